Context: an optimization exercise on an open-source flow, tuned for small area, a short achievable clock period and few clock cycles per item. The choices shown serve that exercise and are no tape-out recipe.
In this exercise RTL edits were held to simulation tests only and were not proved equivalent to the original.
Order is by start time. A run may have started before the one above it ended, and the first run may already hold edits.
Some runs may be left out. An edit can pass the tests and still lose a function that they never use.

==> design/flow/run.sh <==
#!/bin/bash
# synth_recipe.tcl (not shown) runs the flow's synth.tcl, then flattens the netlist and writes it again
# the make line also repeats each setting of config.mk as NAME=value (left out here)
make -C /OpenROAD-flow-scripts/flow DESIGN_CONFIG=/design/flow/config.mk WORK_HOME=/design/flow/orfs CLKGATE_MAP_FILE= SYNTH_SCRIPT=/design/flow/synth_recipe.tcl finish
==> design/flow/config.mk <==
export PLATFORM = sky130hd
export DESIGN_NAME = fft64
export DESIGN_NICKNAME = fft64
export VERILOG_FILES = /design/flow/design.v
export SDC_FILE = /design/flow/constraint.sdc
export NUM_CORES = 8
export LEC_CHECK = 0
export CAP_MARGIN = 20
export CORE_MARGIN = 2
export CORE_UTILIZATION = 20
export PLACE_DENSITY = 0.4
export SETUP_SLACK_MARGIN = 1.0
export SLEW_MARGIN = 20
==> design/flow/constraint.sdc <==
create_clock -name core_clock -period 24.0 [get_ports {clk}]
set_input_delay 4.8000 -clock core_clock [delete_from_list [all_inputs] [get_ports {clk}]]
set_output_delay 4.8000 -clock core_clock [all_outputs]
set_load 0.01 [all_outputs]
==> design/flow/design.v <==
module fft64_twiddle (
    input  wire        [4:0]  idx,
    output reg  signed [17:0] tw_re,
    output reg  signed [17:0] tw_im
);
    always @* begin
        case (idx)
            5'd0: begin tw_re = 18'sd65536; tw_im = 18'sd0; end
            5'd1: begin tw_re = 18'sd65220; tw_im = -18'sd6424; end
            5'd2: begin tw_re = 18'sd64277; tw_im = -18'sd12785; end
            5'd3: begin tw_re = 18'sd62714; tw_im = -18'sd19024; end
            5'd4: begin tw_re = 18'sd60547; tw_im = -18'sd25080; end
            5'd5: begin tw_re = 18'sd57798; tw_im = -18'sd30893; end
            5'd6: begin tw_re = 18'sd54491; tw_im = -18'sd36410; end
            5'd7: begin tw_re = 18'sd50660; tw_im = -18'sd41576; end
            5'd8: begin tw_re = 18'sd46341; tw_im = -18'sd46341; end
            5'd9: begin tw_re = 18'sd41576; tw_im = -18'sd50660; end
            5'd10: begin tw_re = 18'sd36410; tw_im = -18'sd54491; end
            5'd11: begin tw_re = 18'sd30893; tw_im = -18'sd57798; end
            5'd12: begin tw_re = 18'sd25080; tw_im = -18'sd60547; end
            5'd13: begin tw_re = 18'sd19024; tw_im = -18'sd62714; end
            5'd14: begin tw_re = 18'sd12785; tw_im = -18'sd64277; end
            5'd15: begin tw_re = 18'sd6424; tw_im = -18'sd65220; end
            5'd16: begin tw_re = 18'sd0; tw_im = -18'sd65536; end
            5'd17: begin tw_re = -18'sd6424; tw_im = -18'sd65220; end
            5'd18: begin tw_re = -18'sd12785; tw_im = -18'sd64277; end
            5'd19: begin tw_re = -18'sd19024; tw_im = -18'sd62714; end
            5'd20: begin tw_re = -18'sd25080; tw_im = -18'sd60547; end
            5'd21: begin tw_re = -18'sd30893; tw_im = -18'sd57798; end
            5'd22: begin tw_re = -18'sd36410; tw_im = -18'sd54491; end
            5'd23: begin tw_re = -18'sd41576; tw_im = -18'sd50660; end
            5'd24: begin tw_re = -18'sd46341; tw_im = -18'sd46341; end
            5'd25: begin tw_re = -18'sd50660; tw_im = -18'sd41576; end
            5'd26: begin tw_re = -18'sd54491; tw_im = -18'sd36410; end
            5'd27: begin tw_re = -18'sd57798; tw_im = -18'sd30893; end
            5'd28: begin tw_re = -18'sd60547; tw_im = -18'sd25080; end
            5'd29: begin tw_re = -18'sd62714; tw_im = -18'sd19024; end
            5'd30: begin tw_re = -18'sd64277; tw_im = -18'sd12785; end
            5'd31: begin tw_re = -18'sd65220; tw_im = -18'sd6424; end
            default: begin tw_re = 18'sd0; tw_im = 18'sd0; end
        endcase
    end
endmodule
module fft64 (
    input  wire        clk,
    input  wire        rst,
    input  wire        in_valid,
    output wire        in_ready,
    input  wire [15:0] in_re,
    input  wire [15:0] in_im,
    input  wire [17:0] in_coef,
    output wire        out_valid,
    input  wire        out_ready,
    output wire [23:0] out_re,
    output wire [23:0] out_im,
    output wire [3:0]  out_exp,
    output wire        out_sat,
    output wire        out_last
);
    localparam [1:0] S_LOAD = 2'd0,
                     S_CALC = 2'd1,
                     S_OUT  = 2'd2;
    reg  [1:0] state;
    reg  [5:0] cnt;      
    reg  [2:0] stage;    
    reg  [1:0] kcur;     
    reg        big1;     
    reg        big2;     
    reg  [3:0] expo;     
    reg        sat;      
    reg signed [23:0] mem_re [0:63];
    reg signed [23:0] mem_im [0:63];
    wire in_fire  = (state == S_LOAD) && in_valid;
    wire out_fire = (state == S_OUT) && out_ready;
    wire signed [33:0] wprod_re = $signed(in_re) * $signed(in_coef);
    wire signed [33:0] wprod_im = $signed(in_im) * $signed(in_coef);
    wire signed [34:0] wrnd_re  = ($signed({wprod_re[33], wprod_re}) + 35'sd256) >>> 9;
    wire signed [34:0] wrnd_im  = ($signed({wprod_im[33], wprod_im}) + 35'sd256) >>> 9;
    wire wsat_hi_re = (wrnd_re > 35'sd8388607);
    wire wsat_lo_re = (wrnd_re < -35'sd8388608);
    wire wsat_hi_im = (wrnd_im > 35'sd8388607);
    wire wsat_lo_im = (wrnd_im < -35'sd8388608);
    wire signed [23:0] win_re = wsat_hi_re ? 24'sh7fffff :
                                wsat_lo_re ? 24'sh800000 : wrnd_re[23:0];
    wire signed [23:0] win_im = wsat_hi_im ? 24'sh7fffff :
                                wsat_lo_im ? 24'sh800000 : wrnd_im[23:0];
    wire win_sat = wsat_hi_re | wsat_lo_re | wsat_hi_im | wsat_lo_im;
    reg [5:0] idx_p;
    reg [4:0] tw_idx;
    always @* begin
        case (stage)
            3'd0:    begin idx_p = {1'b0, cnt[4:0]};          tw_idx = cnt[4:0];          end
            3'd1:    begin idx_p = {cnt[4], 1'b0, cnt[3:0]};  tw_idx = {cnt[3:0], 1'b0};  end
            3'd2:    begin idx_p = {cnt[4:3], 1'b0, cnt[2:0]}; tw_idx = {cnt[2:0], 2'b0}; end
            3'd3:    begin idx_p = {cnt[4:2], 1'b0, cnt[1:0]}; tw_idx = {cnt[1:0], 3'b0}; end
            3'd4:    begin idx_p = {cnt[4:1], 1'b0, cnt[0]};  tw_idx = {cnt[0], 4'b0};    end
            default: begin idx_p = {cnt[4:0], 1'b0};          tw_idx = 5'd0;              end
        endcase
    end
    wire [5:0] half  = 6'd32 >> stage;
    wire [5:0] idx_q = idx_p | half;
    wire signed [17:0] tw_re;
    wire signed [17:0] tw_im;
    fft64_twiddle u_tw (
        .idx   (tw_idx),
        .tw_re (tw_re),
        .tw_im (tw_im)
    );
    wire signed [23:0] a_re = mem_re[idx_p];
    wire signed [23:0] a_im = mem_im[idx_p];
    wire signed [23:0] b_re = mem_re[idx_q];
    wire signed [23:0] b_im = mem_im[idx_q];
    wire signed [25:0] sum_re = a_re + b_re;    
    wire signed [25:0] sum_im = a_im + b_im;
    wire signed [24:0] dif_re = a_re - b_re;
    wire signed [24:0] dif_im = a_im - b_im;
    wire signed [43:0] cm_re = dif_re * tw_re - dif_im * tw_im;
    wire signed [43:0] cm_im = dif_re * tw_im + dif_im * tw_re;
    reg signed [25:0] sum_rnd_re, sum_rnd_im;
    reg signed [43:0] cm_rnd_re, cm_rnd_im;
    always @* begin
        case (kcur)
            2'd0: begin
                sum_rnd_re = sum_re;
                sum_rnd_im = sum_im;
                cm_rnd_re  = (cm_re + 44'sd32768) >>> 16;
                cm_rnd_im  = (cm_im + 44'sd32768) >>> 16;
            end
            2'd1: begin
                sum_rnd_re = (sum_re + 26'sd1) >>> 1;
                sum_rnd_im = (sum_im + 26'sd1) >>> 1;
                cm_rnd_re  = (cm_re + 44'sd65536) >>> 17;
                cm_rnd_im  = (cm_im + 44'sd65536) >>> 17;
            end
            default: begin
                sum_rnd_re = (sum_re + 26'sd2) >>> 2;
                sum_rnd_im = (sum_im + 26'sd2) >>> 2;
                cm_rnd_re  = (cm_re + 44'sd131072) >>> 18;
                cm_rnd_im  = (cm_im + 44'sd131072) >>> 18;
            end
        endcase
    end
    wire signed [23:0] bf_p_re = sum_rnd_re[23:0];
    wire signed [23:0] bf_p_im = sum_rnd_im[23:0];
    wire signed [23:0] bf_q_re = cm_rnd_re[23:0];
    wire signed [23:0] bf_q_im = cm_rnd_im[23:0];
    function automatic [1:0] mag_flags(input signed [23:0] v);
        begin
            mag_flags[1] = (v >= 24'sd4194304) || (v <= -24'sd4194304);
            mag_flags[0] = (v >= 24'sd2097152) || (v <= -24'sd2097152);
        end
    endfunction
    wire [1:0] f_win  = mag_flags(win_re) | mag_flags(win_im);
    wire [1:0] f_bf   = mag_flags(bf_p_re) | mag_flags(bf_p_im) |
                        mag_flags(bf_q_re) | mag_flags(bf_q_im);
    wire [1:0] f_new  = (state == S_LOAD) ? f_win : f_bf;
    wire       big1_n = big1 | f_new[0];
    wire       big2_n = big2 | f_new[1];
    wire [1:0] k_next = big2_n ? 2'd2 : (big1_n ? 2'd1 : 2'd0);
    wire [5:0] bin_addr = {cnt[0], cnt[1], cnt[2], cnt[3], cnt[4], ~cnt[5]};
    always @(posedge clk) begin
        if (rst) begin
            state <= S_LOAD;
            cnt   <= 6'd0;
            stage <= 3'd0;
            kcur  <= 2'd0;
            big1  <= 1'b0;
            big2  <= 1'b0;
            expo  <= 4'd0;
            sat   <= 1'b0;
        end else begin
            case (state)
                S_LOAD: begin
                    if (in_fire) begin
                        mem_re[cnt] <= win_re;
                        mem_im[cnt] <= win_im;
                        sat <= sat | win_sat;
                        cnt <= cnt + 6'd1;
                        if (cnt == 6'd63) begin
                            state <= S_CALC;
                            stage <= 3'd0;
                            kcur  <= k_next;
                            expo  <= {2'b00, k_next};
                            big1  <= 1'b0;
                            big2  <= 1'b0;
                        end else begin
                            big1 <= big1_n;
                            big2 <= big2_n;
                        end
                    end
                end
                S_CALC: begin
                    mem_re[idx_p] <= bf_p_re;
                    mem_im[idx_p] <= bf_p_im;
                    mem_re[idx_q] <= bf_q_re;
                    mem_im[idx_q] <= bf_q_im;
                    if (cnt == 6'd31) begin
                        cnt  <= 6'd0;
                        big1 <= 1'b0;
                        big2 <= 1'b0;
                        if (stage == 3'd5) begin
                            state <= S_OUT;
                        end else begin
                            stage <= stage + 3'd1;
                            kcur  <= k_next;
                            expo  <= expo + {2'b00, k_next};
                        end
                    end else begin
                        cnt  <= cnt + 6'd1;
                        big1 <= big1_n;
                        big2 <= big2_n;
                    end
                end
                S_OUT: begin
                    if (out_fire) begin
                        cnt <= cnt + 6'd1;
                        if (cnt == 6'd63) begin
                            state <= S_LOAD;
                            expo  <= 4'd0;
                            sat   <= 1'b0;
                        end
                    end
                end
                default: state <= S_LOAD;
            endcase
        end
    end
    assign in_ready  = (state == S_LOAD);
    assign out_valid = (state == S_OUT);
    assign out_re    = mem_re[bin_addr];
    assign out_im    = mem_im[bin_addr];
    assign out_exp   = expo;
    assign out_sat   = sat;
    assign out_last  = (cnt == 6'd63);
endmodule
==> qor.csv, run 1 <==
stage,metric,value,unit
logic_synthesis,ys_warn_count,2,
detailed_routing,drt-vias-per-instance,5.478,
global_route,grt_start_max_net_pins,146,
logic_synthesis,ys_types,114,
die,io-pin-count,110,
clocking,cts_max_level,5,
detailed_routing,dr.pass1.iters,9,
sta,fin_skew,0.1241,ns
clocking,clockBufferDepth,5,
final_layout,final_nets,36010,
status,outcome,no timing/DRC/antenna violations,
logic_synthesis,syn_area,298800,um2
critical_path,crit_path_start_kind,flop,
logic_synthesis,synth_area_leaders,"edfxtp_1 (31%), fa_1 (17%), nand2_1 (12%)",
critical_path,critPathMaxStageDelay,0.65,ns
sta,fmax,0.04454,GHz
logic_synthesis,synth_compound_area_frac,0.1350,
logic_synthesis,ys_async_sr_fraction,0,
logic_synthesis,synth_fp_nets,37490,
global_route,grt_pass1_vias,275300,
logic_synthesis,ys.flop_type,edfxtp_1,
logic_synthesis,synth_simple_gate_area_frac,0.1964,
logic_synthesis,synthTopCellsByCount,"nand2_1 (9505), o21ai_0 (3652), edfxtp_1 (3072)",
die,num_rows,449,
place,place_congestion,0.9530,
logic_synthesis,synth-adder-area-share,0.1928,
logic_synthesis,ys_seq_area_frac,0.3101,
sta,period_needed,22.45,ns
critical_path,critPathMaxFanout,65,
clocking,cts_buffers,389,
sta,max-slew-margin-rel,0.07601,
detailed_routing,vias,291000,
worst_hold_path,min_path_type,flop to flop,
logic_synthesis,synth-edff-count,3072,
critical_path,path_buf_inv,14,
logic_synthesis,synth_top_area_frac,0.3087,
critical_path,slowest_stage,or4_1,
clocking,cts_tree,done,
clocking,cts_hold_buf,0,
final_layout,drive_gt1_frac,0.1059,
critical_path,cp.required,24.98,ns
sta,tightest_slew,1.364,ns
critical_path,cpMostUsedCell,fa_1,
global_route,antenna_found_initial,206,
logic_synthesis,synth_xor_area_frac,0.01058,
sta,rsz0062_at_grt,false,
detailed_routing,drtAntennaViolNets,0,
critical_path,cp.arrival,23.43,ns
die,die_x,1226,um
logic_synthesis,synth_comb_area_leader,simple AND/OR/NAND/NOR gates,
logic_synthesis,avgSynthCellArea,8.707,um2
logic_synthesis,synth.largest_area_cell,edfxtp_1,
sta,setup_viol,0,
critical_path,crit_family,compound AO/OA/AOI/OAI gates,
die,die_h,1226,um
clocking,cts.sinks,3092,
place,place.detailed.hpwl,1236000,um
logic_synthesis,synth.most_common_cell,nand2_1,
flow_run,maxCapViolCount,0,
die,coreArea,1492000,um2
critical_path,path_class,flop to flop,
detailed_routing,totalWireLength,1893000,um
sta,finalHoldViolCount,0,
global_route,overflow,0,
logic_synthesis,syn_inst,34320,
detailed_routing,drc_errors,0,
global_route,grt_pass1_wl,2519000,um
final_layout,syn_to_final_growth,13.97,%
detailed_routing,dr.first_iter.drc_count,46820,
place,port_buffers,109,
clocking,clk_pin_slew,0.07,ns
clocking,cts-root-buf,clkbuf_16,
logic_synthesis,synth-seq-cells,3092,
sta,fin_tns_setup,0,ns
sta,fin_crit_sh,0.9355,
clocking,clock_latency,1.15,ns
global_route,grt_use_total,0.2425,
logic_synthesis,muxShareOfSynthArea,0.08304,
sta,drv_slew,0,
detailed_routing,wl_per_cell,35.64,um
die,start_util,0.2003,
critical_path,cp-end-kind,flop,
die,dieArea,1504000,um2
-- final timing paths --
kind / from / end / slack [ns] / depth (start not counted)
setup reg to reg: stage[0]$_SDFFE_PP0P_ / expo[1]$_SDFFE_PP0P_ / 1.55 / 71
hold / removal: big1$_SDFFE_PP0P_ / big1$_SDFFE_PP0P_ / 0.52 / 2
setup / recovery: stage[0]$_SDFFE_PP0P_ / expo[1]$_SDFFE_PP0P_ / 1.55 / 71
hold reg to reg: big1$_SDFFE_PP0P_ / big1$_SDFFE_PP0P_ / 0.52 / 2
-- final cells by class --
| class | instances | area, um2 |
|---|---|---|
| clock inverters | 217 | 2208 |
| diodes | 155 | 387.9 |
| flip-flops and latches | 3092 | 92680 |
| clock buffers | 456 | 10100 |
| fillers | 161800 | 1152000 |
| well taps | 19840 | 24830 |
| inverters | 2517 | 9455 |
| repair buffers | 1344 | 11560 |
| multi-input cells | 25500 | 189300 |
-- kinds of logic (layout without fill, tap and decap cells) --
| group | Yosys count | after routing |
|---|---|---|
| AOI/OAI and AO/OA | 6731 | 6731 |
| xor gates and xnor gates | 361 | 361 |
| adders and majority gates | 3114 | 3114 |
| buffers and inverters | 5732 | 4534 |
| DFF | 3092 | 3092 |
| muxes | 1141 | 1141 |
| other | 0 | 155 |
| and+or+nand+nor | 14150 | 14150 |
-- per-layer routing --
layer  GRT usage  vias to the layer above  part of all wire  wire (um)
met5   0.0004709                        -           0.00040        752
met2      0.3610                    23130              0.42     803300
met1      0.3003                   147300              0.37     707000
li1            -                   114900                 -          -
met3     0.07511                     5556              0.12     230000
met4      0.1644                       95             0.080     152000
-- sequential cells by signal, summed over array words and instances, names as in the netlist --
signal,count
state,2
mem_re,1536
stage,3
big2,1
kcur,2
expo,4
sat,1
cnt,6
big1,1
mem_im,1536
-- placed cells by master, fill, tap and decap left out, types with 78 or more instances in the layout --
master and instances:
nor2_4 86, nand2_4 78, o211ai_1 103, nand2_1 9409, edfxtp_1 3072, diode_2 155, a311oi_1 589, xnor2_1 178
buf_12 85, nor3_1 200, clkdlybuf4s50_1 106, o221ai_1 142, nor2_1 1320, and3_1 323, inv_1 2505, fa_1 2481
o22ai_1 348, xnor2_2 85, o21ai_4 89, a211oi_1 101, and2_1 291, o21ai_0 3555, buf_4 1135, mux4_2 1069
a21o_1 109, a31oi_1 469, nand3_1 1958, a21oi_1 582, nand2b_1 105, clkbuf_16 393, ha_1 626
-- stage by stage --
stage | util | instance area (um2) | hold slack (ns) | worst slack [ns] | instances
2_1_floorplan | - | 298800 | 0.4363 | 5.218 | 34320
3_3_place_gp | 0.2191 | 326900 | 0.5040 | 0.4282 | 52250
3_5_place_dp | 0.2193 | 327200 | 0.5127 | 0.6482 | 52260
4_1_cts | 0.2276 | 339500 | 0.5210 | 1.182 | 52930
5_1_grt | 0.2280 | 340200 | 0.5367 | 0.8897 | 52980
6_report | 0.2282 | 340600 | 0.5159 | 1.547 | 53120
-- timing repair --
item                       CTS  global route
gates resized for setup      5            42
setup buffers                1            28
cloned                       1             2
pin swaps                    0             6
hold endpoints to repair     0             0
setup endpoints to repair    4             8
-- worst reg2reg max path: cells and delay by family (launching register included) --
family                   cells  cell delay, ns
AO/OA/AOI/OAI               27            7.37
XOR/XNOR                     2            0.54
adder cells (fa/ha/maj)     13            6.25
buffers and inverters       14            2.51
flip-flops                   1            0.41
AND/OR/NAND/NOR             15            5.28
Testbench counts, summed over its fixed seeds: cycles 20,480, frames 64.
Power of run 1 is not shown: default switching activity piles up to over one toggle a cycle in this logic, so the estimate is an artifact.
## Run 2: large edit since run 1, in outline
design/flow/design.v: 235 -> 3292 lines; modules unchanged: 0
  fft64_twiddle: edited, 43 -> 43 lines
  fft64_benc: new, 19 lines
  fft64_cmul: new, 2798 lines, shown in part
  fft64: edited, 192 -> 307 lines
  fft64_bfly: new, 125 lines
==> module fft64_twiddle as of run 2 <==
module fft64_twiddle (
    input  wire        [4:0]  idx,
    output reg  signed [16:0] tw_re,
    output reg  signed [16:0] tw_im
);
    always @* begin
        case (idx)
            5'd0: begin tw_re = 17'h10000; tw_im = 17'h00000; end
            5'd1: begin tw_re = 17'h0fec4; tw_im = 17'h1e6e8; end
            5'd2: begin tw_re = 17'h0fb15; tw_im = 17'h1ce0f; end
            5'd3: begin tw_re = 17'h0f4fa; tw_im = 17'h1b5b0; end
            5'd4: begin tw_re = 17'h0ec83; tw_im = 17'h19e08; end
            5'd5: begin tw_re = 17'h0e1c6; tw_im = 17'h18753; end
            5'd6: begin tw_re = 17'h0d4db; tw_im = 17'h171c6; end
            5'd7: begin tw_re = 17'h0c5e4; tw_im = 17'h15d98; end
            5'd8: begin tw_re = 17'h0b505; tw_im = 17'h14afb; end
            5'd9: begin tw_re = 17'h0a268; tw_im = 17'h13a1c; end
            5'd10: begin tw_re = 17'h08e3a; tw_im = 17'h12b25; end
            5'd11: begin tw_re = 17'h078ad; tw_im = 17'h11e3a; end
            5'd12: begin tw_re = 17'h061f8; tw_im = 17'h1137d; end
            5'd13: begin tw_re = 17'h04a50; tw_im = 17'h10b06; end
            5'd14: begin tw_re = 17'h031f1; tw_im = 17'h104eb; end
            5'd15: begin tw_re = 17'h01918; tw_im = 17'h1013c; end
            5'd16: begin tw_re = 17'h00000; tw_im = 17'h10000; end
            5'd17: begin tw_re = 17'h1e6e8; tw_im = 17'h1013c; end
            5'd18: begin tw_re = 17'h1ce0f; tw_im = 17'h104eb; end
            5'd19: begin tw_re = 17'h1b5b0; tw_im = 17'h10b06; end
            5'd20: begin tw_re = 17'h19e08; tw_im = 17'h1137d; end
            5'd21: begin tw_re = 17'h18753; tw_im = 17'h11e3a; end
            5'd22: begin tw_re = 17'h171c6; tw_im = 17'h12b25; end
            5'd23: begin tw_re = 17'h15d98; tw_im = 17'h13a1c; end
            5'd24: begin tw_re = 17'h14afb; tw_im = 17'h14afb; end
            5'd25: begin tw_re = 17'h13a1c; tw_im = 17'h15d98; end
            5'd26: begin tw_re = 17'h12b25; tw_im = 17'h171c6; end
            5'd27: begin tw_re = 17'h11e3a; tw_im = 17'h18753; end
            5'd28: begin tw_re = 17'h1137d; tw_im = 17'h19e08; end
            5'd29: begin tw_re = 17'h10b06; tw_im = 17'h1b5b0; end
            5'd30: begin tw_re = 17'h104eb; tw_im = 17'h1ce0f; end
            5'd31: begin tw_re = 17'h1013c; tw_im = 17'h1e6e8; end
            default: begin tw_re = 17'sd0; tw_im = 17'sd0; end
        endcase
    end
endmodule
==> module fft64_benc as of run 2 <==
module fft64_benc (
    input  wire [16:0] y,
    output wire [8:0]  one,
    output wire [8:0]  two,
    output wire [8:0]  neg
);
    wire [18:0] ye = {y[16], y, 1'b0};
    genvar i;
    generate
        for (i = 0; i < 9; i = i + 1) begin : g_d
            wire b0 = ye[2*i];
            wire b1 = ye[2*i+1];
            wire b2 = ye[2*i+2];
            assign one[i] = b1 ^ b0;
            assign two[i] = (b2 & ~b1 & ~b0) | (~b2 & b1 & b0);
            assign neg[i] = b2 & ~(b1 & b0);
        end
    endgenerate
endmodule
==> module fft64_cmul as of run 2, first 32 of 2798 lines <==
module fft64_cmul (
    input  wire [24:0] xr,
    input  wire [24:0] xi,
    input  wire [8:0] yr_one,
    input  wire [8:0] yr_two,
    input  wire [8:0] yr_neg,
    input  wire [8:0] yi_one,
    input  wire [8:0] yi_two,
    input  wire [8:0] yi_neg,
    input  wire rnd8,
    input  wire rnd15,
    output wire [41:0] re_a, re_b, im_a, im_b
);
    wire Rp0d0_ng = yr_neg[0];
    wire [25:0] Rp0d0_r;
    assign Rp0d0_r[0] = ((yr_one[0] & xr[0]) | (yr_two[0] & 1'b0)) ^ Rp0d0_ng;
    assign Rp0d0_r[1] = ((yr_one[0] & xr[1]) | (yr_two[0] & xr[0])) ^ Rp0d0_ng;
    assign Rp0d0_r[2] = ((yr_one[0] & xr[2]) | (yr_two[0] & xr[1])) ^ Rp0d0_ng;
    assign Rp0d0_r[3] = ((yr_one[0] & xr[3]) | (yr_two[0] & xr[2])) ^ Rp0d0_ng;
    assign Rp0d0_r[4] = ((yr_one[0] & xr[4]) | (yr_two[0] & xr[3])) ^ Rp0d0_ng;
    assign Rp0d0_r[5] = ((yr_one[0] & xr[5]) | (yr_two[0] & xr[4])) ^ Rp0d0_ng;
    assign Rp0d0_r[6] = ((yr_one[0] & xr[6]) | (yr_two[0] & xr[5])) ^ Rp0d0_ng;
    assign Rp0d0_r[7] = ((yr_one[0] & xr[7]) | (yr_two[0] & xr[6])) ^ Rp0d0_ng;
    assign Rp0d0_r[8] = ((yr_one[0] & xr[8]) | (yr_two[0] & xr[7])) ^ Rp0d0_ng;
    assign Rp0d0_r[9] = ((yr_one[0] & xr[9]) | (yr_two[0] & xr[8])) ^ Rp0d0_ng;
    assign Rp0d0_r[10] = ((yr_one[0] & xr[10]) | (yr_two[0] & xr[9])) ^ Rp0d0_ng;
    assign Rp0d0_r[11] = ((yr_one[0] & xr[11]) | (yr_two[0] & xr[10])) ^ Rp0d0_ng;
    assign Rp0d0_r[12] = ((yr_one[0] & xr[12]) | (yr_two[0] & xr[11])) ^ Rp0d0_ng;
    assign Rp0d0_r[13] = ((yr_one[0] & xr[13]) | (yr_two[0] & xr[12])) ^ Rp0d0_ng;
    assign Rp0d0_r[14] = ((yr_one[0] & xr[14]) | (yr_two[0] & xr[13])) ^ Rp0d0_ng;
    assign Rp0d0_r[15] = ((yr_one[0] & xr[15]) | (yr_two[0] & xr[14])) ^ Rp0d0_ng;
    assign Rp0d0_r[16] = ((yr_one[0] & xr[16]) | (yr_two[0] & xr[15])) ^ Rp0d0_ng;
==> module fft64 as of run 2 <==
module fft64 (
    input  wire        clk,
    input  wire        rst,
    input  wire        in_valid,
    output wire        in_ready,
    input  wire [15:0] in_re,
    input  wire [15:0] in_im,
    input  wire [17:0] in_coef,
    output wire        out_valid,
    input  wire        out_ready,
    output wire [23:0] out_re,
    output wire [23:0] out_im,
    output wire [3:0]  out_exp,
    output wire        out_sat,
    output wire        out_last
);
    localparam [2:0] P_IO = 3'd7;      
    reg  [3:0] lbl;         
    reg  [2:0] pass;        
    reg  [2:0] ppass;       
    reg        have_old;    
    reg  [6:0] out_idx;     
    reg  [6:0] in_idx;      
    reg  [6:0] ins_idx;     
    reg        bv;          
    reg [15:0] b_re, b_im;
    reg [17:0] b_c;
    reg        in_rdy;
    reg  [1:0] cnt;         
    reg        ov;
    reg [23:0] q0_re, q0_im, q1_re, q1_im;
    reg  [3:0] q0_x, q1_x;
    reg        q0_s, q1_s, q0_l, q1_l;
    reg  [1:0] kreg;        
    reg  [1:0] facc;        
    reg  [3:0] ex;          
    reg  [3:0] ex_out;      
    reg        sacc;        
    reg        sfr;         
    reg        sat_out;     
    reg        en_c, en_t3, en_t2, en_t1, en_t0;    
    reg [14*48-1:0] ch0, ch1, ch2, ch3;
    wire [47:0] hd0 = ch0[13*48 +: 48];
    wire [47:0] hd1 = ch1[13*48 +: 48];
    wire [47:0] hd2 = ch2[13*48 +: 48];
    wire [47:0] hd3 = ch3[13*48 +: 48];
    wire       io       = (pass == P_IO);
    wire       stage    = st_q;
    wire [1:0] cap_ch   = {out_idx[4], out_idx[5]};
    wire [1:0] ins_ch   = {ins_idx[4], ins_idx[5]};
    reg        cap, ins, last_ins;
    reg        st_q, p0_q;              
    reg  [4:0] tw0i, tw1i;              
    wire       in_fire  = in_valid & in_rdy;
    wire       pop      = ov & out_ready;
    wire       rot_end  = (lbl == 4'd15);
    reg  [2:0] pass_n;
    always @* begin
        pass_n = pass;
        if (rot_end) begin
            case (pass)
                P_IO:    pass_n = last_ins ? 3'd5 : P_IO;
                3'd0:    pass_n = P_IO;
                default: pass_n = pass - 3'd1;
            endcase
        end
    end
    wire [3:0] lbl_n      = lbl + 4'd1;
    wire [2:0] ppass_n    = rot_end ? pass : ppass;
    wire       new_out    = rot_end & (pass == 3'd0);
    wire       have_old_n = new_out | (have_old & ~(cap & (out_idx[5:0] == 6'd63)));
    wire [6:0] out_idx_n  = new_out ? 7'd0 : (out_idx + {6'd0, cap});
    wire [6:0] ins_idx_n  = last_ins ? 7'd0 : (ins_idx + {6'd0, ins});
    wire [6:0] in_idx_n   = last_ins ? 7'd0 : (in_idx + {6'd0, in_fire});
    wire       bv_n       = in_fire | (bv & ~ins);
    wire [1:0] cnt_n      = cnt + {1'b0, cap} - {1'b0, pop};
    wire       io_n       = (pass_n == P_IO);
    wire       cap_nx     = io_n & have_old_n & ~out_idx_n[6] & (out_idx_n[3:0] == lbl_n) & (cnt_n != 2'd2);
    wire       free_nx    = ~have_old_n | (out_idx_n > ins_idx_n) | (cap_nx & (out_idx_n == ins_idx_n));
    wire       ins_nx     = io_n & bv_n & ~ins_idx_n[6] & (ins_idx_n[3:0] == lbl_n) & free_nx;
    wire       in_rdy_n   = (~bv_n | ins_nx) & ~in_idx_n[6];
    wire       stage_n    = ~(pass_n[2] & pass_n[1]);
    reg  [4:0] twi_n;
    always @* begin
        case (pass_n)
            3'd5:    twi_n = {1'b0, lbl_n};
            3'd4:    twi_n = {lbl_n, 1'b0};
            3'd3:    twi_n = {lbl_n[2:0], 2'b0};
            3'd2:    twi_n = {lbl_n[1:0], 3'b0};
            3'd1:    twi_n = {lbl_n[0], 4'b0};
            default: twi_n = 5'd0;
        endcase
    end
    wire [3:0] lab1_n = lbl_n - 4'd3;
    wire [3:0] lab2_n = lbl_n - 4'd4;
    wire [3:0] lab8_n = lbl_n - 4'd10;
    wire [2:0] pas1_n = (lbl_n >= 4'd3)  ? pass_n : ppass_n;
    wire [2:0] pas2_n = (lbl_n >= 4'd4)  ? pass_n : ppass_n;
    wire [2:0] pas8_n = (lbl_n >= 4'd10) ? pass_n : ppass_n;
    always @(posedge clk) begin
        if (rst) begin
            lbl      <= 4'd15;
            pass     <= P_IO;
            ppass    <= P_IO;
            have_old <= 1'b0;
            out_idx  <= 7'd0;
            in_idx   <= 7'd0;
            ins_idx  <= 7'd0;
            bv       <= 1'b0;
            in_rdy   <= 1'b1;
            cnt      <= 2'd0;
            ov       <= 1'b0;
            en_c     <= 1'b0;
            en_t3    <= 1'b0;
            en_t2    <= 1'b0;
            en_t1    <= 1'b0;
            en_t0    <= 1'b0;
            cap      <= 1'b0;
            ins      <= 1'b0;
            last_ins <= 1'b0;
            st_q     <= 1'b0;
            p0_q     <= 1'b0;
            tw0i     <= 5'd0;
            tw1i     <= 5'd0;
        end else begin
            cap      <= cap_nx;
            ins      <= ins_nx;
            last_ins <= ins_nx & (ins_idx_n[5:0] == 6'd63);
            st_q     <= stage_n;
            p0_q     <= (pass_n == 3'd0);
            tw0i     <= twi_n;
            tw1i     <= (pass_n == 3'd5) ? {1'b1, lbl_n} : twi_n;
            lbl      <= lbl_n;
            pass     <= pass_n;
            ppass    <= ppass_n;
            have_old <= have_old_n;
            out_idx  <= out_idx_n;
            in_idx   <= in_idx_n;
            ins_idx  <= ins_idx_n;
            bv       <= bv_n;
            in_rdy   <= in_rdy_n;
            cnt      <= cnt_n;
            ov       <= (cnt_n != 2'd0);
            en_c     <= (pas1_n == 3'd5) | (pas1_n == 3'd1);
            en_t3    <= ((pas1_n == 3'd4) | (pas1_n == 3'd2)) & lab1_n[3];
            en_t2    <= (pas1_n == 3'd3) & lab1_n[2];
            en_t1    <= (pas8_n == 3'd2) & lab8_n[1];
            en_t0    <= (pas2_n == 3'd1) & lab2_n[0];
        end
    end
    always @(posedge clk) begin
        if (in_fire) begin
            b_re <= in_re;
            b_im <= in_im;
            b_c  <= in_coef;
        end
    end
    reg  [47:0] cap_d;
    always @* begin
        case (cap_ch)
            2'd0:    cap_d = hd0;
            2'd1:    cap_d = hd1;
            2'd2:    cap_d = hd2;
            default: cap_d = hd3;
        endcase
    end
    wire cap_l = (out_idx[5:0] == 6'd63);
    always @(posedge clk) begin
        if ((cap & ((cnt == 2'd0) | ((cnt == 2'd1) & pop))) ) begin
            q0_re <= cap_d[47:24];
            q0_im <= cap_d[23:0];
            q0_x  <= ex_out;
            q0_s  <= sat_out;
            q0_l  <= cap_l;
        end else if ((cnt == 2'd2) & pop) begin
            q0_re <= q1_re;
            q0_im <= q1_im;
            q0_x  <= q1_x;
            q0_s  <= q1_s;
            q0_l  <= q1_l;
        end
        if (cap & (cnt == 2'd1) & ~pop) begin
            q1_re <= cap_d[47:24];
            q1_im <= cap_d[23:0];
            q1_x  <= ex_out;
            q1_s  <= sat_out;
            q1_l  <= cap_l;
        end
    end
    assign in_ready  = in_rdy;
    assign out_valid = ov;
    assign out_re    = q0_re;
    assign out_im    = q0_im;
    assign out_exp   = q0_x;
    assign out_sat   = q0_s;
    assign out_last  = q0_l;
    wire [47:0] o0, o1, o2, o3;     
    wire [1:0]  fl0, fl1;           
    wire        ws0, ws1;           
    wire        last3;
    wire [2:0]  lpass3;
    wire last1 = (stage & rot_end) | last_ins;
    reg        last2_r, last3_r;
    reg  [2:0] lp2_r, lp3_r;
    always @(posedge clk) begin
        if (rst) begin
            last2_r <= 1'b0;
            last3_r <= 1'b0;
        end else begin
            last2_r <= last1;
            last3_r <= last2_r;
        end
        lp2_r <= pass;
        lp3_r <= lp2_r;
    end
    assign last3  = last3_r;
    assign lpass3 = lp3_r;
    fft64_bfly u_bf0 (
        .clk(clk), .rst(rst), .a(hd0), .b(hd1), .twidx(tw0i), .p0(p0_q),
        .stage(stage), .win(ins & ~ins_ch[1]), .winp(ins & ~ins_ch[1] & ~ins_ch[0]),
        .s_re(b_re), .s_im(b_im), .s_c(b_c), .kreg(kreg),
        .op(o0), .oq(o1), .fl(fl0), .wsat(ws0)
    );
    fft64_bfly u_bf1 (
        .clk(clk), .rst(rst), .a(hd2), .b(hd3), .twidx(tw1i), .p0(p0_q),
        .stage(stage), .win(ins & ins_ch[1]), .winp(ins & ins_ch[1] & ~ins_ch[0]),
        .s_re(b_re), .s_im(b_im), .s_c(b_c), .kreg(kreg),
        .op(o2), .oq(o3), .fl(fl1), .wsat(ws1)
    );
    wire [1:0] fl_all = facc | fl0 | fl1;
    wire [1:0] knew   = fl_all[1] ? 2'd2 : (fl_all[0] ? 2'd1 : 2'd0);
    always @(posedge clk) begin
        if (rst) begin
            kreg    <= 2'd0;
            facc    <= 2'd0;
            sacc    <= 1'b0;
            sfr     <= 1'b0;
            sat_out <= 1'b0;
        end else if (last3) begin
            kreg <= knew;
            facc <= 2'd0;
            case (lpass3)
                P_IO: begin
                    sfr  <= sacc | ws0 | ws1;
                    sacc <= 1'b0;
                end
                3'd1: sat_out <= sfr;
                default: ;
            endcase
        end else begin
            facc <= fl_all;
            sacc <= sacc | ws0 | ws1;
        end
    end
    reg       kadd;
    reg [2:0] kpass;
    always @(posedge clk) begin
        if (rst) begin
            kadd <= 1'b0;
        end else begin
            kadd <= last3 & (lpass3 != 3'd0);
        end
        kpass <= lpass3;
        if (rst) begin
            ex     <= 4'd0;
            ex_out <= 4'd0;
        end else if (kadd) begin
            if (kpass == P_IO)      ex     <= {2'b00, kreg};
            else if (kpass == 3'd1) ex_out <= ex + {2'b00, kreg};
            else                    ex     <= ex + {2'b00, kreg};
        end
    end
    always @(posedge clk) begin
        ch0 <= {ch0[0 +: 13*48], o0};
        ch1 <= {ch1[0 +: 13*48], o1};
        ch2 <= {ch2[0 +: 13*48], o2};
        ch3 <= {ch3[0 +: 13*48], o3};
        if (en_c) begin
            ch1[48*(1) +: 48] <= ch2[48*(0) +: 48];
            ch2[48*(1) +: 48] <= ch1[48*(0) +: 48];
        end
        if (en_t3) begin
            ch0[48*(1) +: 48] <= ch1[48*(8) +: 48];
            ch1[48*(9) +: 48] <= ch0[48*(0) +: 48];
            ch2[48*(1) +: 48] <= ch3[48*(8) +: 48];
            ch3[48*(9) +: 48] <= ch2[48*(0) +: 48];
        end
        if (en_t2) begin
            ch0[48*(1) +: 48] <= ch1[48*(4) +: 48];
            ch1[48*(5) +: 48] <= ch0[48*(0) +: 48];
            ch2[48*(1) +: 48] <= ch3[48*(4) +: 48];
            ch3[48*(5) +: 48] <= ch2[48*(0) +: 48];
        end
        if (en_t1) begin
            ch0[48*(8) +: 48]  <= ch1[48*(9) +: 48];
            ch1[48*(10) +: 48] <= ch0[48*(7) +: 48];
            ch2[48*(8) +: 48]  <= ch3[48*(9) +: 48];
            ch3[48*(10) +: 48] <= ch2[48*(7) +: 48];
        end
        if (en_t0) begin
            ch0[48*(2) +: 48] <= ch1[48*(2) +: 48];
            ch1[48*(3) +: 48] <= ch0[48*(1) +: 48];
            ch2[48*(2) +: 48] <= ch3[48*(2) +: 48];
            ch3[48*(3) +: 48] <= ch2[48*(1) +: 48];
        end
    end
endmodule
==> module fft64_bfly as of run 2 <==
module fft64_bfly (
    input  wire        clk,
    input  wire        rst,
    input  wire [47:0] a,
    input  wire [47:0] b,
    input  wire [4:0]  twidx,    
    input  wire        p0,       
    input  wire        stage,    
    input  wire        win,      
    input  wire        winp,     
    input  wire [15:0] s_re,
    input  wire [15:0] s_im,
    input  wire [17:0] s_c,
    input  wire [1:0]  kreg,
    output wire [47:0] op,       
    output wire [47:0] oq,       
    output wire [1:0]  fl,
    output wire        wsat
);
    wire tw0 = (twidx == 5'd0);
    wire signed [16:0] rom_re, rom_im;
    fft64_twiddle u_tw (.idx(twidx), .tw_re(rom_re), .tw_im(rom_im));
    wire signed [23:0] a_re = a[47:24], a_im = a[23:0];
    wire signed [23:0] b_re = b[47:24], b_im = b[23:0];
    wire sa = stage | ~winp;
    wire sb = stage | winp;
    wire signed [24:0] sum_re = (sa ? a_re : 24'sd0) + (sb ? b_re : 24'sd0);
    wire signed [24:0] sum_im = (sa ? a_im : 24'sd0) + (sb ? b_im : 24'sd0);
    wire signed [23:0] u_re = stage ? (tw0 ? b_re : a_re) : 24'sd0;
    wire signed [23:0] u_im = stage ? (tw0 ? b_im : a_im) : 24'sd0;
    wire signed [23:0] w_re = (stage & tw0) ? a_re : b_re;
    wire signed [23:0] w_im = (stage & tw0) ? a_im : b_im;
    wire signed [24:0] x_re = win ? $signed({{7{s_c[17]}}, s_c}) : (u_re - w_re);
    wire signed [24:0] x_im = win ? 25'sd0 : (u_im - w_im);
    wire signed [16:0] y_re = win ? {s_re[15], s_re} : rom_re;
    wire signed [16:0] y_im = win ? {s_im[15], s_im} : rom_im;
    wire [8:0] yr_one, yr_two, yr_neg, yi_one, yi_two, yi_neg;
    fft64_benc u_er (.y(y_re), .one(yr_one), .two(yr_two), .neg(yr_neg));
    fft64_benc u_ei (.y(y_im), .one(yi_one), .two(yi_two), .neg(yi_neg));
    wire       swp1 = p0 | winp;
    wire [1:0] pm1  = stage ? 2'd0 : (win ? 2'd1 : 2'd2);
    reg signed [24:0] s1_re, s1_im, x1_re, x1_im;
    reg [8:0] r1_one, r1_two, r1_neg, i1_one, i1_two, i1_neg;
    reg       swp2, sk2; reg [1:0] pm2;
    always @(posedge clk) begin
        s1_re  <= sum_re;
        s1_im  <= sum_im;
        x1_re  <= x_re;
        x1_im  <= x_im;
        r1_one <= yr_one; r1_two <= yr_two; r1_neg <= yr_neg;
        i1_one <= yi_one; i1_two <= yi_two; i1_neg <= yi_neg;
        swp2   <= swp1;
        sk2    <= stage;
        pm2    <= pm1;
    end
    wire [41:0] re_a, re_b, im_a, im_b;
    fft64_cmul u_m (
        .xr(x1_re), .xi(x1_im),
        .yr_one(r1_one), .yr_two(r1_two), .yr_neg(r1_neg),
        .yi_one(i1_one), .yi_two(i1_two), .yi_neg(i1_neg),
        .rnd8(pm2 == 2'd1), .rnd15(pm2 != 2'd1),
        .re_a(re_a), .re_b(re_b), .im_a(im_a), .im_b(im_b)
    );
    reg signed [24:0] s2_re, s2_im;
    reg [41:0] p2_ra, p2_rb, p2_ia, p2_ib;
    reg        swp3, sk3; reg [1:0] pm3;
    always @(posedge clk) begin
        s2_re <= s1_re;
        s2_im <= s1_im;
        p2_ra <= re_a;
        p2_rb <= re_b;
        p2_ia <= im_a;
        p2_ib <= im_b;
        swp3  <= swp2;
        sk3   <= sk2;
        pm3   <= pm2;
    end
    reg fs3_r, fp3_r;
    reg fs2_r, fp2_r;
    always @(posedge clk) begin
        if (rst) begin
            fs2_r <= 1'b0; fp2_r <= 1'b0;
            fs3_r <= 1'b0; fp3_r <= 1'b0;
        end else begin
            fs2_r <= stage;
            fp2_r <= stage | win;
            fs3_r <= fs2_r;
            fp3_r <= fp2_r;
        end
    end
    wire [41:0] uu_re = p2_ra + p2_rb;
    wire [41:0] uu_im = p2_ia + p2_ib;
    wire [26:0] w0_re = uu_re[41:15], w0_im = uu_im[41:15];
    wire [26:0] w1_re = w0_re + 27'd1, w1_im = w0_im + 27'd1;
    wire [26:0] w3_re = w0_re + 27'd3, w3_im = w0_im + 27'd3;
    wire signed [25:0] t0_re = {s2_re[24], s2_re}, t0_im = {s2_im[24], s2_im};
    wire signed [25:0] t1_re = t0_re + 26'sd1, t1_im = t0_im + 26'sd1;
    wire signed [25:0] t3_re = t0_re + 26'sd2, t3_im = t0_im + 26'sd2;
    wire sat_re = (uu_re[33] != uu_re[32]);
    wire sat_im = (uu_im[33] != uu_im[32]);
    wire [23:0] wn_re = sat_re ? (uu_re[33] ? 24'h800000 : 24'h7fffff) : uu_re[32:9];
    wire [23:0] wn_im = sat_im ? (uu_im[33] ? 24'h800000 : 24'h7fffff) : uu_im[32:9];
    wire [1:0] ks = sk3 ? kreg : 2'd0;
    wire [1:0] kp = (pm3 == 2'd0) ? kreg : 2'd0;
    wire [23:0] hs0 = {24{ks == 2'd0}}, hs1 = {24{ks == 2'd1}}, hs2 = {24{ks[1]}};
    wire [23:0] hw  = {24{pm3 == 2'd1}};
    wire [23:0] hp0 = {24{(pm3 != 2'd1) & (kp == 2'd0)}};
    wire [23:0] hp1 = {24{(pm3 != 2'd1) & (kp == 2'd1)}};
    wire [23:0] hp2 = {24{(pm3 != 2'd1) & kp[1]}};
    wire [23:0] rs_re = (hs0 & t0_re[23:0]) | (hs1 & t1_re[24:1]) | (hs2 & t3_re[25:2]);
    wire [23:0] rs_im = (hs0 & t0_im[23:0]) | (hs1 & t1_im[24:1]) | (hs2 & t3_im[25:2]);
    wire [23:0] rp_re = (hw & wn_re) | (hp0 & w0_re[24:1]) | (hp1 & w1_re[25:2]) | (hp2 & w3_re[26:3]);
    wire [23:0] rp_im = (hw & wn_im) | (hp0 & w0_im[24:1]) | (hp1 & w1_im[25:2]) | (hp2 & w3_im[26:3]);
    function automatic [1:0] mag(input [23:0] v);
        begin
            mag[1] = v[23] ? ~(v[22] & (v[21:0] != 22'd0)) : v[22];
            mag[0] = v[23] ? ~(v[22] & v[21] & (v[20:0] != 21'd0)) : (v[22] | v[21]);
        end
    endfunction
    assign fl = (fs3_r ? (mag(rs_re) | mag(rs_im)) : 2'b00) |
                (fp3_r ? (mag(rp_re) | mag(rp_im)) : 2'b00);
    assign wsat = fp3_r & (pm3 == 2'd1) & (sat_re | sat_im);
    assign op = swp3 ? {rp_re, rp_im} : {rs_re, rs_im};
    assign oq = swp3 ? {rs_re, rs_im} : {rp_re, rp_im};
endmodule
--- a/design/flow/config.mk
+++ b/design/flow/config.mk
@@ -6,8 +6,9 @@
 export NUM_CORES = 8
 export LEC_CHECK = 0
+export ABC_CLOCK_PERIOD_IN_PS = 6000
 export CAP_MARGIN = 20
 export CORE_MARGIN = 2
-export CORE_UTILIZATION = 20
-export PLACE_DENSITY = 0.4
+export CORE_UTILIZATION = 45
+export PLACE_DENSITY = 0.6
 export SETUP_SLACK_MARGIN = 1.0
 export SLEW_MARGIN = 20
==> qor.csv, run 2 <==
stage,metric,value,unit
clocking,cts_max_level,5,
logic_synthesis,synth_area_leaders,"dfxtp_1 (34%), fa_1 (15%), a22oi_1 (5.0%)",
global_route,grt_use_total,0.3128,
critical_path,crit_chain,"ha_1, a2111oi_0, o21ai_1, o21a_1, a31oi_1, a21oi_1, a21oi_1, xor2_1, inv_1, ha_1, inv_1, nor2_1, nand2_1, o311ai_0, a211o_1, nor2_1, a2111oi_0, nand2_1, nor4b_1, nand4b_1, or4_1, a32oi_1, nor4b_2, o41ai_2",
clocking,clock_latency,0.97,ns
final_layout,layout_common_cells,"dfxtp_1 (3456), inv_1 (2100), nand2_1 (1689)",
sta,period_needed,7.852,ns
logic_synthesis,ys.flop_type,dfxtp_1,
die,start_util,0.4518,
critical_path,crit_family,compound AO/OA/AOI/OAI gates,
sta,rsz0062_at_grt,false,
clocking,post_cts_resized,0,
detailed_routing,wl_per_cell,27.86,um
critical_path,critPathMaxFanout,23,
sta,fin_tns_setup,0,ns
global_route,grt_start_max_net_pins,117,
global_route,overflow,0,
final_layout,drive_gt1_frac,0.1007,
place,place_congestion,0.9635,
detailed_routing,drc_errors,0,
logic_synthesis,ys_async_sr_fraction,0,
clocking,clk_pin_slew,0.06,ns
place,port_buffers,109,
sta,max-slew-margin-rel,0.1454,
place,place.detailed.hpwl,521200,um
global_route,grt_pass1_wl,1091000,um
detailed_routing,drtAntennaViolNets,0,
detailed_routing,vias,160500,
final_layout,final_nets,22700,
clocking,cts.sinks,3758,
sta,drv_slew,0,
clocking,cts-root-buf,clkbuf_16,
die,io-pin-count,110,
sta,fin_skew,0.07931,ns
detailed_routing,drt-vias-per-instance,5.945,
logic_synthesis,synth_top_area_frac,0.3441,
logic_synthesis,synth-edff-count,158,
global_route,antenna_found_initial,82,
critical_path,path_buf_inv,2,
logic_synthesis,ys_types,125,
logic_synthesis,avgSynthCellArea,9.818,um2
logic_synthesis,synth.most_common_cell,dfxtp_1,
logic_synthesis,synth-seq-cells,3758,
clocking,cts_setup_buffers,0,
logic_synthesis,syn_inst,21330,
critical_path,crit_path_start_kind,flop,
logic_synthesis,synthTopCellsByCount,"dfxtp_1 (3600), inv_1 (2101), nand2_1 (1695)",
final_layout,final_common_cell,dfxtp_1,
clocking,cts_hold_buf,0,
die,die_x,686.2,um
place,placed_cells,26290,
critical_path,cp.required,24.84,ns
detailed_routing,dr.pass1.iters,9,
detailed_routing,totalWireLength,752200,um
sta,tightest_slew,1.276,ns
sta,fmax,0.1274,GHz
sta,setup_viol,0,
place,postPlaceCellArea,215200,um2
flow_run,maxCapViolCount,0,
sta,holdWs,0.2948,ns
logic_synthesis,synth_fp_nets,23550,
clocking,cts_buffers,365,
final_layout,final_cell_area,228100,um2
final_layout,final_cells,27000,
die,coreArea,463600,um2
clocking,cts_tree,done,
detailed_routing,dr.first_iter.drc_count,18140,
critical_path,critPathMaxStageDelay,0.82,ns
critical_path,slowest_stage,ha_1,
status,outcome,no timing/DRC/antenna violations,
final_layout,syn_to_final_growth,8.927,%
die,dieArea,470900,um2
global_route,grt_pass1_vias,159000,
die,num_rows,250,
sta,fin_crit_sh,0.3271,
worst_hold_path,min_path_type,flop to flop,
logic_synthesis,syn_area,209400,um2
logic_synthesis,ys_seq_area_frac,0.3668,
final_layout,nFillCells,42610,
critical_path,cp.arrival,8.69,ns
die,die_h,686.2,um
critical_path,cp-end-kind,flop,
clocking,clockBufferDepth,4,
critical_path,path_class,flop to flop,
logic_synthesis,synth.largest_area_cell,dfxtp_1,
logic_synthesis,ys_warn_count,3,
sta,finalHoldViolCount,0,
## run 2: cell types whose count changed after synthesis, moves of 544 or more
cell      before   now
a311oi_1     594    50
dfxtp_1       20  3600
nand3_1     1962   306
fa_1        2483  1581
o21ai_0     3652   674
mux4_2      1069    48
clkbuf_1    2866  1416
edfxtp_1    3072   158
mux2_2        14   710
xnor2_1      268  1047
a22oi_1       26  1403
xor2_1        93   938
nand2_1     9505  1695
## run 2: layout make-up
| cell class | instances | area (um2) | area share |
|---|---|---|---|
| multi-input cells | 13770 | 118500 | 0.5194 |
| flip-flops and latches | 3758 | 77190 | 0.3384 |
| clock buffers | 494 | 10380 | 0.04549 |
| inverters | 2108 | 7915 | 0.03470 |
| well taps | 6174 | 7725 | 0.03386 |
| repair buffers | 474 | 3851 | 0.01688 |
| clock inverters | 184 | 2480 | 0.01087 |
| diodes | 35 | 87.58 | 0.0003839 |
## run 2: worst reg2reg max path: stages (launching register included)
cell	delay [ns]
dfxtp_1	0.30
ha_1	0.38
a2111oi_0	0.54
o21ai_1	0.25
o21a_1	0.29
a31oi_1	0.35
a21oi_1	0.26
a21oi_1	0.22
xor2_1	0.43
inv_1	0.17
ha_1	0.82
inv_1	0.32
nor2_1	0.20
nand2_1	0.06
o311ai_0	0.16
a211o_1	0.40
nor2_1	0.09
a2111oi_0	0.71
nand2_1	0.11
nor4b_1	0.38
nand4b_1	0.16
or4_1	0.47
a32oi_1	0.24
nor4b_2	0.09
o41ai_2	0.36
## run 2: path summary, 6_finish.rpt
path                          start                   end  slack (ns)  depth (start not counted)
min reg2reg        ch0[515]$_DFF_P_      ch0[563]$_DFF_P_        0.29                          0
min                ch0[515]$_DFF_P_      ch0[563]$_DFF_P_        0.29                          0
max          u_bf1.p2_ib[8]$_DFF_P_  kreg[0]$_SDFFE_PP0P_       16.15                         24
max reg2reg  u_bf1.p2_ib[8]$_DFF_P_  kreg[0]$_SDFFE_PP0P_       16.15                         24
## run 2: stage by stage
step | worst slack [ns] | utilization
after floorplan | 14.69 | -
after global placement | 15.96 | 0.4641
after detailed placement | 15.97 | 0.4642
after CTS | 16.24 | 0.4919
after global routing | 15.51 | 0.4920
final | 16.15 | 0.4921
## run 2: cell families (layout without fill, tap and decap cells)
family	after synthesis	after routing	synth area share
AOI/OAI and AO/OA	4305	4305	0.1417
and+or+nand+nor	4167	4167	0.09176
buffers and inverters	3800	3260	0.06839
DFF	3758	3758	0.3668
adders and majority gates	2161	2161	0.1858
xor gates and xnor gates	1990	1990	0.08345
muxes	1151	1151	0.06212
other	0	35	0
## run 2: routing by layer
layer  up-vias  part of all wire  track usage
met5         -           0.00033     0.001429
met4        24             0.074       0.1941
met3      2661              0.10      0.07405
met2      9529              0.43       0.4743
met1     78590              0.39       0.4029
li1      69720                 -            -
Testbench counts for the RTL of run 2, summed over its fixed seeds: cycles 10,768, frames 64.
Power of run 2 is left out for the same reason.
## Run 3: large edit since run 2, in outline
design/flow/design.v: 3292 -> 2411 lines; modules unchanged: 1
  fft64_twiddle: edited, 43 -> 43 lines
  fft64_benc: edited, 19 -> 22 lines
  fft64_cmul: edited, 2798 -> 1912 lines, shown in part
  fft64_bfly: edited, 125 -> 127 lines
==> module fft64_twiddle as of run 3 <==
module fft64_twiddle (
    input  wire        [4:0]  idx,
    output reg  signed [17:0] tw_re,
    output reg  signed [17:0] tw_im
);
    always @* begin
        case (idx)
            5'd0: begin tw_re = 18'h10000; tw_im = 18'h00000; end
            5'd1: begin tw_re = 18'h0fec4; tw_im = 18'h3e6e8; end
            5'd2: begin tw_re = 18'h0fb15; tw_im = 18'h3ce0f; end
            5'd3: begin tw_re = 18'h0f4fa; tw_im = 18'h3b5b0; end
            5'd4: begin tw_re = 18'h0ec83; tw_im = 18'h39e08; end
            5'd5: begin tw_re = 18'h0e1c6; tw_im = 18'h38753; end
            5'd6: begin tw_re = 18'h0d4db; tw_im = 18'h371c6; end
            5'd7: begin tw_re = 18'h0c5e4; tw_im = 18'h35d98; end
            5'd8: begin tw_re = 18'h0b505; tw_im = 18'h34afb; end
            5'd9: begin tw_re = 18'h0a268; tw_im = 18'h33a1c; end
            5'd10: begin tw_re = 18'h08e3a; tw_im = 18'h32b25; end
            5'd11: begin tw_re = 18'h078ad; tw_im = 18'h31e3a; end
            5'd12: begin tw_re = 18'h061f8; tw_im = 18'h3137d; end
            5'd13: begin tw_re = 18'h04a50; tw_im = 18'h30b06; end
            5'd14: begin tw_re = 18'h031f1; tw_im = 18'h304eb; end
            5'd15: begin tw_re = 18'h01918; tw_im = 18'h3013c; end
            5'd16: begin tw_re = 18'h00000; tw_im = 18'h30000; end
            5'd17: begin tw_re = 18'h3e6e8; tw_im = 18'h3013c; end
            5'd18: begin tw_re = 18'h3ce0f; tw_im = 18'h304eb; end
            5'd19: begin tw_re = 18'h3b5b0; tw_im = 18'h30b06; end
            5'd20: begin tw_re = 18'h39e08; tw_im = 18'h3137d; end
            5'd21: begin tw_re = 18'h38753; tw_im = 18'h31e3a; end
            5'd22: begin tw_re = 18'h371c6; tw_im = 18'h32b25; end
            5'd23: begin tw_re = 18'h35d98; tw_im = 18'h33a1c; end
            5'd24: begin tw_re = 18'h34afb; tw_im = 18'h34afb; end
            5'd25: begin tw_re = 18'h33a1c; tw_im = 18'h35d98; end
            5'd26: begin tw_re = 18'h32b25; tw_im = 18'h371c6; end
            5'd27: begin tw_re = 18'h31e3a; tw_im = 18'h38753; end
            5'd28: begin tw_re = 18'h3137d; tw_im = 18'h39e08; end
            5'd29: begin tw_re = 18'h30b06; tw_im = 18'h3b5b0; end
            5'd30: begin tw_re = 18'h304eb; tw_im = 18'h3ce0f; end
            5'd31: begin tw_re = 18'h3013c; tw_im = 18'h3e6e8; end
            default: begin tw_re = 18'sd0; tw_im = 18'sd0; end
        endcase
    end
endmodule
==> module fft64_benc as of run 3 <==
module fft64_benc (
    input  wire [17:0] y,
    output wire [5:0]  s1,
    output wire [5:0]  s2,
    output wire [5:0]  s3,
    output wire [5:0]  s4,
    output wire [5:0]  neg
);
    wire [18:0] ye = {y, 1'b0};
    genvar i;
    generate
        for (i = 0; i < 6; i = i + 1) begin : g_d
            wire b3 = ye[3*i+3];
            wire [2:0] c = b3 ? ~ye[3*i+2 -: 3] : ye[3*i+2 -: 3];
            assign s1[i]  = ~c[2] & (c[1] ^ c[0]);
            assign s2[i]  = (~c[2] & c[1] & c[0]) | (c[2] & ~c[1] & ~c[0]);
            assign s3[i]  = c[2] & (c[1] ^ c[0]);
            assign s4[i]  = c[2] & c[1] & c[0];
            assign neg[i] = b3 & ~(ye[3*i+2] & ye[3*i+1] & ye[3*i]);
        end
    endgenerate
endmodule
==> module fft64_cmul, changes in run 3, first 39 of 4684 lines <==
@@ -2,10 +2,16 @@
     input  wire [24:0] xr,
     input  wire [24:0] xi,
-    input  wire [8:0] yr_one,
-    input  wire [8:0] yr_two,
-    input  wire [8:0] yr_neg,
-    input  wire [8:0] yi_one,
-    input  wire [8:0] yi_two,
-    input  wire [8:0] yi_neg,
+    input  wire [26:0] xr3,
+    input  wire [26:0] xi3,
+    input  wire [5:0] yr_s1,
+    input  wire [5:0] yr_s2,
+    input  wire [5:0] yr_s3,
+    input  wire [5:0] yr_s4,
+    input  wire [5:0] yr_neg,
+    input  wire [5:0] yi_s1,
+    input  wire [5:0] yi_s2,
+    input  wire [5:0] yi_s3,
+    input  wire [5:0] yi_s4,
+    input  wire [5:0] yi_neg,
     input  wire rnd8,
     input  wire rnd15,
@@ -13,2786 +19,1894 @@
 );
     wire Rp0d0_ng = yr_neg[0];
-    wire [25:0] Rp0d0_r;
-    assign Rp0d0_r[0] = ((yr_one[0] & xr[0]) | (yr_two[0] & 1'b0)) ^ Rp0d0_ng;
-    assign Rp0d0_r[1] = ((yr_one[0] & xr[1]) | (yr_two[0] & xr[0])) ^ Rp0d0_ng;
-    assign Rp0d0_r[2] = ((yr_one[0] & xr[2]) | (yr_two[0] & xr[1])) ^ Rp0d0_ng;
-    assign Rp0d0_r[3] = ((yr_one[0] & xr[3]) | (yr_two[0] & xr[2])) ^ Rp0d0_ng;
-    assign Rp0d0_r[4] = ((yr_one[0] & xr[4]) | (yr_two[0] & xr[3])) ^ Rp0d0_ng;
-    assign Rp0d0_r[5] = ((yr_one[0] & xr[5]) | (yr_two[0] & xr[4])) ^ Rp0d0_ng;
-    assign Rp0d0_r[6] = ((yr_one[0] & xr[6]) | (yr_two[0] & xr[5])) ^ Rp0d0_ng;
-    assign Rp0d0_r[7] = ((yr_one[0] & xr[7]) | (yr_two[0] & xr[6])) ^ Rp0d0_ng;
-    assign Rp0d0_r[8] = ((yr_one[0] & xr[8]) | (yr_two[0] & xr[7])) ^ Rp0d0_ng;
-    assign Rp0d0_r[9] = ((yr_one[0] & xr[9]) | (yr_two[0] & xr[8])) ^ Rp0d0_ng;
-    assign Rp0d0_r[10] = ((yr_one[0] & xr[10]) | (yr_two[0] & xr[9])) ^ Rp0d0_ng;
-    assign Rp0d0_r[11] = ((yr_one[0] & xr[11]) | (yr_two[0] & xr[10])) ^ Rp0d0_ng;
==> module fft64_bfly, changes in run 3 <==
@@ -18,6 +18,5 @@
     output wire        wsat
 );
-    wire tw0 = (twidx == 5'd0);
-    wire signed [16:0] rom_re, rom_im;
+    wire signed [17:0] rom_re, rom_im;
     fft64_twiddle u_tw (.idx(twidx), .tw_re(rom_re), .tw_im(rom_im));
     wire signed [23:0] a_re = a[47:24], a_im = a[23:0];
@@ -27,19 +26,20 @@
     wire signed [24:0] sum_re = (sa ? a_re : 24'sd0) + (sb ? b_re : 24'sd0);
     wire signed [24:0] sum_im = (sa ? a_im : 24'sd0) + (sb ? b_im : 24'sd0);
-    wire signed [23:0] u_re = stage ? (tw0 ? b_re : a_re) : 24'sd0;
-    wire signed [23:0] u_im = stage ? (tw0 ? b_im : a_im) : 24'sd0;
-    wire signed [23:0] w_re = (stage & tw0) ? a_re : b_re;
-    wire signed [23:0] w_im = (stage & tw0) ? a_im : b_im;
-    wire signed [24:0] x_re = win ? $signed({{7{s_c[17]}}, s_c}) : (u_re - w_re);
-    wire signed [24:0] x_im = win ? 25'sd0 : (u_im - w_im);
-    wire signed [16:0] y_re = win ? {s_re[15], s_re} : rom_re;
-    wire signed [16:0] y_im = win ? {s_im[15], s_im} : rom_im;
-    wire [8:0] yr_one, yr_two, yr_neg, yi_one, yi_two, yi_neg;
-    fft64_benc u_er (.y(y_re), .one(yr_one), .two(yr_two), .neg(yr_neg));
-    fft64_benc u_ei (.y(y_im), .one(yi_one), .two(yi_two), .neg(yi_neg));
+    wire signed [23:0] u_re = stage ? a_re : 24'sd0;
+    wire signed [23:0] u_im = stage ? a_im : 24'sd0;
+    wire signed [24:0] x_re = win ? $signed({{7{s_c[17]}}, s_c}) : (u_re - b_re);
+    wire signed [24:0] x_im = win ? 25'sd0 : (u_im - b_im);
+    wire signed [17:0] y_re = win ? {{2{s_re[15]}}, s_re} : (stage ? rom_re : -18'sd65536);
+    wire signed [17:0] y_im = win ? {{2{s_im[15]}}, s_im} : (stage ? rom_im : 18'sd0);
+    wire signed [26:0] x3_re = {{2{x_re[24]}}, x_re} + {x_re[24], x_re, 1'b0};
+    wire signed [26:0] x3_im = {{2{x_im[24]}}, x_im} + {x_im[24], x_im, 1'b0};
+    wire [5:0] yr_s1, yr_s2, yr_s3, yr_s4, yr_neg, yi_s1, yi_s2, yi_s3, yi_s4, yi_neg;
+    fft64_benc u_er (.y(y_re), .s1(yr_s1), .s2(yr_s2), .s3(yr_s3), .s4(yr_s4), .neg(yr_neg));
+    fft64_benc u_ei (.y(y_im), .s1(yi_s1), .s2(yi_s2), .s3(yi_s3), .s4(yi_s4), .neg(yi_neg));
     wire       swp1 = p0 | winp;
     wire [1:0] pm1  = stage ? 2'd0 : (win ? 2'd1 : 2'd2);
     reg signed [24:0] s1_re, s1_im, x1_re, x1_im;
-    reg [8:0] r1_one, r1_two, r1_neg, i1_one, i1_two, i1_neg;
+    reg signed [26:0] x31_re, x31_im;
+    reg [5:0] r1_s1, r1_s2, r1_s3, r1_s4, r1_neg, i1_s1, i1_s2, i1_s3, i1_s4, i1_neg;
     reg       swp2, sk2; reg [1:0] pm2;
     always @(posedge clk) begin
@@ -48,6 +48,8 @@
         x1_re  <= x_re;
         x1_im  <= x_im;
-        r1_one <= yr_one; r1_two <= yr_two; r1_neg <= yr_neg;
-        i1_one <= yi_one; i1_two <= yi_two; i1_neg <= yi_neg;
+        x31_re <= x3_re;
+        x31_im <= x3_im;
+        r1_s1 <= yr_s1; r1_s2 <= yr_s2; r1_s3 <= yr_s3; r1_s4 <= yr_s4; r1_neg <= yr_neg;
+        i1_s1 <= yi_s1; i1_s2 <= yi_s2; i1_s3 <= yi_s3; i1_s4 <= yi_s4; i1_neg <= yi_neg;
         swp2   <= swp1;
         sk2    <= stage;
@@ -56,7 +58,7 @@
     wire [41:0] re_a, re_b, im_a, im_b;
     fft64_cmul u_m (
-        .xr(x1_re), .xi(x1_im),
-        .yr_one(r1_one), .yr_two(r1_two), .yr_neg(r1_neg),
-        .yi_one(i1_one), .yi_two(i1_two), .yi_neg(i1_neg),
+        .xr(x1_re), .xi(x1_im), .xr3(x31_re), .xi3(x31_im),
+        .yr_s1(r1_s1), .yr_s2(r1_s2), .yr_s3(r1_s3), .yr_s4(r1_s4), .yr_neg(r1_neg),
+        .yi_s1(i1_s1), .yi_s2(i1_s2), .yi_s3(i1_s3), .yi_s4(i1_s4), .yi_neg(i1_neg),
         .rnd8(pm2 == 2'd1), .rnd15(pm2 != 2'd1),
         .re_a(re_a), .re_b(re_b), .im_a(im_a), .im_b(im_b)
removed: design/flow/run.sh
==> design/flow/flow/run.sh (new file) <==
#!/bin/bash
# The standard layout (standard.sh: standard synthesis, then ORFS to
# finish) with one change: repair_timing aims at a setup slack margin of
# 17.6 ns, i.e. at paths of about 6.4 ns, well inside the 24 ns clock. The
# constraints and the clock period are unchanged.
set -euo pipefail
cd "$(dirname "${BASH_SOURCE[0]}")/.."
bash standard.sh SETUP_SLACK_MARGIN=17.6 finish > flow_finish.log 2>&1
==> design/flow/standard.sh (new file) <==
#!/bin/bash
# synth_recipe.tcl (not shown) runs the flow's synth.tcl, then flattens the netlist and writes it again
# the make line also repeats each setting of config.mk as NAME=value (left out here)
make -C /OpenROAD-flow-scripts/flow DESIGN_CONFIG=/design/flow/config.mk WORK_HOME=/design/flow/orfs CLKGATE_MAP_FILE= SYNTH_SCRIPT=/design/flow/synth_recipe.tcl "${@:-finish}"
--- a/design/flow/config.mk
+++ b/design/flow/config.mk
@@ -10,5 +10,5 @@
 export CORE_MARGIN = 2
 export CORE_UTILIZATION = 45
+export CTS_BUF_LIST = sky130_fd_sc_hd__clkbuf_8
 export PLACE_DENSITY = 0.6
-export SETUP_SLACK_MARGIN = 1.0
 export SLEW_MARGIN = 20
==> qor.csv, run 3 <==
stage,metric,value,unit
sta,period_needed,6.959,ns
detailed_routing,dr.pass1.iters,12,
critical_path,r2r_start,u_bf1.p2_ia[2]$_DFF_P_,
clocking,cts_buffers,613,
critical_path,crit_family,flip-flops,
die,die_h,668.3,um
final_layout,final_nets,21050,
sta,fin_crit_sh,0.2900,
flow_run,maxCapViolCount,0,
logic_synthesis,synth-seq-cells,3862,
global_route,grt_use_total,0.3399,
critical_path,timing.rr.end,kreg[1]$_SDFFE_PP0P_,
final_layout,layout_common_cells,"dfxtp_1 (3552), inv_1 (1804), xnor2_1 (1111)",
sta,finalHoldViolCount,0,
clocking,clk_pin_slew,0.06,ns
logic_synthesis,ys_types,108,
final_layout,final_common_cell,dfxtp_1,
sta,setup_viol,0,
critical_path,critPathMaxFanout,1,
place,place.detailed.hpwl,530900,um
worst_hold_path,min_path_type,flop to flop,
final_layout,drive_gt1_frac,0.1360,
worst_hold_path,hp-start,ch2[149]$_DFF_P_,
die,die_x,668.3,um
logic_synthesis,synth.largest_area_cell,dfxtp_1,
final_layout,syn_to_final_growth,10.43,%
clocking,cts_hold_buf,0,
logic_synthesis,synth.most_common_cell,dfxtp_1,
logic_synthesis,synth-edff-count,158,
sta,fin_tns_setup,0,ns
die,start_util,0.4527,
sta,fin_skew,0.1347,ns
logic_synthesis,synth_top_area_frac,0.3734,
critical_path,path_class,flop to output port,
clocking,cts-root-buf,clkbuf_8,
sta,tightest_slew,1.368,ns
sta,max-slew-margin-rel,0.08771,
die,io-pin-count,110,
logic_synthesis,ys_warn_count,3,
critical_path,path_buf_inv,1,
logic_synthesis,ys_async_sr_fraction,0,
final_layout,multiInputGateArea,108700,um2
logic_synthesis,synthTopCellsByCount,"dfxtp_1 (3704), inv_1 (1609), clkbuf_1 (1378)",
die,num_rows,243,
detailed_routing,vias,160800,
detailed_routing,totalWireLength,784500,um
detailed_routing,drc_errors,0,
final_layout,seq_area,79180,um2
sta,fmax,0.1437,GHz
place,place_congestion,1.016,
clocking,clockBufferDepth,4,
global_route,grt_start_max_net_pins,157,
final_layout,nFillCells,40300,
clocking,clock_latency,1.25,ns
critical_path,critPathMaxStageDelay,0.73,ns
logic_synthesis,avgSynthCellArea,10.04,um2
status,outcome,no timing/DRC/antenna violations,
detailed_routing,dr.first_iter.drc_count,21900,
detailed_routing,wl_per_cell,30.38,um
worst_hold_path,whs_path_depth,0,
logic_synthesis,syn_inst,19770,
die,coreArea,438700,um2
clocking,cts_max_level,6,
critical_path,crit_cells,1,
die,dieArea,446700,um2
logic_synthesis,syn_area,198600,um2
critical_path,crit_chain,buf_2,
critical_path,slowest_stage,edfxtp_1,
critical_path,crit_path_start_kind,flop,
place,port_buffers,109,
detailed_routing,drtAntennaViolNets,0,
worst_hold_path,worstHoldEndpoint,ch2[197]$_DFF_P_,
sta,rsz0062_at_grt,true,
critical_path,cp.arrival,2.16,ns
detailed_routing,drt-vias-per-instance,6.226,
logic_synthesis,ys.flop_type,dfxtp_1,
global_route,grt_pass1_wl,1109000,um
sta,drv_slew,0,
logic_synthesis,synth_fp_nets,21500,
global_route,antenna_found_initial,90,
logic_synthesis,synth_area_leaders,"dfxtp_1 (37%), fa_1 (10%), xnor2_1 (4.9%)",
clocking,cts_tree,done,
critical_path,r2r_slack,17.73,ns
clocking,cts.sinks,3862,
critical_path,cp.required,19.20,ns
critical_path,r2r_cells,20,
critical_path,setup.worst_path.start,q0_re[7]$_DFFE_PP_,
global_route,overflow,0,
global_route,grt_pass1_vias,154100,
critical_path,cp-end-kind,output port,
logic_synthesis,ys_seq_area_frac,0.3973,
[run 3: changes by cell type after synthesis, sizes merged, moves of 171 or more]
cell,previous run,this run
fa,1581,1005
a22oi,1403,133
a22o,79,1024
mux2i,393,222
a221oi,50,1052
nand2,1697,932
inv,2105,1611
[run 3: area by class of cell]
class / instances / area share
clock buffer: 733 / 0.04600
inverter: 1613 / 0.02770
timing repair buffer: 615 / 0.02259
multi-input combinational: 12620 / 0.4954
antenna: 136 / 0.001552
sequential: 3862 / 0.3611
tap: 5880 / 0.03355
clock inverter: 366 / 0.01214
[run 3: routing by layer]
metal / GRT usage / vias to the layer above / routed length, um
met5: 0.01367 / - / 893
met4: 0.2160 / 56 / 60230
met3: 0.1258 / 2971 / 99830
met2: 0.4793 / 10960 / 316100
met1: 0.4352 / 78450 / 307500
li1: - / 68350 / -
[run 3: how the worst max path moves through the flow]
stage / slack, ns / endpoint
finish: 17.04 / out_re[7]
global placement: 15.77 / q0_im[1]$_DFFE_PP_
floorplan: 17.17 / q1_im[0]$_DFFE_PP_
global route: 17.04 / out_re[8]
CTS: 16.97 / out_im[19]
detailed placement: 15.72 / q0_re[22]$_DFFE_PP_
[run 3: logic make-up after synthesis]
kind of cell	Yosys count	share of synthesized area
AOI/OAI and AO/OA	4568	0.1722
xor gates and xnor gates	1902	0.08388
adders and majority gates	1675	0.1435
buffers and inverters	3296	0.06238
DFF	3862	0.3973
muxes	970	0.05632
and+or+nand+nor	3499	0.08438
[run 3: metrics by stage]
stage,hold WS (ns),setup WS (ns),area (um2),util,std cells
2_1_floorplan,0.3096,17.17,198800,-,19770
3_3_place_gp,0.3095,15.77,204700,0.4666,24530
3_5_place_dp,0.3121,15.72,204800,0.4667,24530
4_1_cts,0.2578,16.97,217900,0.4967,25650
5_1_grt,0.2713,17.04,219200,0.4996,25770
6_report,0.2573,17.04,219300,0.4999,25820
[run 3: timing repair]
item	in CTS	in global routing
gates resized for setup	348	183
cloned	2	3
setup buffers	16	38
pin swaps	9	25
setup endpoints to repair	158	135
Testbench counts for the RTL of run 3, summed over its fixed seeds: cycles 10,768, frames 64.
Power of run 3 is left out for the same reason.
==> run 4, diff against run 3 <==
--- a/design/flow/design.v
+++ b/design/flow/design.v
@@ -2004,9 +2004,10 @@
     reg [17:0] b_c;
     reg        in_rdy;
-    reg  [1:0] cnt;         
-    reg        ov;
-    reg [23:0] q0_re, q0_im, q1_re, q1_im;
-    reg  [3:0] q0_x, q1_x;
-    reg        q0_s, q1_s, q0_l, q1_l;
+    reg  [2:0] cnt;         
+    reg        ov;          
+    reg [53:0] q0;          
+    reg [53:0] qb0, qb1, qb2;   
+    reg  [1:0] qwp, qrp, qbn;   
+    reg        cap_d1, cap_d2;  
     reg  [1:0] kreg;        
     reg  [1:0] facc;        
@@ -2017,4 +2018,6 @@
     reg        sat_out;     
     reg        en_c, en_t3, en_t2, en_t1, en_t0;    
+    reg        kadd;        
+    reg  [2:0] kpass;       
     reg [14*48-1:0] ch0, ch1, ch2, ch3;
     wire [47:0] hd0 = ch0[13*48 +: 48];
@@ -2027,5 +2030,6 @@
     wire [1:0] ins_ch   = {ins_idx[4], ins_idx[5]};
     reg        cap, ins, last_ins;
-    reg        st_q, p0_q;              
+    reg        st_q;                    
+    reg        mrg0, mrg1;              
     reg  [4:0] tw0i, tw1i;              
     wire       in_fire  = in_valid & in_rdy;
@@ -2038,5 +2042,5 @@
             case (pass)
                 P_IO:    pass_n = last_ins ? 3'd5 : P_IO;
-                3'd0:    pass_n = P_IO;
+                3'd1:    pass_n = P_IO;
                 default: pass_n = pass - 3'd1;
             endcase
@@ -2045,5 +2049,5 @@
     wire [3:0] lbl_n      = lbl + 4'd1;
     wire [2:0] ppass_n    = rot_end ? pass : ppass;
-    wire       new_out    = rot_end & (pass == 3'd0);
+    wire       new_out    = rot_end & (pass == 3'd1);
     wire       have_old_n = new_out | (have_old & ~(cap & (out_idx[5:0] == 6'd63)));
     wire [6:0] out_idx_n  = new_out ? 7'd0 : (out_idx + {6'd0, cap});
@@ -2051,7 +2055,9 @@
     wire [6:0] in_idx_n   = last_ins ? 7'd0 : (in_idx + {6'd0, in_fire});
     wire       bv_n       = in_fire | (bv & ~ins);
-    wire [1:0] cnt_n      = cnt + {1'b0, cap} - {1'b0, pop};
+    wire       qwr        = cap_d2;      
+    wire [2:0] cnt_n      = cnt + {2'b0, qwr} - {2'b0, pop};
     wire       io_n       = (pass_n == P_IO);
-    wire       cap_nx     = io_n & have_old_n & ~out_idx_n[6] & (out_idx_n[3:0] == lbl_n) & (cnt_n != 2'd2);
+    wire [2:0] qneed      = cnt_n + {2'b0, cap} + {2'b0, cap_d1};
+    wire       cap_nx     = io_n & have_old_n & ~out_idx_n[6] & (out_idx_n[3:0] == lbl_n) & (qneed < 3'd4);
     wire       free_nx    = ~have_old_n | (out_idx_n > ins_idx_n) | (cap_nx & (out_idx_n == ins_idx_n));
     wire       ins_nx     = io_n & bv_n & ~ins_idx_n[6] & (ins_idx_n[3:0] == lbl_n) & free_nx;
@@ -2086,6 +2092,5 @@
             bv       <= 1'b0;
             in_rdy   <= 1'b1;
-            cnt      <= 2'd0;
-            ov       <= 1'b0;
+            cnt      <= 3'd0;
             en_c     <= 1'b0;
             en_t3    <= 1'b0;
@@ -2097,5 +2102,6 @@
             last_ins <= 1'b0;
             st_q     <= 1'b0;
-            p0_q     <= 1'b0;
+            mrg0     <= 1'b0;
+            mrg1     <= 1'b0;
             tw0i     <= 5'd0;
             tw1i     <= 5'd0;
@@ -2105,5 +2111,6 @@
             last_ins <= ins_nx & (ins_idx_n[5:0] == 6'd63);
             st_q     <= stage_n;
-            p0_q     <= (pass_n == 3'd0);
+            mrg0     <= cap_nx & (out_idx_n[5:4] == 2'd0);
+            mrg1     <= cap_nx & (out_idx_n[5:4] == 2'd1);
             tw0i     <= twi_n;
             tw1i     <= (pass_n == 3'd5) ? {1'b1, lbl_n} : twi_n;
@@ -2118,5 +2125,4 @@
             in_rdy   <= in_rdy_n;
             cnt      <= cnt_n;
-            ov       <= (cnt_n != 2'd0);
             en_c     <= (pas1_n == 3'd5) | (pas1_n == 3'd1);
             en_t3    <= ((pas1_n == 3'd4) | (pas1_n == 3'd2)) & lab1_n[3];
@@ -2133,43 +2139,83 @@
         end
     end
-    reg  [47:0] cap_d;
+    wire [49:0] d0, d1;             
+    reg  [49:0] cap_d;
     always @* begin
-        case (cap_ch)
-            2'd0:    cap_d = hd0;
-            2'd1:    cap_d = hd1;
-            2'd2:    cap_d = hd2;
-            default: cap_d = hd3;
+        case (out_idx[5:4])
+            2'd0:    cap_d = d0;
+            2'd1:    cap_d = d1;
+            2'd2:    cap_d = {hd1[47], hd1[47:24], hd1[23], hd1[23:0]};
+            default: cap_d = {hd3[47], hd3[47:24], hd3[23], hd3[23:0]};
         endcase
     end
-    wire cap_l = (out_idx[5:0] == 6'd63);
+    reg  [49:0] cd1, cd2;
+    reg         cm1, cm2, cl1, cl2;
     always @(posedge clk) begin
-        if ((cap & ((cnt == 2'd0) | ((cnt == 2'd1) & pop))) ) begin
-            q0_re <= cap_d[47:24];
-            q0_im <= cap_d[23:0];
-            q0_x  <= ex_out;
-            q0_s  <= sat_out;
-            q0_l  <= cap_l;
-        end else if ((cnt == 2'd2) & pop) begin
-            q0_re <= q1_re;
-            q0_im <= q1_im;
-            q0_x  <= q1_x;
-            q0_s  <= q1_s;
-            q0_l  <= q1_l;
-        end
-        if (cap & (cnt == 2'd1) & ~pop) begin
-            q1_re <= cap_d[47:24];
-            q1_im <= cap_d[23:0];
-            q1_x  <= ex_out;
-            q1_s  <= sat_out;
-            q1_l  <= cap_l;
+        if (rst) begin
+            cap_d1 <= 1'b0;
+            cap_d2 <= 1'b0;
+        end else begin
+            cap_d1 <= cap;
+            cap_d2 <= cap_d1;
+        end
+        cd1 <= cap_d;
+        cd2 <= cd1;
+        cm1 <= ~out_idx[5];
+        cm2 <= cm1;
+        cl1 <= (out_idx[5:0] == 6'd63);
+        cl2 <= cl1;
+    end
+    function automatic [23:0] rnd_k(input [24:0] v, input [1:0] k);
+        reg [25:0] ve, v1, v2;
+        begin
+            ve = {v[24], v};
+            v1 = ve + 26'd1;
+            v2 = ve + 26'd2;
+            rnd_k = ({24{k == 2'd0}} & ve[23:0]) | ({24{k == 2'd1}} & v1[24:1]) |
+                    ({24{k[1]}} & v2[25:2]);
+        end
+    endfunction
+    wire [1:0]  kc  = cm2 ? kreg : 2'd0;
+    wire [3:0]  ex_now = (kadd & (kpass == 3'd1)) ? (ex + {2'b00, kreg}) : ex_out;
+    wire [53:0] qin = {rnd_k(cd2[49:25], kc), rnd_k(cd2[24:0], kc), ex_now, sat_out, cl2};
+    wire q0_load = pop | ~ov;
+    always @(posedge clk) begin
+        if (qwr & (qwp == 2'd0)) qb0 <= qin;
+        if (qwr & (qwp == 2'd1)) qb1 <= qin;
+        if (qwr & (qwp == 2'd2)) qb2 <= qin;
+    end
+    always @(posedge clk) begin
+        if (rst) begin
+            ov  <= 1'b0;
+            qwp <= 2'd0;
+            qrp <= 2'd0;
+            qbn <= 2'd0;
+        end else begin
+            if (q0_load) begin
+                if (qbn != 2'd0) begin
+                    case (qrp)
+                        2'd0:    q0 <= qb0;
+                        2'd1:    q0 <= qb1;
+                        default: q0 <= qb2;
+                    endcase
+                    ov  <= 1'b1;
+                    qrp <= (qrp == 2'd2) ? 2'd0 : qrp + 2'd1;
+                end else begin
+                    q0 <= qin;
+                    ov <= qwr;
+                end
+            end
+            if (qwr & ~(q0_load & (qbn == 2'd0)))
+                qwp <= (qwp == 2'd2) ? 2'd0 : qwp + 2'd1;
+            qbn <= qbn + {1'b0, qwr & ~(q0_load & (qbn == 2'd0))} - {1'b0, q0_load & (qbn != 2'd0)};
         end
     end
     assign in_ready  = in_rdy;
     assign out_valid = ov;
-    assign out_re    = q0_re;
-    assign out_im    = q0_im;
-    assign out_exp   = q0_x;
-    assign out_sat   = q0_s;
-    assign out_last  = q0_l;
+    assign out_re    = q0[53:30];
+    assign out_im    = q0[29:6];
+    assign out_exp   = q0[5:2];
+    assign out_sat   = q0[1];
+    assign out_last  = q0[0];
     wire [47:0] o0, o1, o2, o3;     
     wire [1:0]  fl0, fl1;           
@@ -2194,14 +2240,16 @@
     assign lpass3 = lp3_r;
     fft64_bfly u_bf0 (
-        .clk(clk), .rst(rst), .a(hd0), .b(hd1), .twidx(tw0i), .p0(p0_q),
-        .stage(stage), .win(ins & ~ins_ch[1]), .winp(ins & ~ins_ch[1] & ~ins_ch[0]),
+        .clk(clk), .rst(rst), .a(hd0), .b(hd1), .twidx(tw0i),
+        .stage(stage), .mrg(mrg0),
+        .win(ins & ~ins_ch[1]), .winp(ins & ~ins_ch[1] & ~ins_ch[0]),
         .s_re(b_re), .s_im(b_im), .s_c(b_c), .kreg(kreg),
-        .op(o0), .oq(o1), .fl(fl0), .wsat(ws0)
+        .op(o0), .oq(o1), .d(d0), .fl(fl0), .wsat(ws0)
     );
     fft64_bfly u_bf1 (
-        .clk(clk), .rst(rst), .a(hd2), .b(hd3), .twidx(tw1i), .p0(p0_q),
-        .stage(stage), .win(ins & ins_ch[1]), .winp(ins & ins_ch[1] & ~ins_ch[0]),
+        .clk(clk), .rst(rst), .a(hd2), .b(hd3), .twidx(tw1i),
+        .stage(stage), .mrg(mrg1),
+        .win(ins & ins_ch[1]), .winp(ins & ins_ch[1] & ~ins_ch[0]),
         .s_re(b_re), .s_im(b_im), .s_c(b_c), .kreg(kreg),
-        .op(o2), .oq(o3), .fl(fl1), .wsat(ws1)
+        .op(o2), .oq(o3), .d(d1), .fl(fl1), .wsat(ws1)
     );
     wire [1:0] fl_all = facc | fl0 | fl1;
@@ -2230,6 +2278,4 @@
         end
     end
-    reg       kadd;
-    reg [2:0] kpass;
     always @(posedge clk) begin
         if (rst) begin
@@ -2289,6 +2335,6 @@
     input  wire [47:0] b,
     input  wire [4:0]  twidx,    
-    input  wire        p0,       
     input  wire        stage,    
+    input  wire        mrg,      
     input  wire        win,      
     input  wire        winp,     
@@ -2299,4 +2345,5 @@
     output wire [47:0] op,       
     output wire [47:0] oq,       
+    output wire [49:0] d,        
     output wire [1:0]  fl,
     output wire        wsat
@@ -2306,12 +2353,15 @@
     wire signed [23:0] a_re = a[47:24], a_im = a[23:0];
     wire signed [23:0] b_re = b[47:24], b_im = b[23:0];
-    wire sa = stage | ~winp;
-    wire sb = stage | winp;
+    wire sa = stage | mrg | ~winp;
+    wire sb = stage | mrg | winp;
     wire signed [24:0] sum_re = (sa ? a_re : 24'sd0) + (sb ? b_re : 24'sd0);
     wire signed [24:0] sum_im = (sa ? a_im : 24'sd0) + (sb ? b_im : 24'sd0);
-    wire signed [23:0] u_re = stage ? a_re : 24'sd0;
-    wire signed [23:0] u_im = stage ? a_im : 24'sd0;
-    wire signed [24:0] x_re = win ? $signed({{7{s_c[17]}}, s_c}) : (u_re - b_re);
-    wire signed [24:0] x_im = win ? 25'sd0 : (u_im - b_im);
+    wire signed [23:0] u_re = (stage | mrg) ? a_re : 24'sd0;
+    wire signed [23:0] u_im = (stage | mrg) ? a_im : 24'sd0;
+    wire signed [24:0] dd_re = u_re - b_re;
+    wire signed [24:0] dd_im = u_im - b_im;
+    assign d = {dd_re, dd_im};
+    wire signed [24:0] x_re = win ? $signed({{7{s_c[17]}}, s_c}) : dd_re;
+    wire signed [24:0] x_im = win ? 25'sd0 : dd_im;
     wire signed [17:0] y_re = win ? {{2{s_re[15]}}, s_re} : (stage ? rom_re : -18'sd65536);
     wire signed [17:0] y_im = win ? {{2{s_im[15]}}, s_im} : (stage ? rom_im : 18'sd0);
@@ -2321,5 +2371,5 @@
     fft64_benc u_er (.y(y_re), .s1(yr_s1), .s2(yr_s2), .s3(yr_s3), .s4(yr_s4), .neg(yr_neg));
     fft64_benc u_ei (.y(y_im), .s1(yi_s1), .s2(yi_s2), .s3(yi_s3), .s4(yi_s4), .neg(yi_neg));
-    wire       swp1 = p0 | winp;
+    wire       swp1 = mrg | winp;
     wire [1:0] pm1  = stage ? 2'd0 : (win ? 2'd1 : 2'd2);
     reg signed [24:0] s1_re, s1_im, x1_re, x1_im;
@@ -2337,5 +2387,5 @@
         i1_s1 <= yi_s1; i1_s2 <= yi_s2; i1_s3 <= yi_s3; i1_s4 <= yi_s4; i1_neg <= yi_neg;
         swp2   <= swp1;
-        sk2    <= stage;
+        sk2    <= stage | mrg;
         pm2    <= pm1;
     end
==> qor.csv, run 4 <==
stage,metric,value,unit
status,outcome,no timing/DRC/antenna violations,
place,place_congestion,0.9927,
die,coreArea,463300,um2
logic_synthesis,synth-seq-cells,4086,
sta,setup_viol,0,
detailed_routing,dr.pass1.iters,14,
critical_path,slowest_stage,edfxtp_1,
worst_hold_path,min_path_type,flop to flop,
logic_synthesis,synth_top_area_frac,0.3655,
final_layout,syn_to_final_growth,10.92,%
sta,max-slew-margin-rel,0.1016,
logic_synthesis,synth-edff-count,266,
logic_synthesis,synth.most_common_cell,dfxtp_1,
clocking,clock_latency,1.30,ns
final_layout,layout_common_cells,"dfxtp_1 (3682), inv_1 (1788), xnor2_1 (1136)",
die,num_rows,250,
die,die_x,685.9,um
die,io-pin-count,110,
die,dieArea,470400,um2
detailed_routing,dr.first_iter.drc_count,21210,
clocking,clockBufferDepth,4,
clocking,cts_tree,done,
sta,period_needed,6.603,ns
critical_path,path_class,flop to output port,
logic_synthesis,synthTopCellsByCount,"dfxtp_1 (3820), inv_1 (1615), clkbuf_1 (1424)",
logic_synthesis,synth_area_leaders,"dfxtp_1 (37%), fa_1 (9.6%), xnor2_1 (4.9%)",
clocking,cts.sinks,4086,
global_route,grt_pass1_vias,161400,
detailed_routing,drc_errors,0,
sta,fin_tns_setup,0,ns
global_route,antenna_found_initial,90,
detailed_routing,wl_per_cell,29.34,um
place,place.detailed.hpwl,539600,um
logic_synthesis,synth_fp_nets,22510,
sta,fin_skew,0.1432,ns
flow_run,maxCapViolCount,0,
logic_synthesis,synth.largest_area_cell,dfxtp_1,
clocking,cts-root-buf,clkbuf_8,
detailed_routing,vias,167000,
critical_path,critPathMaxFanout,1,
sta,setup_ws,17.40,ns
clocking,cts_buffers,642,
sta,fmax,0.1514,GHz
final_layout,drive_gt1_frac,0.1426,
logic_synthesis,ys_warn_count,3,
final_layout,final_common_cell,dfxtp_1,
critical_path,path_buf_inv,1,
critical_path,crit_path_start_kind,flop,
sta,tightest_slew,1.348,ns
sta,rsz0062_at_grt,true,
critical_path,cp-end-kind,output port,
critical_path,critPathMaxStageDelay,0.40,ns
logic_synthesis,ys_seq_area_frac,0.4037,
logic_synthesis,ys_types,124,
place,pre_cts_ws,15.77,ns
detailed_routing,drtAntennaViolNets,0,
global_route,grt_start_max_net_pins,107,
critical_path,cp.required,19.20,ns
critical_path,cp.arrival,1.80,ns
logic_synthesis,syn_area,209200,um2
global_route,grt_pass1_wl,1136000,um
sta,fin_crit_sh,0.2751,
final_layout,final_cells,27060,
sta,drv_slew,0,
critical_path,crit_chain,buf_2,
sta,finalHoldViolCount,0,
logic_synthesis,avgSynthCellArea,10.07,um2
logic_synthesis,ys.flop_type,dfxtp_1,
clocking,cts_max_level,6,
critical_path,r2r_slack,17.72,ns
detailed_routing,drt-vias-per-instance,6.173,
die,die_h,685.9,um
detailed_routing,totalWireLength,793800,um
place,port_buffers,109,
final_layout,nFillCells,42110,
clocking,clk_pin_slew,0.06,ns
die,start_util,0.4516,
final_layout,final_nets,22070,
global_route,grt_use_total,0.3274,
final_layout,final_cell_area,232100,um2
logic_synthesis,syn_inst,20770,
place,placed_cells,25780,
place,postPlaceCellArea,215700,um2
global_route,overflow,0,
logic_synthesis,ys_async_sr_fraction,0,
critical_path,crit_family,flip-flops,
run 4: routing by layer:
| layer | vias up | GRT usage | part of all wire |
|---|---|---|---|
| met2 | 10480 | 0.4654 | 0.40 |
| met3 | 3168 | 0.1096 | 0.12 |
| met1 | 81390 | 0.4111 | 0.39 |
| met5 | - | 0.004694 | 0.00061 |
| li1 | 71920 | - | - |
| met4 | 52 | 0.2436 | 0.091 |
run 4: kinds of logic (layout without fill, tap and decap cells):
kind of cell,count (synthesis),in the layout,synth area share
and+or+nand+nor,3850,3850,0.08955
adders and majority gates,1684,1684,0.1368
AOI/OAI and AO/OA,4771,4771,0.1706
DFF,4086,4086,0.4037
muxes,1000,1000,0.05447
xor gates and xnor gates,2004,2004,0.08403
buffers and inverters,3374,3438,0.06085
other,0,48,0
run 4: worst paths after layout:
kind / from / cells after the start / endpoint
worst max register to register: st_q$_SDFF_PP0_ / 29 / u_bf0.x31_re[24]$_DFF_P_
worst min-delay path: ch1[305]$_DFF_P_ / 0 / ch1[353]$_DFF_P_
worst min register to register: ch1[305]$_DFF_P_ / 0 / ch1[353]$_DFF_P_
worst max-delay path: q0[40]$_DFFE_PP_ / 1 / out_re[10]
run 4: final cells by class:
class | count | area, um2 | area share
inverter | 1623 | 6101 | 0.02629
antenna | 48 | 120.1 | 0.0005176
tap | 6174 | 7725 | 0.03329
timing repair inverter | 1 | 7.507 | 0.00003235
sequential | 4086 | 84730 | 0.3651
timing repair buffer | 673 | 5243 | 0.02259
multi-input combinational | 13310 | 114600 | 0.4937
clock inverter | 361 | 2841 | 0.01224
clock buffer | 780 | 10740 | 0.04626
run 4: stage by stage:
step                hold WS [ns]  utilization
global placement          0.3095       0.4654
finish                    0.2493       0.5010
global route              0.2638       0.5007
floorplan                 0.3096            -
detailed placement        0.3121       0.4655
CTS                       0.2593       0.4977
run 4: repair_timing:
| item | in CTS | in global routing |
|---|---|---|
| setup buffers | 38 | 48 |
| endpoints found under the setup margin | 108 | 94 |
| pin swaps | 52 | 62 |
| resized for setup | 479 | 224 |
| cloned | 0 | 2 |
| hold buffers | 0 | 0 |
Testbench counts for the RTL of run 4, summed over its fixed seeds: cycles 9,760, frames 64.
Power of run 4 is not shown: the default activity estimate is doubtful for this run.
==> run 5, diff against run 4 <==
--- a/design/flow/design.v
+++ b/design/flow/design.v
@@ -1993,4 +1993,6 @@
 );
     localparam [2:0] P_IO = 3'd7;      
+    reg rs;
+    always @(posedge clk) rs <= rst;
     reg  [3:0] lbl;         
     reg  [2:0] pass;        
@@ -2007,4 +2009,5 @@
     reg        ov;          
     reg [53:0] q0;          
+    reg [53:0] qh;          
     reg [53:0] qb0, qb1, qb2;   
     reg  [1:0] qwp, qrp, qbn;   
@@ -2082,5 +2085,5 @@
     wire [2:0] pas8_n = (lbl_n >= 4'd10) ? pass_n : ppass_n;
     always @(posedge clk) begin
-        if (rst) begin
+        if (rs) begin
             lbl      <= 4'd15;
             pass     <= P_IO;
@@ -2091,5 +2094,5 @@
             ins_idx  <= 7'd0;
             bv       <= 1'b0;
-            in_rdy   <= 1'b1;
+            in_rdy   <= ~rst;
             cnt      <= 3'd0;
             en_c     <= 1'b0;
@@ -2123,5 +2126,5 @@
             ins_idx  <= ins_idx_n;
             bv       <= bv_n;
-            in_rdy   <= in_rdy_n;
+            in_rdy   <= in_rdy_n & ~rst;
             cnt      <= cnt_n;
             en_c     <= (pas1_n == 3'd5) | (pas1_n == 3'd1);
@@ -2152,5 +2155,5 @@
     reg         cm1, cm2, cl1, cl2;
     always @(posedge clk) begin
-        if (rst) begin
+        if (rs) begin
             cap_d1 <= 1'b0;
             cap_d2 <= 1'b0;
@@ -2180,4 +2183,18 @@
     wire [53:0] qin = {rnd_k(cd2[49:25], kc), rnd_k(cd2[24:0], kc), ex_now, sat_out, cl2};
     wire q0_load = pop | ~ov;
+    reg [53:0] qnext;
+    always @* begin
+        case (qrp)
+            2'd0:    qnext = qb0;
+            2'd1:    qnext = qb1;
+            default: qnext = qb2;
+        endcase
+        if (qbn == 2'd0) qnext = qin;
+    end
+    always @(posedge clk) begin
+        if (rs) q0 <= 54'd0;
+        else    q0 <= q0_load ? qnext : qh;
+        if (q0_load) qh <= qnext;
+    end
     always @(posedge clk) begin
         if (qwr & (qwp == 2'd0)) qb0 <= qin;
@@ -2186,5 +2203,5 @@
     end
     always @(posedge clk) begin
-        if (rst) begin
+        if (rs) begin
             ov  <= 1'b0;
             qwp <= 2'd0;
@@ -2194,13 +2211,7 @@
             if (q0_load) begin
                 if (qbn != 2'd0) begin
-                    case (qrp)
-                        2'd0:    q0 <= qb0;
-                        2'd1:    q0 <= qb1;
-                        default: q0 <= qb2;
-                    endcase
                     ov  <= 1'b1;
                     qrp <= (qrp == 2'd2) ? 2'd0 : qrp + 2'd1;
                 end else begin
-                    q0 <= qin;
                     ov <= qwr;
                 end
@@ -2208,4 +2219,5 @@
             if (qwr & ~(q0_load & (qbn == 2'd0)))
                 qwp <= (qwp == 2'd2) ? 2'd0 : qwp + 2'd1;
+            if (rst) ov <= 1'b0;
             qbn <= qbn + {1'b0, qwr & ~(q0_load & (qbn == 2'd0))} - {1'b0, q0_load & (qbn != 2'd0)};
         end
@@ -2227,5 +2239,5 @@
     reg  [2:0] lp2_r, lp3_r;
     always @(posedge clk) begin
-        if (rst) begin
+        if (rs) begin
             last2_r <= 1'b0;
             last3_r <= 1'b0;
@@ -2240,5 +2252,5 @@
     assign lpass3 = lp3_r;
     fft64_bfly u_bf0 (
-        .clk(clk), .rst(rst), .a(hd0), .b(hd1), .twidx(tw0i),
+        .clk(clk), .rst(rs), .a(hd0), .b(hd1), .twidx(tw0i),
         .stage(stage), .mrg(mrg0),
         .win(ins & ~ins_ch[1]), .winp(ins & ~ins_ch[1] & ~ins_ch[0]),
@@ -2247,5 +2259,5 @@
     );
     fft64_bfly u_bf1 (
-        .clk(clk), .rst(rst), .a(hd2), .b(hd3), .twidx(tw1i),
+        .clk(clk), .rst(rs), .a(hd2), .b(hd3), .twidx(tw1i),
         .stage(stage), .mrg(mrg1),
         .win(ins & ins_ch[1]), .winp(ins & ins_ch[1] & ~ins_ch[0]),
@@ -2256,5 +2268,5 @@
     wire [1:0] knew   = fl_all[1] ? 2'd2 : (fl_all[0] ? 2'd1 : 2'd0);
     always @(posedge clk) begin
-        if (rst) begin
+        if (rs) begin
             kreg    <= 2'd0;
             facc    <= 2'd0;
@@ -2279,5 +2291,5 @@
     end
     always @(posedge clk) begin
-        if (rst) begin
+        if (rs) begin
             kadd <= 1'b0;
         end else begin
@@ -2285,5 +2297,5 @@
         end
         kpass <= lpass3;
-        if (rst) begin
+        if (rs) begin
             ex     <= 4'd0;
             ex_out <= 4'd0;
==> design/flow/flow/run.sh (replaced) <==
#!/bin/bash
# The standard layout (standard.sh: standard synthesis, then ORFS to
# finish) with one change: repair_timing aims at a setup slack margin of
# 17.8 ns, i.e. at paths of about 6.2 ns, well inside the 24 ns clock. The
# constraints and the clock period are unchanged.
set -euo pipefail
cd "$(dirname "${BASH_SOURCE[0]}")/.."
bash standard.sh SETUP_SLACK_MARGIN=17.8 finish > flow_finish.log 2>&1
--- a/design/flow/config.mk
+++ b/design/flow/config.mk
@@ -9,6 +9,5 @@
 export CAP_MARGIN = 20
 export CORE_MARGIN = 2
-export CORE_UTILIZATION = 45
-export CTS_BUF_LIST = sky130_fd_sc_hd__clkbuf_8
-export PLACE_DENSITY = 0.6
+export CORE_UTILIZATION = 60
+export PLACE_DENSITY = 0.7
 export SLEW_MARGIN = 20
==> qor.csv, run 5 <==
stage,metric,value,unit
status,outcome,no timing/DRC/antenna violations,
clocking,cts-root-buf,clkbuf_16,
sta,drv_slew,0,
clocking,clockBufferDepth,4,
critical_path,r2r_slack,17.75,ns
place,place_congestion,1.048,
sta,fin_crit_sh,0.2645,
sta,tightest_slew,1.417,ns
sta,rsz0062_at_grt,true,
logic_synthesis,synth_fp_nets,22510,
sta,max-slew-margin-rel,0.05553,
sta,setup_viol,0,
flow_run,maxCapViolCount,0,
clocking,cts_max_level,5,
detailed_routing,wl_met2,295300,um
sta,fmax,0.1575,GHz
sta,fin_tns_setup,0,ns
logic_synthesis,synthTopCellsByCount,"dfxtp_1 (3929), inv_1 (1605), clkbuf_1 (1400)",
detailed_routing,wl_met1,289800,um
logic_synthesis,syn_area,208900,um2
global_route,antenna_found_initial,103,
die,coreArea,346200,um2
critical_path,critPathMaxStageDelay,0.36,ns
critical_path,slowest_stage,fa_2,
final_layout,final_common_cell,dfxtp_1,
detailed_routing,met3RoutedLength,111500,um
final_layout,nFillCells,26990,
critical_path,r2r_cells,29,
die,num_rows,216,
worst_hold_path,worstHoldEndpoint,ch3[202]$_DFF_P_,
logic_synthesis,ys_async_sr_fraction,0,
clocking,cts.sinks,4141,
critical_path,crit_chain,"buf_8, and2_4, ha_4, inv_4, ha_4, inv_2, fa_2, xor2_2, xnor2_2, xnor2_2, nor4_2, nand4_1, a21oi_2, o21ai_2, a211oi_2",
global_route,grt_use_total,0.4161,
worst_hold_path,whs_path_depth,0,
place,port_buffers,109,
critical_path,crit_path_start_kind,input pin,
logic_synthesis,ys_warn_count,3,
sta,holdWs,0.2667,ns
die,start_util,0.6033,
detailed_routing,drtAntennaViolNets,0,
global_route,grt_pass1_vias,159100,
clocking,cts_buffers,394,
detailed_routing,drt-vias-per-instance,6.694,
clocking,clk_pin_slew,0.07,ns
critical_path,critPathMaxFanout,3,
critical_path,cp-end-kind,flop,
worst_hold_path,hp-start,ch3[154]$_DFF_P_,
final_layout,multiInputGateArea,114300,um2
logic_synthesis,ys_types,113,
sta,period_needed,6.348,ns
global_route,grt_pass1_wl,1092000,um
detailed_routing,highest_layer,met5,
sta,finalHoldViolCount,0,
logic_synthesis,synth-edff-count,212,
final_layout,final_nets,21860,
critical_path,path_class,input pin to flop,
logic_synthesis,synth_top_area_frac,0.3766,
logic_synthesis,synth-seq-cells,4141,
final_layout,drive_gt1_frac,0.1334,
detailed_routing,drc_errors,0,
logic_synthesis,ys_seq_area_frac,0.4071,
logic_synthesis,synth_area_leaders,"dfxtp_1 (38%), fa_1 (9.6%), xnor2_1 (4.8%)",
place,place.detailed.hpwl,512200,um
final_layout,final_util,0.6665,
global_route,overflow,0,
die,die_h,594.0,um
global_route,grt_start_max_net_pins,158,
die,io-pin-count,110,
detailed_routing,totalWireLength,760400,um
logic_synthesis,synth.most_common_cell,dfxtp_1,
critical_path,timing.rr.end,u_bf1.x31_im[24]$_DFF_P_,
final_layout,layout_common_cells,"dfxtp_1 (3768), inv_1 (1598), xnor2_1 (1097)",
final_layout,seq_area,85310,um2
clocking,cts_tree,done,
clocking,clock_latency,0.98,ns
critical_path,r2r_start,st_q$_SDFF_PP0_,
critical_path,cp.required,24.90,ns
final_layout,syn_to_final_growth,10.48,%
detailed_routing,wl_per_cell,30.30,um
sta,fin_skew,0.08016,ns
die,die_x,594.0,um
logic_synthesis,ys.flop_type,dfxtp_1,
die,dieArea,352800,um2
logic_synthesis,syn_inst,20770,
logic_synthesis,synth.largest_area_cell,dfxtp_1,
worst_hold_path,min_path_type,flop to flop,
logic_synthesis,avgSynthCellArea,10.06,um2
detailed_routing,dr.first_iter.drc_count,25310,
detailed_routing,dr.pass1.iters,13,
critical_path,cp.arrival,7.24,ns
detailed_routing,vias,168000,
-- run 5: stage by stage --
step | std cells | setup WS (ns) | area, um2
2_1_floorplan | 20770 | 16.98 | 209000
3_3_place_gp | 24180 | 15.88 | 213100
3_5_place_dp | 24180 | 15.88 | 213100
4_1_cts | 24960 | 17.64 | 228300
5_1_grt | 25050 | 17.52 | 230600
6_report | 25090 | 17.65 | 230700
-- run 5: logic make-up (layout without fill, tap and decap cells) --
family	Yosys count	count (layout)	share of synthesized area
buf+inv	3356	3034	0.06049
flops	4141	4141	0.4071
compound gates	4702	4702	0.1681
fa+ha+maj	1683	1683	0.1370
xor+xnor	2023	2023	0.08483
other cells	0	65	0
mux	977	977	0.05345
simple gates	3889	3890	0.08906
-- run 5: cell type report --
| type | count | share of cell area |
|---|---|---|
| multi-input combinational | 13280 | 0.4952 |
| inverter | 1612 | 0.02628 |
| antenna | 65 | 0.0007049 |
| timing repair inverter | 1 | 0.00002169 |
| clock inverter | 156 | 0.008855 |
| clock buffer | 571 | 0.05007 |
| sequential | 4141 | 0.3697 |
| timing repair buffer | 694 | 0.02428 |
| tap | 4578 | 0.02482 |
-- run 5: worst max-delay path by stage --
stage | start | slack, ns | cells past startpoint | end
global placement | out_ready | 15.88 | 15 | in_rdy$_DFF_P_
detailed placement | out_ready | 15.88 | 15 | in_rdy$_DFF_P_
CTS | in_rdy$_DFF_P_ | 17.64 | 1 | in_ready
finish | out_ready | 17.65 | 15 | in_rdy$_DFF_P_
global route | out_ready | 17.52 | 15 | in_rdy$_DFF_P_
floorplan | out_ready | 16.98 | 14 | in_rdy$_DFF_P_
-- run 5: timing repair --
item,4_1_cts,5_1_grt
endpoints found under the setup margin,144,81
pin swaps,60,115
setup buffers,58,62
gates cloned,2,2
hold buffers,0,0
resized for setup,541,386
-- run 5: worst max-delay path: cells and delay by family --
family          cells  cell delay (ns)
simple gates        3             0.50
compound gates      3             0.47
xor+xnor            3             0.59
fa+ha+maj           3             0.68
buf+inv             3             0.19
-- run 5: metal layers --
layer  GRT usage  vias to the layer above
li1            -                    71120
met1      0.5420                    80900
met2      0.5632                    12370
met3      0.1731                     3466
met4      0.2689                      104
met5    0.004327                        -
Testbench counts for the RTL of run 5, summed over its fixed seeds: cycles 9,768, frames 64.
Power of run 5 is not shown: the default activity estimate is doubtful for this run.
==> run 6, diff against run 5 <==
--- a/design/flow/config.mk
+++ b/design/flow/config.mk
@@ -10,4 +10,6 @@
 export CORE_MARGIN = 2
 export CORE_UTILIZATION = 60
+export CTS_CLUSTER_DIAMETER = 60
+export CTS_CLUSTER_SIZE = 30
 export PLACE_DENSITY = 0.7
 export SLEW_MARGIN = 20
==> qor.csv, run 6 <==
stage,metric,value,unit
place,port_buffers,109,
logic_synthesis,synth-edff-count,212,
sta,fin_tns_setup,0,ns
logic_synthesis,synth.most_common_cell,dfxtp_1,
logic_synthesis,synth-seq-cells,4141,
critical_path,cp-end-kind,output port,
logic_synthesis,ys_warn_count,3,
critical_path,path_class,flop to output port,
sta,rsz0062_at_grt,true,
final_layout,syn_to_final_growth,8.785,%
clocking,cts-root-buf,clkbuf_16,
sta,max-slew-margin-rel,0.09421,
final_layout,final_nets,21760,
detailed_routing,dr.first_iter.drc_count,25500,
logic_synthesis,synth_fp_nets,22510,
place,postPlaceCellArea,213100,um2
sta,fin_crit_sh,0.2696,
global_route,antenna_found_initial,101,
detailed_routing,drt-vias-per-instance,6.711,
sta,drv_slew,0,
place,place.detailed.hpwl,512200,um
clocking,cts_max_level,5,
clocking,cts_hold_buf,0,
sta,fmax,0.1546,GHz
critical_path,path_buf_inv,1,
clocking,clockBufferDepth,4,
detailed_routing,vias,166900,
critical_path,critPathMaxFanout,5,
die,dieArea,352800,um2
final_layout,final_cell_area,227200,um2
logic_synthesis,ys_seq_area_frac,0.4071,
logic_synthesis,syn_inst,20770,
critical_path,crit_cells,1,
sta,finalHoldViolCount,0,
detailed_routing,drc_errors,0,
critical_path,crit_family,flip-flops,
sta,setup_viol,0,
sta,fin_skew,0.08589,ns
place,place_congestion,1.048,
clocking,clock_latency,0.98,ns
detailed_routing,dr.pass1.iters,14,
global_route,grt_pass1_wl,1081000,um
logic_synthesis,synthTopCellsByCount,"dfxtp_1 (3929), inv_1 (1605), clkbuf_1 (1400)",
critical_path,r2r_slack,17.76,ns
critical_path,r2r_cells,32,
critical_path,crit_path_start_kind,flop,
clocking,clk_pin_slew,0.12,ns
global_route,overflow,0,
die,coreArea,346200,um2
worst_hold_path,min_path_type,flop to flop,
critical_path,cp.required,19.20,ns
sta,tightest_slew,1.357,ns
critical_path,r2r_start,st_q$_SDFF_PP0_,
global_route,grt_use_total,0.4128,
final_layout,layout_common_cells,"dfxtp_1 (3770), inv_1 (1599), xnor2_1 (1097)",
sta,period_needed,6.469,ns
final_layout,final_common_cell,dfxtp_1,
logic_synthesis,synth.largest_area_cell,dfxtp_1,
status,outcome,no timing/DRC/antenna violations,
die,die_h,594.0,um
logic_synthesis,synth_top_area_frac,0.3766,
global_route,grt_pass1_vias,156900,
die,io-pin-count,110,
critical_path,critPathMaxStageDelay,0.56,ns
logic_synthesis,synth_area_leaders,"dfxtp_1 (38%), fa_1 (9.6%), xnor2_1 (4.8%)",
critical_path,cp.arrival,1.67,ns
detailed_routing,totalWireLength,755400,um
flow_run,maxCapViolCount,0,
logic_synthesis,avgSynthCellArea,10.06,um2
global_route,grt_start_max_net_pins,158,
die,die_x,594.0,um
die,num_rows,216,
logic_synthesis,ys_types,113,
logic_synthesis,syn_area,208900,um2
detailed_routing,drtAntennaViolNets,0,
critical_path,timing.rr.end,u_bf1.x31_re[24]$_DFF_P_,
detailed_routing,wl_per_cell,30.38,um
clocking,cts.sinks,4141,
worst_hold_path,whs_path_depth,0,
final_layout,drive_gt1_frac,0.1286,
clocking,cts_tree,done,
die,start_util,0.6033,
critical_path,crit_chain,buf_6,
critical_path,setup.worst_path.start,in_rdy$_DFF_P_,
critical_path,slowest_stage,dfxtp_4,
clocking,cts_buffers,268,
critical_path,endpoint,in_ready,
logic_synthesis,ys_async_sr_fraction,0,
logic_synthesis,ys.flop_type,dfxtp_1,
## run 6: cell counts after synthesis
No cell type changed its count.
## run 6: cells by family after synthesis
family	Yosys count	synth area share
DFF	4141	0.4071
adders and majority gates	1683	0.1370
xor gates and xnor gates	2023	0.08483
muxes	977	0.05345
and+or+nand+nor	3889	0.08906
buffers and inverters	3356	0.06049
AOI/OAI and AO/OA	4702	0.1681
## run 6: stage by stage
step / setup WS [ns] / hold WS [ns] / utilization / cells
floorplan: 16.98 / 0.3096 / - / 20770
global placement: 15.88 / 0.3095 / 0.6155 / 24180
detailed placement: 15.88 / 0.3121 / 0.6155 / 24180
CTS: 17.63 / 0.2916 / 0.6486 / 24720
global route: 17.48 / 0.2922 / 0.6560 / 24820
finish: 17.53 / 0.2930 / 0.6563 / 24870
## run 6: how the worst min path moves through the flow
stage | from | endpoint | slack (ns)
floorplan | cd1[0]$_DFF_P_ | cd2[0]$_DFF_P_ | 0.31
global placement | ch1[287]$_DFF_P_ | ch1[335]$_DFF_P_ | 0.31
detailed placement | ch1[91]$_DFF_P_ | ch1[139]$_DFF_P_ | 0.31
CTS | ch0[604]$_DFF_P_ | ch0[652]$_DFF_P_ | 0.29
global route | ch0[601]$_DFF_P_ | ch0[649]$_DFF_P_ | 0.29
finish | ch0[435]$_DFF_P_ | ch0[483]$_DFF_P_ | 0.29
## run 6: final cells by class
cell class	count	area, um2
repair inverters	1	5.005
multi-input cells	13280	114400
clock inverters	192	2806
diodes	61	152.6
clock buffers	287	6942
fillers	27500	119000
repair buffers	716	5766
well taps	4578	5728
inverters	1612	6063
flip-flops and latches	4141	85310
## run 6: routing by layer
layer  vias to the layer above  GRT usage  routed length, um
met2                     12200     0.5553             292400
li1                      70770          -                  -
met5                         -   0.005680                615
met1                     80470     0.5416             288700
met3                      3359     0.1682             111000
met4                        76     0.2695              62690
## run 6: repair_timing
item | in CTS | in global routing
setup endpoints to repair | 141 | 94
gates cloned | 3 | 4
gates resized for setup | 546 | 404
setup buffers | 58 | 84
pin swaps | 64 | 125
Power of run 6 is not shown: the default activity estimate is doubtful for this run.
==> run 7, diff against run 6 <==
--- a/design/flow/design.v
+++ b/design/flow/design.v
@@ -2056,14 +2056,34 @@
     wire [6:0] out_idx_n  = new_out ? 7'd0 : (out_idx + {6'd0, cap});
     wire [6:0] ins_idx_n  = last_ins ? 7'd0 : (ins_idx + {6'd0, ins});
-    wire [6:0] in_idx_n   = last_ins ? 7'd0 : (in_idx + {6'd0, in_fire});
-    wire       bv_n       = in_fire | (bv & ~ins);
+    wire [6:0] in_idx_p   = in_idx + 7'd1;
+    wire [6:0] in_idx_n   = last_ins ? 7'd0 : (in_fire ? in_idx_p : in_idx);
+    wire       bvh        = bv & ~ins;
+    wire       bv_n       = in_fire | bvh;
     wire       qwr        = cap_d2;      
     wire [2:0] cnt_n      = cnt + {2'b0, qwr} - {2'b0, pop};
     wire       io_n       = (pass_n == P_IO);
-    wire [2:0] qneed      = cnt_n + {2'b0, cap} + {2'b0, cap_d1};
-    wire       cap_nx     = io_n & have_old_n & ~out_idx_n[6] & (out_idx_n[3:0] == lbl_n) & (qneed < 3'd4);
-    wire       free_nx    = ~have_old_n | (out_idx_n > ins_idx_n) | (cap_nx & (out_idx_n == ins_idx_n));
-    wire       ins_nx     = io_n & bv_n & ~ins_idx_n[6] & (ins_idx_n[3:0] == lbl_n) & free_nx;
-    wire       in_rdy_n   = (~bv_n | ins_nx) & ~in_idx_n[6];
+    wire [2:0] qbase      = cnt + {2'b0, qwr} + {2'b0, cap} + {2'b0, cap_d1};
+    wire       qok0       = (qbase < 3'd4);            
+    wire       qok1       = (qbase < 3'd5);            
+    wire       capb       = io_n & have_old_n & ~out_idx_n[6] & (out_idx_n[3:0] == lbl_n);
+    wire       freeb      = ~have_old_n | (out_idx_n > ins_idx_n);
+    wire       eqoi       = (out_idx_n == ins_idx_n);
+    wire       free0      = freeb | (capb & eqoi & qok0);
+    wire       free1      = freeb | (capb & eqoi & qok1);
+    wire       insb       = io_n & ~ins_idx_n[6] & (ins_idx_n[3:0] == lbl_n);
+    wire       in6_0      = ~last_ins & in_idx[6];
+    wire       in6_1      = ~last_ins & in_idx_p[6];
+    wire       ins_00     = insb & bvh & free0;
+    wire       ins_01     = insb & bvh & free1;
+    wire       ins_10     = insb & free0;
+    wire       ins_11     = insb & free1;
+    wire       rdy_00     = (~bvh | ins_00) & ~in6_0;
+    wire       rdy_01     = (~bvh | ins_01) & ~in6_0;
+    wire       rdy_10     = ins_10 & ~in6_1;
+    wire       rdy_11     = ins_11 & ~in6_1;
+    wire       cap_nx     = capb & (pop ? qok1 : qok0);
+    wire       ins_nx     = in_fire ? (pop ? ins_11 : ins_10) : (pop ? ins_01 : ins_00);
+    wire       in_rdy_n   = in_fire ? (pop ? rdy_11 : rdy_10) : (pop ? rdy_01 : rdy_00);
+    wire       lst63      = (ins_idx_n[5:0] == 6'd63);
     wire       stage_n    = ~(pass_n[2] & pass_n[1]);
     reg  [4:0] twi_n;
@@ -2112,8 +2132,8 @@
             cap      <= cap_nx;
             ins      <= ins_nx;
-            last_ins <= ins_nx & (ins_idx_n[5:0] == 6'd63);
+            last_ins <= ins_nx & lst63;
             st_q     <= stage_n;
-            mrg0     <= cap_nx & (out_idx_n[5:4] == 2'd0);
-            mrg1     <= cap_nx & (out_idx_n[5:4] == 2'd1);
+            mrg0     <= capb & (out_idx_n[5:4] == 2'd0) & (pop ? qok1 : qok0);
+            mrg1     <= capb & (out_idx_n[5:4] == 2'd1) & (pop ? qok1 : qok0);
             tw0i     <= twi_n;
             tw1i     <= (pass_n == 3'd5) ? {1'b1, lbl_n} : twi_n;
@@ -2170,11 +2190,10 @@
     end
     function automatic [23:0] rnd_k(input [24:0] v, input [1:0] k);
-        reg [25:0] ve, v1, v2;
+        reg [24:0] vh, vi;
         begin
-            ve = {v[24], v};
-            v1 = ve + 26'd1;
-            v2 = ve + 26'd2;
-            rnd_k = ({24{k == 2'd0}} & ve[23:0]) | ({24{k == 2'd1}} & v1[24:1]) |
-                    ({24{k[1]}} & v2[25:2]);
+            vh = {v[24], v[24:1]};
+            vi = vh + 25'd1;
+            rnd_k = ({24{k == 2'd0}} & v[23:0]) | ({24{k == 2'd1}} & (v[0] ? vi[23:0] : vh[23:0])) |
+                    ({24{k[1]}} & vi[24:1]);
         end
     endfunction
@@ -2411,13 +2430,18 @@
     );
     reg signed [24:0] s2_re, s2_im;
-    reg [41:0] p2_ra, p2_rb, p2_ia, p2_ib;
+    wire [8:0] lo_re = {1'b0, re_a[7:0]} + {1'b0, re_b[7:0]};
+    wire [8:0] lo_im = {1'b0, im_a[7:0]} + {1'b0, im_b[7:0]};
+    reg [41:8] p2_ra, p2_rb, p2_ia, p2_ib;
+    reg        p2_rc, p2_ic;
     reg        swp3, sk3; reg [1:0] pm3;
     always @(posedge clk) begin
         s2_re <= s1_re;
         s2_im <= s1_im;
-        p2_ra <= re_a;
-        p2_rb <= re_b;
-        p2_ia <= im_a;
-        p2_ib <= im_b;
+        p2_ra <= re_a[41:8];
+        p2_rb <= re_b[41:8];
+        p2_ia <= im_a[41:8];
+        p2_ib <= im_b[41:8];
+        p2_rc <= lo_re[8];
+        p2_ic <= lo_im[8];
         swp3  <= swp2;
         sk3   <= sk2;
@@ -2437,12 +2461,19 @@
         end
     end
-    wire [41:0] uu_re = p2_ra + p2_rb;
-    wire [41:0] uu_im = p2_ia + p2_ib;
-    wire [26:0] w0_re = uu_re[41:15], w0_im = uu_im[41:15];
-    wire [26:0] w1_re = w0_re + 27'd1, w1_im = w0_im + 27'd1;
-    wire [26:0] w3_re = w0_re + 27'd3, w3_im = w0_im + 27'd3;
+    wire [41:8] uu_re = p2_ra + p2_rb + {33'd0, p2_rc};
+    wire [41:8] uu_im = p2_ia + p2_ib + {33'd0, p2_ic};
+    wire [24:0] wu_re = uu_re[41:17], wu_im = uu_im[41:17];
+    wire [24:0] wv_re = wu_re + 25'd1, wv_im = wu_im + 25'd1;
+    wire [23:0] c0_re = uu_re[39:16], c0_im = uu_im[39:16];
+    wire [23:0] c1_re = (uu_re[16:15] == 2'd3) ? wv_re[23:0] : wu_re[23:0];
+    wire [23:0] c1_im = (uu_im[16:15] == 2'd3) ? wv_im[23:0] : wu_im[23:0];
+    wire [23:0] c2_re = (uu_re[16:15] != 2'd0) ? wv_re[24:1] : wu_re[24:1];
+    wire [23:0] c2_im = (uu_im[16:15] != 2'd0) ? wv_im[24:1] : wu_im[24:1];
     wire signed [25:0] t0_re = {s2_re[24], s2_re}, t0_im = {s2_im[24], s2_im};
-    wire signed [25:0] t1_re = t0_re + 26'sd1, t1_im = t0_im + 26'sd1;
-    wire signed [25:0] t3_re = t0_re + 26'sd2, t3_im = t0_im + 26'sd2;
+    wire [24:0] th_re = t0_re[25:1], th_im = t0_im[25:1];
+    wire [24:0] ti_re = th_re + 25'd1, ti_im = th_im + 25'd1;
+    wire [23:0] e1_re = t0_re[0] ? ti_re[23:0] : th_re[23:0];
+    wire [23:0] e1_im = t0_im[0] ? ti_im[23:0] : th_im[23:0];
+    wire [23:0] e2_re = ti_re[24:1], e2_im = ti_im[24:1];
     wire sat_re = (uu_re[33] != uu_re[32]);
     wire sat_im = (uu_im[33] != uu_im[32]);
@@ -2456,8 +2487,8 @@
     wire [23:0] hp1 = {24{(pm3 != 2'd1) & (kp == 2'd1)}};
     wire [23:0] hp2 = {24{(pm3 != 2'd1) & kp[1]}};
-    wire [23:0] rs_re = (hs0 & t0_re[23:0]) | (hs1 & t1_re[24:1]) | (hs2 & t3_re[25:2]);
-    wire [23:0] rs_im = (hs0 & t0_im[23:0]) | (hs1 & t1_im[24:1]) | (hs2 & t3_im[25:2]);
-    wire [23:0] rp_re = (hw & wn_re) | (hp0 & w0_re[24:1]) | (hp1 & w1_re[25:2]) | (hp2 & w3_re[26:3]);
-    wire [23:0] rp_im = (hw & wn_im) | (hp0 & w0_im[24:1]) | (hp1 & w1_im[25:2]) | (hp2 & w3_im[26:3]);
+    wire [23:0] rs_re = (hs0 & t0_re[23:0]) | (hs1 & e1_re) | (hs2 & e2_re);
+    wire [23:0] rs_im = (hs0 & t0_im[23:0]) | (hs1 & e1_im) | (hs2 & e2_im);
+    wire [23:0] rp_re = (hw & wn_re) | (hp0 & c0_re) | (hp1 & c1_re) | (hp2 & c2_re);
+    wire [23:0] rp_im = (hw & wn_im) | (hp0 & c0_im) | (hp1 & c1_im) | (hp2 & c2_im);
     function automatic [1:0] mag(input [23:0] v);
         begin
--- a/design/flow/config.mk
+++ b/design/flow/config.mk
@@ -10,6 +10,4 @@
 export CORE_MARGIN = 2
 export CORE_UTILIZATION = 60
-export CTS_CLUSTER_DIAMETER = 60
-export CTS_CLUSTER_SIZE = 30
 export PLACE_DENSITY = 0.7
 export SLEW_MARGIN = 20
==> qor.csv, run 7 <==
stage,metric,value,unit
critical_path,path_class,flop to output port,
clocking,clock_latency,1.00,ns
detailed_routing,drt-vias-per-instance,6.704,
worst_hold_path,hp-start,ch0[614]$_DFF_P_,
status,outcome,no timing/DRC/antenna violations,
logic_synthesis,ys_warn_count,3,
logic_synthesis,syn_inst,20860,
clocking,cts_buffers,385,
logic_synthesis,synth.largest_area_cell,dfxtp_1,
worst_hold_path,min_path_type,flop to flop,
sta,rsz0062_at_grt,true,
sta,fin_skew,0.1107,ns
worst_hold_path,worstHoldEndpoint,ch0[662]$_DFF_P_,
sta,drv_slew,0,
critical_path,path_buf_inv,1,
logic_synthesis,synth_comb_area_leader,compound AO/OA/AOI/OAI gates,
critical_path,slowest_stage,dfxtp_4,
final_layout,final_common_cell,dfxtp_1,
critical_path,cp.required,19.20,ns
final_layout,drive_gt1_frac,0.1300,
detailed_routing,drc_errors,0,
logic_synthesis,synth_fp_nets,22600,
logic_synthesis,synth-edff-count,212,
sta,setup_viol,0,
logic_synthesis,ys.flop_type,dfxtp_1,
critical_path,crit_chain,buf_6,
global_route,grt_pass1_vias,159900,
clocking,cts-root-buf,clkbuf_16,
sta,period_needed,6.193,ns
logic_synthesis,avgSynthCellArea,10.02,um2
logic_synthesis,synth_xor_area_frac,0.08297,
die,start_util,0.6034,
flow_run,maxCapViolCount,0,
global_route,grt_pass1_wl,1093000,um
die,dieArea,353200,um2
critical_path,crit_family,flip-flops,
global_route,overflow,0,
critical_path,r2r_start,u_bf1.p2_ib[8]$_DFF_P_,
worst_hold_path,whs_path_depth,0,
critical_path,timing.rr.end,facc[0]$_SDFF_PP0_,
place,port_buffers,109,
logic_synthesis,synth_area_leaders,"dfxtp_1 (37%), fa_1 (9.7%), xnor2_1 (4.8%)",
logic_synthesis,synth.most_common_cell,dfxtp_1,
detailed_routing,drtAntennaViolNets,0,
sta,fin_crit_sh,0.2581,
die,coreArea,346500,um2
logic_synthesis,synthTopCellsByCount,"dfxtp_1 (3869), inv_1 (1595), clkbuf_1 (1468)",
global_route,grt_start_max_net_pins,145,
die,die_h,594.3,um
logic_synthesis,muxShareOfSynthArea,0.05527,
place,place_congestion,1.009,
final_layout,final_nets,21910,
logic_synthesis,synth-adder-area-share,0.1372,
logic_synthesis,synth_top_area_frac,0.3705,
logic_synthesis,ys_seq_area_frac,0.4009,
clocking,clk_pin_slew,0.07,ns
sta,fin_tns_setup,0,ns
critical_path,crit_path_start_kind,flop,
sta,finalHoldViolCount,0,
clocking,cts.sinks,4081,
logic_synthesis,synth-seq-cells,4081,
final_layout,final_cell_area,229900,um2
global_route,grt_use_total,0.4159,
detailed_routing,dr.first_iter.drc_count,25240,
place,postPlaceCellArea,213200,um2
clocking,clockBufferDepth,4,
global_route,antenna_found_initial,138,
critical_path,cp.arrival,1.39,ns
critical_path,r2r_cells,20,
detailed_routing,vias,168600,
logic_synthesis,ys_async_sr_fraction,0,
critical_path,critPathMaxFanout,2,
critical_path,cp-end-kind,output port,
sta,tightest_slew,1.405,ns
final_layout,syn_to_final_growth,9.951,%
critical_path,r2r_slack,17.92,ns
detailed_routing,dr.pass1.iters,12,
sta,fmax,0.1615,GHz
critical_path,crit_cells,1,
die,io-pin-count,110,
sta,max-slew-margin-rel,0.06194,
clocking,cts_max_level,5,
clocking,cts_tree,done,
final_layout,layout_common_cells,"dfxtp_1 (3687), inv_1 (1592), xnor2_1 (1110)",
die,num_rows,216,
critical_path,critPathMaxStageDelay,0.37,ns
detailed_routing,totalWireLength,757300,um
logic_synthesis,ys_types,133,
place,place.detailed.hpwl,511200,um
logic_synthesis,synth_compound_area_frac,0.1696,
die,die_x,594.3,um
logic_synthesis,synth_simple_gate_area_frac,0.09303,
logic_synthesis,syn_area,209100,um2
detailed_routing,wl_per_cell,30.11,um
[run 7: cell types whose count changed in the layout (fill, tap and decap cells not counted), moves of 36 or more]
cell,change
a21oi_1,+123
and2_1,+77
and3_1,+38
clkbuf_1,+55
clkbuf_16,+124
clkbuf_8,+65
clkinv_2,+48
dfxtp_1,-83
nor2_1,-81
xor2_1,-36
[run 7: per-stage QoR]
step	util	hold WS, ns	setup slack [ns]	instances
3_3_place_gp	0.6152	0.3096	16.23	24250
2_1_floorplan	-	0.3096	17.66	20860
6_report	0.6635	0.2700	17.81	25150
3_5_place_dp	0.6153	0.3121	16.20	24250
5_1_grt	0.6631	0.2588	17.68	25110
4_1_cts	0.6565	0.2618	17.74	24970
[run 7: area by class of cell]
type                       count  area (um2)
timing repair buffer         692        5545
fill                       27060      116600
clock buffer                 530       11130
tap                         4578        5728
antenna                       91       227.7
sequential                  4081       84130
clock inverter               173        2291
multi-input combinational  13400      114800
inverter                    1604        6022
[run 7: cells by family after synthesis]
logic type	after synthesis
AOI/OAI and AO/OA	4756
xor gates and xnor gates	1978
adders and majority gates	1686
buffers and inverters	3373
DFF	4081
muxes	1015
and+or+nand+nor	3966
[run 7: timing repair]
action                                  in CTS  in global routing
gates resized for setup                    413                298
pin swaps                                   21                 73
cloned                                       0                  4
setup buffers                               22                 86
hold buffers                                 0                  0
endpoints found under the setup margin     133                124
[run 7: layer usage]
metal	wire, um	part of all wire	vias to the layer above	global-route usage
met5	830	0.0011	-	0.01095
met4	68100	0.090	84	0.2914
met3	103700	0.14	3906	0.1621
met2	305600	0.40	12140	0.5850
met1	279100	0.37	80990	0.5205
li1	-	-	71510	-
[run 7: worst max-delay path by stage]
| stage | startpoint | end | slack [ns] |
|---|---|---|---|
| CTS | q0[43]$_SDFF_PP0_ | out_re[13] | 17.74 |
| detailed placement | u_bf1.p2_rb[10]$_DFF_P_ | kreg[1]$_SDFFE_PP0P_ | 16.20 |
| global placement | u_bf1.p2_ib[8]$_DFF_P_ | facc[0]$_SDFF_PP0_ | 16.23 |
| global route | st_q$_SDFF_PP0_ | u_bf1.x31_re[25]$_DFF_P_ | 17.68 |
| floorplan | out_ready | qbn[1]$_SDFF_PP0_ | 17.66 |
| finish | in_rdy$_DFF_P_ | in_ready | 17.81 |
Testbench counts for the RTL of run 7, summed over its fixed seeds: cycles 9,768, frames 64.
Power of run 7 is not shown: default switching activity piles up to over one toggle a cycle in this logic, so the estimate is an artifact.
==> run 8, diff against run 7 <==
--- a/design/flow/design.v
+++ b/design/flow/design.v
@@ -230,31 +230,31 @@
     wire Rp0d5_ng = yr_neg[5];
     wire [26:0] Rp0d5_r;
-    assign Rp0d5_r[0] = ((yr_s1[5] & xr[0]) | (yr_s2[5] & 1'b0) | (yr_s3[5] & xr3[0]) | (yr_s4[5] & 1'b0)) ^ Rp0d5_ng;
-    assign Rp0d5_r[1] = ((yr_s1[5] & xr[1]) | (yr_s2[5] & xr[0]) | (yr_s3[5] & xr3[1]) | (yr_s4[5] & 1'b0)) ^ Rp0d5_ng;
-    assign Rp0d5_r[2] = ((yr_s1[5] & xr[2]) | (yr_s2[5] & xr[1]) | (yr_s3[5] & xr3[2]) | (yr_s4[5] & xr[0])) ^ Rp0d5_ng;
-    assign Rp0d5_r[3] = ((yr_s1[5] & xr[3]) | (yr_s2[5] & xr[2]) | (yr_s3[5] & xr3[3]) | (yr_s4[5] & xr[1])) ^ Rp0d5_ng;
-    assign Rp0d5_r[4] = ((yr_s1[5] & xr[4]) | (yr_s2[5] & xr[3]) | (yr_s3[5] & xr3[4]) | (yr_s4[5] & xr[2])) ^ Rp0d5_ng;
-    assign Rp0d5_r[5] = ((yr_s1[5] & xr[5]) | (yr_s2[5] & xr[4]) | (yr_s3[5] & xr3[5]) | (yr_s4[5] & xr[3])) ^ Rp0d5_ng;
-    assign Rp0d5_r[6] = ((yr_s1[5] & xr[6]) | (yr_s2[5] & xr[5]) | (yr_s3[5] & xr3[6]) | (yr_s4[5] & xr[4])) ^ Rp0d5_ng;
-    assign Rp0d5_r[7] = ((yr_s1[5] & xr[7]) | (yr_s2[5] & xr[6]) | (yr_s3[5] & xr3[7]) | (yr_s4[5] & xr[5])) ^ Rp0d5_ng;
-    assign Rp0d5_r[8] = ((yr_s1[5] & xr[8]) | (yr_s2[5] & xr[7]) | (yr_s3[5] & xr3[8]) | (yr_s4[5] & xr[6])) ^ Rp0d5_ng;
-    assign Rp0d5_r[9] = ((yr_s1[5] & xr[9]) | (yr_s2[5] & xr[8]) | (yr_s3[5] & xr3[9]) | (yr_s4[5] & xr[7])) ^ Rp0d5_ng;
-    assign Rp0d5_r[10] = ((yr_s1[5] & xr[10]) | (yr_s2[5] & xr[9]) | (yr_s3[5] & xr3[10]) | (yr_s4[5] & xr[8])) ^ Rp0d5_ng;
-    assign Rp0d5_r[11] = ((yr_s1[5] & xr[11]) | (yr_s2[5] & xr[10]) | (yr_s3[5] & xr3[11]) | (yr_s4[5] & xr[9])) ^ Rp0d5_ng;
-    assign Rp0d5_r[12] = ((yr_s1[5] & xr[12]) | (yr_s2[5] & xr[11]) | (yr_s3[5] & xr3[12]) | (yr_s4[5] & xr[10])) ^ Rp0d5_ng;
-    assign Rp0d5_r[13] = ((yr_s1[5] & xr[13]) | (yr_s2[5] & xr[12]) | (yr_s3[5] & xr3[13]) | (yr_s4[5] & xr[11])) ^ Rp0d5_ng;
-    assign Rp0d5_r[14] = ((yr_s1[5] & xr[14]) | (yr_s2[5] & xr[13]) | (yr_s3[5] & xr3[14]) | (yr_s4[5] & xr[12])) ^ Rp0d5_ng;
-    assign Rp0d5_r[15] = ((yr_s1[5] & xr[15]) | (yr_s2[5] & xr[14]) | (yr_s3[5] & xr3[15]) | (yr_s4[5] & xr[13])) ^ Rp0d5_ng;
-    assign Rp0d5_r[16] = ((yr_s1[5] & xr[16]) | (yr_s2[5] & xr[15]) | (yr_s3[5] & xr3[16]) | (yr_s4[5] & xr[14])) ^ Rp0d5_ng;
-    assign Rp0d5_r[17] = ((yr_s1[5] & xr[17]) | (yr_s2[5] & xr[16]) | (yr_s3[5] & xr3[17]) | (yr_s4[5] & xr[15])) ^ Rp0d5_ng;
-    assign Rp0d5_r[18] = ((yr_s1[5] & xr[18]) | (yr_s2[5] & xr[17]) | (yr_s3[5] & xr3[18]) | (yr_s4[5] & xr[16])) ^ Rp0d5_ng;
-    assign Rp0d5_r[19] = ((yr_s1[5] & xr[19]) | (yr_s2[5] & xr[18]) | (yr_s3[5] & xr3[19]) | (yr_s4[5] & xr[17])) ^ Rp0d5_ng;
-    assign Rp0d5_r[20] = ((yr_s1[5] & xr[20]) | (yr_s2[5] & xr[19]) | (yr_s3[5] & xr3[20]) | (yr_s4[5] & xr[18])) ^ Rp0d5_ng;
-    assign Rp0d5_r[21] = ((yr_s1[5] & xr[21]) | (yr_s2[5] & xr[20]) | (yr_s3[5] & xr3[21]) | (yr_s4[5] & xr[19])) ^ Rp0d5_ng;
-    assign Rp0d5_r[22] = ((yr_s1[5] & xr[22]) | (yr_s2[5] & xr[21]) | (yr_s3[5] & xr3[22]) | (yr_s4[5] & xr[20])) ^ Rp0d5_ng;
-    assign Rp0d5_r[23] = ((yr_s1[5] & xr[23]) | (yr_s2[5] & xr[22]) | (yr_s3[5] & xr3[23]) | (yr_s4[5] & xr[21])) ^ Rp0d5_ng;
-    assign Rp0d5_r[24] = ((yr_s1[5] & xr[24]) | (yr_s2[5] & xr[23]) | (yr_s3[5] & xr3[24]) | (yr_s4[5] & xr[22])) ^ Rp0d5_ng;
-    assign Rp0d5_r[25] = ((yr_s1[5] & xr[24]) | (yr_s2[5] & xr[24]) | (yr_s3[5] & xr3[25]) | (yr_s4[5] & xr[23])) ^ Rp0d5_ng;
-    assign Rp0d5_r[26] = ((yr_s1[5] & xr[24]) | (yr_s2[5] & xr[24]) | (yr_s3[5] & xr3[26]) | (yr_s4[5] & xr[24])) ^ Rp0d5_ng;
+    assign Rp0d5_r[0] = ((yr_s1[5] & xr[0]) | (yr_s2[5] & 1'b0)) ^ Rp0d5_ng;
+    assign Rp0d5_r[1] = ((yr_s1[5] & xr[1]) | (yr_s2[5] & xr[0])) ^ Rp0d5_ng;
+    assign Rp0d5_r[2] = ((yr_s1[5] & xr[2]) | (yr_s2[5] & xr[1])) ^ Rp0d5_ng;
+    assign Rp0d5_r[3] = ((yr_s1[5] & xr[3]) | (yr_s2[5] & xr[2])) ^ Rp0d5_ng;
+    assign Rp0d5_r[4] = ((yr_s1[5] & xr[4]) | (yr_s2[5] & xr[3])) ^ Rp0d5_ng;
+    assign Rp0d5_r[5] = ((yr_s1[5] & xr[5]) | (yr_s2[5] & xr[4])) ^ Rp0d5_ng;
+    assign Rp0d5_r[6] = ((yr_s1[5] & xr[6]) | (yr_s2[5] & xr[5])) ^ Rp0d5_ng;
+    assign Rp0d5_r[7] = ((yr_s1[5] & xr[7]) | (yr_s2[5] & xr[6])) ^ Rp0d5_ng;
+    assign Rp0d5_r[8] = ((yr_s1[5] & xr[8]) | (yr_s2[5] & xr[7])) ^ Rp0d5_ng;
+    assign Rp0d5_r[9] = ((yr_s1[5] & xr[9]) | (yr_s2[5] & xr[8])) ^ Rp0d5_ng;
+    assign Rp0d5_r[10] = ((yr_s1[5] & xr[10]) | (yr_s2[5] & xr[9])) ^ Rp0d5_ng;
+    assign Rp0d5_r[11] = ((yr_s1[5] & xr[11]) | (yr_s2[5] & xr[10])) ^ Rp0d5_ng;
+    assign Rp0d5_r[12] = ((yr_s1[5] & xr[12]) | (yr_s2[5] & xr[11])) ^ Rp0d5_ng;
+    assign Rp0d5_r[13] = ((yr_s1[5] & xr[13]) | (yr_s2[5] & xr[12])) ^ Rp0d5_ng;
+    assign Rp0d5_r[14] = ((yr_s1[5] & xr[14]) | (yr_s2[5] & xr[13])) ^ Rp0d5_ng;
+    assign Rp0d5_r[15] = ((yr_s1[5] & xr[15]) | (yr_s2[5] & xr[14])) ^ Rp0d5_ng;
+    assign Rp0d5_r[16] = ((yr_s1[5] & xr[16]) | (yr_s2[5] & xr[15])) ^ Rp0d5_ng;
+    assign Rp0d5_r[17] = ((yr_s1[5] & xr[17]) | (yr_s2[5] & xr[16])) ^ Rp0d5_ng;
+    assign Rp0d5_r[18] = ((yr_s1[5] & xr[18]) | (yr_s2[5] & xr[17])) ^ Rp0d5_ng;
+    assign Rp0d5_r[19] = ((yr_s1[5] & xr[19]) | (yr_s2[5] & xr[18])) ^ Rp0d5_ng;
+    assign Rp0d5_r[20] = ((yr_s1[5] & xr[20]) | (yr_s2[5] & xr[19])) ^ Rp0d5_ng;
+    assign Rp0d5_r[21] = ((yr_s1[5] & xr[21]) | (yr_s2[5] & xr[20])) ^ Rp0d5_ng;
+    assign Rp0d5_r[22] = ((yr_s1[5] & xr[22]) | (yr_s2[5] & xr[21])) ^ Rp0d5_ng;
+    assign Rp0d5_r[23] = ((yr_s1[5] & xr[23]) | (yr_s2[5] & xr[22])) ^ Rp0d5_ng;
+    assign Rp0d5_r[24] = ((yr_s1[5] & xr[24]) | (yr_s2[5] & xr[23])) ^ Rp0d5_ng;
+    assign Rp0d5_r[25] = ((yr_s1[5] & xr[24]) | (yr_s2[5] & xr[24])) ^ Rp0d5_ng;
+    assign Rp0d5_r[26] = ((yr_s1[5] & xr[24]) | (yr_s2[5] & xr[24])) ^ Rp0d5_ng;
     wire Rp1d0_ng = (yi_s1[0] | yi_s2[0] | yi_s3[0] | yi_s4[0]) & ~yi_neg[0];
     wire [26:0] Rp1d0_r;
@@ -402,33 +402,33 @@
     assign Rp1d4_r[25] = ((yi_s1[4] & xi[24]) | (yi_s2[4] & xi[24]) | (yi_s3[4] & xi3[25]) | (yi_s4[4] & xi[23])) ^ Rp1d4_ng;
     assign Rp1d4_r[26] = ((yi_s1[4] & xi[24]) | (yi_s2[4] & xi[24]) | (yi_s3[4] & xi3[26]) | (yi_s4[4] & xi[24])) ^ Rp1d4_ng;
-    wire Rp1d5_ng = (yi_s1[5] | yi_s2[5] | yi_s3[5] | yi_s4[5]) & ~yi_neg[5];
+    wire Rp1d5_ng = (yi_s1[5] | yi_s2[5]) & ~yi_neg[5];
     wire [26:0] Rp1d5_r;
-    assign Rp1d5_r[0] = ((yi_s1[5] & xi[0]) | (yi_s2[5] & 1'b0) | (yi_s3[5] & xi3[0]) | (yi_s4[5] & 1'b0)) ^ Rp1d5_ng;
-    assign Rp1d5_r[1] = ((yi_s1[5] & xi[1]) | (yi_s2[5] & xi[0]) | (yi_s3[5] & xi3[1]) | (yi_s4[5] & 1'b0)) ^ Rp1d5_ng;
-    assign Rp1d5_r[2] = ((yi_s1[5] & xi[2]) | (yi_s2[5] & xi[1]) | (yi_s3[5] & xi3[2]) | (yi_s4[5] & xi[0])) ^ Rp1d5_ng;
-    assign Rp1d5_r[3] = ((yi_s1[5] & xi[3]) | (yi_s2[5] & xi[2]) | (yi_s3[5] & xi3[3]) | (yi_s4[5] & xi[1])) ^ Rp1d5_ng;
-    assign Rp1d5_r[4] = ((yi_s1[5] & xi[4]) | (yi_s2[5] & xi[3]) | (yi_s3[5] & xi3[4]) | (yi_s4[5] & xi[2])) ^ Rp1d5_ng;
-    assign Rp1d5_r[5] = ((yi_s1[5] & xi[5]) | (yi_s2[5] & xi[4]) | (yi_s3[5] & xi3[5]) | (yi_s4[5] & xi[3])) ^ Rp1d5_ng;
-    assign Rp1d5_r[6] = ((yi_s1[5] & xi[6]) | (yi_s2[5] & xi[5]) | (yi_s3[5] & xi3[6]) | (yi_s4[5] & xi[4])) ^ Rp1d5_ng;
-    assign Rp1d5_r[7] = ((yi_s1[5] & xi[7]) | (yi_s2[5] & xi[6]) | (yi_s3[5] & xi3[7]) | (yi_s4[5] & xi[5])) ^ Rp1d5_ng;
-    assign Rp1d5_r[8] = ((yi_s1[5] & xi[8]) | (yi_s2[5] & xi[7]) | (yi_s3[5] & xi3[8]) | (yi_s4[5] & xi[6])) ^ Rp1d5_ng;
-    assign Rp1d5_r[9] = ((yi_s1[5] & xi[9]) | (yi_s2[5] & xi[8]) | (yi_s3[5] & xi3[9]) | (yi_s4[5] & xi[7])) ^ Rp1d5_ng;
-    assign Rp1d5_r[10] = ((yi_s1[5] & xi[10]) | (yi_s2[5] & xi[9]) | (yi_s3[5] & xi3[10]) | (yi_s4[5] & xi[8])) ^ Rp1d5_ng;
-    assign Rp1d5_r[11] = ((yi_s1[5] & xi[11]) | (yi_s2[5] & xi[10]) | (yi_s3[5] & xi3[11]) | (yi_s4[5] & xi[9])) ^ Rp1d5_ng;
-    assign Rp1d5_r[12] = ((yi_s1[5] & xi[12]) | (yi_s2[5] & xi[11]) | (yi_s3[5] & xi3[12]) | (yi_s4[5] & xi[10])) ^ Rp1d5_ng;
-    assign Rp1d5_r[13] = ((yi_s1[5] & xi[13]) | (yi_s2[5] & xi[12]) | (yi_s3[5] & xi3[13]) | (yi_s4[5] & xi[11])) ^ Rp1d5_ng;
-    assign Rp1d5_r[14] = ((yi_s1[5] & xi[14]) | (yi_s2[5] & xi[13]) | (yi_s3[5] & xi3[14]) | (yi_s4[5] & xi[12])) ^ Rp1d5_ng;
-    assign Rp1d5_r[15] = ((yi_s1[5] & xi[15]) | (yi_s2[5] & xi[14]) | (yi_s3[5] & xi3[15]) | (yi_s4[5] & xi[13])) ^ Rp1d5_ng;
-    assign Rp1d5_r[16] = ((yi_s1[5] & xi[16]) | (yi_s2[5] & xi[15]) | (yi_s3[5] & xi3[16]) | (yi_s4[5] & xi[14])) ^ Rp1d5_ng;
-    assign Rp1d5_r[17] = ((yi_s1[5] & xi[17]) | (yi_s2[5] & xi[16]) | (yi_s3[5] & xi3[17]) | (yi_s4[5] & xi[15])) ^ Rp1d5_ng;
-    assign Rp1d5_r[18] = ((yi_s1[5] & xi[18]) | (yi_s2[5] & xi[17]) | (yi_s3[5] & xi3[18]) | (yi_s4[5] & xi[16])) ^ Rp1d5_ng;
-    assign Rp1d5_r[19] = ((yi_s1[5] & xi[19]) | (yi_s2[5] & xi[18]) | (yi_s3[5] & xi3[19]) | (yi_s4[5] & xi[17])) ^ Rp1d5_ng;
-    assign Rp1d5_r[20] = ((yi_s1[5] & xi[20]) | (yi_s2[5] & xi[19]) | (yi_s3[5] & xi3[20]) | (yi_s4[5] & xi[18])) ^ Rp1d5_ng;
-    assign Rp1d5_r[21] = ((yi_s1[5] & xi[21]) | (yi_s2[5] & xi[20]) | (yi_s3[5] & xi3[21]) | (yi_s4[5] & xi[19])) ^ Rp1d5_ng;
-    assign Rp1d5_r[22] = ((yi_s1[5] & xi[22]) | (yi_s2[5] & xi[21]) | (yi_s3[5] & xi3[22]) | (yi_s4[5] & xi[20])) ^ Rp1d5_ng;
-    assign Rp1d5_r[23] = ((yi_s1[5] & xi[23]) | (yi_s2[5] & xi[22]) | (yi_s3[5] & xi3[23]) | (yi_s4[5] & xi[21])) ^ Rp1d5_ng;
-    assign Rp1d5_r[24] = ((yi_s1[5] & xi[24]) | (yi_s2[5] & xi[23]) | (yi_s3[5] & xi3[24]) | (yi_s4[5] & xi[22])) ^ Rp1d5_ng;
-    assign Rp1d5_r[25] = ((yi_s1[5] & xi[24]) | (yi_s2[5] & xi[24]) | (yi_s3[5] & xi3[25]) | (yi_s4[5] & xi[23])) ^ Rp1d5_ng;
-    assign Rp1d5_r[26] = ((yi_s1[5] & xi[24]) | (yi_s2[5] & xi[24]) | (yi_s3[5] & xi3[26]) | (yi_s4[5] & xi[24])) ^ Rp1d5_ng;
+    assign Rp1d5_r[0] = ((yi_s1[5] & xi[0]) | (yi_s2[5] & 1'b0)) ^ Rp1d5_ng;
+    assign Rp1d5_r[1] = ((yi_s1[5] & xi[1]) | (yi_s2[5] & xi[0])) ^ Rp1d5_ng;
+    assign Rp1d5_r[2] = ((yi_s1[5] & xi[2]) | (yi_s2[5] & xi[1])) ^ Rp1d5_ng;
+    assign Rp1d5_r[3] = ((yi_s1[5] & xi[3]) | (yi_s2[5] & xi[2])) ^ Rp1d5_ng;
+    assign Rp1d5_r[4] = ((yi_s1[5] & xi[4]) | (yi_s2[5] & xi[3])) ^ Rp1d5_ng;
+    assign Rp1d5_r[5] = ((yi_s1[5] & xi[5]) | (yi_s2[5] & xi[4])) ^ Rp1d5_ng;
+    assign Rp1d5_r[6] = ((yi_s1[5] & xi[6]) | (yi_s2[5] & xi[5])) ^ Rp1d5_ng;
+    assign Rp1d5_r[7] = ((yi_s1[5] & xi[7]) | (yi_s2[5] & xi[6])) ^ Rp1d5_ng;
+    assign Rp1d5_r[8] = ((yi_s1[5] & xi[8]) | (yi_s2[5] & xi[7])) ^ Rp1d5_ng;
+    assign Rp1d5_r[9] = ((yi_s1[5] & xi[9]) | (yi_s2[5] & xi[8])) ^ Rp1d5_ng;
+    assign Rp1d5_r[10] = ((yi_s1[5] & xi[10]) | (yi_s2[5] & xi[9])) ^ Rp1d5_ng;
+    assign Rp1d5_r[11] = ((yi_s1[5] & xi[11]) | (yi_s2[5] & xi[10])) ^ Rp1d5_ng;
+    assign Rp1d5_r[12] = ((yi_s1[5] & xi[12]) | (yi_s2[5] & xi[11])) ^ Rp1d5_ng;
+    assign Rp1d5_r[13] = ((yi_s1[5] & xi[13]) | (yi_s2[5] & xi[12])) ^ Rp1d5_ng;
+    assign Rp1d5_r[14] = ((yi_s1[5] & xi[14]) | (yi_s2[5] & xi[13])) ^ Rp1d5_ng;
+    assign Rp1d5_r[15] = ((yi_s1[5] & xi[15]) | (yi_s2[5] & xi[14])) ^ Rp1d5_ng;
+    assign Rp1d5_r[16] = ((yi_s1[5] & xi[16]) | (yi_s2[5] & xi[15])) ^ Rp1d5_ng;
+    assign Rp1d5_r[17] = ((yi_s1[5] & xi[17]) | (yi_s2[5] & xi[16])) ^ Rp1d5_ng;
+    assign Rp1d5_r[18] = ((yi_s1[5] & xi[18]) | (yi_s2[5] & xi[17])) ^ Rp1d5_ng;
+    assign Rp1d5_r[19] = ((yi_s1[5] & xi[19]) | (yi_s2[5] & xi[18])) ^ Rp1d5_ng;
+    assign Rp1d5_r[20] = ((yi_s1[5] & xi[20]) | (yi_s2[5] & xi[19])) ^ Rp1d5_ng;
+    assign Rp1d5_r[21] = ((yi_s1[5] & xi[21]) | (yi_s2[5] & xi[20])) ^ Rp1d5_ng;
+    assign Rp1d5_r[22] = ((yi_s1[5] & xi[22]) | (yi_s2[5] & xi[21])) ^ Rp1d5_ng;
+    assign Rp1d5_r[23] = ((yi_s1[5] & xi[23]) | (yi_s2[5] & xi[22])) ^ Rp1d5_ng;
+    assign Rp1d5_r[24] = ((yi_s1[5] & xi[24]) | (yi_s2[5] & xi[23])) ^ Rp1d5_ng;
+    assign Rp1d5_r[25] = ((yi_s1[5] & xi[24]) | (yi_s2[5] & xi[24])) ^ Rp1d5_ng;
+    assign Rp1d5_r[26] = ((yi_s1[5] & xi[24]) | (yi_s2[5] & xi[24])) ^ Rp1d5_ng;
     wire Rs0 = Rp0d0_r[15] ^ Rp0d1_r[12] ^ Rp0d2_r[9];
     wire Rc0 = (Rp0d0_r[15] & Rp0d1_r[12]) | (Rp0d0_r[15] & Rp0d2_r[9]) | (Rp0d1_r[12] & Rp0d2_r[9]);
@@ -1176,31 +1176,31 @@
     wire Ip0d5_ng = yi_neg[5];
     wire [26:0] Ip0d5_r;
-    assign Ip0d5_r[0] = ((yi_s1[5] & xr[0]) | (yi_s2[5] & 1'b0) | (yi_s3[5] & xr3[0]) | (yi_s4[5] & 1'b0)) ^ Ip0d5_ng;
-    assign Ip0d5_r[1] = ((yi_s1[5] & xr[1]) | (yi_s2[5] & xr[0]) | (yi_s3[5] & xr3[1]) | (yi_s4[5] & 1'b0)) ^ Ip0d5_ng;
-    assign Ip0d5_r[2] = ((yi_s1[5] & xr[2]) | (yi_s2[5] & xr[1]) | (yi_s3[5] & xr3[2]) | (yi_s4[5] & xr[0])) ^ Ip0d5_ng;
-    assign Ip0d5_r[3] = ((yi_s1[5] & xr[3]) | (yi_s2[5] & xr[2]) | (yi_s3[5] & xr3[3]) | (yi_s4[5] & xr[1])) ^ Ip0d5_ng;
-    assign Ip0d5_r[4] = ((yi_s1[5] & xr[4]) | (yi_s2[5] & xr[3]) | (yi_s3[5] & xr3[4]) | (yi_s4[5] & xr[2])) ^ Ip0d5_ng;
-    assign Ip0d5_r[5] = ((yi_s1[5] & xr[5]) | (yi_s2[5] & xr[4]) | (yi_s3[5] & xr3[5]) | (yi_s4[5] & xr[3])) ^ Ip0d5_ng;
-    assign Ip0d5_r[6] = ((yi_s1[5] & xr[6]) | (yi_s2[5] & xr[5]) | (yi_s3[5] & xr3[6]) | (yi_s4[5] & xr[4])) ^ Ip0d5_ng;
-    assign Ip0d5_r[7] = ((yi_s1[5] & xr[7]) | (yi_s2[5] & xr[6]) | (yi_s3[5] & xr3[7]) | (yi_s4[5] & xr[5])) ^ Ip0d5_ng;
-    assign Ip0d5_r[8] = ((yi_s1[5] & xr[8]) | (yi_s2[5] & xr[7]) | (yi_s3[5] & xr3[8]) | (yi_s4[5] & xr[6])) ^ Ip0d5_ng;
-    assign Ip0d5_r[9] = ((yi_s1[5] & xr[9]) | (yi_s2[5] & xr[8]) | (yi_s3[5] & xr3[9]) | (yi_s4[5] & xr[7])) ^ Ip0d5_ng;
-    assign Ip0d5_r[10] = ((yi_s1[5] & xr[10]) | (yi_s2[5] & xr[9]) | (yi_s3[5] & xr3[10]) | (yi_s4[5] & xr[8])) ^ Ip0d5_ng;
-    assign Ip0d5_r[11] = ((yi_s1[5] & xr[11]) | (yi_s2[5] & xr[10]) | (yi_s3[5] & xr3[11]) | (yi_s4[5] & xr[9])) ^ Ip0d5_ng;
-    assign Ip0d5_r[12] = ((yi_s1[5] & xr[12]) | (yi_s2[5] & xr[11]) | (yi_s3[5] & xr3[12]) | (yi_s4[5] & xr[10])) ^ Ip0d5_ng;
-    assign Ip0d5_r[13] = ((yi_s1[5] & xr[13]) | (yi_s2[5] & xr[12]) | (yi_s3[5] & xr3[13]) | (yi_s4[5] & xr[11])) ^ Ip0d5_ng;
-    assign Ip0d5_r[14] = ((yi_s1[5] & xr[14]) | (yi_s2[5] & xr[13]) | (yi_s3[5] & xr3[14]) | (yi_s4[5] & xr[12])) ^ Ip0d5_ng;
-    assign Ip0d5_r[15] = ((yi_s1[5] & xr[15]) | (yi_s2[5] & xr[14]) | (yi_s3[5] & xr3[15]) | (yi_s4[5] & xr[13])) ^ Ip0d5_ng;
-    assign Ip0d5_r[16] = ((yi_s1[5] & xr[16]) | (yi_s2[5] & xr[15]) | (yi_s3[5] & xr3[16]) | (yi_s4[5] & xr[14])) ^ Ip0d5_ng;
-    assign Ip0d5_r[17] = ((yi_s1[5] & xr[17]) | (yi_s2[5] & xr[16]) | (yi_s3[5] & xr3[17]) | (yi_s4[5] & xr[15])) ^ Ip0d5_ng;
-    assign Ip0d5_r[18] = ((yi_s1[5] & xr[18]) | (yi_s2[5] & xr[17]) | (yi_s3[5] & xr3[18]) | (yi_s4[5] & xr[16])) ^ Ip0d5_ng;
-    assign Ip0d5_r[19] = ((yi_s1[5] & xr[19]) | (yi_s2[5] & xr[18]) | (yi_s3[5] & xr3[19]) | (yi_s4[5] & xr[17])) ^ Ip0d5_ng;
-    assign Ip0d5_r[20] = ((yi_s1[5] & xr[20]) | (yi_s2[5] & xr[19]) | (yi_s3[5] & xr3[20]) | (yi_s4[5] & xr[18])) ^ Ip0d5_ng;
-    assign Ip0d5_r[21] = ((yi_s1[5] & xr[21]) | (yi_s2[5] & xr[20]) | (yi_s3[5] & xr3[21]) | (yi_s4[5] & xr[19])) ^ Ip0d5_ng;
-    assign Ip0d5_r[22] = ((yi_s1[5] & xr[22]) | (yi_s2[5] & xr[21]) | (yi_s3[5] & xr3[22]) | (yi_s4[5] & xr[20])) ^ Ip0d5_ng;
-    assign Ip0d5_r[23] = ((yi_s1[5] & xr[23]) | (yi_s2[5] & xr[22]) | (yi_s3[5] & xr3[23]) | (yi_s4[5] & xr[21])) ^ Ip0d5_ng;
-    assign Ip0d5_r[24] = ((yi_s1[5] & xr[24]) | (yi_s2[5] & xr[23]) | (yi_s3[5] & xr3[24]) | (yi_s4[5] & xr[22])) ^ Ip0d5_ng;
-    assign Ip0d5_r[25] = ((yi_s1[5] & xr[24]) | (yi_s2[5] & xr[24]) | (yi_s3[5] & xr3[25]) | (yi_s4[5] & xr[23])) ^ Ip0d5_ng;
-    assign Ip0d5_r[26] = ((yi_s1[5] & xr[24]) | (yi_s2[5] & xr[24]) | (yi_s3[5] & xr3[26]) | (yi_s4[5] & xr[24])) ^ Ip0d5_ng;
+    assign Ip0d5_r[0] = ((yi_s1[5] & xr[0]) | (yi_s2[5] & 1'b0)) ^ Ip0d5_ng;
+    assign Ip0d5_r[1] = ((yi_s1[5] & xr[1]) | (yi_s2[5] & xr[0])) ^ Ip0d5_ng;
+    assign Ip0d5_r[2] = ((yi_s1[5] & xr[2]) | (yi_s2[5] & xr[1])) ^ Ip0d5_ng;
+    assign Ip0d5_r[3] = ((yi_s1[5] & xr[3]) | (yi_s2[5] & xr[2])) ^ Ip0d5_ng;
+    assign Ip0d5_r[4] = ((yi_s1[5] & xr[4]) | (yi_s2[5] & xr[3])) ^ Ip0d5_ng;
+    assign Ip0d5_r[5] = ((yi_s1[5] & xr[5]) | (yi_s2[5] & xr[4])) ^ Ip0d5_ng;
+    assign Ip0d5_r[6] = ((yi_s1[5] & xr[6]) | (yi_s2[5] & xr[5])) ^ Ip0d5_ng;
+    assign Ip0d5_r[7] = ((yi_s1[5] & xr[7]) | (yi_s2[5] & xr[6])) ^ Ip0d5_ng;
+    assign Ip0d5_r[8] = ((yi_s1[5] & xr[8]) | (yi_s2[5] & xr[7])) ^ Ip0d5_ng;
+    assign Ip0d5_r[9] = ((yi_s1[5] & xr[9]) | (yi_s2[5] & xr[8])) ^ Ip0d5_ng;
+    assign Ip0d5_r[10] = ((yi_s1[5] & xr[10]) | (yi_s2[5] & xr[9])) ^ Ip0d5_ng;
+    assign Ip0d5_r[11] = ((yi_s1[5] & xr[11]) | (yi_s2[5] & xr[10])) ^ Ip0d5_ng;
+    assign Ip0d5_r[12] = ((yi_s1[5] & xr[12]) | (yi_s2[5] & xr[11])) ^ Ip0d5_ng;
+    assign Ip0d5_r[13] = ((yi_s1[5] & xr[13]) | (yi_s2[5] & xr[12])) ^ Ip0d5_ng;
+    assign Ip0d5_r[14] = ((yi_s1[5] & xr[14]) | (yi_s2[5] & xr[13])) ^ Ip0d5_ng;
+    assign Ip0d5_r[15] = ((yi_s1[5] & xr[15]) | (yi_s2[5] & xr[14])) ^ Ip0d5_ng;
+    assign Ip0d5_r[16] = ((yi_s1[5] & xr[16]) | (yi_s2[5] & xr[15])) ^ Ip0d5_ng;
+    assign Ip0d5_r[17] = ((yi_s1[5] & xr[17]) | (yi_s2[5] & xr[16])) ^ Ip0d5_ng;
+    assign Ip0d5_r[18] = ((yi_s1[5] & xr[18]) | (yi_s2[5] & xr[17])) ^ Ip0d5_ng;
+    assign Ip0d5_r[19] = ((yi_s1[5] & xr[19]) | (yi_s2[5] & xr[18])) ^ Ip0d5_ng;
+    assign Ip0d5_r[20] = ((yi_s1[5] & xr[20]) | (yi_s2[5] & xr[19])) ^ Ip0d5_ng;
+    assign Ip0d5_r[21] = ((yi_s1[5] & xr[21]) | (yi_s2[5] & xr[20])) ^ Ip0d5_ng;
+    assign Ip0d5_r[22] = ((yi_s1[5] & xr[22]) | (yi_s2[5] & xr[21])) ^ Ip0d5_ng;
+    assign Ip0d5_r[23] = ((yi_s1[5] & xr[23]) | (yi_s2[5] & xr[22])) ^ Ip0d5_ng;
+    assign Ip0d5_r[24] = ((yi_s1[5] & xr[24]) | (yi_s2[5] & xr[23])) ^ Ip0d5_ng;
+    assign Ip0d5_r[25] = ((yi_s1[5] & xr[24]) | (yi_s2[5] & xr[24])) ^ Ip0d5_ng;
+    assign Ip0d5_r[26] = ((yi_s1[5] & xr[24]) | (yi_s2[5] & xr[24])) ^ Ip0d5_ng;
     wire Ip1d0_ng = yr_neg[0];
     wire [26:0] Ip1d0_r;
@@ -1350,31 +1350,31 @@
     wire Ip1d5_ng = yr_neg[5];
     wire [26:0] Ip1d5_r;
-    assign Ip1d5_r[0] = ((yr_s1[5] & xi[0]) | (yr_s2[5] & 1'b0) | (yr_s3[5] & xi3[0]) | (yr_s4[5] & 1'b0)) ^ Ip1d5_ng;
-    assign Ip1d5_r[1] = ((yr_s1[5] & xi[1]) | (yr_s2[5] & xi[0]) | (yr_s3[5] & xi3[1]) | (yr_s4[5] & 1'b0)) ^ Ip1d5_ng;
-    assign Ip1d5_r[2] = ((yr_s1[5] & xi[2]) | (yr_s2[5] & xi[1]) | (yr_s3[5] & xi3[2]) | (yr_s4[5] & xi[0])) ^ Ip1d5_ng;
-    assign Ip1d5_r[3] = ((yr_s1[5] & xi[3]) | (yr_s2[5] & xi[2]) | (yr_s3[5] & xi3[3]) | (yr_s4[5] & xi[1])) ^ Ip1d5_ng;
-    assign Ip1d5_r[4] = ((yr_s1[5] & xi[4]) | (yr_s2[5] & xi[3]) | (yr_s3[5] & xi3[4]) | (yr_s4[5] & xi[2])) ^ Ip1d5_ng;
-    assign Ip1d5_r[5] = ((yr_s1[5] & xi[5]) | (yr_s2[5] & xi[4]) | (yr_s3[5] & xi3[5]) | (yr_s4[5] & xi[3])) ^ Ip1d5_ng;
-    assign Ip1d5_r[6] = ((yr_s1[5] & xi[6]) | (yr_s2[5] & xi[5]) | (yr_s3[5] & xi3[6]) | (yr_s4[5] & xi[4])) ^ Ip1d5_ng;
-    assign Ip1d5_r[7] = ((yr_s1[5] & xi[7]) | (yr_s2[5] & xi[6]) | (yr_s3[5] & xi3[7]) | (yr_s4[5] & xi[5])) ^ Ip1d5_ng;
-    assign Ip1d5_r[8] = ((yr_s1[5] & xi[8]) | (yr_s2[5] & xi[7]) | (yr_s3[5] & xi3[8]) | (yr_s4[5] & xi[6])) ^ Ip1d5_ng;
-    assign Ip1d5_r[9] = ((yr_s1[5] & xi[9]) | (yr_s2[5] & xi[8]) | (yr_s3[5] & xi3[9]) | (yr_s4[5] & xi[7])) ^ Ip1d5_ng;
-    assign Ip1d5_r[10] = ((yr_s1[5] & xi[10]) | (yr_s2[5] & xi[9]) | (yr_s3[5] & xi3[10]) | (yr_s4[5] & xi[8])) ^ Ip1d5_ng;
-    assign Ip1d5_r[11] = ((yr_s1[5] & xi[11]) | (yr_s2[5] & xi[10]) | (yr_s3[5] & xi3[11]) | (yr_s4[5] & xi[9])) ^ Ip1d5_ng;
-    assign Ip1d5_r[12] = ((yr_s1[5] & xi[12]) | (yr_s2[5] & xi[11]) | (yr_s3[5] & xi3[12]) | (yr_s4[5] & xi[10])) ^ Ip1d5_ng;
-    assign Ip1d5_r[13] = ((yr_s1[5] & xi[13]) | (yr_s2[5] & xi[12]) | (yr_s3[5] & xi3[13]) | (yr_s4[5] & xi[11])) ^ Ip1d5_ng;
-    assign Ip1d5_r[14] = ((yr_s1[5] & xi[14]) | (yr_s2[5] & xi[13]) | (yr_s3[5] & xi3[14]) | (yr_s4[5] & xi[12])) ^ Ip1d5_ng;
-    assign Ip1d5_r[15] = ((yr_s1[5] & xi[15]) | (yr_s2[5] & xi[14]) | (yr_s3[5] & xi3[15]) | (yr_s4[5] & xi[13])) ^ Ip1d5_ng;
-    assign Ip1d5_r[16] = ((yr_s1[5] & xi[16]) | (yr_s2[5] & xi[15]) | (yr_s3[5] & xi3[16]) | (yr_s4[5] & xi[14])) ^ Ip1d5_ng;
-    assign Ip1d5_r[17] = ((yr_s1[5] & xi[17]) | (yr_s2[5] & xi[16]) | (yr_s3[5] & xi3[17]) | (yr_s4[5] & xi[15])) ^ Ip1d5_ng;
-    assign Ip1d5_r[18] = ((yr_s1[5] & xi[18]) | (yr_s2[5] & xi[17]) | (yr_s3[5] & xi3[18]) | (yr_s4[5] & xi[16])) ^ Ip1d5_ng;
-    assign Ip1d5_r[19] = ((yr_s1[5] & xi[19]) | (yr_s2[5] & xi[18]) | (yr_s3[5] & xi3[19]) | (yr_s4[5] & xi[17])) ^ Ip1d5_ng;
-    assign Ip1d5_r[20] = ((yr_s1[5] & xi[20]) | (yr_s2[5] & xi[19]) | (yr_s3[5] & xi3[20]) | (yr_s4[5] & xi[18])) ^ Ip1d5_ng;
-    assign Ip1d5_r[21] = ((yr_s1[5] & xi[21]) | (yr_s2[5] & xi[20]) | (yr_s3[5] & xi3[21]) | (yr_s4[5] & xi[19])) ^ Ip1d5_ng;
-    assign Ip1d5_r[22] = ((yr_s1[5] & xi[22]) | (yr_s2[5] & xi[21]) | (yr_s3[5] & xi3[22]) | (yr_s4[5] & xi[20])) ^ Ip1d5_ng;
-    assign Ip1d5_r[23] = ((yr_s1[5] & xi[23]) | (yr_s2[5] & xi[22]) | (yr_s3[5] & xi3[23]) | (yr_s4[5] & xi[21])) ^ Ip1d5_ng;
-    assign Ip1d5_r[24] = ((yr_s1[5] & xi[24]) | (yr_s2[5] & xi[23]) | (yr_s3[5] & xi3[24]) | (yr_s4[5] & xi[22])) ^ Ip1d5_ng;
-    assign Ip1d5_r[25] = ((yr_s1[5] & xi[24]) | (yr_s2[5] & xi[24]) | (yr_s3[5] & xi3[25]) | (yr_s4[5] & xi[23])) ^ Ip1d5_ng;
-    assign Ip1d5_r[26] = ((yr_s1[5] & xi[24]) | (yr_s2[5] & xi[24]) | (yr_s3[5] & xi3[26]) | (yr_s4[5] & xi[24])) ^ Ip1d5_ng;
+    assign Ip1d5_r[0] = ((yr_s1[5] & xi[0]) | (yr_s2[5] & 1'b0)) ^ Ip1d5_ng;
+    assign Ip1d5_r[1] = ((yr_s1[5] & xi[1]) | (yr_s2[5] & xi[0])) ^ Ip1d5_ng;
+    assign Ip1d5_r[2] = ((yr_s1[5] & xi[2]) | (yr_s2[5] & xi[1])) ^ Ip1d5_ng;
+    assign Ip1d5_r[3] = ((yr_s1[5] & xi[3]) | (yr_s2[5] & xi[2])) ^ Ip1d5_ng;
+    assign Ip1d5_r[4] = ((yr_s1[5] & xi[4]) | (yr_s2[5] & xi[3])) ^ Ip1d5_ng;
+    assign Ip1d5_r[5] = ((yr_s1[5] & xi[5]) | (yr_s2[5] & xi[4])) ^ Ip1d5_ng;
+    assign Ip1d5_r[6] = ((yr_s1[5] & xi[6]) | (yr_s2[5] & xi[5])) ^ Ip1d5_ng;
+    assign Ip1d5_r[7] = ((yr_s1[5] & xi[7]) | (yr_s2[5] & xi[6])) ^ Ip1d5_ng;
+    assign Ip1d5_r[8] = ((yr_s1[5] & xi[8]) | (yr_s2[5] & xi[7])) ^ Ip1d5_ng;
+    assign Ip1d5_r[9] = ((yr_s1[5] & xi[9]) | (yr_s2[5] & xi[8])) ^ Ip1d5_ng;
+    assign Ip1d5_r[10] = ((yr_s1[5] & xi[10]) | (yr_s2[5] & xi[9])) ^ Ip1d5_ng;
+    assign Ip1d5_r[11] = ((yr_s1[5] & xi[11]) | (yr_s2[5] & xi[10])) ^ Ip1d5_ng;
+    assign Ip1d5_r[12] = ((yr_s1[5] & xi[12]) | (yr_s2[5] & xi[11])) ^ Ip1d5_ng;
+    assign Ip1d5_r[13] = ((yr_s1[5] & xi[13]) | (yr_s2[5] & xi[12])) ^ Ip1d5_ng;
+    assign Ip1d5_r[14] = ((yr_s1[5] & xi[14]) | (yr_s2[5] & xi[13])) ^ Ip1d5_ng;
+    assign Ip1d5_r[15] = ((yr_s1[5] & xi[15]) | (yr_s2[5] & xi[14])) ^ Ip1d5_ng;
+    assign Ip1d5_r[16] = ((yr_s1[5] & xi[16]) | (yr_s2[5] & xi[15])) ^ Ip1d5_ng;
+    assign Ip1d5_r[17] = ((yr_s1[5] & xi[17]) | (yr_s2[5] & xi[16])) ^ Ip1d5_ng;
+    assign Ip1d5_r[18] = ((yr_s1[5] & xi[18]) | (yr_s2[5] & xi[17])) ^ Ip1d5_ng;
+    assign Ip1d5_r[19] = ((yr_s1[5] & xi[19]) | (yr_s2[5] & xi[18])) ^ Ip1d5_ng;
+    assign Ip1d5_r[20] = ((yr_s1[5] & xi[20]) | (yr_s2[5] & xi[19])) ^ Ip1d5_ng;
+    assign Ip1d5_r[21] = ((yr_s1[5] & xi[21]) | (yr_s2[5] & xi[20])) ^ Ip1d5_ng;
+    assign Ip1d5_r[22] = ((yr_s1[5] & xi[22]) | (yr_s2[5] & xi[21])) ^ Ip1d5_ng;
+    assign Ip1d5_r[23] = ((yr_s1[5] & xi[23]) | (yr_s2[5] & xi[22])) ^ Ip1d5_ng;
+    assign Ip1d5_r[24] = ((yr_s1[5] & xi[24]) | (yr_s2[5] & xi[23])) ^ Ip1d5_ng;
+    assign Ip1d5_r[25] = ((yr_s1[5] & xi[24]) | (yr_s2[5] & xi[24])) ^ Ip1d5_ng;
+    assign Ip1d5_r[26] = ((yr_s1[5] & xi[24]) | (yr_s2[5] & xi[24])) ^ Ip1d5_ng;
     wire Is0 = Ip0d0_r[15] ^ Ip0d1_r[12] ^ Ip0d2_r[9];
     wire Ic0 = (Ip0d0_r[15] & Ip0d1_r[12]) | (Ip0d0_r[15] & Ip0d2_r[9]) | (Ip0d1_r[12] & Ip0d2_r[9]);
@@ -2005,7 +2005,9 @@
     reg [15:0] b_re, b_im;
     reg [17:0] b_c;
-    reg        in_rdy;
+    reg        in_rdy;      
+    reg        in_rdy_p;    
     reg  [2:0] cnt;         
     reg        ov;          
+    reg        ov_p;        
     reg [53:0] q0;          
     reg [53:0] qh;          
@@ -2035,5 +2037,7 @@
     reg        st_q;                    
     reg        mrg0, mrg1;              
-    reg  [4:0] tw0i, tw1i;              
+    reg        ug0, ug1;                
+    reg  [4:0] twi;                     
+    reg        st5;                     
     wire       in_fire  = in_valid & in_rdy;
     wire       pop      = ov & out_ready;
@@ -2115,4 +2119,5 @@
             bv       <= 1'b0;
             in_rdy   <= ~rst;
+            in_rdy_p <= ~rst;
             cnt      <= 3'd0;
             en_c     <= 1'b0;
@@ -2127,6 +2132,8 @@
             mrg0     <= 1'b0;
             mrg1     <= 1'b0;
-            tw0i     <= 5'd0;
-            tw1i     <= 5'd0;
+            ug0      <= 1'b0;
+            ug1      <= 1'b0;
+            twi      <= 5'd0;
+            st5      <= 1'b0;
         end else begin
             cap      <= cap_nx;
@@ -2136,6 +2143,8 @@
             mrg0     <= capb & (out_idx_n[5:4] == 2'd0) & (pop ? qok1 : qok0);
             mrg1     <= capb & (out_idx_n[5:4] == 2'd1) & (pop ? qok1 : qok0);
-            tw0i     <= twi_n;
-            tw1i     <= (pass_n == 3'd5) ? {1'b1, lbl_n} : twi_n;
+            ug0      <= stage_n | (capb & (out_idx_n[5:4] == 2'd0) & (pop ? qok1 : qok0));
+            ug1      <= stage_n | (capb & (out_idx_n[5:4] == 2'd1) & (pop ? qok1 : qok0));
+            twi      <= twi_n;
+            st5      <= (pass_n == 3'd5);
             lbl      <= lbl_n;
             pass     <= pass_n;
@@ -2146,5 +2155,6 @@
             ins_idx  <= ins_idx_n;
             bv       <= bv_n;
-            in_rdy   <= in_rdy_n & ~rst;
+            in_rdy   <= in_rdy_n;
+            in_rdy_p <= in_rdy_n & ~rst;
             cnt      <= cnt_n;
             en_c     <= (pas1_n == 3'd5) | (pas1_n == 3'd1);
@@ -2224,4 +2234,5 @@
         if (rs) begin
             ov  <= 1'b0;
+            ov_p <= 1'b0;
             qwp <= 2'd0;
             qrp <= 2'd0;
@@ -2231,17 +2242,19 @@
                 if (qbn != 2'd0) begin
                     ov  <= 1'b1;
+                    ov_p <= 1'b1;
                     qrp <= (qrp == 2'd2) ? 2'd0 : qrp + 2'd1;
                 end else begin
                     ov <= qwr;
+                    ov_p <= qwr;
                 end
             end
             if (qwr & ~(q0_load & (qbn == 2'd0)))
                 qwp <= (qwp == 2'd2) ? 2'd0 : qwp + 2'd1;
-            if (rst) ov <= 1'b0;
+            if (rst) ov_p <= 1'b0;
             qbn <= qbn + {1'b0, qwr & ~(q0_load & (qbn == 2'd0))} - {1'b0, q0_load & (qbn != 2'd0)};
         end
     end
-    assign in_ready  = in_rdy;
-    assign out_valid = ov;
+    assign in_ready  = in_rdy_p;
+    assign out_valid = ov_p;
     assign out_re    = q0[53:30];
     assign out_im    = q0[29:6];
@@ -2270,16 +2283,35 @@
     assign last3  = last3_r;
     assign lpass3 = lp3_r;
+    wire signed [17:0] rom_re, rom_im;
+    fft64_twiddle u_tw (.idx(twi), .tw_re(rom_re), .tw_im(rom_im));
+    wire signed [17:0] ya = ins ? {{2{b_re[15]}}, b_re} : rom_re;
+    wire signed [17:0] yb = ins ? {{2{b_im[15]}}, b_im} : rom_im;
+    wire [5:0] a_s1, a_s2, a_s3, a_s4, a_ng, b_s1, b_s2, b_s3, b_s4, b_ng;
+    wire [5:0] c_s1, c_s2, c_s3, c_s4, c_ng;
+    fft64_benc u_ea (.y(ya), .s1(a_s1), .s2(a_s2), .s3(a_s3), .s4(a_s4), .neg(a_ng));
+    fft64_benc u_eb (.y(yb), .s1(b_s1), .s2(b_s2), .s3(b_s3), .s4(b_s4), .neg(b_ng));
+    fft64_benc u_ec (.y(-18'sd65536), .s1(c_s1), .s2(c_s2), .s3(c_s3), .s4(c_s4), .neg(c_ng));
+    wire [29:0] dA  = {a_s1, a_s2, a_s3, a_s4, a_ng};
+    wire [29:0] dB  = {b_s1, b_s2, b_s3, b_s4, b_ng};
+    wire [29:0] dnA = {a_s1, a_s2, a_s3, a_s4, (a_s1 | a_s2 | a_s3 | a_s4) & ~a_ng};
+    wire [29:0] dC  = {c_s1, c_s2, c_s3, c_s4, c_ng};
+    wire byp0 = ~stage & ~(ins & ~ins_ch[1]);
+    wire byp1 = ~stage & ~(ins & ins_ch[1]);
+    wire [29:0] yr0 = byp0 ? dC : dA;
+    wire [29:0] yi0 = byp0 ? 30'd0 : dB;
+    wire [29:0] yr1 = byp1 ? dC : (st5 ? dB : dA);
+    wire [29:0] yi1 = byp1 ? 30'd0 : (st5 ? dnA : dB);
     fft64_bfly u_bf0 (
-        .clk(clk), .rst(rs), .a(hd0), .b(hd1), .twidx(tw0i),
-        .stage(stage), .mrg(mrg0),
+        .clk(clk), .rst(rs), .a(hd0), .b(hd1), .yr(yr0), .yi(yi0),
+        .stage(stage), .mrg(mrg0), .ug(ug0),
         .win(ins & ~ins_ch[1]), .winp(ins & ~ins_ch[1] & ~ins_ch[0]),
-        .s_re(b_re), .s_im(b_im), .s_c(b_c), .kreg(kreg),
+        .s_c(b_c), .kreg(kreg),
         .op(o0), .oq(o1), .d(d0), .fl(fl0), .wsat(ws0)
     );
     fft64_bfly u_bf1 (
-        .clk(clk), .rst(rs), .a(hd2), .b(hd3), .twidx(tw1i),
-        .stage(stage), .mrg(mrg1),
+        .clk(clk), .rst(rs), .a(hd2), .b(hd3), .yr(yr1), .yi(yi1),
+        .stage(stage), .mrg(mrg1), .ug(ug1),
         .win(ins & ins_ch[1]), .winp(ins & ins_ch[1] & ~ins_ch[0]),
-        .s_re(b_re), .s_im(b_im), .s_c(b_c), .kreg(kreg),
+        .s_c(b_c), .kreg(kreg),
         .op(o2), .oq(o3), .d(d1), .fl(fl1), .wsat(ws1)
     );
@@ -2365,11 +2397,11 @@
     input  wire [47:0] a,
     input  wire [47:0] b,
-    input  wire [4:0]  twidx,    
+    input  wire [29:0] yr,       
+    input  wire [29:0] yi,       
     input  wire        stage,    
     input  wire        mrg,      
+    input  wire        ug,       
     input  wire        win,      
     input  wire        winp,     
-    input  wire [15:0] s_re,
-    input  wire [15:0] s_im,
     input  wire [17:0] s_c,
     input  wire [1:0]  kreg,
@@ -2380,6 +2412,4 @@
     output wire        wsat
 );
-    wire signed [17:0] rom_re, rom_im;
-    fft64_twiddle u_tw (.idx(twidx), .tw_re(rom_re), .tw_im(rom_im));
     wire signed [23:0] a_re = a[47:24], a_im = a[23:0];
     wire signed [23:0] b_re = b[47:24], b_im = b[23:0];
@@ -2388,6 +2418,6 @@
     wire signed [24:0] sum_re = (sa ? a_re : 24'sd0) + (sb ? b_re : 24'sd0);
     wire signed [24:0] sum_im = (sa ? a_im : 24'sd0) + (sb ? b_im : 24'sd0);
-    wire signed [23:0] u_re = (stage | mrg) ? a_re : 24'sd0;
-    wire signed [23:0] u_im = (stage | mrg) ? a_im : 24'sd0;
+    wire signed [23:0] u_re = ug ? a_re : 24'sd0;
+    wire signed [23:0] u_im = ug ? a_im : 24'sd0;
     wire signed [24:0] dd_re = u_re - b_re;
     wire signed [24:0] dd_im = u_im - b_im;
@@ -2395,11 +2425,9 @@
     wire signed [24:0] x_re = win ? $signed({{7{s_c[17]}}, s_c}) : dd_re;
     wire signed [24:0] x_im = win ? 25'sd0 : dd_im;
-    wire signed [17:0] y_re = win ? {{2{s_re[15]}}, s_re} : (stage ? rom_re : -18'sd65536);
-    wire signed [17:0] y_im = win ? {{2{s_im[15]}}, s_im} : (stage ? rom_im : 18'sd0);
     wire signed [26:0] x3_re = {{2{x_re[24]}}, x_re} + {x_re[24], x_re, 1'b0};
     wire signed [26:0] x3_im = {{2{x_im[24]}}, x_im} + {x_im[24], x_im, 1'b0};
     wire [5:0] yr_s1, yr_s2, yr_s3, yr_s4, yr_neg, yi_s1, yi_s2, yi_s3, yi_s4, yi_neg;
-    fft64_benc u_er (.y(y_re), .s1(yr_s1), .s2(yr_s2), .s3(yr_s3), .s4(yr_s4), .neg(yr_neg));
-    fft64_benc u_ei (.y(y_im), .s1(yi_s1), .s2(yi_s2), .s3(yi_s3), .s4(yi_s4), .neg(yi_neg));
+    assign {yr_s1, yr_s2, yr_s3, yr_s4, yr_neg} = yr;
+    assign {yi_s1, yi_s2, yi_s3, yi_s4, yi_neg} = yi;
     wire       swp1 = mrg | winp;
     wire [1:0] pm1  = stage ? 2'd0 : (win ? 2'd1 : 2'd2);
==> qor.csv, run 8 <==
stage,metric,value,unit
place,place_congestion,1.051,
place,port_buffers,109,
logic_synthesis,avgSynthCellArea,10.07,um2
worst_hold_path,whs_path_depth,0,
final_layout,drive_gt1_frac,0.1276,
clocking,cts_tree,done,
worst_hold_path,hp-start,ch2[439]$_DFF_P_,
critical_path,crit_family,flip-flops,
die,num_rows,215,
logic_synthesis,synth_area_leaders,"dfxtp_1 (37%), fa_1 (9.8%), xnor2_1 (4.8%)",
critical_path,r2r_slack,17.86,ns
logic_synthesis,ys.flop_type,dfxtp_1,
clocking,clockBufferDepth,4,
logic_synthesis,ys_async_sr_fraction,0,
final_layout,layout_common_cells,"dfxtp_1 (3653), inv_1 (1620), xnor2_1 (1102)",
die,io-pin-count,110,
global_route,met1_usage,0.5487,
critical_path,cp.required,19.20,ns
critical_path,crit_chain,buf_6,
critical_path,slowest_stage,dfxtp_4,
logic_synthesis,ys_warn_count,3,
clocking,cts_hold_buf,0,
logic_synthesis,synth.most_common_cell,dfxtp_1,
logic_synthesis,synth.largest_area_cell,dfxtp_1,
global_route,global_route.usage.met3,0.1711,
sta,rsz0062_at_grt,true,
sta,max-slew-margin-rel,0.1298,
sta,fmax,0.1586,GHz
detailed_routing,drtAntennaViolNets,0,
global_route,grt_pass1_wl,1063000,um
critical_path,cp.arrival,1.51,ns
detailed_routing,drt-vias-per-instance,6.610,
die,die_h,589.8,um
die,die_x,589.8,um
final_layout,multiInputGateArea,112000,um2
logic_synthesis,ys_seq_area_frac,0.4038,
final_layout,final_util,0.6605,
clocking,cts_buffers,385,
critical_path,path_buf_inv,1,
critical_path,cp-end-kind,output port,
logic_synthesis,synth_fp_nets,22170,
detailed_routing,drc_errors,0,
critical_path,timing.rr.end,kreg[0]$_SDFFE_PP0P_,
logic_synthesis,synth_top_area_frac,0.3729,
sta,finalHoldViolCount,0,
flow_run,maxCapViolCount,0,
critical_path,r2r_start,u_bf0.p2_ib[20]$_DFF_P_,
logic_synthesis,syn_area,205900,um2
logic_synthesis,synth-seq-cells,4047,
sta,fin_crit_sh,0.2628,
sta,drv_slew,0,
final_layout,final_nets,21430,
clocking,clock_latency,0.98,ns
global_route,grt_start_max_net_pins,137,
final_layout,syn_to_final_growth,9.766,%
detailed_routing,vias,163700,
final_layout,seq_area,83450,um2
die,start_util,0.6017,
logic_synthesis,ys_types,134,
critical_path,r2r_cells,25,
global_route,top_usage_layer,met2,
detailed_routing,dr.pass1.iters,17,
sta,setup_viol,0,
sta,fin_skew,0.08062,ns
clocking,cts.sinks,4047,
logic_synthesis,synthTopCellsByCount,"dfxtp_1 (3835), inv_1 (1625), clkbuf_1 (1414)",
sta,period_needed,6.307,ns
logic_synthesis,syn_inst,20440,
clocking,clk_pin_slew,0.06,ns
die,dieArea,347900,um2
critical_path,critPathMaxStageDelay,0.43,ns
worst_hold_path,min_path_type,flop to flop,
global_route,antenna_found_initial,143,
global_route,grt_pass1_vias,153700,
critical_path,crit_path_start_kind,flop,
worst_hold_path,worstHoldEndpoint,ch2[487]$_DFF_P_,
detailed_routing,totalWireLength,740300,um
global_route,overflow,0,
place,place.detailed.hpwl,517600,um
critical_path,path_class,flop to output port,
sta,holdWs,0.2794,ns
critical_path,critPathMaxFanout,3,
clocking,cts-root-buf,clkbuf_16,
status,outcome,no timing/DRC/antenna violations,
logic_synthesis,synth-edff-count,212,
global_route,grtUsageMet2,0.5580,
detailed_routing,wl_per_cell,29.89,um
sta,fin_tns_setup,0,ns
final_layout,nFillCells,26940,
detailed_routing,dr.first_iter.drc_count,23110,
die,coreArea,342200,um2
final_layout,final_common_cell,dfxtp_1,
sta,tightest_slew,1.304,ns
global_route,grt_use_total,0.4141,
clocking,cts_max_level,5,
==> run 8: how the worst max path moves through the flow <==
stage | start | endpoint | slack [ns] | cells after the start
after floorplan | out_ready | qbn[1]$_SDFF_PP0_ | 17.80 | 10
after global placement | out_ready | in_rdy$_DFF_P_ | 16.17 | 13
after detailed placement | out_ready | in_rdy$_DFF_P_ | 16.19 | 13
after CTS | ov_p$_SDFFE_PP0N_ | out_valid | 17.64 | 1
after global routing | ov_p$_SDFFE_PP0N_ | out_valid | 17.50 | 1
final | ov_p$_SDFFE_PP0N_ | out_valid | 17.69 | 1
==> run 8: what timing repair did <==
| item | CTS | global route |
|---|---|---|
| setup buffers | 23 | 47 |
| pin swaps | 33 | 72 |
| setup endpoints to repair | 117 | 88 |
| gates cloned | 0 | 2 |
| gates resized for setup | 474 | 240 |
==> run 8: per-stage QoR <==
| stage | instance area [um2] | setup WS, ns | instances |
|---|---|---|---|
| 3_5_place_dp | 209700 | 16.19 | 23800 |
| 2_1_floorplan | 205900 | 17.80 | 20440 |
| 4_1_cts | 224200 | 17.64 | 24540 |
| 3_3_place_gp | 209700 | 16.17 | 23800 |
| 5_1_grt | 225800 | 17.50 | 24670 |
| 6_report | 226000 | 17.69 | 24770 |
==> run 8: final cells by class <==
type,count,area share
Multi-Input combinational cell,13040,0.4956
Sequential cell,4047,0.3692
Clock buffer,523,0.04817
Inverter,1633,0.02720
Tap cell,4557,0.02523
Timing Repair Buffer,598,0.02115
Clock inverter,189,0.01144
Antenna cell,180,0.001993
==> run 8: metal layers <==
layer,part of all wire,up-vias
met5,0.0016,-
met2,0.39,11370
li1,-,69880
met3,0.14,2982
met1,0.39,79390
met4,0.076,88
==> run 8: cells by family (layout without fill, tap and decap cells) <==
kind of cell,count (synthesis),after routing,share of synthesized area
AO/OA/AOI/OAI,4620,4620,0.1690
flip-flops,4047,4047,0.4038
AND/OR/NAND/NOR,3818,3819,0.08962
buffers and inverters,3359,2943,0.06154
XOR/XNOR,1942,1942,0.08282
adder cells (fa/ha/maj),1674,1674,0.1385
multiplexers,984,984,0.05466
other,0,180,0
Testbench counts for the RTL of run 8, summed over its fixed seeds: cycles 9,768, frames 64.
Power of run 8 is not shown: the default activity estimate is doubtful for this run.
==> run 9, diff against run 8 <==
==> design/flow/flow/run.sh (replaced) <==
#!/bin/bash
# The standard layout (standard.sh: standard synthesis, then ORFS to
# finish) with two changes: repair_timing aims at a setup slack margin of
# 17.8 ns, i.e. at paths of about 6.2 ns, well inside the 24 ns clock, and
# clock tree synthesis inserts no dummy loads. The constraints and the clock
# period are unchanged.
set -euo pipefail
cd "$(dirname "${BASH_SOURCE[0]}")/.."
bash standard.sh SETUP_SLACK_MARGIN=17.8 \
    "CTS_ARGS=-sink_clustering_enable -repair_clock_nets -dont_use_dummy_load" \
    finish > flow_finish.log 2>&1
==> qor.csv, run 9 <==
stage,metric,value,unit
global_route,top_usage_layer,met2,
global_route,global_route.usage.met3,0.1687,
place,place_congestion,1.051,
die,die_x,589.8,um
sta,period_needed,6.346,ns
sta,rsz0062_at_grt,true,
critical_path,timing.rr.end,kreg[1]$_SDFFE_PP0P_,
logic_synthesis,synth_area_leaders,"dfxtp_1 (37%), fa_1 (9.8%), xnor2_1 (4.8%)",
detailed_routing,drt-vias-per-instance,6.652,
clocking,cts.sinks,4047,
logic_synthesis,synth_top_area_frac,0.3729,
global_route,overflow,0,
logic_synthesis,ys_types,134,
place,place.detailed.hpwl,517600,um
critical_path,cp.arrival,1.55,ns
final_layout,layout_common_cells,"dfxtp_1 (3665), inv_1 (1620), xnor2_1 (1099)",
global_route,antenna_found_initial,135,
sta,max-slew-margin-rel,0.1474,
logic_synthesis,synth_fp_nets,22170,
critical_path,endpoint,out_valid,
sta,drv_slew,0,
sta,fin_skew,0.1386,ns
clocking,cts_buffers,385,
die,io-pin-count,110,
detailed_routing,drc_errors,0,
critical_path,r2r_start,u_bf1.p2_ib[8]$_DFF_P_,
global_route,grt_pass1_wl,1057000,um
critical_path,crit_cells,1,
logic_synthesis,synth.largest_area_cell,dfxtp_1,
logic_synthesis,synth.most_common_cell,dfxtp_1,
status,outcome,no timing/DRC/antenna violations,
die,num_rows,215,
worst_hold_path,whs_path_depth,0,
clocking,clk_pin_slew,0.06,ns
critical_path,crit_chain,buf_6,
sta,finalHoldViolCount,0,
global_route,met1_usage,0.5461,
sta,fmax,0.1576,GHz
critical_path,r2r_slack,17.80,ns
sta,setup_viol,0,
logic_synthesis,ys_warn_count,3,
global_route,grt_pass1_vias,152800,
detailed_routing,dr.pass1.iters,13,
sta,fin_tns_setup,0,ns
clocking,cts_hold_buf,0,
logic_synthesis,synthTopCellsByCount,"dfxtp_1 (3835), inv_1 (1625), clkbuf_1 (1414)",
critical_path,cp.required,19.20,ns
flow_run,maxCapViolCount,0,
critical_path,path_buf_inv,1,
critical_path,critPathMaxStageDelay,0.50,ns
logic_synthesis,avgSynthCellArea,10.07,um2
clocking,cts-root-buf,clkbuf_16,
logic_synthesis,syn_area,205900,um2
final_layout,final_common_cell,dfxtp_1,
critical_path,cp-end-kind,output port,
clocking,cts_max_level,5,
final_layout,drive_gt1_frac,0.1170,
clocking,clockBufferDepth,4,
detailed_routing,drtAntennaViolNets,0,
detailed_routing,totalWireLength,736800,um
worst_hold_path,min_path_type,flop to flop,
clocking,cts_tree,done,
critical_path,r2r_cells,20,
logic_synthesis,syn_inst,20440,
critical_path,slowest_stage,dfxtp_4,
critical_path,path_class,flop to output port,
die,start_util,0.6017,
detailed_routing,dr.first_iter.drc_count,22990,
logic_synthesis,ys.flop_type,dfxtp_1,
critical_path,crit_path_start_kind,flop,
place,port_buffers,109,
global_route,grt_start_max_net_pins,137,
die,coreArea,342200,um2
critical_path,critPathMaxFanout,2,
logic_synthesis,synth-edff-count,212,
global_route,grtUsageMet2,0.5566,
final_layout,syn_to_final_growth,7.893,%
worst_hold_path,hp-start,ch2[436]$_DFF_P_,
logic_synthesis,ys_seq_area_frac,0.4038,
detailed_routing,wl_per_cell,30.15,um
die,die_h,589.8,um
global_route,grt_use_total,0.4116,
critical_path,crit_family,flip-flops,
sta,tightest_slew,1.277,ns
detailed_routing,vias,162600,
clocking,clock_latency,0.99,ns
critical_path,setup.worst_path.start,ov_p$_SDFFE_PP0N_,
die,dieArea,347900,um2
sta,fin_crit_sh,0.2644,
logic_synthesis,ys_async_sr_fraction,0,
final_layout,final_nets,21440,
logic_synthesis,synth-seq-cells,4047,
## run 9: cell counts after synthesis
Identical to the previous run, type by type.
## run 9: metrics by stage
| step | hold slack (ns) | instance area, um2 | util | worst slack, ns | cells |
|---|---|---|---|---|---|
| 6_report | 0.2533 | 222200 | 0.6492 | 17.65 | 24440 |
| 4_1_cts | 0.2513 | 220200 | 0.6435 | 17.69 | 24210 |
| 3_3_place_gp | 0.3095 | 209700 | 0.6128 | 16.17 | 23800 |
| 2_1_floorplan | 0.3096 | 205900 | - | 17.80 | 20440 |
| 3_5_place_dp | 0.3121 | 209700 | 0.6129 | 16.19 | 23800 |
| 5_1_grt | 0.2476 | 221800 | 0.6483 | 17.63 | 24310 |
## run 9: area by class of cell
cell class | instances | area (um2)
fillers | 27400 | 120000
multi-input cells | 13040 | 112100
inverters | 1633 | 6148
repair buffers | 605 | 4746
flip-flops and latches | 4047 | 83430
well taps | 4557 | 5702
diodes | 172 | 430.4
clock buffers | 385 | 9634
## run 9: worst min path at each step
stage                                  end
final                     ch2[484]$_DFF_P_
after global routing      ch2[484]$_DFF_P_
after CTS                 ch2[484]$_DFF_P_
after detailed placement    cd2[2]$_DFF_P_
after global placement    ch1[402]$_DFF_P_
after floorplan             cd2[0]$_DFF_P_
## run 9: routing by layer
| layer | wire length [um] | share of wire | vias to the layer above |
|---|---|---|---|
| li1 | - | - | 69540 |
| met1 | 291500 | 0.40 | 79020 |
| met4 | 54930 | 0.075 | 86 |
| met5 | 1161 | 0.0016 | - |
| met3 | 102700 | 0.14 | 2831 |
| met2 | 286600 | 0.39 | 11070 |
## run 9: logic make-up after synthesis
family,count (synthesis),share of synthesized area
AOI/OAI and AO/OA,4620,0.1690
DFF,4047,0.4038
and+or+nand+nor,3818,0.08962
buffers and inverters,3359,0.06154
xor gates and xnor gates,1942,0.08282
adders and majority gates,1674,0.1385
muxes,984,0.05466
## run 9: timing repair
action                                  4_1_cts  5_1_grt
pin swaps                                    31       71
endpoints found under the setup margin      115       68
setup buffers                                19       58
resized for setup                           446      256
Power of run 9 is not shown: the default activity estimate is doubtful for this run.
==> run 10, diff against run 9 <==
--- a/design/flow/design.v
+++ b/design/flow/design.v
@@ -2234,5 +2234,4 @@
         if (rs) begin
             ov  <= 1'b0;
-            ov_p <= 1'b0;
             qwp <= 2'd0;
             qrp <= 2'd0;
@@ -2242,18 +2241,17 @@
                 if (qbn != 2'd0) begin
                     ov  <= 1'b1;
-                    ov_p <= 1'b1;
                     qrp <= (qrp == 2'd2) ? 2'd0 : qrp + 2'd1;
                 end else begin
                     ov <= qwr;
-                    ov_p <= qwr;
                 end
             end
             if (qwr & ~(q0_load & (qbn == 2'd0)))
                 qwp <= (qwp == 2'd2) ? 2'd0 : qwp + 2'd1;
-            if (rst) ov_p <= 1'b0;
             qbn <= qbn + {1'b0, qwr & ~(q0_load & (qbn == 2'd0))} - {1'b0, q0_load & (qbn != 2'd0)};
         end
     end
     assign in_ready  = in_rdy_p;
+    wire ov_n = ~rs & (q0_load ? ((qbn != 2'd0) | qwr) : ov);
+    always @(posedge clk) ov_p <= ov_n & ~rst;
     assign out_valid = ov_p;
     assign out_re    = q0[53:30];
==> qor.csv, run 10 <==
stage,metric,value,unit
clocking,cts_tree,done,
detailed_routing,dr.first_iter.drc_count,22880,
critical_path,cp.required,19.20,ns
detailed_routing,dr.pass1.iters,15,
final_layout,final_util,0.6543,
sta,max-slew-margin-rel,0.05492,
clocking,cts_hold_buf,0,
final_layout,syn_to_final_growth,8.528,%
sta,fmax,0.1569,GHz
critical_path,slowest_stage,dfxtp_4,
sta,fin_tns_setup,0,ns
logic_synthesis,synth-seq-cells,4047,
sta,setup_viol,0,
die,io-pin-count,110,
logic_synthesis,synth_simple_gate_area_frac,0.09252,
critical_path,cp-end-kind,output port,
sta,drv_slew,0,
logic_synthesis,ys_seq_area_frac,0.4021,
final_layout,layout_common_cells,"dfxtp_1 (3648), inv_1 (1603), xnor2_1 (1067)",
clocking,clock_latency,0.97,ns
global_route,antenna_found_initial,156,
clocking,cts.sinks,4047,
sta,setup_ws,17.62,ns
final_layout,final_nets,21640,
clocking,cts_max_level,5,
critical_path,crit_chain,buf_6,
clocking,clk_pin_slew,0.06,ns
critical_path,path_buf_inv,1,
critical_path,path_class,flop to output port,
worst_hold_path,min_path_type,flop to flop,
die,coreArea,343000,um2
detailed_routing,drt-vias-per-instance,6.644,
sta,fin_crit_sh,0.2656,
global_route,grt_start_max_net_pins,92,
logic_synthesis,synth_xor_area_frac,0.08242,
detailed_routing,vias,163600,
worst_hold_path,hp-start,ch2[183]$_DFF_P_,
place,place_congestion,1.021,
clocking,cts_buffers,384,
logic_synthesis,ys_async_sr_fraction,0,
logic_synthesis,synth.most_common_cell,dfxtp_1,
die,dieArea,349400,um2
logic_synthesis,synth.largest_area_cell,dfxtp_1,
sta,fin_skew,0.1155,ns
global_route,grt_pass1_wl,1072000,um
clocking,clockBufferDepth,4,
logic_synthesis,synth_top_area_frac,0.3713,
critical_path,crit_path_start_kind,flop,
logic_synthesis,syn_inst,20600,
logic_synthesis,synth-adder-area-share,0.1380,
logic_synthesis,synth-edff-count,212,
logic_synthesis,synth_area_leaders,"dfxtp_1 (37%), fa_1 (9.8%), xnor2_1 (4.7%)",
logic_synthesis,muxShareOfSynthArea,0.05741,
clocking,cts-root-buf,clkbuf_16,
critical_path,setup.worst_path.start,in_rdy_p$_DFF_P_,
critical_path,critPathMaxStageDelay,0.49,ns
sta,rsz0062_at_grt,true,
critical_path,critPathMaxFanout,1,
die,num_rows,215,
detailed_routing,wl_per_cell,30.22,um
flow_run,maxCapViolCount,0,
place,port_buffers,109,
logic_synthesis,avgSynthCellArea,10.04,um2
sta,period_needed,6.375,ns
global_route,grt_pass1_vias,155700,
global_route,overflow,0,
place,place.detailed.hpwl,514600,um
critical_path,crit_family,flip-flops,
logic_synthesis,synth_compound_area_frac,0.1662,
logic_synthesis,synth_fp_nets,22330,
status,outcome,no timing/DRC/antenna violations,
detailed_routing,drc_errors,0,
sta,holdWs,0.2439,ns
final_layout,drive_gt1_frac,0.1232,
logic_synthesis,ys.flop_type,dfxtp_1,
final_layout,final_common_cell,dfxtp_1,
logic_synthesis,ys_warn_count,3,
place,pre_cts_ws,15.42,ns
die,start_util,0.6029,
logic_synthesis,syn_area,206800,um2
critical_path,r2r_start,u_bf1.p2_ib[8]$_DFF_P_,
critical_path,cp.arrival,1.58,ns
die,die_h,591.1,um
logic_synthesis,ys_types,114,
logic_synthesis,synthTopCellsByCount,"dfxtp_1 (3835), inv_1 (1608), clkbuf_1 (1490)",
die,die_x,591.1,um
sta,finalHoldViolCount,0,
detailed_routing,drtAntennaViolNets,0,
sta,tightest_slew,1.416,ns
detailed_routing,totalWireLength,744000,um
logic_synthesis,synth_comb_area_leader,compound AO/OA/AOI/OAI gates,
global_route,grt_use_total,0.4161,
run 10: changes by cell type in the layout (fill, tap and decap cells not counted), sizes merged, moves of 19 or more:
cell,delta
xor2,+24
nor2b,+25
mux2i,+50
a21o,+24
buf,+80
a22oi,-22
or3,+22
nor2,-42
o21ai,-34
a21oi,+46
nand2,+22
a21boi,-41
xnor2,-22
o21a,-19
run 10: logic make-up (layout without fill, tap and decap cells):
group,after synthesis,count (layout)
AOI/OAI and AO/OA,4592,4592
DFF,4047,4047
and+or+nand+nor,3922,3923
buffers and inverters,3379,2685
xor gates and xnor gates,1943,1943
adders and majority gates,1674,1674
muxes,1042,1042
other,0,159
run 10: path summary, 6_finish.rpt:
| path | cells after the start | slack, ns | endpoint |
|---|---|---|---|
| max reg2reg | 20 | 17.85 | kreg[0]$_SDFFE_PP0P_ |
| min reg2reg | 0 | 0.24 | ch2[231]$_DFF_P_ |
| max | 1 | 17.62 | in_ready |
| min | 0 | 0.24 | ch2[231]$_DFF_P_ |
run 10: layout make-up:
class | instances | area [um2]
Clock buffer | 384 | 9609
Antenna cell | 159 | 397.9
Multi-Input combinational cell | 13170 | 113700
Timing Repair Buffer | 686 | 5504
Inverter | 1615 | 6087
Sequential cell | 4047 | 83460
Tap cell | 4557 | 5702
Fill cell | 27050 | 118600
run 10: per-stage QoR:
step / cell area [um2] / cells
after floorplan: 206800 / 20600
after global placement: 210800 / 23940
after detailed placement: 210800 / 23940
after CTS: 222400 / 24390
after global routing: 224300 / 24560
final: 224400 / 24620
run 10: repair_timing:
| action | 4_1_cts | 5_1_grt |
|---|---|---|
| setup buffers | 60 | 74 |
| endpoints found under the setup margin | 157 | 85 |
| gates resized for setup | 593 | 240 |
| pin swaps | 54 | 114 |
| cloned | 1 | 1 |
run 10: layer usage:
| layer | wire length (um) | GRT usage |
|---|---|---|
| met3 | 93190 | 0.1392 |
| met5 | 479 | 0.005547 |
| met2 | 298000 | 0.5818 |
| met1 | 282400 | 0.5302 |
| met4 | 70010 | 0.3169 |
Testbench counts for the RTL of run 10, summed over its fixed seeds: cycles 9,768, frames 64.
Power of run 10 is not shown: the default activity estimate is doubtful for this run.
==> run 11, diff against run 10 <==
==> design/flow/flow/run.sh (replaced) <==
#!/bin/bash
# The standard layout (standard.sh: standard synthesis, then ORFS to
# finish) with two changes: repair_timing aims at a setup slack margin of
# 17.8 ns, i.e. at paths of about 6.2 ns, well inside the 24 ns clock, and
# clock tree synthesis inserts no dummy loads and clusters up to 25 sinks per leaf buffer. The constraints and the clock
# period are unchanged.
set -euo pipefail
cd "$(dirname "${BASH_SOURCE[0]}")/.."
bash standard.sh SETUP_SLACK_MARGIN=17.8 \
    "CTS_ARGS=-sink_clustering_enable -repair_clock_nets -dont_use_dummy_load -sink_clustering_size 25" \
    finish > flow_finish.log 2>&1
==> qor.csv, run 11 <==
stage,metric,value,unit
status,outcome,no timing/DRC/antenna violations,
die,dieArea,349400,um2
detailed_routing,wl_per_cell,30.19,um
logic_synthesis,synth-edff-count,212,
global_route,overflow,0,
global_route,antenna_found_initial,154,
final_layout,multiInputGateArea,113900,um2
worst_hold_path,min_path_type,flop to flop,
sta,fin_skew,0.1142,ns
die,num_rows,215,
logic_synthesis,ys.flop_type,dfxtp_1,
logic_synthesis,syn_inst,20600,
critical_path,cp-end-kind,output port,
critical_path,cp.required,19.20,ns
clocking,clock_latency,0.97,ns
sta,max-slew-margin-rel,0.1181,
global_route,grt_use_total,0.4168,
final_layout,seq_area,83470,um2
detailed_routing,met3RoutedLength,93110,um
detailed_routing,totalWireLength,743900,um
place,place.detailed.hpwl,514600,um
detailed_routing,dr.first_iter.drc_count,23360,
detailed_routing,drtAntennaViolNets,0,
place,place_congestion,1.021,
clocking,cts_buffers,384,
detailed_routing,drc_errors,0,
die,io-pin-count,110,
clocking,cts_tree,done,
final_layout,final_util,0.6555,
detailed_routing,dr.pass1.iters,14,
global_route,grt_start_max_net_pins,92,
final_layout,syn_to_final_growth,8.721,%
logic_synthesis,synth.largest_area_cell,dfxtp_1,
sta,rsz0062_at_grt,true,
global_route,grt_pass1_vias,155600,
sta,drv_slew,0,
die,coreArea,343000,um2
logic_synthesis,synthTopCellsByCount,"dfxtp_1 (3835), inv_1 (1608), clkbuf_1 (1490)",
logic_synthesis,syn_area,206800,um2
logic_synthesis,ys_async_sr_fraction,0,
critical_path,crit_path_start_kind,flop,
clocking,cts_max_level,5,
sta,setup_viol,0,
detailed_routing,wl_met2,298700,um
flow_run,maxCapViolCount,0,
sta,fin_tns_setup,0,ns
sta,tightest_slew,1.321,ns
die,die_h,591.1,um
logic_synthesis,synth_fp_nets,22330,
clocking,clockBufferDepth,4,
detailed_routing,vias,163500,
final_layout,drive_gt1_frac,0.1256,
critical_path,crit_chain,buf_6,
critical_path,critPathMaxStageDelay,0.49,ns
global_route,grt_pass1_wl,1073000,um
sta,fin_crit_sh,0.2657,
clocking,cts.sinks,4047,
critical_path,cp.arrival,1.58,ns
die,die_x,591.1,um
critical_path,crit_family,flip-flops,
critical_path,path_buf_inv,1,
final_layout,nFillCells,27060,
logic_synthesis,ys_seq_area_frac,0.4021,
critical_path,path_class,flop to output port,
final_layout,layout_common_cells,"dfxtp_1 (3645), inv_1 (1602), xnor2_1 (1067)",
sta,fmax,0.1568,GHz
logic_synthesis,synth-seq-cells,4047,
final_layout,final_nets,21660,
critical_path,critPathMaxFanout,1,
sta,period_needed,6.377,ns
detailed_routing,wl_met1,282400,um
critical_path,slowest_stage,dfxtp_4,
logic_synthesis,synth_top_area_frac,0.3713,
logic_synthesis,ys_types,114,
detailed_routing,highest_layer,met5,
detailed_routing,drt-vias-per-instance,6.636,
logic_synthesis,synth.most_common_cell,dfxtp_1,
final_layout,final_common_cell,dfxtp_1,
clocking,clk_pin_slew,0.06,ns
die,start_util,0.6029,
place,port_buffers,109,
logic_synthesis,avgSynthCellArea,10.04,um2
clocking,cts-root-buf,clkbuf_16,
logic_synthesis,ys_warn_count,3,
logic_synthesis,synth_area_leaders,"dfxtp_1 (37%), fa_1 (9.8%), xnor2_1 (4.7%)",
sta,finalHoldViolCount,0,
==> run 11: cell counts after synthesis <==
No cell type changed its count.
==> run 11: worst paths after layout <==
check | from | to | slack [ns] | cells after the start
worst max-delay path | in_rdy_p$_DFF_P_ | in_ready | 17.62 | 1
worst min-delay path | ch2[183]$_DFF_P_ | ch2[231]$_DFF_P_ | 0.25 | 0
worst max register to register | ug1$_SDFF_PP0_ | u_bf1.x31_im[24]$_DFF_P_ | 17.81 | 24
worst min register to register | ch2[183]$_DFF_P_ | ch2[231]$_DFF_P_ | 0.25 | 0
==> run 11: through the flow <==
step,std cells,hold slack [ns],cell area [um2],setup WS (ns)
2_1_floorplan,20600,0.3096,206800,17.78
3_3_place_gp,23940,0.3095,210800,15.53
3_5_place_dp,23940,0.3121,210800,15.42
4_1_cts,24390,0.2473,222400,17.59
5_1_grt,24580,0.2681,224700,17.65
6_report,24640,0.2495,224800,17.62
==> run 11: cells by family after synthesis <==
logic type      Yosys count  synth area share
flops                  4047            0.4021
compound gates         4592            0.1662
mux                    1042           0.05741
simple gates           3922           0.09252
buf+inv                3379           0.06146
fa+ha+maj              1674            0.1380
xor+xnor               1943           0.08242
==> run 11: cell type report <==
cell class / count / area share
Timing Repair Buffer: 707 / 0.02538
Tap cell: 4557 / 0.02536
Sequential cell: 4047 / 0.3713
Clock buffer: 384 / 0.04274
Multi-Input combinational cell: 13170 / 0.5064
Antenna cell: 158 / 0.001759
Inverter: 1615 / 0.02709
==> run 11: timing repair <==
action	in CTS	in global routing
resized for setup	592	286
pin swaps	56	137
setup buffers	60	95
endpoints found under the hold margin	0	0
gates cloned	1	1
setup endpoints to repair	157	86
hold buffers	0	0
==> run 11: per-layer routing <==
metal,vias up,global-route usage
li1,70290,-
met1,78850,0.5309
met2,11170,0.5837
met3,3171,0.1399
met4,48,0.3141
met5,-,0.007035
Power of run 11 is not shown: the default activity estimate is doubtful for this run.
==> run 12, diff against run 11 <==
==> design/flow/flow/run.sh (replaced) <==
#!/bin/bash
# The standard layout (standard.sh: standard synthesis, then ORFS to
# finish) with two changes: repair_timing aims at a setup slack margin of
# 17.6 ns, i.e. at paths of about 6.4 ns, well inside the 24 ns clock, and
# clock tree synthesis inserts no dummy loads. The constraints and the clock
# period are unchanged.
set -euo pipefail
cd "$(dirname "${BASH_SOURCE[0]}")/.."
bash standard.sh SETUP_SLACK_MARGIN=17.6 \
    "CTS_ARGS=-sink_clustering_enable -repair_clock_nets -dont_use_dummy_load" \
    finish > flow_finish.log 2>&1
==> qor.csv, run 12 <==
stage,metric,value,unit
status,outcome,no timing/DRC/antenna violations,
final_layout,seq_area,83450,um2
detailed_routing,totalWireLength,744800,um
logic_synthesis,synth.largest_area_cell,dfxtp_1,
critical_path,crit_path_start_kind,flop,
sta,period_needed,6.422,ns
critical_path,endpoint,kreg[0]$_SDFFE_PP0P_,
final_layout,nFillCells,27480,
logic_synthesis,synth_fp_nets,22330,
place,port_buffers,109,
sta,fin_tns_setup,0,ns
detailed_routing,drtAntennaViolNets,0,
clocking,cts-root-buf,clkbuf_16,
logic_synthesis,ys_types,114,
clocking,clock_latency,1.00,ns
die,start_util,0.6029,
clocking,cts.sinks,4047,
critical_path,cp.required,24.80,ns
logic_synthesis,ys_seq_area_frac,0.4021,
logic_synthesis,synth_simple_gate_area_frac,0.09252,
global_route,grt_pass1_vias,155700,
logic_synthesis,synth-adder-area-share,0.1380,
critical_path,setup.worst_path.start,u_bf1.p2_ib[8]$_DFF_P_,
final_layout,drive_gt1_frac,0.1140,
detailed_routing,drc_errors,0,
global_route,grt_use_total,0.4160,
final_layout,final_nets,21570,
logic_synthesis,syn_inst,20600,
logic_synthesis,avgSynthCellArea,10.04,um2
die,dieArea,349400,um2
critical_path,r2r_start,u_bf1.p2_ib[8]$_DFF_P_,
critical_path,critPathMaxStageDelay,0.75,ns
sta,fmax,0.1557,GHz
sta,tightest_slew,1.313,ns
logic_synthesis,synth_xor_area_frac,0.08242,
critical_path,r2r_slack,17.58,ns
logic_synthesis,muxShareOfSynthArea,0.05741,
sta,drv_slew,0,
clocking,cts_max_level,5,
global_route,antenna_found_initial,135,
clocking,clockBufferDepth,4,
global_route,overflow,0,
sta,max-slew-margin-rel,0.1234,
die,coreArea,343000,um2
critical_path,path_class,flop to flop,
critical_path,cp.arrival,7.22,ns
logic_synthesis,synthTopCellsByCount,"dfxtp_1 (3835), inv_1 (1608), clkbuf_1 (1490)",
detailed_routing,drt-vias-per-instance,6.678,
critical_path,critPathMaxFanout,16,
final_layout,final_cells,24510,
place,postPlaceCellArea,210700,um2
final_layout,final_cell_area,223300,um2
die,die_x,591.1,um
clocking,cts_tree,done,
logic_synthesis,synth_comb_area_leader,compound AO/OA/AOI/OAI gates,
place,placed_cells,23930,
final_layout,syn_to_final_growth,7.977,%
critical_path,cp-end-kind,flop,
logic_synthesis,ys.flop_type,dfxtp_1,
logic_synthesis,synth_compound_area_frac,0.1662,
sta,fin_crit_sh,0.2676,
worst_hold_path,min_path_type,flop to flop,
logic_synthesis,synth_top_area_frac,0.3713,
logic_synthesis,synth.most_common_cell,dfxtp_1,
detailed_routing,wl_per_cell,30.39,um
place,place.detailed.hpwl,513900,um
sta,holdWs,0.2235,ns
global_route,grt_start_max_net_pins,113,
logic_synthesis,ys_warn_count,3,
clocking,cts_buffers,381,
sta,setup_viol,0,
global_route,grt_pass1_wl,1072000,um
detailed_routing,vias,163700,
final_layout,layout_common_cells,"dfxtp_1 (3664), inv_1 (1604), xnor2_1 (1072)",
final_layout,multiInputGateArea,113200,um2
logic_synthesis,synth_area_leaders,"dfxtp_1 (37%), fa_1 (9.8%), xnor2_1 (4.7%)",
die,die_h,591.1,um
critical_path,crit_chain,"ha_1, a21o_1, fa_1, a211oi_1, o21ai_1, and3_1, o31ai_1, nand3_1, or4_4, nor4_4, xnor2_1, a221oi_2, o2111ai_1, nand4b_1, o211ai_1, a32o_2, and4bb_4, o41ai_2",
worst_hold_path,hp-start,ch0[416]$_DFF_P_,
sta,finalHoldViolCount,0,
clocking,cts_hold_buf,0,
die,io-pin-count,110,
detailed_routing,dr.pass1.iters,15,
sta,rsz0062_at_grt,true,
die,num_rows,215,
logic_synthesis,ys_async_sr_fraction,0,
critical_path,slowest_stage,o211ai_1,
logic_synthesis,synth-seq-cells,4047,
place,place_congestion,1.013,
critical_path,timing.rr.end,kreg[0]$_SDFFE_PP0P_,
critical_path,r2r_cells,18,
sta,fin_skew,0.1684,ns
logic_synthesis,syn_area,206800,um2
flow_run,maxCapViolCount,0,
final_layout,final_common_cell,dfxtp_1,
clocking,clk_pin_slew,0.07,ns
detailed_routing,dr.first_iter.drc_count,23830,
logic_synthesis,synth-edff-count,212,
-- run 12: cell counts after synthesis --
No cell type changed its count.
-- run 12: kinds of logic (layout without fill, tap and decap cells) --
logic type                 count (synthesis)  after routing
adders and majority gates               1674           1674
other                                      0            110
AOI/OAI and AO/OA                       4592           4592
muxes                                   1042           1042
and+or+nand+nor                         3922           3922
xor gates and xnor gates                1943           1943
buffers and inverters                   3379           2622
DFF                                     4047           4047
-- run 12: worst max-delay path, delay by kind of cell, from the launching register on --
family / cells / cell delay [ns]
XOR/XNOR: 1 / 0.14
flip-flops: 1 / 0.31
AO/OA/AOI/OAI: 9 / 2.92
AND/OR/NAND/NOR: 6 / 2.20
adder cells (fa/ha/maj): 2 / 0.71
-- run 12: metal layers --
layer	up-vias	track usage	wire length, um
met4	60	0.3007	69740
li1	70070	-	-
met5	-	0.005411	453
met3	3331	0.1423	94500
met2	11480	0.5866	297700
met1	78720	0.5300	282400
-- run 12: metrics by stage --
step,utilization,setup slack [ns]
floorplan,-,17.64
global placement,0.6141,15.44
detailed placement,0.6142,15.35
CTS,0.6455,17.39
global route,0.6506,17.45
finish,0.6510,17.58
-- run 12: what timing repair did --
item,4_1_cts,5_1_grt
cloned,0,3
setup buffers,23,64
resized for setup,348,218
hold endpoints to repair,0,0
endpoints found under the setup margin,119,45
pin swaps,30,85
-- run 12: layout make-up --
| cell class | count | share of cell area |
|---|---|---|
| Inverter | 1615 | 0.02732 |
| Clock buffer | 381 | 0.04270 |
| Sequential cell | 4047 | 0.3737 |
| Timing Repair Buffer | 625 | 0.02255 |
| Multi-Input combinational cell | 13170 | 0.5069 |
| Timing Repair inverter | 1 | 0.00003923 |
| Tap cell | 4557 | 0.02554 |
| Antenna cell | 110 | 0.001233 |
-- run 12: worst min path at each step --
stage	end	depth (start not counted)
5_1_grt	ch0[464]$_DFF_P_	0
3_3_place_gp	ch1[230]$_DFF_P_	0
2_1_floorplan	cd2[0]$_DFF_P_	0
3_5_place_dp	ch1[625]$_DFF_P_	0
4_1_cts	ch0[464]$_DFF_P_	0
6_report	ch0[464]$_DFF_P_	0
Power of run 12 is not shown: the default activity estimate is doubtful for this run.
==> run 13, diff against run 12 <==
==> design/flow/flow/run.sh (replaced) <==
#!/bin/bash
# The standard layout (standard.sh: standard synthesis, then ORFS to
# finish) with two changes: repair_timing aims at a setup slack margin of
# 18.0 ns, i.e. at paths of about 6.0 ns, well inside the 24 ns clock, and
# clock tree synthesis inserts no dummy loads. The constraints and the clock
# period are unchanged.
set -euo pipefail
cd "$(dirname "${BASH_SOURCE[0]}")/.."
bash standard.sh SETUP_SLACK_MARGIN=18.0 \
    "CTS_ARGS=-sink_clustering_enable -repair_clock_nets -dont_use_dummy_load" \
    finish > flow_finish.log 2>&1
==> qor.csv, run 13 <==
stage,metric,value,unit
sta,fmax,0.1579,GHz
status,outcome,no timing/DRC/antenna violations,
critical_path,critPathMaxStageDelay,0.45,ns
clocking,cts.sinks,4047,
final_layout,final_nets,21650,
global_route,antenna_found_initial,124,
sta,finalHoldViolCount,0,
place,place_congestion,1.024,
sta,fin_crit_sh,0.2638,
worst_hold_path,min_path_type,flop to flop,
global_route,overflow,0,
final_layout,drive_gt1_frac,0.1278,
critical_path,crit_path_start_kind,flop,
logic_synthesis,synth-edff-count,212,
critical_path,cp.required,19.20,ns
clocking,cts_tree,done,
die,coreArea,343000,um2
logic_synthesis,ys_types,114,
logic_synthesis,synth_top_area_frac,0.3713,
sta,rsz0062_at_grt,true,
detailed_routing,vias,164600,
final_layout,final_common_cell,dfxtp_1,
logic_synthesis,syn_area,206800,um2
sta,drv_slew,0,
logic_synthesis,synth-seq-cells,4047,
logic_synthesis,avgSynthCellArea,10.04,um2
die,die_x,591.1,um
logic_synthesis,ys.flop_type,dfxtp_1,
clocking,clock_latency,0.98,ns
critical_path,critPathMaxFanout,1,
clocking,cts_max_level,5,
die,num_rows,215,
clocking,clk_pin_slew,0.06,ns
die,io-pin-count,110,
logic_synthesis,syn_inst,20600,
logic_synthesis,ys_seq_area_frac,0.4021,
detailed_routing,dr.first_iter.drc_count,23510,
sta,fin_skew,0.1249,ns
global_route,grt_pass1_vias,157100,
sta,fin_tns_setup,0,ns
place,port_buffers,109,
critical_path,path_buf_inv,1,
logic_synthesis,synth.most_common_cell,dfxtp_1,
detailed_routing,drt-vias-per-instance,6.699,
final_layout,layout_common_cells,"dfxtp_1 (3634), inv_1 (1601), xnor2_1 (1063)",
logic_synthesis,synth_area_leaders,"dfxtp_1 (37%), fa_1 (9.8%), xnor2_1 (4.7%)",
critical_path,crit_family,flip-flops,
flow_run,maxCapViolCount,0,
logic_synthesis,ys_async_sr_fraction,0,
detailed_routing,drtAntennaViolNets,0,
detailed_routing,wl_per_cell,30.58,um
final_layout,syn_to_final_growth,8.885,%
critical_path,cp-end-kind,output port,
detailed_routing,dr.pass1.iters,13,
place,place.detailed.hpwl,511100,um
sta,max-slew-margin-rel,0.1329,
clocking,clockBufferDepth,4,
clocking,cts-root-buf,clkbuf_16,
global_route,grt_use_total,0.4186,
die,start_util,0.6029,
global_route,grt_start_max_net_pins,102,
sta,tightest_slew,1.299,ns
detailed_routing,totalWireLength,751600,um
logic_synthesis,ys_warn_count,3,
die,die_h,591.1,um
sta,period_needed,6.331,ns
critical_path,crit_chain,buf_6,
sta,setup_viol,0,
critical_path,path_class,flop to output port,
logic_synthesis,synth.largest_area_cell,dfxtp_1,
die,dieArea,349400,um2
critical_path,cp.arrival,1.53,ns
logic_synthesis,synthTopCellsByCount,"dfxtp_1 (3835), inv_1 (1608), clkbuf_1 (1490)",
critical_path,slowest_stage,dfxtp_4,
detailed_routing,drc_errors,0,
global_route,grt_pass1_wl,1076000,um
clocking,cts_buffers,383,
logic_synthesis,synth_fp_nets,22330,
-- run 13: kinds of logic after synthesis --
kind of cell,count (synthesis),share of synthesized area
adders and majority gates,1674,0.1380
xor gates and xnor gates,1943,0.08242
muxes,1042,0.05741
AOI/OAI and AO/OA,4592,0.1662
DFF,4047,0.4021
buffers and inverters,3379,0.06146
and+or+nand+nor,3922,0.09252
-- run 13: path summary, 6_finish.rpt --
path | startpoint | endpoint | slack [ns] | cells past startpoint
setup / recovery | in_rdy_p$_DFF_P_ | in_ready | 17.67 | 1
hold / removal | ch1[268]$_DFF_P_ | ch1[316]$_DFF_P_ | 0.22 | 0
setup reg to reg | u_bf0.p2_ib[8]$_DFF_P_ | kreg[0]$_SDFFE_PP0P_ | 17.78 | 20
hold reg to reg | ch1[268]$_DFF_P_ | ch1[316]$_DFF_P_ | 0.22 | 0
-- run 13: timing repair --
action / in CTS / in global routing
pin swaps: 84 / 150
resized for setup: 677 / 293
hold buffers: 0 / 0
setup buffers: 83 / 73
setup endpoints to repair: 165 / 107
gates cloned: 4 / 5
-- run 13: per-layer routing --
| layer | vias up | GRT usage | part of all wire |
|---|---|---|---|
| li1 | 70220 | - | - |
| met3 | 3628 | 0.1548 | 0.13 |
| met4 | 74 | 0.3162 | 0.097 |
| met2 | 11560 | 0.5879 | 0.40 |
| met1 | 79150 | 0.5219 | 0.37 |
| met5 | - | 0.01109 | 0.0012 |
-- run 13: stage by stage --
step / utilization / area, um2 / setup slack (ns) / instances / hold slack, ns
final: 0.6565 / 225200 / 17.67 / 24580 / 0.2172
after CTS: 0.6501 / 223000 / 17.60 / 24400 / 0.2138
after global routing: 0.6561 / 225000 / 17.58 / 24520 / 0.2215
after detailed placement: 0.6144 / 210700 / 16.00 / 23930 / 0.3121
after floorplan: - / 206900 / 17.81 / 20600 / 0.3096
after global placement: 0.6143 / 210700 / 15.99 / 23930 / 0.3095
-- run 13: cell type report --
| class | count | area [um2] |
|---|---|---|
| fill | 27120 | 117800 |
| multi-input combinational | 13180 | 114100 |
| sequential | 4047 | 83500 |
| clock buffer | 383 | 9584 |
| inverter | 1615 | 6090 |
| timing repair buffer | 703 | 5937 |
| tap | 4557 | 5702 |
| antenna | 96 | 240.2 |
| timing repair inverter | 1 | 8.758 |
Power of run 13 is not shown: the default activity estimate is doubtful for this run.

-- port drivers added, routing unchanged --
The flow's constraints put no driver on any port. The routed layouts listed below were extracted and timed again, unchanged, in two steps. Step 1 sets driving cells, clkbuf_16 on the clock port and buf_2 on the other inputs (assumed; they add their load-dependent delay and slew). Step 2 moves the port delays by t, midway between the first and last clock arrival at a register: inputs arrive t later, outputs are due t later. That takes back most of the time a late clock gives input paths. Three values: ideal ports, drivers, drivers and shift; two values: the first two.
| run | t, ns | setup WS [ns] | worst setup path at the end | pins driven straight from the clock port |
|---|---|---|---|---|
| run 1 | 1.239 | 1.547 / 1.547 / 1.547 | register to register | 1 |
| run 2 | 1.051 | 16.149 / 16.149 / 15.966 | input to register | 1 |
| run 3 | 1.305 | 17.041 / 16.925 / 16.369 | input to register | 1 |
| run 4 | 1.357 | 17.397 / 17.269 / 16.361 | input to register | 1 |
| run 5 | 1.064 | 17.652 / 17.561 / 16.665 | input to register | 1 |
| run 6 | 1.050 | 17.531 / 17.419 / 16.616 | input to register | 1 |
| run 7 | 1.052 | 17.807 / 17.697 / 17.116 | input to register | 1 |
| run 8 | 1.066 | 17.693 / 17.573 / 17.120 | input to register | 1 |
| run 9 | 1.034 | 17.654 / 17.538 / 17.123 | input to register | 1 |
| run 10 | 1.024 | 17.625 / 17.510 / 17.068 | input to register | 1 |
| run 11 | 1.024 | 17.623 / 17.510 / 17.065 | input to register | 1 |
| run 12 | 1.040 | 17.578 / 17.535 / 16.761 | input to register | 1 |
| run 13 | 1.029 | 17.669 / 17.550 / 17.326 | input to register | 1 |
After both steps every run listed still meets setup and hold. The setup slack of run 4, which loses most, moves by -0.128 ns with the drivers and by -1.036 ns with both steps.
